Source: an optimization exercise on an open RTL-to-GDS flow (aim: small area). Production flows keep margins and buffers that such runs may drop.
At most, simulation tests tie the RTL to the original design; equivalence was not proved.
The runs stand in the order in which they began. Some may have run side by side, so a run need not build on the results above it, and the first need not be the original design.
Some runs may be left out. An edit can pass the tests and still lose a function that they never use.
Function not checked in runs 1, 3, 6 and 9: the RTL went through the layout flow alone.
No activity file was given, so power comes from the tool's default toggle rates.

==> flow/design.v <==
module mx_unpack (
    input  wire               src_fp16,
    input  wire [15:0]        d,
    output wire               sgn,
    output reg                special,
    output wire               nonzero,
    output reg  [10:0]        sig,
    output reg  signed [9:0]  lexp,
    output reg  signed [9:0]  msbe
);
    assign sgn = d[15];
    reg [3:0] msb_pos;
    integer i;
    always @(*) begin
        if (src_fp16) begin
            special = (d[14:10] == 5'h1F);
            sig     = {d[14:10] != 5'd0, d[9:0]};
            if (d[14:10] == 5'd0)
                lexp = -10'sd24;
            else
                lexp = $signed({5'd0, d[14:10]}) - 10'sd25;
        end else begin
            special = (d[14:7] == 8'hFF);
            sig     = {d[14:7] != 8'd0, d[6:0], 3'b000};
            if (d[14:7] == 8'd0)
                lexp = -10'sd136;
            else
                lexp = $signed({2'd0, d[14:7]}) - 10'sd137;
        end
        msb_pos = 4'd0;
        for (i = 0; i < 11; i = i + 1)
            if (sig[i])
                msb_pos = i[3:0];
        msbe = lexp + $signed({6'd0, msb_pos});
    end
    assign nonzero = |sig;
endmodule
module mx_quant (
    input  wire               is_int,
    input  wire [1:0]         mbits,
    input  wire [4:0]         bias,
    input  wire [7:0]         maxcode,
    input  wire [2:0]         sign_pos,
    input  wire signed [9:0]  blk_e,
    input  wire               sgn,
    input  wire               nonzero,
    input  wire [10:0]        sig,
    input  wire signed [9:0]  lexp,
    input  wire signed [9:0]  msbe,
    output reg  [7:0]         elem,
    output reg                sat
);
    reg signed [10:0] l_rel;     
    reg signed [10:0] emin;      
    reg signed [10:0] q;         
    reg signed [11:0] sh;        
    reg [4:0]         sha;
    reg [33:0]        ext;
    reg [16:0]        n0;
    reg               guard, sticky;
    reg [17:0]        n;
    reg signed [10:0] kexp;
    reg [18:0]        code;
    reg [7:0]         mag;
    reg [7:0]         ival;
    always @(*) begin
        l_rel = $signed({msbe[9], msbe}) - $signed({blk_e[9], blk_e});
        emin  = 11'sd1 - $signed({6'd0, bias});
        if (is_int)
            q = -11'sd6;
        else if (l_rel < emin)
            q = emin - $signed({9'd0, mbits});
        else
            q = l_rel - $signed({9'd0, mbits});
        sh = $signed({q[10], q}) - $signed({{2{lexp[9]}}, lexp})
           + $signed({{2{blk_e[9]}}, blk_e}) + 12'sd6;
        if (sh < 0)
            sha = 5'd0;
        else if (sh > 12'sd31)
            sha = 5'd31;
        else
            sha = sh[4:0];
        ext    = {sig, 6'b000000, 17'd0} >> sha;
        n0     = ext[33:17];
        guard  = ext[16];
        sticky = |ext[15:0];
        n      = {1'b0, n0} + {17'd0, guard & (sticky | n0[0])};
        kexp = q + $signed({6'd0, bias}) + $signed({9'd0, mbits}) - 11'sd1;
        if (is_int)
            code = {1'b0, n};
        else
            code = ({14'd0, kexp[4:0]} << mbits) + {1'b0, n};
        sat = nonzero && (code > {11'd0, maxcode});
        if (!nonzero)
            mag = 8'd0;
        else if (sat)
            mag = maxcode;
        else
            mag = code[7:0];
        if (is_int) begin
            ival = (sgn && mag != 8'd0) ? (8'd0 - mag) : mag;
            elem = ival;
        end else begin
            elem = mag | ({7'd0, sgn} << sign_pos);
        end
    end
endmodule
module mx_caster (
    input  wire         clk,
    input  wire         rst,
    input  wire         in_valid,
    input  wire [3:0]   fmt,
    input  wire         src_fp16,
    input  wire [511:0] in_data,
    output reg          out_valid,
    output reg  [7:0]   out_scale,
    output reg  [255:0] out_elems,
    output reg  [5:0]   out_sat
);
    reg        is_int;
    reg [1:0]  mbits;       
    reg [4:0]  bias;
    reg [3:0]  emax;
    reg [7:0]  maxcode;     
    reg [2:0]  sign_pos;    
    always @(*) begin
        is_int   = 1'b0;
        mbits    = 2'd3;
        bias     = 5'd7;
        emax     = 4'd8;
        maxcode  = 8'h7E;
        sign_pos = 3'd7;
        case (fmt)
            4'd5: begin mbits = 2'd3; bias = 5'd7;  emax = 4'd8;  maxcode = 8'h7E; sign_pos = 3'd7; end
            4'd6: begin mbits = 2'd2; bias = 5'd15; emax = 4'd15; maxcode = 8'h7B; sign_pos = 3'd7; end
            4'd7: begin mbits = 2'd3; bias = 5'd1;  emax = 4'd2;  maxcode = 8'h1F; sign_pos = 3'd5; end
            4'd8: begin mbits = 2'd2; bias = 5'd3;  emax = 4'd4;  maxcode = 8'h1F; sign_pos = 3'd5; end
            4'd9: begin mbits = 2'd1; bias = 5'd1;  emax = 4'd2;  maxcode = 8'h07; sign_pos = 3'd3; end
            4'd10: begin is_int = 1'b1; mbits = 2'd0; bias = 5'd0; emax = 4'd0; maxcode = 8'h7F; sign_pos = 3'd7; end
            default: ;
        endcase
    end
    wire [31:0]        sgn;
    wire [31:0]        special;    
    wire [31:0]        nonzero;
    wire [10:0]        sig  [0:31];
    wire signed [9:0]  lexp [0:31];    
    wire signed [9:0]  msbe [0:31];    
    genvar gi;
    generate
        for (gi = 0; gi < 32; gi = gi + 1) begin : g_unpack
            mx_unpack u_unpack (
                .src_fp16 (src_fp16),
                .d        (in_data[16*gi +: 16]),
                .sgn      (sgn[gi]),
                .special  (special[gi]),
                .nonzero  (nonzero[gi]),
                .sig      (sig[gi]),
                .lexp     (lexp[gi]),
                .msbe     (msbe[gi])
            );
        end
    endgenerate
    reg               any_nz;
    reg signed [9:0]  max_e;
    reg signed [9:0]  e_raw;
    reg signed [9:0]  blk_e;
    reg signed [9:0]  node [0:62];    
    integer k;
    always @(*) begin
        any_nz = |nonzero;
        for (k = 0; k < 32; k = k + 1)
            node[31 + k] = nonzero[k] ? msbe[k] : -10'sd512;
        for (k = 30; k >= 0; k = k - 1)
            node[k] = (node[2*k+1] > node[2*k+2]) ? node[2*k+1] : node[2*k+2];
        max_e = node[0];
        if (!any_nz)
            e_raw = -10'sd127;
        else
            e_raw = max_e - $signed({6'd0, emax});
        if (e_raw < -10'sd127)
            blk_e = -10'sd127;
        else if (e_raw > 10'sd127)
            blk_e = 10'sd127;
        else
            blk_e = e_raw;
    end
    wire block_nan = |special;
    wire [7:0] q_elem [0:31];
    wire [31:0] q_sat;
    generate
        for (gi = 0; gi < 32; gi = gi + 1) begin : g_quant
            mx_quant u_quant (
                .is_int   (is_int),
                .mbits    (mbits),
                .bias     (bias),
                .maxcode  (maxcode),
                .sign_pos (sign_pos),
                .blk_e    (blk_e),
                .sgn      (sgn[gi]),
                .nonzero  (nonzero[gi]),
                .sig      (sig[gi]),
                .lexp     (lexp[gi]),
                .msbe     (msbe[gi]),
                .elem     (q_elem[gi]),
                .sat      (q_sat[gi])
            );
        end
    endgenerate
    reg [5:0]   sat_count;
    reg [255:0] elems;
    always @(*) begin
        sat_count = 6'd0;
        for (k = 0; k < 32; k = k + 1) begin
            sat_count = sat_count + {5'd0, q_sat[k]};
            elems[8*k +: 8] = q_elem[k];
        end
    end
    always @(posedge clk) begin
        if (rst)
            out_valid <= 1'b0;
        else
            out_valid <= in_valid;
    end
    always @(posedge clk) begin
        if (in_valid) begin
            if (block_nan) begin
                out_scale <= 8'hFF;
                out_elems <= 256'd0;
                out_sat   <= 6'd32;
            end else begin
                out_scale <= blk_e[7:0] + 8'd127;
                out_elems <= elems;
                out_sat   <= sat_count;
            end
        end
    end
endmodule
==> flow/run.sh <==
#!/bin/bash
# synth_recipe.tcl (not shown) runs the flow's synth.tcl, then flattens the netlist and writes it again
# the make line also repeats each setting of config.mk as NAME=value (left out here)
make -C /OpenROAD-flow-scripts/flow DESIGN_CONFIG=/design/flow/config.mk WORK_HOME=/design/flow/orfs CLKGATE_MAP_FILE= SYNTH_SCRIPT=/design/flow/synth_recipe.tcl finish
==> flow/config.mk <==
export PLATFORM = sky130hd
export DESIGN_NAME = mx_caster
export DESIGN_NICKNAME = mx_caster
export VERILOG_FILES = /design/flow/design.v
export SDC_FILE = /design/flow/constraint.sdc
export NUM_CORES = 8
export LEC_CHECK = 0
export CAP_MARGIN = 20
export CORE_MARGIN = 2
export CORE_UTILIZATION = 40
export SLEW_MARGIN = 20
==> flow/constraint.sdc <==
create_clock -name core_clock -period 50.0 [get_ports {clk}]
set_input_delay 10.0000 -clock core_clock [delete_from_list [all_inputs] [get_ports {clk}]]
set_output_delay 10.0000 -clock core_clock [all_outputs]
set_load 0.01 [all_outputs]
==> impl_metrics.ini, run 1 <==
[worst_setup_path]
crit_path_end_kind = register
critPathLaunchType = input port
critPathKind = input port to register
cp_common_cell = a21oi_1
crit_fanout = 19
cp.arrival_ps = 47930
cp.required_ps = 50410
max_stage_delay_ps = 890
crit_slowest_cell = a21oi_1

[yosys]
synth_mux_area_share_pct = 7.871
ys_seq_area_share_pct = 4.479
synth_seq_cells = 271
yosysWarnings = 5
synth_comb_area_leader = adder cells
syn_area_per_cell_sq_um = 7.193
synth_compound_area_share_pct = 23.49
syn-cell-area_sq_um = 181500
synth_edf_count = 270
async_flop_share_pct = 0
synth_xor_area_share_pct = 9.054
netlist_instances = 25228
yosysTopAreaCell = ha_1
synth_flop_cell = edfxtp_1
syn_nets = 29077
synth.top_cell.area_share_pct = 19.08
synthAdderAreaFrac_pct = 25.40
netlist_top_cells_area = ha_1 19%, fa_1 6.2%, xnor2_1 5.5%
synth_cell_types = 135
synth_top_cells_by_count = 2767 x ha_1, 2406 x nor2_1, 2219 x inv_1
synthSimpleGateAreaFrac_pct = 22.93
yosysMostFrequentCell = ha_1

[place]
io_buffers = 790
dpl.hpwl_um = 673400
gp_congestion = 1.019

[sta]
rsz0062_at_grt = no
finalMaxSlewViolations = 0
slew_headroom_pct = 12.29
fin_tns_setup_ps = 0
finalCritPeriodShare_pct = 95.05
setup_violations = 0
fmax_mhz = 21.04
finalCriticalPeriod_ps = 47520
finalHoldViolations = 0
worstMarginPinSlew_ps = 1312

[finish]
area_delta_synth_final_pct = 9.304
drive_gt1_share_pct = 5.076
fin_nets = 29373

[die]
initial_core_util_pct = 40.14
coreArea_sq_um = 452100
dieArea_sq_um = 459100
core.rowCount = 247
die_w_um = 677.5
die_y_um = 677.5
pin_count = 791

[cts]
cts_hold_buffers = 0
cts_tree = built
cts_buffer_depth = 3
cts_root_buffer = clkbuf_16
clk_pin_slew_worst_paths_ps = 50
htreeDepth = 2
cts_made_buffers = 37
cts_sinks = 271

[detailed_routing]
wl_met2_um = 350500
wl_um = 821100
wirelength_met1_um = 347100
wl_per_cell_um = 25.95
first_pass_iters = 8
ant_nets = 0
drc_errors = 0
vias = 193010
drtIter0Drc = 18991
top_layer = met5
dr_wl_met3_um = 66880
vias_per_cell = 6.100

[run]
cap_violations = 0

[grt]
grt_max_degree = 131
track_usage_pct = 33.97
grt_pass1_wl_um = 1180000
grt_pass1_vias = 176603
antenna_found_initial = 156
grt-ovfl-total = 0

[status]
outcome = timing/DRC/antenna clean

[worst_hold_path]
hold_class = input port to register
==> timing repair <==
item	in CTS	in global routing
resized for setup	0	2
endpoints found under the hold margin	0	0
setup buffers	0	0
setup endpoints to repair	0	2
==> cells in the final DEF, fill, tap and decap left out, types with 114 or more instances in the layout <==
master and instances:
xor2_1 742, or2_2 191, nand4_1 270, o31ai_1 154, inv_1 2202, a21o_1 580
nand3_1 550, mux2_2 313, ha_1 2765, o21ai_0 1519, edfxtp_1 270, clkdlybuf4s50_1 788
nor4_1 184, nand2_1 2110, o21a_1 203, a21oi_1 1908, or3_1 206, mux2i_1 925
nor3_1 668, fa_1 561, and3_1 198, nor2_1 2400, o22ai_1 236, xnor2_1 1128
nand2b_1 433, a211oi_1 293, buf_4 384, diode_2 114, a31oi_1 225, and2_1 320
nor2b_1 410, o211ai_1 243, nor3b_1 131, o21bai_1 254
==> final timing paths <==
| check | start | end | slack, ps | cells after the start |
|---|---|---|---|---|
| worst min-delay path | in_valid | out_scale[5] | 9680 | 1 |
| worst max-delay path | in_data[167] | out_sat[4] | 2480 | 151 |
==> layer usage <==
layer	GRT usage, %	vias up
met5	0	-
met4	20.71	24
met3	5.029	1497
met2	51.99	8232
met1	44.92	92193
li1	-	91064
==> flip-flops by register name, indices dropped and copies added, names as in the netlist <==
signal,flops
out_elems,256
out_scale,8
out_valid,1
out_sat,6
==> metrics by stage <==
stage / std cells / instance area [sq um] / hold slack [ps] / utilization (%) / worst slack [ps]
global placement: 31455 / 196700 / 10450 / 43.51 / 884.2
CTS: 31523 / 198000 / 9645 / 43.78 / 2931
finish: 31641 / 198400 / 9679 / 43.87 / 2477
detailed placement: 31457 / 196800 / 10450 / 43.52 / 2252
floorplan: 25228 / 181500 / 10070 / - / 848.2
global route: 31612 / 198300 / 9695 / 43.85 / 47.25
==> kinds of logic (layout without fill, tap and decap cells) <==
kind of cell             Yosys count  after routing
other                              0            114
AO/OA/AOI/OAI                   6714           6714
AND/OR/NAND/NOR                 8536           8536
XOR/XNOR                        1876           1876
flip-flops                       271            271
adder cells (fa/ha/maj)         3350           3350
buffers and inverters           3170           3493
multiplexers                    1311           1311
==> final cells by class <==
| class | instances | area (sq um) |
|---|---|---|
| clock inverters | 21 | 186.4 |
| well taps | 5976 | 7477 |
| diodes | 114 | 285.3 |
| repair buffers | 1199 | 11260 |
| fillers | 46801 | 253800 |
| multi-input cells | 21787 | 161600 |
| flip-flops and latches | 271 | 8128 |
| clock buffers | 45 | 997.2 |
| inverters | 2228 | 8429 |
==> worst max-delay path: cells and delay by family <==
family | cells | cell delay, ps
compound gates | 57 | 14230
xor+xnor | 3 | 460
fa+ha+maj | 25 | 9120
buf+inv | 13 | 1820
mux | 7 | 2460
simple gates | 46 | 9690
Power of run 1 is left out: the tool's default activity adds up to more than one toggle a clock period on the data nets, which glitch-free logic cannot reach.
==> inputs of run 2 (changes only) <==
==> flow/design.v (replaced) <==
module mx_unpack (
    input  wire [511:0] in_data,
    output wire [7:0]   emax8,      
    output wire [9:0]   om          
);
    reg [7:0] m [0:62];
    reg [9:0] o;
    integer k;
    always @(*) begin
        o = 10'd0;
        for (k = 0; k < 32; k = k + 1) begin
            m[31 + k] = in_data[16*k+7 +: 8];
            o = o | in_data[16*k +: 10];
        end
        for (k = 30; k >= 0; k = k - 1)
            m[k] = (m[2*k+1] > m[2*k+2]) ? m[2*k+1] : m[2*k+2];
    end
    assign emax8 = m[0];
    assign om = o;
endmodule
module mx_quant (
    input  wire [15:0] d,
    input  wire        fp16,
    input  wire [9:0]  nc,       
    input  wire [2:0]  sm,       
    input  wire        f_int,
    input  wire        f_e4m3,
    input  wire        f_e5m2,
    input  wire        f_fp6,
    input  wire        f_fp4,
    input  wire        f_fp8,
    output wire [7:0]  el,
    output wire        sat
);
    wire s = d[15];
    wire h = (|d[14:10]) | (~fp16 & (|d[9:7]));
    wire [10:0] sig = {fp16 & h, fp16 & d[9], fp16 & d[8], fp16 ? d[7] : h, d[6:0]};
    wire z8 = ~|sig[10:3];
    wire [10:0] n1 = z8 ? {sig[2:0], 8'd0} : sig;
    wire z4 = ~|n1[10:7];
    wire [10:0] n2 = z4 ? {n1[6:0], 4'd0} : n1;
    wire z2 = ~|n2[10:9];
    wire [10:0] n3 = z2 ? {n2[8:0], 2'd0} : n2;
    wire z1 = ~n3[10];
    wire [10:0] nn = z1 ? {n3[9:0], 1'b0} : n3;
    wire [3:0] shn = {z8, z4, z2, z1};
    wire [7:0] ee = fp16 ? {3'b000, d[14:10]} : d[14:7];
    wire [9:0] esub = (fp16 ? 10'd1 : 10'd4) - {6'd0, shn};
    wire [9:0] ein = h ? {2'b0, ee} : esub;
    wire [9:0] ef = ein + nc;                   
    wire [9:0] r9 = 10'd1 - ef;
    wire rneg = r9[9] | (r9 == 10'd0);          
    wire rbig = ~r9[9] & (|r9[8:3]);            
    wire [2:0] r = rneg ? 3'd0 : r9[2:0];
    wire [3:0] s4 = {1'b0, sm} + {1'b0, r};
    wire flush = rbig | s4[3] | ~nn[10];
    wire [2:0] sa = s4[2:0];
    wire [4:0] eh = rneg ? ef[4:0] : 5'b00001;
    wire [14:0] v = {eh, nn[9:0]};
    wire [10:0] y0 = v[14:4];
    wire g0 = v[3];
    wire t0 = |v[2:0];
    wire [10:0] y1 = sa[2] ? {4'd0, y0[10:4]} : y0;
    wire g1 = sa[2] ? y0[3] : g0;
    wire t1 = sa[2] ? (|y0[2:0] | g0 | t0) : t0;
    wire [10:0] y2 = sa[1] ? {2'd0, y1[10:2]} : y1;
    wire g2 = sa[1] ? y1[1] : g1;
    wire t2 = sa[1] ? (y1[0] | g1 | t1) : t1;
    wire [7:0] y3 = sa[0] ? y2[8:1] : y2[7:0];
    wire g3 = sa[0] ? y2[0] : g2;
    wire t3 = sa[0] ? (g2 | t2) : t2;
    wire [7:0] cp = flush ? 8'd0 : y3;
    wire guard = ~flush & g3;
    wire sticky = t3;
    wire rnd = guard & (sticky | cp[0]);
    wire top_e4m3 = &cp[6:1];
    wire top_e5m2 = &cp[6:3] & &cp[1:0];
    wire top_fp6  = &cp[4:0];
    wire top_fp4  = &cp[2:0];
    wire top_int  = &cp[6:0];
    assign sat = (f_e4m3 & top_e4m3 & (cp[0] | rnd))
               | (rnd & ((f_e5m2 & top_e5m2) | (f_fp6 & top_fp6) | (f_fp4 & top_fp4) | (f_int & top_int)));
    wire rnd_e = rnd & ~sat;
    wire sn = s & f_int;
    wire [7:0] x = cp ^ {8{sn}};
    wire [7:0] code = x + {7'd0, rnd_e ^ sn};
    wire [7:0] code_f = {code[7:1], code[0] & ~(f_e4m3 & sat)};
    assign el = code_f | {f_fp8 & s, 1'b0, f_fp6 & s, 1'b0, f_fp4 & s, 3'b000};
endmodule
module mx_caster (
    input  wire         clk,
    input  wire         rst,
    input  wire         in_valid,
    input  wire [3:0]   fmt,
    input  wire         src_fp16,
    input  wire [511:0] in_data,
    output reg          out_valid,
    output reg  [7:0]   out_scale,
    output reg  [255:0] out_elems,
    output reg  [5:0]   out_sat
);
    wire f_e4m3 = (fmt == 4'd5);
    wire f_e5m2 = (fmt == 4'd6);
    wire f_e2m3 = (fmt == 4'd7);
    wire f_e3m2 = (fmt == 4'd8);
    wire f_e2m1 = (fmt == 4'd9);
    wire f_int  = (fmt == 4'd10);
    wire f_fp8  = f_e4m3 | f_e5m2;
    wire f_fp6  = f_e2m3 | f_e3m2;
    wire f_fp4  = f_e2m1;
    reg [4:0] topef;      
    reg [3:0] emax;
    reg [2:0] sm;         
    always @(*) begin
        topef = 5'd15; emax = 4'd8; sm = 3'd3;
        if (f_e5m2) begin topef = 5'd30; emax = 4'd15; sm = 3'd4; end
        if (f_e2m3) begin topef = 5'd3;  emax = 4'd2;  sm = 3'd3; end
        if (f_e3m2) begin topef = 5'd7;  emax = 4'd4;  sm = 3'd4; end
        if (f_e2m1) begin topef = 5'd3;  emax = 4'd2;  sm = 3'd5; end
        if (f_int)  begin topef = 5'd1;  emax = 4'd0;  sm = 3'd0; end
    end
    wire [7:0] emax8;
    wire [9:0] om;
    mx_unpack u_red (.in_data(in_data), .emax8(emax8), .om(om));
    wire fp16 = src_fp16;
    wire [7:0] traw = fp16 ? {3'd0, emax8[7:3]} : emax8;
    wire nan = fp16 ? (&emax8[7:3]) : (&emax8);
    wire [9:0] omf = fp16 ? om : {3'd0, om[6:0]};
    reg [3:0] ol;
    integer k;
    always @(*) begin
        ol = 4'd0;
        for (k = 0; k < 10; k = k + 1) if (omf[k]) ol = k[3:0];
    end
    wire zero = (traw == 8'd0) & ~|omf;
    wire signed [9:0] tv = fp16 ? ($signed({6'd0, ol}) - 10'sd9) : ($signed({6'd0, ol}) - 10'sd6);
    wire signed [9:0] t  = (traw != 8'd0) ? $signed({2'd0, traw}) : tv;
    wire signed [9:0] te = t - $signed({6'd0, emax});
    wire signed [9:0] tc = (~fp16 & te[9]) ? $signed({6'd0, emax}) : t;
    wire [7:0] scale_f = (fp16 ? te + 10'sd112 : (te[9] ? 10'sd0 : te));
    wire [7:0] scale = zero ? 8'd0 : scale_f;
    wire [9:0] ncw = $signed({5'd0, topef}) - tc;
    wire [9:0] nc = ncw;
    wire [255:0] elems;
    wire [31:0]  sats;
    genvar gi;
    generate
        for (gi = 0; gi < 32; gi = gi + 1) begin : g_el
            mx_quant u_q (
                .d(in_data[16*gi +: 16]), .fp16(fp16), .nc(nc), .sm(sm),
                .f_int(f_int), .f_e4m3(f_e4m3), .f_e5m2(f_e5m2),
                .f_fp6(f_fp6), .f_fp4(f_fp4), .f_fp8(f_fp8),
                .el(elems[8*gi +: 8]), .sat(sats[gi]));
        end
    endgenerate
    reg [5:0] nsat;
    always @(*) begin
        nsat = 6'd0;
        for (k = 0; k < 32; k = k + 1) nsat = nsat + {5'd0, sats[k]};
    end
    always @(posedge clk) begin
        if (rst) out_valid <= 1'b0;
        else     out_valid <= in_valid;
    end
    always @(posedge clk) begin
        out_scale <= nan ? 8'hFF : scale;
        out_elems <= nan ? 256'd0 : elems;
        out_sat   <= nan ? 6'd32 : nsat;
    end
endmodule
--- a/flow/config.mk
+++ b/flow/config.mk
@@ -7,2 +7,3 @@
 export LEC_CHECK = 0
+export ABC_AREA = 1
 export CAP_MARGIN = 20
==> impl_metrics.ini, run 2 <==
[yosys]
syn_area_per_cell_sq_um = 5.542
syn_nets = 16559
synth_seq_cells = 271
async_flop_share_pct = 0
netlist_top_cells_area = nand2_1 20%, ha_1 13%, inv_1 8.7%
yosysTopAreaCell = nand2_1
yosysMostFrequentCell = nand2_1
synth_top_cells_by_count = 4530 x nand2_1, 1929 x inv_1, 1288 x nand3_1
yosysWarnings = 3
syn-cell-area_sq_um = 83610
synth_edf_count = 0
synth_flop_cell = dfxtp_1
ys_seq_area_share_pct = 6.489
synth.top_cell.area_share_pct = 20.34
netlist_instances = 15086
synth_cell_types = 77

[die]
core.rowCount = 167
die_y_um = 461.2
die_w_um = 461.2
pin_count = 791
initial_core_util_pct = 40.30
coreArea_sq_um = 207500
dieArea_sq_um = 212700

[worst_setup_path]
worstSetupStartpoint = in_data[312]
crit_fanout = 20
critPathLaunchType = input port
cp_common_cell = inv_1
critPathKind = input port to register
crit_slowest_cell = a21oi_1
cp.arrival_ps = 34710
crit_path_end_kind = register
cp.required_ps = 50620
max_stage_delay_ps = 850

[grt]
grt_pass1_wl_um = 555600
antenna_found_initial = 75
grt-ovfl-total = 0
track_usage_pct = 34.23
grt_pass1_vias = 90444
grt_max_degree = 170

[cts]
cts_root_buffer = clkbuf_16
cts_resized = 0
clk_pin_slew_worst_paths_ps = 60
htreeDepth = 2
cts_sinks = 271
cts_buffer_depth = 3
cts_hold_buffers = 0
cts_tree = built
post_cts_buffers = 0
cts_made_buffers = 41

[detailed_routing]
vias = 101658
wl_um = 378900
drtIter0Drc = 9322
wl_per_cell_um = 20.47
first_pass_iters = 8
ant_nets = 0
vias_per_cell = 5.492
drc_errors = 0

[finish]
top_register = out_elems
final_cell_mix = 4525 x nand2_1, 1917 x inv_1, 1288 x nand3_1, 1260 x o21ai_0, 1127 x nor2_1
area_delta_synth_final_pct = 14.25
final_util_pct = 46.04
reg_top3 = out_elems x256, out_scale x8, out_sat x6
drive_gt1_share_pct = 4.167
fillCellCount = 22873
final_common_cell = nand2_1
largest_register_ffs = 256
fin_nets = 17113

[sta]
worstMarginPinSlew_ps = 1287
finalHoldViolations = 0
finalCritPeriodShare_pct = 68.18
fmax_mhz = 29.34
rsz0062_at_grt = no
slew_headroom_pct = 13.28
finalCriticalPeriod_ps = 34090
finalMaxSlewViolations = 0
setup_violations = 0
fin_tns_setup_ps = 0

[run]
cap_violations = 0

[place]
dpl.hpwl_um = 309800
io_buffers = 790
gp_congestion = 1.001

[worst_hold_path]
worstHoldStart = in_valid
hold_class = input port to register

[status]
outcome = timing/DRC/antenna clean
## run 2: path summary, 6_finish.rpt
kind	cells after the start	slack [ps]	endpoint
setup / recovery	104	15910	out_sat[4]
hold / removal	3	9820	out_valid
## run 2: logic make-up (layout without fill, tap and decap cells)
kind of cell / after synthesis / count (layout) / synth area share (%)
fa+ha+maj: 953 / 953 / 15.07
other cells: 0 / 52 / 0
flops: 271 / 271 / 6.489
simple gates: 8107 / 8107 / 42.36
xor+xnor: 546 / 546 / 5.814
buf+inv: 2459 / 3042 / 11.62
mux: 84 / 84 / 1.006
compound gates: 2666 / 2666 / 17.64
## run 2: stage by stage
stage	setup slack (ps)	hold WS [ps]	instance area, sq um	cells
final	15910	9824	95520	18509
after floorplan	19420	10070	83610	15086
after global placement	15950	10520	94050	18385
after detailed placement	15600	10520	94050	18385
after CTS	16270	9763	95380	18457
after global routing	14060	9805	95450	18482
## run 2: cell type report
type                            instances  area [sq um]  area share (%)
Tap cell                             2788          3488           3.652
Sequential cell                       271          5425           5.680
Antenna cell                           52         130.1          0.1362
Multi-Input combinational cell      12356         68640           71.86
Clock inverter                         22         250.2          0.2620
Timing Repair Buffer                  878          8623           9.028
Inverter                             2092          7884           8.254
Clock buffer                           50          1080           1.130
## run 2: worst max-delay path: cells and delay by family
kind / cells / cell delay (ps)
AOI/OAI and AO/OA: 25 / 7640
xor gates and xnor gates: 5 / 1350
adders and majority gates: 18 / 7260
buffers and inverters: 18 / 3580
and+or+nand+nor: 38 / 4840
## run 2: per-layer routing
layer  global-route usage, %  vias up  share of wire (%)
li1                        -    51116                  -
met1                   45.20    46030                 43
met2                   52.40     3783                 42
met3                   6.048      699                8.7
met4                   18.96       30                6.2
met5                       0        -              0.051
Power of run 2 is left out for the same reason.
==> inputs of run 3 (changes only) <==
--- a/flow/design.v
+++ b/flow/design.v
@@ -23,4 +23,9 @@
     input  wire        fp16,
-    input  wire [9:0]  nc,       
+    input  wire [5:0]  tcl,      
+    input  wire [1:0]  tch,      
+    input  wire        fsub,     
+    input  wire [4:0]  wm,       
+    input  wire [5:0]  ff,       
     input  wire [2:0]  sm,       
+    input  wire [2:0]  sc,       
     input  wire        f_int,
@@ -38,22 +43,24 @@
     wire z8 = ~|sig[10:3];
-    wire [10:0] n1 = z8 ? {sig[2:0], 8'd0} : sig;
+    wire [10:0] n1 = {sig[10:8] | ({3{z8}} & sig[2:0]), sig[7:3], sig[2:0] & {3{~z8}}};
     wire z4 = ~|n1[10:7];
-    wire [10:0] n2 = z4 ? {n1[6:0], 4'd0} : n1;
+    wire [10:0] n2 = {n1[10:7] | ({4{z4}} & n1[6:3]), z4 ? n1[2:0] : n1[6:4], n1[3:0] & {4{~z4}}};
     wire z2 = ~|n2[10:9];
-    wire [10:0] n3 = z2 ? {n2[8:0], 2'd0} : n2;
+    wire [10:0] n3 = {n2[10:9] | ({2{z2}} & n2[8:7]), z2 ? n2[6:0] : n2[8:2], n2[1:0] & {2{~z2}}};
     wire z1 = ~n3[10];
-    wire [10:0] nn = z1 ? {n3[9:0], 1'b0} : n3;
+    wire [10:0] nn = {n3[10] | n3[9], z1 ? n3[8:0] : n3[9:1], n3[0] & ~z1};
     wire [3:0] shn = {z8, z4, z2, z1};
-    wire [7:0] ee = fp16 ? {3'b000, d[14:10]} : d[14:7];
-    wire [9:0] esub = (fp16 ? 10'd1 : 10'd4) - {6'd0, shn};
-    wire [9:0] ein = h ? {2'b0, ee} : esub;
-    wire [9:0] ef = ein + nc;                   
-    wire [9:0] r9 = 10'd1 - ef;
-    wire rneg = r9[9] | (r9 == 10'd0);          
-    wire rbig = ~r9[9] & (|r9[8:3]);            
-    wire [2:0] r = rneg ? 3'd0 : r9[2:0];
-    wire [3:0] s4 = {1'b0, sm} + {1'b0, r};
-    wire flush = rbig | s4[3] | ~nn[10];
-    wire [2:0] sa = s4[2:0];
-    wire [4:0] eh = rneg ? ef[4:0] : 5'b00001;
+    wire nz = nn[10];
+    wire [5:0] e6 = fp16 ? {1'b0, d[14:10]} : d[12:7];
+    wire [5:0] bsub = {2'b00, shn} - (fp16 ? 6'd2 : 6'd5);
+    wire [5:0] bo = ~e6 & (bsub | {6{h}});
+    wire [6:0] dsum = {1'b0, tcl} + {1'b0, bo} + 7'd1;
+    wire [5:0] dd = dsum[5:0];
+    wire [1:0] hi = tch - d[14:13] - {1'b0, ~dsum[6]};
+    wire far = h ? (~fp16 & (|hi)) : fsub;
+    wire [5:0] wm6 = {1'b0, wm};
+    wire normal = nz & ~far & ~|(dd & ~wm6) & ~&(dd | ~wm6);
+    wire flush = far | (dd >= ff);
+    wire [2:0] ssub = dd[2:0] + sc;
+    wire [2:0] sa = flush ? 3'd7 : (normal ? sm : ssub);
+    wire [4:0] eh = normal ? (~dd[4:0] & wm) : {4'b0000, nz};
     wire [14:0] v = {eh, nn[9:0]};
@@ -68,9 +75,7 @@
     wire t2 = sa[1] ? (y1[0] | g1 | t1) : t1;
-    wire [7:0] y3 = sa[0] ? y2[8:1] : y2[7:0];
+    wire [7:0] cp = sa[0] ? y2[8:1] : y2[7:0];
     wire g3 = sa[0] ? y2[0] : g2;
     wire t3 = sa[0] ? (g2 | t2) : t2;
-    wire [7:0] cp = flush ? 8'd0 : y3;
     wire guard = ~flush & g3;
-    wire sticky = t3;
-    wire rnd = guard & (sticky | cp[0]);
+    wire rnd = guard & (t3 | cp[0]);
     wire top_e4m3 = &cp[6:1];
@@ -141,4 +146,13 @@
     wire [7:0] scale = zero ? 8'd0 : scale_f;
-    wire [9:0] ncw = $signed({5'd0, topef}) - tc;
-    wire [9:0] nc = ncw;
+    reg [4:0] wm; reg [5:0] ff; reg [2:0] sc; reg dl;
+    always @(*) begin
+        wm = 5'd15; ff = 6'd19; sc = 3'd5; dl = 1'b0;
+        if (f_e5m2) begin wm = 5'd31; ff = 6'd34; sc = 3'd6; dl = 1'b1; end
+        if (f_e2m3) begin wm = 5'd3;  ff = 6'd7;  sc = 3'd1; end
+        if (f_e3m2) begin wm = 5'd7;  ff = 6'd10; sc = 3'd6; end
+        if (f_e2m1) begin wm = 5'd3;  ff = 6'd5;  sc = 3'd3; end
+        if (f_int)  begin wm = 5'd1;  ff = 6'd8;  sc = 3'd0; end
+    end
+    wire signed [9:0] tp = tc + {9'd0, dl};
+    wire fsub = ~fp16 & (tp >= 10'sd48);
     wire [255:0] elems;
@@ -149,3 +163,4 @@
             mx_quant u_q (
-                .d(in_data[16*gi +: 16]), .fp16(fp16), .nc(nc), .sm(sm),
+                .d(in_data[16*gi +: 16]), .fp16(fp16), .tcl(tp[5:0]), .tch(tp[7:6]), .fsub(fsub),
+                .wm(wm), .ff(ff), .sm(sm), .sc(sc),
                 .f_int(f_int), .f_e4m3(f_e4m3), .f_e5m2(f_e5m2),
==> flow/flow/run.sh (new file) <==
#!/bin/bash
# Own layout flow: the standard layout (standard.sh) with three changes.
#  - Synthesis is the standard synthesis script with another ABC script
#    (flow/abc_area.script, area-oriented) and without the Kogge-Stone carry
#    mapping; ADDER_MAP_FILE is empty, so no adder cells are placed before ABC.
#  - Ports are buffered with sky130_fd_sc_hd__buf_1.
# Every tool's output goes to logs in this folder (flow.log and orfs/logs).
set -euo pipefail
W=$(pwd)
F=${FLOW_HOME:-/OpenROAD-flow-scripts/flow}
mkdir -p "$W/own"
sed -e "s#^source \$::env(SCRIPTS_DIR)/synth_preamble.tcl\$#&\nset abc_args [list -script $W/flow/abc_area.script {*}\$lib_args {*}\$lib_dont_use_args]#" \
    -e 's#"-extra-map $::env(FLOW_HOME)/platforms/common/lcu_kogge_stone.v"#""#' \
    "$F/scripts/synth.tcl" > "$W/own/synth_core.tcl"
sed -e "s#\$::env(SCRIPTS_DIR)/synth.tcl#$W/own/synth_core.tcl#" "$W/synth_recipe.tcl" > "$W/own/synth.tcl"
grep -q "abc_area.script" "$W/own/synth_core.tcl"
if grep -q lcu_kogge_stone "$W/own/synth_core.tcl"; then echo "patch failed" >&2; exit 1; fi
grep -q "own/synth_core.tcl" "$W/own/synth.tcl"
bash "$W/standard.sh" "SYNTH_SCRIPT=$W/own/synth.tcl" "ADDER_MAP_FILE=" \
    "BUFFER_PORTS_ARGS=-buffer_cell sky130_fd_sc_hd__buf_1" finish > "$W/flow.log" 2>&1
==> flow/flow/abc_area.script (new file) <==
strash
&get -n
&fraig -x
&put
scorr
dc2
dretime
strash
&get -n
&dch -f
&nf
&put
==> flow/standard.sh (new file) <==
#!/bin/bash
# synth_recipe.tcl (not shown) runs the flow's synth.tcl, then flattens the netlist and writes it again
# the make line also repeats each setting of config.mk as NAME=value (left out here)
make -C /OpenROAD-flow-scripts/flow DESIGN_CONFIG=/design/flow/config.mk WORK_HOME=/design/flow/orfs CLKGATE_MAP_FILE= SYNTH_SCRIPT=/design/flow/synth_recipe.tcl "${@:-finish}"
--- a/flow/config.mk
+++ b/flow/config.mk
@@ -7,3 +7,2 @@
 export LEC_CHECK = 0
-export ABC_AREA = 1
 export CAP_MARGIN = 20
removed: flow/run.sh
==> impl_metrics.ini, run 3 <==
[status]
outcome = timing/DRC/antenna clean

[sta]
fmax_mhz = 29.51
worstMarginPinSlew_ps = 1268
finalMaxSlewViolations = 0
finalCriticalPeriod_ps = 33890
slew_headroom_pct = 14.72
setup_violations = 0
finalHoldViolations = 0
finalCritPeriodShare_pct = 67.77
fin_tns_setup_ps = 0
rsz0062_at_grt = no

[yosys]
synth.top_cell.area_share_pct = 10.64
netlist_instances = 9595
netlist_top_cells_area = mux2i_1 11%, xnor2_1 9.5%, dfxtp_1 8.4%
yosysMostFrequentCell = nand2_1
syn-cell-area_sq_um = 64840
synth_cell_types = 77
synth_edf_count = 0
yosysTopAreaCell = mux2i_1
synth_seq_cells = 271
async_flop_share_pct = 0
synth_flop_cell = dfxtp_1
syn_nets = 10115
syn_area_per_cell_sq_um = 6.758
yosysWarnings = 3
synth_top_cells_by_count = 1225 x nand2_1, 1042 x nor2_1, 833 x a21oi_1
ys_seq_area_share_pct = 8.366

[place]
post_dp_cell_area_sq_um = 72370
gp_congestion = 1.023
dpl.hpwl_um = 261300
io_buffers = 790

[worst_setup_path]
critPathKind = input port to register
crit_buf_inv = 5
cp.required_ps = 50600
max_stage_delay_ps = 840
path_delay_family = compound AO/OA/AOI/OAI gates
critPathLaunchType = input port
cp_common_cell = xnor2_1
crit_fanout = 23
crit_slowest_cell = nor4bb_1
cp.arrival_ps = 34480
crit_path_end_kind = register

[cts]
cts_buffer_depth = 3
cts_root_buffer = clkbuf_16
cts_sinks = 271
cts_made_buffers = 37
post_cts_buffers = 0
cts_resized = 0
cts_hold_buffers = 0
htreeDepth = 2
clk_pin_slew_worst_paths_ps = 60
cts_tree = built

[grt]
track_usage_pct = 38.60
gr-usage-met3_pct = 8.732
met1_usage_pct = 48.88
grt-ovfl-total = 0
grt_max_degree = 148
grt_pass1_wl_um = 481400
grt_use_met2_pct = 59.03
top_usage_layer = met2
antenna_found_initial = 88
grt_pass1_vias = 73613

[finish]
final_util_pct = 45.95
top_register = out_elems
final_cell_mix = 1215 x nand2_1, 1034 x nor2_1, 832 x a21oi_1, 809 x o21ai_0, 789 x buf_1
final_common_cell = nand2_1
largest_register_ffs = 256
fillCellCount = 17004
fin_nets = 11124
drive_gt1_share_pct = 2.925
reg_top3 = out_elems x256, out_scale x8, out_sat x6
area_delta_synth_final_pct = 13.92
fin_area_sq_um = 73870

[die]
die_y_um = 406.6
die_w_um = 406.6
coreArea_sq_um = 160800
core.rowCount = 147
initial_core_util_pct = 40.34
dieArea_sq_um = 165300
pin_count = 791

[detailed_routing]
vias = 81588
drtIter0Drc = 9209
vias_per_cell = 6.356
ant_nets = 0
drc_errors = 0
first_pass_iters = 9
wl_um = 337400
wl_per_cell_um = 26.28

[run]
cap_violations = 0

[worst_hold_path]
hold_class = input port to register
## run 3: cell count changes after synthesis, moves of 231 or more
cell,before,now
clkinv_1,94,334
mux2i_1,84,689
nand2_1,4530,1225
maj3_1,0,234
and2_0,1,232
nand3_1,1288,201
nand4_1,387,91
o21ai_0,1261,814
mux2_1,0,243
ha_1,863,0
inv_1,1929,0
xnor2_1,140,706
## run 3: layout make-up
cell class                      instances  area, sq um  area share, %
Antenna cell                           45        112.6         0.1524
Clock buffer                           48         1070          1.448
Clock inverter                         19        277.8         0.3760
Inverter                              334         1264          1.711
Multi-Input combinational cell       8990        58610          79.35
Sequential cell                       271         5425          7.344
Tap cell                             2160         2703          3.659
Timing Repair Buffer                  970         4405          5.964
## run 3: cell families (layout without fill, tap and decap cells)
logic type                 after synthesis  after routing  synth area share (%)
adders and majority gates              234            234                 3.612
buffers and inverters                  334           1371                 1.933
xor gates and xnor gates               960            960                 13.86
AOI/OAI and AO/OA                     2923           2923                 28.44
muxes                                  933            933                 14.89
other                                    0             45                     0
and+or+nand+nor                       3940           3940                 28.90
DFF                                    271            271                 8.366
## run 3: worst paths after layout
check | depth (start not counted) | slack, ps | startpoint | endpoint
max | 67 | 16110 | in_data[8] | out_sat[4]
min | 2 | 9490 | rst | out_valid
## run 3: metal layers
layer	vias to the layer above	wire length (um)
met3	942	33860
met1	38441	136500
met4	74	23160
met5	-	471
met2	4208	143400
li1	37923	-
## run 3: metrics by stage
stage / std cells / setup WS, ps / hold slack (ps)
global placement: 12723 / 16690 / 10150
CTS: 12791 / 16800 / 9454
floorplan: 9595 / 15860 / 10070
detailed placement: 12724 / 16220 / 10160
global route: 12825 / 14710 / 9477
finish: 12837 / 16110 / 9490
Power of run 3 is left out for the same reason.
==> inputs of run 4 (changes only) <==
--- a/flow/design.v
+++ b/flow/design.v
@@ -2,18 +2,21 @@
     input  wire [511:0] in_data,
-    output wire [7:0]   emax8,      
-    output wire [9:0]   om          
+    output reg  [7:0]   emax8,
+    output wire [9:0]   om
 );
-    reg [7:0] m [0:62];
-    reg [9:0] o;
-    integer k;
+    reg [31:0] alive;
+    reg [31:0] bits;
+    reg        any;
+    reg [9:0]  o;
+    integer b, k;
     always @(*) begin
+        alive = {32{1'b1}};
+        for (b = 7; b >= 0; b = b - 1) begin
+            for (k = 0; k < 32; k = k + 1) bits[k] = in_data[16*k + 7 + b];
+            any = |(alive & bits);
+            emax8[b] = any;
+            if (any) alive = alive & bits;
+        end
         o = 10'd0;
-        for (k = 0; k < 32; k = k + 1) begin
-            m[31 + k] = in_data[16*k+7 +: 8];
-            o = o | in_data[16*k +: 10];
-        end
-        for (k = 30; k >= 0; k = k - 1)
-            m[k] = (m[2*k+1] > m[2*k+2]) ? m[2*k+1] : m[2*k+2];
+        for (k = 0; k < 32; k = k + 1) o = o | in_data[16*k +: 10];
     end
-    assign emax8 = m[0];
     assign om = o;
@@ -23,9 +26,7 @@
     input  wire        fp16,
-    input  wire [5:0]  tcl,      
-    input  wire [1:0]  tch,      
-    input  wire        fsub,     
-    input  wire [4:0]  wm,       
-    input  wire [5:0]  ff,       
+    input  wire [9:0]  cc,       
+    input  wire        nan,      
+    input  wire [2:0]  mq,       
+    input  wire [2:0]  sm2,      
     input  wire [2:0]  sm,       
-    input  wire [2:0]  sc,       
     input  wire        f_int,
@@ -39,3 +40,3 @@
 );
-    wire s = d[15];
+    wire s = d[15] & ~nan;
     wire h = (|d[14:10]) | (~fp16 & (|d[9:7]));
@@ -52,15 +53,13 @@
     wire nz = nn[10];
-    wire [5:0] e6 = fp16 ? {1'b0, d[14:10]} : d[12:7];
-    wire [5:0] bsub = {2'b00, shn} - (fp16 ? 6'd2 : 6'd5);
-    wire [5:0] bo = ~e6 & (bsub | {6{h}});
-    wire [6:0] dsum = {1'b0, tcl} + {1'b0, bo} + 7'd1;
-    wire [5:0] dd = dsum[5:0];
-    wire [1:0] hi = tch - d[14:13] - {1'b0, ~dsum[6]};
-    wire far = h ? (~fp16 & (|hi)) : fsub;
-    wire [5:0] wm6 = {1'b0, wm};
-    wire normal = nz & ~far & ~|(dd & ~wm6) & ~&(dd | ~wm6);
-    wire flush = far | (dd >= ff);
-    wire [2:0] ssub = dd[2:0] + sc;
+    wire [7:0] e8 = fp16 ? {3'b000, d[14:10]} : d[14:7];
+    wire [9:0] esub = (fp16 ? 10'd1 : 10'd4) - {6'b0, shn};
+    wire [9:0] ein = {2'b0, e8} | (esub & {10{~h}});
+    wire [9:0] ef = ein - cc;
+    wire neg = ef[9];
+    wire normal = nz & ~nan & ~neg & (|ef[8:0]);
+    wire [9:0] nef = ~ef;
+    wire flush = nan | ~nz | (neg & ((|nef[8:3]) | (nef[2:0] >= mq)));
+    wire [2:0] ssub = sm2 + nef[2:0];
     wire [2:0] sa = flush ? 3'd7 : (normal ? sm : ssub);
-    wire [4:0] eh = normal ? (~dd[4:0] & wm) : {4'b0000, nz};
+    wire [4:0] eh = normal ? ef[4:0] : {4'b0000, nz};
     wire [14:0] v = {eh, nn[9:0]};
@@ -146,13 +145,4 @@
     wire [7:0] scale = zero ? 8'd0 : scale_f;
-    reg [4:0] wm; reg [5:0] ff; reg [2:0] sc; reg dl;
-    always @(*) begin
-        wm = 5'd15; ff = 6'd19; sc = 3'd5; dl = 1'b0;
-        if (f_e5m2) begin wm = 5'd31; ff = 6'd34; sc = 3'd6; dl = 1'b1; end
-        if (f_e2m3) begin wm = 5'd3;  ff = 6'd7;  sc = 3'd1; end
-        if (f_e3m2) begin wm = 5'd7;  ff = 6'd10; sc = 3'd6; end
-        if (f_e2m1) begin wm = 5'd3;  ff = 6'd5;  sc = 3'd3; end
-        if (f_int)  begin wm = 5'd1;  ff = 6'd8;  sc = 3'd0; end
-    end
-    wire signed [9:0] tp = tc + {9'd0, dl};
-    wire fsub = ~fp16 & (tp >= 10'sd48);
+    wire [9:0] cc = tc - $signed({5'd0, topef});
+    wire [2:0] mq = f_int ? 3'd6 : (3'd6 - sm);
     wire [255:0] elems;
@@ -163,4 +153,4 @@
             mx_quant u_q (
-                .d(in_data[16*gi +: 16]), .fp16(fp16), .tcl(tp[5:0]), .tch(tp[7:6]), .fsub(fsub),
-                .wm(wm), .ff(ff), .sm(sm), .sc(sc),
+                .d(in_data[16*gi +: 16]), .fp16(fp16), .cc(cc), .nan(nan),
+                .mq(mq), .sm(sm), .sm2(sm + 3'd2),
                 .f_int(f_int), .f_e4m3(f_e4m3), .f_e5m2(f_e5m2),
@@ -181,3 +171,3 @@
         out_scale <= nan ? 8'hFF : scale;
-        out_elems <= nan ? 256'd0 : elems;
+        out_elems <= elems;
         out_sat   <= nan ? 6'd32 : nsat;
==> flow/flow/abc_area.script (replaced) <==
strash
&get -n
&fraig -x
&put
scorr
dc2
dretime
strash
&get -n
&dch -f
&nf -R 1000
&put
==> impl_metrics.ini, run 4 <==
[status]
outcome = timing/DRC/antenna clean

[cts]
cts_buffer_depth = 3
htreeDepth = 2
cts_tree = built
cts_hold_buffers = 0
cts_resized = 0
post_cts_buffers = 0
cts_root_buffer = clkbuf_16
cts_made_buffers = 34
clk_pin_slew_worst_paths_ps = 60
cts_sinks = 271

[detailed_routing]
wl_per_cell_um = 27.20
ant_nets = 0
drc_errors = 0
vias_per_cell = 6.310
drtIter0Drc = 8073
vias = 71332
first_pass_iters = 8
wl_um = 307500

[finish]
largest_register_ffs = 256
area_delta_synth_final_pct = 15.19
drive_gt1_share_pct = 3.407
final_cell_mix = 888 x nand2_1, 847 x xnor2_1, 829 x nor2_1, 789 x buf_1, 740 x o21ai_0
final_common_cell = nand2_1
top_register = out_elems
reg_top3 = out_elems x256, out_scale x8, out_sat x6
fin_nets = 9859
fin_area_sq_um = 65510

[sta]
finalCriticalPeriod_ps = 36860
worst_hold_slack_ps = 9527
rsz0062_at_grt = no
setup_slack_ps = 13140
fin_tns_setup_ps = 0
finalHoldViolations = 0
slew_headroom_pct = 13.72
worstMarginPinSlew_ps = 1282
fmax_mhz = 27.13
setup_violations = 0
finalMaxSlewViolations = 0
finalCritPeriodShare_pct = 73.72

[yosys]
synth.top_cell.area_share_pct = 13.11
yosysMostFrequentCell = nand2_1
synthSimpleGateAreaFrac_pct = 27.40
synth_flop_cell = dfxtp_1
syn_nets = 8816
synth_edf_count = 0
ys_seq_area_share_pct = 9.540
syn-cell-area_sq_um = 56870
synth_mux_area_share_pct = 13.01
netlist_instances = 8296
netlist_top_cells_area = xnor2_1 13%, mux2i_1 11%, dfxtp_1 9.5%
async_flop_share_pct = 0
synth_top_cells_by_count = 892 x nand2_1, 851 x xnor2_1, 839 x nor2_1
syn_area_per_cell_sq_um = 6.855
synth_cell_types = 70
synth_xor_area_share_pct = 18.19
synth_seq_cells = 271
yosysWarnings = 2
synthAdderAreaFrac_pct = 3.679
synth_comb_area_leader = simple AND/OR/NAND/NOR gates
synth_compound_area_share_pct = 26.42
yosysTopAreaCell = xnor2_1

[die]
coreArea_sq_um = 141400
die_y_um = 381.1
pin_count = 791
dieArea_sq_um = 145200
die_w_um = 381.1
initial_core_util_pct = 40.21
core.rowCount = 138

[grt]
grt-ovfl-total = 0
track_usage_pct = 39.88
grt_max_degree = 133
grt_pass1_wl_um = 435300
antenna_found_initial = 94
grt_pass1_vias = 64871

[worst_setup_path]
critPathKind = input port to register
cp_common_cell = xnor2_1
crit_fanout = 52
critPathLaunchType = input port
crit_path_end_kind = register
cp.arrival_ps = 37370
crit_slowest_cell = nor2_4
max_stage_delay_ps = 900
cp.required_ps = 50510

[place]
dpl.hpwl_um = 248900
post_dp_cell_area_sq_um = 64140
dp_slack_ps = 13560
io_buffers = 790
gp_congestion = 1.045

[worst_hold_path]
hold_class = input port to register

[power]
power_density_nw_per_um2 = 44.99
p_total_mw = 2.947
leakage_nw = 22.56
vdd_ir_drop_max_v = 0.00003502

[run]
cap_violations = 0
==> run 4: cell count changes in the layout (fill, tap and decap cells not counted), sizes merged, moves of 113 or more <==
cell,previous run,this run
nand2,1225,892
nor2,1042,839
xnor2,706,851
a21oi,833,701
mux2,243,122
xor2,212,325
==> run 4: routing by layer <==
layer / track usage [%] / vias up / part of all wire [%]
met5: 0 / - / 0.14
met4: 24.74 / 68 / 7.0
met3: 11.94 / 902 / 11
met2: 59.75 / 3763 / 42
met1: 49.79 / 33622 / 40
li1: - / 32977 / -
==> run 4: power breakdown <==
part	internal (mW)	leakage (nW)	switching (mW)	total [mW]
sequential	0.300	2.24	0.0257	0.326
clock	0.163	0.591	0.114	0.277
combinational	0.863	19.7	1.48	2.34
total	1.33	22.6	1.62	2.95
==> run 4: path summary, 6_finish.rpt <==
check / startpoint / endpoint / cells past startpoint
setup / recovery: in_data[462] / out_sat[4] / 100
hold / removal: rst / out_valid / 2
==> run 4: area by class of cell <==
class / instances / area [sq um]
Antenna cell: 52 / 130.1
Inverter: 266 / 1006
Tap cell: 1890 / 2365
Multi-Input combinational cell: 7759 / 50720
Timing Repair Buffer: 1007 / 4656
Clock inverter: 19 / 284.0
Sequential cell: 271 / 5425
Fill cell: 14834 / 75910
Clock buffer: 41 / 917.1
==> run 4: worst max-delay path: cells and delay by family <==
kind	cells	cell delay, ps
AO/OA/AOI/OAI	33	8250
XOR/XNOR	14	3680
adder cells (fa/ha/maj)	6	2400
buffers and inverters	7	2300
multiplexers	2	400
AND/OR/NAND/NOR	38	10030
==> run 4: kinds of logic after synthesis <==
group	Yosys count
mux	724
buf+inv	266
fa+ha+maj	209
compound gates	2448
xor+xnor	1178
simple gates	3200
flops	271
==> run 4: metrics by stage <==
step	cells	util [%]
finish	11305	46.32
global route	11284	46.29
CTS	11252	46.20
detailed placement	11192	45.35
global placement	11191	45.34
floorplan	8296	-
==> inputs of run 5 (changes only) <==
--- a/flow/config.mk
+++ b/flow/config.mk
@@ -7,5 +7,6 @@
 export LEC_CHECK = 0
-export CAP_MARGIN = 20
+export CAP_MARGIN = 0
 export CORE_MARGIN = 2
 export CORE_UTILIZATION = 40
-export SLEW_MARGIN = 20
+export CTS_BUF_LIST = sky130_fd_sc_hd__clkbuf_4
+export SLEW_MARGIN = 0
==> impl_metrics.ini, run 5 <==
[status]
outcome = timing/DRC/antenna clean

[detailed_routing]
vias = 71669
drtIter0Drc = 7841
vias_per_cell = 6.303
ant_nets = 0
wl_per_cell_um = 27.07
first_pass_iters = 7
drc_errors = 0
wl_um = 307900

[cts]
cts_sinks = 271
post_cts_buffers = 0
cts_root_buffer = clkbuf_4
cts_resized = 0
cts_hold_buffers = 0
cts_made_buffers = 74
clk_pin_slew_worst_paths_ps = 70
cts_tree = built
cts_buffer_depth = 3
htreeDepth = 3

[yosys]
netlist_instances = 8296
ys_seq_area_share_pct = 9.540
yosysWarnings = 2
synth_cell_types = 70
netlist_top_cells_area = xnor2_1 13%, mux2i_1 11%, dfxtp_1 9.5%
synth_top_cells_by_count = 892 x nand2_1, 851 x xnor2_1, 839 x nor2_1
async_flop_share_pct = 0
syn_area_per_cell_sq_um = 6.855
synth.top_cell.area_share_pct = 13.11
synth_flop_cell = dfxtp_1
yosysMostFrequentCell = nand2_1
yosysTopAreaCell = xnor2_1
synth_edf_count = 0
syn-cell-area_sq_um = 56870
syn_nets = 8816
synth_seq_cells = 271

[finish]
final_cell_mix = 888 x nand2_1, 847 x xnor2_1, 829 x nor2_1, 789 x buf_1, 743 x o21ai_0
layoutNonFillerInstCount = 11371
fillCellCount = 14914
top_register = out_elems
drive_gt1_share_pct = 3.851
reg_top3 = out_elems x256, out_scale x8, out_sat x6
area_delta_synth_final_pct = 14.61
largest_register_ffs = 256
final_common_cell = nand2_1
fin_nets = 9898

[grt]
grt_pass1_wl_um = 436700
grt-ovfl-total = 0
grt_pass1_vias = 65359
antenna_found_initial = 89
grt_max_degree = 133
track_usage_pct = 40.07

[run]
cap_violations = 0

[worst_setup_path]
cp.arrival_ps = 37480
cp_common_cell = nor2_1
worstSetupStartpoint = in_data[254]
crit_buf_inv = 9
path_delay_family = simple AND/OR/NAND/NOR gates
cp.required_ps = 50970
crit_path_end_kind = register
max_stage_delay_ps = 1100
critPathLaunchType = input port
critPathKind = input port to register
cp.depth = 99
crit_fanout = 48
crit_path_end = out_sat[4]
crit_slowest_cell = o21ai_0

[power]
power_density_nw_per_um2 = 44.21
vdd_ir_drop_max_v = 0.00003799
p_total_mw = 2.881
leakage_nw = 22.50

[sta]
fin_tns_setup_ps = 0
finalCriticalPeriod_ps = 36510
fmax_mhz = 27.39
finalMaxSlewViolations = 0
worstMarginPinSlew_ps = 1400
rsz0062_at_grt = no
finalHoldViolations = 0
setup_slack_ps = 13490
slew_headroom_pct = 5.828
setup_violations = 0
finalCritPeriodShare_pct = 73.03

[place]
gp_congestion = 1.045
dpl.hpwl_um = 248800
io_buffers = 790
dp.cells = 11191
dp_slack_ps = 13310

[die]
die_y_um = 381.1
die_w_um = 381.1
coreArea_sq_um = 141400
initial_core_util_pct = 40.21
core.rowCount = 138
pin_count = 791
dieArea_sq_um = 145200

[worst_hold_path]
hold_class = input port to register
==> run 5: cell counts after synthesis <==
Identical to the previous run, type by type.
==> run 5: layout make-up <==
| class | count | area (sq um) | share of cell area, % |
|---|---|---|---|
| clock inverters | 32 | 214.0 | 0.3283 |
| repair buffers | 1006 | 4653 | 7.140 |
| flip-flops and latches | 271 | 5425 | 8.324 |
| clock buffers | 93 | 698.2 | 1.071 |
| inverters | 266 | 1006 | 1.543 |
| multi-input cells | 7759 | 50680 | 77.76 |
| diodes | 54 | 135.1 | 0.2073 |
| well taps | 1890 | 2365 | 3.628 |
==> run 5: kinds of logic after synthesis <==
family	Yosys count	share of synthesized area, %
DFF	271	9.540
adders and majority gates	209	3.679
buffers and inverters	266	1.756
muxes	724	13.01
AOI/OAI and AO/OA	2448	26.42
xor gates and xnor gates	1178	18.19
and+or+nand+nor	3200	27.40
==> run 5: per-layer routing <==
layer	track usage, %	up-vias	share of wire, %
met4	26.48	60	7.0
met2	59.79	4018	42
met3	11.54	903	12
met1	49.90	33608	40
li1	-	33080	-
met5	0	-	0.14
==> run 5: through the flow <==
step / cell area, sq um / utilization, % / hold slack (ps)
floorplan: 56870 / - / 10070
global placement: 64120 / 45.34 / 10170
detailed placement: 64120 / 45.34 / 10170
CTS: 65030 / 45.99 / 8980
global route: 65120 / 46.05 / 9056
finish: 65180 / 46.09 / 9090
==> run 5: where the power goes <==
| part | switching, mW | internal (mW) | leakage (nW) | total (mW) |
|---|---|---|---|---|
| Clock | 0.112 | 0.103 | 0.545 | 0.214 |
| Combinational | 1.48 | 0.862 | 19.7 | 2.34 |
| Sequential | 0.0253 | 0.300 | 2.24 | 0.325 |
| Total | 1.62 | 1.27 | 22.5 | 2.88 |
==> run 5: worst min path at each step <==
| stage | start | to | slack (ps) | cells after the start |
|---|---|---|---|---|
| floorplan | rst | out_valid | 10070 | 1 |
| global placement | rst | out_valid | 10170 | 2 |
| detailed placement | rst | out_valid | 10170 | 2 |
| global route | rst | out_valid | 9060 | 2 |
| finish | rst | out_valid | 9090 | 2 |
| CTS | rst | out_valid | 8980 | 2 |
==> inputs of run 6 (changes only) <==
--- a/flow/design.v
+++ b/flow/design.v
@@ -42,3 +42,3 @@
     wire h = (|d[14:10]) | (~fp16 & (|d[9:7]));
-    wire [10:0] sig = {fp16 & h, fp16 & d[9], fp16 & d[8], fp16 ? d[7] : h, d[6:0]};
+    wire [10:0] sig = {h, fp16 ? d[9:0] : {d[6:0], 3'b000}};
     wire z8 = ~|sig[10:3];
@@ -54,3 +54,3 @@
     wire [7:0] e8 = fp16 ? {3'b000, d[14:10]} : d[14:7];
-    wire [9:0] esub = (fp16 ? 10'd1 : 10'd4) - {6'b0, shn};
+    wire [9:0] esub = 10'd1 - {6'b0, shn};
     wire [9:0] ein = {2'b0, e8} | (esub & {10{~h}});
==> flow/flow/run.sh (replaced) <==
#!/bin/bash
# Own layout flow: the standard layout (standard.sh), with these changes.
#  - Synthesis is the standard synthesis script (synth_recipe.tcl and ORFS's
#    synth.tcl) with another ABC script, without the Kogge-Stone carry mapping
#    and with ADDER_MAP_FILE empty (no adder cells placed before ABC). It runs
#    once for each flow/abc_*.script, in parallel, and the netlist with the
#    smallest cell area goes on to the layout (SYNTH_NETLIST_FILES).
#  - Ports are buffered with sky130_fd_sc_hd__buf_1.
# Each tool's output goes to a log in this folder: own/<script>/..., own/*.log,
# flow.log and orfs/logs.
set -euo pipefail
W=$(pwd)
F=${FLOW_HOME:-/OpenROAD-flow-scripts/flow}
mkdir -p "$W/own"
pids=()
names=()
for s in "$W"/flow/abc_*.script; do
  n=$(basename "$s" .script)
  names+=("$n")
  sed -e "s#^source \$::env(SCRIPTS_DIR)/synth_preamble.tcl\$#&\nset abc_args [list -script $s {*}\$lib_args {*}\$lib_dont_use_args]#" \
      -e 's#"-extra-map $::env(FLOW_HOME)/platforms/common/lcu_kogge_stone.v"#""#' \
      "$F/scripts/synth.tcl" > "$W/own/core_$n.tcl"
  grep -q "$s" "$W/own/core_$n.tcl"
  if grep -q lcu_kogge_stone "$W/own/core_$n.tcl"; then echo "patch failed" >&2; exit 1; fi
  sed -e "s#\$::env(SCRIPTS_DIR)/synth.tcl#$W/own/core_$n.tcl#" "$W/synth_recipe.tcl" > "$W/own/synth_$n.tcl"
  grep -q "own/core_$n.tcl" "$W/own/synth_$n.tcl"
  make -C "$F" DESIGN_CONFIG="$W/config.mk" WORK_HOME="$W/own/$n" CLKGATE_MAP_FILE= \
      "SYNTH_SCRIPT=$W/own/synth_$n.tcl" "ADDER_MAP_FILE=" synth > "$W/own/$n.log" 2>&1 &
  pids+=($!)
done
for i in "${!pids[@]}"; do
  n=${names[$i]}
  if wait "${pids[$i]}"; then
    st="$W/own/$n/reports/sky130hd/mx_caster/base/synth_stat.txt"
    a=$(grep -E "Chip area for module" "$st" 2>/dev/null | tail -1 | awk '{print $NF}' || true)
    [[ -n "$a" ]] && echo "$n $a" >> "$W/own/areas.txt"
  else
    echo "$n failed" >> "$W/own/failed.txt"
  fi
done
# the smallest netlist, among those within 20% of the median (a guard against
# a script that lost logic)
best=$(awk '{print $2, $1}' "$W/own/areas.txt" | sort -g | awk '{a[NR]=$1; n[NR]=$2} END {m=a[int((NR+1)/2)]; for (i=1;i<=NR;i++) if (a[i] >= 0.8*m) {print n[i]; exit}}')
[[ -n "$best" ]]
echo "best $best" >> "$W/own/best.txt"
cp "$W/own/$best/results/sky130hd/mx_caster/base/1_2_yosys.v" "$W/own/netlist.v"
bash "$W/standard.sh" "SYNTH_NETLIST_FILES=$W/own/netlist.v" \
    "BUFFER_PORTS_ARGS=-buffer_cell sky130_fd_sc_hd__buf_1" finish > "$W/flow.log" 2>&1
==> flow/flow/abc_s1.script (new file) <==
strash
&get -n
&fraig -x
&put
scorr
dc2
dretime
strash
&get -n
&dch -f
&nf
&put
==> flow/flow/abc_s10.script (new file) <==
strash
&get -n
&fraig -x
&put
scorr
dc2
dretime
strash
&get -n
&dc2
&dch -f
&nf -R 1000
&put
==> flow/flow/abc_s11.script (new file) <==
strash
dc2
dc2
&get -n
&dch -f
&nf -R 1000
&put
==> flow/flow/abc_s13.script (new file) <==
strash
&get -n
&fraig -x
&put
scorr
dc2
dretime
strash
&get -n
&dch -f
&nf -R 1000
&put
&get -n
&nf -R 1000
&put
==> flow/flow/abc_s14.script (new file) <==
strash
&get -n
&fraig -x
&put
scorr
resub -K 8
dc2
dretime
strash
&get -n
&dch -f
&nf -R 1000
&put
==> flow/flow/abc_s4.script (new file) <==
strash
&get -n
&fraig -x
&put
scorr
dc2
dretime
strash
&get -n
&dch -f
&nf -R 1000
&put
==> flow/flow/abc_s7.script (new file) <==
strash
&get -n
&fraig -x
&put
scorr
dc2
dretime
strash
&get -n
&dch -f
&nf -R 1000
&put
strash
&get -n
&dch -f
&nf -R 1000
&put
removed: flow/flow/abc_area.script
==> impl_metrics.ini, run 6 <==
[status]
outcome = timing/DRC/antenna clean

[sta]
fin_tns_setup_ps = 0
fmax_mhz = 26.10
finalCritPeriodShare_pct = 76.63
finalMaxSlewViolations = 0
rsz0062_at_grt = no
worstMarginPinSlew_ps = 1315
setup_violations = 0
finalCriticalPeriod_ps = 38310
slew_headroom_pct = 11.52
finalHoldViolations = 0

[power]
combPwrFrac_pct = 79.7
swShare_pct = 56.54
p_clk_share_pct = 9.1
switching_power_mw = 1.551
power_density_nw_per_um2 = 41.57
p_int_mw = 1.192
vdd_ir_drop_max_v = 0.00002974
leakage_nw = 23.51
power_frac_seq_pct = 11.2

[run]
cap_violations = 0

[detailed_routing]
vias = 72703
vias_per_cell = 6.264
wl_per_cell_um = 27.69
drc_errors = 0
ant_nets = 0
drtIter0Drc = 7708
first_pass_iters = 8
wl_um = 321400

[finish]
largest_register_ffs = 256
fin_nets = 10134
fillCellCount = 15142
multi_input_area_sq_um = 51210
final_util_pct = 46.48
final_cell_mix = 1104 x nor2_1, 1069 x nand2_1, 816 x mux2i_1, 789 x buf_1, 723 x o21ai_0
final_common_cell = nor2_1
top_register = out_elems
reg_top3 = out_elems x256, out_scale x8, out_sat x6
drive_gt1_share_pct = 4.206
seq_area_sq_um = 5425
area_delta_synth_final_pct = 15.09

[worst_setup_path]
path_delay_family = simple AND/OR/NAND/NOR gates
max_stage_delay_ps = 890
crit_buf_inv = 8
critPathKind = input port to register
critPathLaunchType = input port
crit_slowest_cell = a211oi_1
cp.arrival_ps = 39330
crit_path_end_kind = register
cp_common_cell = nor2_1
crit_fanout = 47
worstSetupStartpoint = in_data[46]
cp.required_ps = 51020

[yosys]
yosysWarnings = 0
syn_area_per_cell_sq_um = 6.732
syn_nets = 9033
syn-cell-area_sq_um = 57310
netlist_instances = 8513

[grt]
grt_pass1_wl_um = 449600
antenna_found_initial = 89
track_usage_pct = 41.46
grt_max_degree = 147
grt_pass1_vias = 66185
grt-ovfl-total = 0

[cts]
post_cts_buffers = 0
cts_root_buffer = clkbuf_4
htreeDepth = 3
cts_resized = 0
cts_tree = built
cts_hold_buffers = 0
cts_sinks = 271
cts_buffer_depth = 3
clk_pin_slew_worst_paths_ps = 70
cts_made_buffers = 79

[die]
die_y_um = 382.5
dieArea_sq_um = 146300
core.rowCount = 138
die_w_um = 382.5
pin_count = 791
coreArea_sq_um = 141900
initial_core_util_pct = 40.38

[worst_hold_path]
worstHoldStart = rst
hold_class = input port to register

[place]
io_buffers = 790
gp_congestion = 1.068
dpl.hpwl_um = 259600
run 6: cell count changes in the layout (fill, tap and decap cells not counted), moves of 49 or more:
cell and change:
a21boi_0 -79, maj3_1 -67, a21oi_1 -49, mux2i_1 +214, nand2_1 +181, xnor2_1 -159, nor2_1 +275, nand4_1 -76
run 6: per-layer routing:
metal | part of all wire, % | global-route usage [%] | vias to the layer above | wire [um]
met5 | 0.15 | 0 | - | 477
met4 | 8.8 | 31.87 | 78 | 28420
met3 | 11 | 12.48 | 1093 | 35790
met2 | 42 | 62.81 | 3828 | 134700
met1 | 38 | 48.90 | 34134 | 122000
li1 | - | - | 33570 | -
run 6: cell type report:
cell class | instances | share of cell area [%]
diodes | 41 | 0.1555
clock buffers | 106 | 1.206
clock inverters | 37 | 0.4742
inverters | 268 | 1.533
multi-input cells | 7974 | 77.63
flip-flops and latches | 271 | 8.225
well taps | 1890 | 3.585
repair buffers | 1020 | 7.195
run 6: power groups by stage:
stage | combinational (mW) | sequential [mW] | clock (mW)
5_1_grt | 2.37 | 0.312 | 0.268
3_5_place_dp | 2.12 | 0.311 | 0
6_report | 2.18 | 0.307 | 0.250
4_1_cts | 2.14 | 0.308 | 0.259
2_1_floorplan | 1.52 | 0.341 | 0
3_3_place_gp | 2.11 | 0.311 | 0
run 6: per-stage QoR:
stage	instances	cell area, sq um	total power [mW]	hold slack (ps)	worst slack (ps)
3_3_place_gp	11423	64750	2.424	10200	12400
2_1_floorplan	8513	57310	1.861	10070	5318
5_1_grt	11580	65900	2.947	9081	10430
3_5_place_dp	11423	64750	2.435	10200	11860
4_1_cts	11566	65860	2.704	9001	12950
6_report	11607	65960	2.742	9112	11690
run 6: final timing paths:
| path | depth (start not counted) | slack [ps] | end |
|---|---|---|---|
| max | 102 | 11690 | out_sat[4] |
| min | 2 | 9110 | out_valid |
==> inputs of run 7 (changes only) <==
--- a/flow/design.v
+++ b/flow/design.v
@@ -42,3 +42,3 @@
     wire h = (|d[14:10]) | (~fp16 & (|d[9:7]));
-    wire [10:0] sig = {h, fp16 ? d[9:0] : {d[6:0], 3'b000}};
+    wire [10:0] sig = {fp16 & h, fp16 & d[9], fp16 & d[8], fp16 ? d[7] : h, d[6:0]};
     wire z8 = ~|sig[10:3];
@@ -54,3 +54,3 @@
     wire [7:0] e8 = fp16 ? {3'b000, d[14:10]} : d[14:7];
-    wire [9:0] esub = 10'd1 - {6'b0, shn};
+    wire [9:0] esub = (fp16 ? 10'd1 : 10'd4) - {6'b0, shn};
     wire [9:0] ein = {2'b0, e8} | (esub & {10{~h}});
--- a/flow/config.mk
+++ b/flow/config.mk
@@ -11,2 +11,3 @@
 export CTS_BUF_LIST = sky130_fd_sc_hd__clkbuf_4
+export GPL_TIMING_DRIVEN = 0
 export SLEW_MARGIN = 0
==> impl_metrics.ini, run 7 <==
[finish]
drive_gt1_share_pct = 2.866
reg_top3 = out_elems x256, out_scale x8, out_sat x6
top_register = out_elems
final_common_cell = nand2_1
fillCellCount = 14888
fin_nets = 9818
layoutNonFillerInstCount = 11293
fin_area_sq_um = 64920
largest_register_ffs = 256
area_delta_synth_final_pct = 15.37
final_util_pct = 46.53
final_cell_mix = 970 x nand2_1, 893 x xnor2_1, 860 x nor2_1, 789 x buf_1, 786 x a21oi_1

[cts]
cts_tree = built
htreeDepth = 3
clk_pin_slew_worst_paths_ps = 80
cts_root_buffer = clkbuf_4
cts_hold_buffers = 0
cts_buffer_depth = 3
cts_sinks = 271
cts_made_buffers = 77
cts_resized = 0
post_cts_buffers = 0

[detailed_routing]
vias = 70880
wl_per_cell_um = 26.55
first_pass_iters = 8
wl_um = 299800
ant_nets = 0
vias_per_cell = 6.276
drc_errors = 0
drtIter0Drc = 7786

[place]
dpl.hpwl_um = 243300
io_buffers = 790
gp_congestion = 1.012
dp_slack_ps = 8132
dp.cells = 11091
post_dp_cell_area_sq_um = 63700

[grt]
antenna_found_initial = 101
track_usage_pct = 39.44
grt_pass1_wl_um = 421000
grt-ovfl-total = 0
grt_pass1_vias = 63211
grt_max_degree = 90

[sta]
setup_slack_ps = 7457
slew_headroom_pct = -19.69
finalCritPeriodShare_pct = 85.09
worstMarginPinSlew_ps = 1779
finalCriticalPeriod_ps = 42540
worst_hold_slack_ps = 9134
fmax_mhz = 23.51
finalHoldViolations = 0
finalMaxSlewViolations = 6
rsz0062_at_grt = no
setup_violations = 0

[die]
core.rowCount = 137
die_w_um = 379.1
coreArea_sq_um = 139500
initial_core_util_pct = 40.33
die_y_um = 379.1
dieArea_sq_um = 143700
pin_count = 791

[power]
vdd_ir_drop_max_v = 0.00002913
leakage_nw = 22.47
power_density_nw_per_um2 = 45.39

[status]
outcome = finished with violations
checkFailReasons = max-capacitance violations, max-slew violations

[worst_setup_path]
crit_path_end_kind = register
cp.arrival_ps = 43520
cp.required_ps = 50980
cp_common_cell = xnor2_1
critPathLaunchType = input port
max_stage_delay_ps = 1110
crit_fanout = 41
crit_slowest_cell = a211oi_1
critPathKind = input port to register

[yosys]
syn_nets = 8846
syn_area_per_cell_sq_um = 6.759
netlist_instances = 8326
syn-cell-area_sq_um = 56270
yosysWarnings = 0

[worst_hold_path]
hold_class = input port to register

[run]
cap_violations = 3
run 7: changes by cell type in the layout (fill, tap and decap cells not counted), moves of 49 or more:
cell      before  now
maj3_1       142  222
buf_4        226    6
o211ai_1     120   49
nand4_1       72  139
a21boi_0      26  118
nand3_1      193  135
nor2_1      1104  860
xnor2_1      688  893
and2_0       145   90
a21oi_1      652  786
nand2_1     1069  970
or3_1         34   83
mux2_1       160   94
mux2i_1      816  514
run 7: area by class of cell:
| cell class | count | area (sq um) | area share, % |
|---|---|---|---|
| diodes | 67 | 167.7 | 0.2583 |
| flip-flops and latches | 271 | 5425 | 8.357 |
| multi-input cells | 7782 | 50120 | 77.21 |
| inverters | 273 | 1031 | 1.588 |
| well taps | 1876 | 2347 | 3.616 |
| clock buffers | 103 | 773.2 | 1.191 |
| repair buffers | 893 | 4855 | 7.478 |
| clock inverters | 28 | 198.9 | 0.3064 |
run 7: critical path, delay by kind of cell:
kind | cells | cell delay, ps
xor+xnor | 10 | 2490
buf+inv | 9 | 3260
simple gates | 41 | 12610
compound gates | 31 | 12080
mux | 1 | 210
fa+ha+maj | 7 | 2630
run 7: per-stage QoR:
step	total power [mW]	TNS [ps]
after floorplan	2.039	0
after global placement	2.619	-5111750
after detailed placement	2.656	0
after CTS	2.905	0
after global routing	3.173	0
final	2.947	0
run 7: where the power goes:
group	total, mW	internal (mW)	switching, mW
registers	0.329	0.299	0.0298
clock network	0.227	0.111	0.116
logic	2.39	0.902	1.49
run 7: path summary, 6_finish.rpt:
check / slack (ps) / cells after the start / to / from
min: 9130 / 2 / out_valid / rst
max: 7460 / 99 / out_sat[4] / in_data[270]
run 7: routing by layer:
metal / up-vias / global-route usage (%) / part of all wire, %
met5: - / 0 / 0.18
met4: 82 / 26.28 / 7.3
met3: 920 / 11.97 / 12
met2: 3905 / 58.37 / 41
met1: 33037 / 48.98 / 39
li1: 32936 / - / -
==> inputs of run 8 (changes only) <==
--- a/flow/design.v
+++ b/flow/design.v
@@ -27,3 +27,2 @@
     input  wire [9:0]  cc,       
-    input  wire        nan,      
     input  wire [2:0]  mq,       
@@ -40,3 +39,3 @@
 );
-    wire s = d[15] & ~nan;
+    wire s = d[15];
     wire h = (|d[14:10]) | (~fp16 & (|d[9:7]));
@@ -58,5 +57,5 @@
     wire neg = ef[9];
-    wire normal = nz & ~nan & ~neg & (|ef[8:0]);
+    wire normal = nz & ~neg & (|ef[8:0]);
     wire [9:0] nef = ~ef;
-    wire flush = nan | ~nz | (neg & ((|nef[8:3]) | (nef[2:0] >= mq)));
+    wire flush = neg & ((|nef[8:3]) | (nef[2:0] >= mq));
     wire [2:0] ssub = sm2 + nef[2:0];
@@ -79,11 +78,7 @@
     wire rnd = guard & (t3 | cp[0]);
-    wire top_e4m3 = &cp[6:1];
-    wire top_e5m2 = &cp[6:3] & &cp[1:0];
-    wire top_fp6  = &cp[4:0];
-    wire top_fp4  = &cp[2:0];
-    wire top_int  = &cp[6:0];
-    assign sat = (f_e4m3 & top_e4m3 & (cp[0] | rnd))
-               | (rnd & ((f_e5m2 & top_e5m2) | (f_fp6 & top_fp6) | (f_fp4 & top_fp4) | (f_int & top_int)));
+    wire [6:0] smask = f_e4m3 ? 7'h7E : f_e5m2 ? 7'h7B : f_fp6 ? 7'h1F : f_fp4 ? 7'h07 : 7'h7F;
+    wire atmax = &(cp[6:0] | ~smask);
+    assign sat = atmax & (rnd | (f_e4m3 & cp[0]));
     wire rnd_e = rnd & ~sat;
-    wire sn = s & f_int;
+    wire sn = s & f_int;    
     wire [7:0] x = cp ^ {8{sn}};
@@ -145,3 +140,3 @@
     wire [7:0] scale = zero ? 8'd0 : scale_f;
-    wire [9:0] cc = tc - $signed({5'd0, topef});
+    wire [9:0] cc = nan ? 10'd300 : (tc - $signed({5'd0, topef}));
     wire [2:0] mq = f_int ? 3'd6 : (3'd6 - sm);
@@ -153,6 +148,6 @@
             mx_quant u_q (
-                .d(in_data[16*gi +: 16]), .fp16(fp16), .cc(cc), .nan(nan),
+                .d(in_data[16*gi +: 16]), .fp16(fp16), .cc(cc),
                 .mq(mq), .sm(sm), .sm2(sm + 3'd2),
-                .f_int(f_int), .f_e4m3(f_e4m3), .f_e5m2(f_e5m2),
-                .f_fp6(f_fp6), .f_fp4(f_fp4), .f_fp8(f_fp8),
+                .f_int(f_int & ~nan), .f_e4m3(f_e4m3), .f_e5m2(f_e5m2),
+                .f_fp6(f_fp6 & ~nan), .f_fp4(f_fp4 & ~nan), .f_fp8(f_fp8 & ~nan),
                 .el(elems[8*gi +: 8]), .sat(sats[gi]));
==> flow/flow/abc_s18.script (new file) <==
strash
&get -n
&fraig -x
&put
scorr
dc2
dretime
strash
dch -f
amap
topo
==> flow/flow/abc_s19.script (new file) <==
strash
&get -n
&fraig -x
&put
scorr
dc2
dretime
strash
&get -n
&dch -f
&nf -R 1000
&put
strash
dch -f
amap
topo
==> flow/flow/abc_s22.script (new file) <==
strash
&get -n
&fraig -x
&put
scorr
dc2
dretime
strash
dch -f
amap -F 4 -A 8
topo
==> flow/flow/abc_s24.script (new file) <==
strash
&get -n
&fraig -x
&put
scorr
dc2
dretime
strash
dch -f
amap -m
topo
==> flow/flow/abc_s25.script (new file) <==
strash
&get -n
&fraig -x
&put
scorr
dc2
dretime
strash
dch -f
amap
strash
dch -f
amap
topo
==> flow/flow/abc_s26.script (new file) <==
strash
dch -f
amap
topo
==> flow/flow/abc_s27.script (new file) <==
strash
&get -n
&fraig -x
&put
scorr
dc2
dc2
dretime
strash
dch -f
amap -F 2 -A 8
topo
==> flow/flow/abc_s29.script (new file) <==
strash
&get -n
&fraig -x
&put
scorr
dc2
dretime
strash
dch -f
amap -C 2000 -A 8
topo
--- a/flow/config.mk
+++ b/flow/config.mk
@@ -7,3 +7,3 @@
 export LEC_CHECK = 0
-export CAP_MARGIN = 0
+export CAP_MARGIN = 20
 export CORE_MARGIN = 2
@@ -11,3 +11,2 @@
 export CTS_BUF_LIST = sky130_fd_sc_hd__clkbuf_4
-export GPL_TIMING_DRIVEN = 0
-export SLEW_MARGIN = 0
+export SLEW_MARGIN = 20
removed: flow/flow/abc_s1.script
removed: flow/flow/abc_s10.script
removed: flow/flow/abc_s11.script
removed: flow/flow/abc_s13.script
removed: flow/flow/abc_s14.script
removed: flow/flow/abc_s4.script
removed: flow/flow/abc_s7.script
==> impl_metrics.ini, run 8 <==
[detailed_routing]
drtIter0Drc = 11157
vias = 79472
ant_nets = 0
drc_errors = 0
wl_per_cell_um = 26.95
wl_um = 324600
vias_per_cell = 6.598
first_pass_iters = 9

[cts]
cts_sinks = 271
cts_tree = built
cts_made_buffers = 79
post_cts_buffers = 0
cts_root_buffer = clkbuf_4
clk_pin_slew_worst_paths_ps = 60
cts_buffer_depth = 3
htreeDepth = 3
cts_hold_buffers = 0
cts_resized = 0

[sta]
finalCriticalPeriod_ps = 41620
finalCritPeriodShare_pct = 83.24
finalMaxSlewViolations = 0
worstMarginPinSlew_ps = 1221
setup_violations = 0
finalHoldViolations = 0
fmax_mhz = 24.03
fin_tns_setup_ps = 0
slew_headroom_pct = 16.53
rsz0062_at_grt = no

[place]
io_buffers = 790
dpl.hpwl_um = 265800
post_dp_cell_area_sq_um = 57530
gp_congestion = 1.100

[yosys]
syn_nets = 9796
netlist_instances = 9276
yosysWarnings = 0
syn_area_per_cell_sq_um = 5.511
syn-cell-area_sq_um = 51120

[run]
cap_violations = 0

[finish]
top_register = out_elems
final_cell_mix = 1851 x nor2_1, 1240 x o21ai_0, 1120 x clkinv_1, 1061 x o22ai_1, 1022 x a21oi_1
fin_area_sq_um = 58680
area_delta_synth_final_pct = 14.78
fin_nets = 10817
reg_top3 = out_elems x256, out_scale x8, out_sat x6
final_common_cell = nor2_1
drive_gt1_share_pct = 3.150
largest_register_ffs = 256

[worst_setup_path]
cp_common_cell = nor2_1
max_stage_delay_ps = 940
critPathKind = input port to register
cp.depth = 121
crit_fanout = 37
cp.arrival_ps = 42590
critPathLaunchType = input port
crit_slowest_cell = o21ai_0
path_delay_family = compound AO/OA/AOI/OAI gates
crit_path_end_kind = register
crit_buf_inv = 16
cp.required_ps = 50970

[power]
leakage_nw = 18.64
vdd_ir_drop_max_v = 0.00002806
power_density_nw_per_um2 = 40.71

[grt]
grt_pass1_wl_um = 454800
grt_max_degree = 116
grt_pass1_vias = 68897
antenna_found_initial = 57
grt-ovfl-total = 0
track_usage_pct = 46.65

[die]
core.rowCount = 131
dieArea_sq_um = 130700
die_w_um = 361.5
initial_core_util_pct = 40.19
pin_count = 791
coreArea_sq_um = 127200
die_y_um = 361.5

[worst_hold_path]
min_path_cells = 2
hold_class = input port to register

[status]
outcome = timing/DRC/antenna clean
run 8: cell types whose count changed in the layout (fill, tap and decap cells not counted), sizes merged, moves of 154 or more:
cell / delta
nor2: +993
o22ai: +950
xnor2: -893
clkinv: +838
mux2i: -514
o21ai: +513
xor2: -322
a21oi: +236
maj3: -222
nand2: -154
run 8: final cells by class:
class / count / area [sq um]
clock inverters: 29 / 190.2
clock buffers: 105 / 788.3
fillers: 14144 / 68520
flip-flops and latches: 271 / 5425
inverters: 1118 / 4205
well taps: 1662 / 2079
repair buffers: 940 / 4115
multi-input cells: 7887 / 41790
diodes: 33 / 82.58
run 8: layer usage:
| metal | routed length, um | share of wire, % | GRT usage [%] |
|---|---|---|---|
| met5 | 285 | 0.088 | 0 |
| met4 | 28500 | 8.8 | 34.25 |
| met3 | 40720 | 13 | 11.71 |
| met2 | 131900 | 41 | 69.58 |
| met1 | 123100 | 38 | 57.95 |
run 8: path summary, 6_finish.rpt:
kind	startpoint	endpoint	slack, ps
max	in_data[286]	out_sat[4]	8380
min	rst	out_valid	9100
run 8: where the power goes:
part	leakage, nW	internal (mW)	switching, mW
clock network	0.584	0.108	0.116
registers	2.24	0.288	0.0214
logic	15.8	0.561	1.29
total	18.6	0.957	1.43
run 8: per-stage QoR:
step           setup slack, ps  hold slack, ps  instances  utilization, %  power, mW
2_1_floorplan             9114           10070       9276               -      1.578
3_3_place_gp              9470           10150      11876           45.21      2.077
3_5_place_dp              9045           10160      11876           45.23      2.092
4_1_cts                  10150            9006      12010           46.00      2.327
5_1_grt                   6672            9052      12030           46.10      2.580
6_report                  8381            9097      12045           46.13      2.388
==> inputs of run 9 (changes only) <==
--- a/flow/design.v
+++ b/flow/design.v
@@ -54,3 +54,3 @@
     wire [9:0] esub = (fp16 ? 10'd1 : 10'd4) - {6'b0, shn};
-    wire [9:0] ein = {2'b0, e8} | (esub & {10{~h}});
+    wire [9:0] ein = {2'b0, e8} | {esub[9:1], esub[0] & ~h};
     wire [9:0] ef = ein - cc;
--- a/flow/flow/run.sh
+++ b/flow/flow/run.sh
@@ -14,2 +14,9 @@
 mkdir -p "$W/own"
+# weaker cells of the same area as a stronger one of their family: ABC maps
+# to the stronger one instead, so that fewer nets need buffers later
+WEAK=""
+for c in a21bo_1 a21boi_0 a31o_1 and2_0 and4bb_1 inv_1 mux2_1 o211a_1 o21ai_0 \
+         o21ba_1 o221a_1 o311ai_0 or2_0 or2_1 or3b_1 or4b_1; do
+  WEAK="$WEAK -dont_use sky130_fd_sc_hd__$c"
+done
 pids=()
@@ -19,3 +26,3 @@
   names+=("$n")
-  sed -e "s#^source \$::env(SCRIPTS_DIR)/synth_preamble.tcl\$#&\nset abc_args [list -script $s {*}\$lib_args {*}\$lib_dont_use_args]#" \
+  sed -e "s#^source \$::env(SCRIPTS_DIR)/synth_preamble.tcl\$#&\nset abc_args [list -script $s {*}\$lib_args {*}\$lib_dont_use_args $WEAK]#" \
       -e 's#"-extra-map $::env(FLOW_HOME)/platforms/common/lcu_kogge_stone.v"#""#' \
==> impl_metrics.ini, run 9 <==
[detailed_routing]
first_pass_iters = 11
drc_errors = 0
vias_per_cell = 6.593
drtIter0Drc = 10447
wl_um = 317700
wl_per_cell_um = 26.40
vias = 79360
ant_nets = 0

[die]
die_y_um = 361.3
core.rowCount = 131
dieArea_sq_um = 130500
pin_count = 791
die_w_um = 361.3
initial_core_util_pct = 40.15
coreArea_sq_um = 127200

[sta]
worstMarginPinSlew_ps = 1221
finalCriticalPeriod_ps = 37600
setup_violations = 0
slew_headroom_pct = 17.44
rsz0062_at_grt = no
finalHoldViolations = 0
worst_hold_slack_ps = 9126
finalCritPeriodShare_pct = 75.21
finalMaxSlewViolations = 0
fmax_mhz = 26.59
setup_slack_ps = 12400
fin_tns_setup_ps = 0

[finish]
fin_nets = 10780
seq_area_sq_um = 5425
largest_register_ffs = 256
fin_area_sq_um = 58970
final_util_pct = 46.36
reg_top3 = out_elems x256, out_scale x8, out_sat x6
drive_gt1_share_pct = 4.069
top_register = out_elems
multi_input_area_sq_um = 41770
final_cell_mix = 1767 x nor2_1, 1274 x o21ai_1, 1119 x o22ai_1, 1096 x clkinv_1, 934 x a21oi_1
final_common_cell = nor2_1
layoutNonFillerInstCount = 12037
fillCellCount = 14102
area_delta_synth_final_pct = 15.48

[grt]
grt_pass1_wl_um = 445800
grt-ovfl-total = 0
grt_max_degree = 111
antenna_found_initial = 92
grt_pass1_vias = 68485
track_usage_pct = 45.68

[place]
dp_slack_ps = 11850
post_dp_cell_area_sq_um = 57670
dpl.hpwl_um = 260300
dp.cells = 11840
gp_congestion = 1.127
io_buffers = 790

[yosys]
yosysWarnings = 0
netlist_instances = 9213
syn_area_per_cell_sq_um = 5.542
syn-cell-area_sq_um = 51060
syn_nets = 9733

[worst_setup_path]
crit_fanout = 53
critPathKind = input port to register
cp.required_ps = 50980
critPathLaunchType = input port
cp.arrival_ps = 38590
max_stage_delay_ps = 820
crit_slowest_cell = a211oi_1
crit_path_end_kind = register
cp_common_cell = nor2_1

[cts]
cts_made_buffers = 77
cts_sinks = 271
cts_hold_buffers = 0
clk_pin_slew_worst_paths_ps = 60
cts_buffer_depth = 3
cts_root_buffer = clkbuf_4
htreeDepth = 3
post_cts_buffers = 0
cts_tree = built
cts_resized = 0

[power]
vdd_ir_drop_max_v = 0.00002920
leakage_nw = 19.17
p_total_mw = 2.616
power_density_nw_per_um2 = 44.37

[worst_hold_path]
hold_class = input port to register

[run]
cap_violations = 0

[status]
outcome = timing/DRC/antenna clean
-- run 9: path summary, 6_finish.rpt --
check	cells after the start	to	from	slack [ps]
min	2	out_valid	rst	9130
max	128	out_sat[4]	in_data[94]	12400
-- run 9: final cells by class --
| class | count | area share [%] |
|---|---|---|
| sequential | 271 | 9.200 |
| clock inverter | 43 | 0.6005 |
| timing repair buffer | 968 | 7.454 |
| clock buffer | 98 | 1.248 |
| inverter | 1084 | 6.913 |
| antenna | 53 | 0.2249 |
| tap | 1662 | 3.527 |
| multi-input combinational | 7858 | 70.83 |
-- run 9: worst max-delay path, delay by kind of cell --
family                 cells  cell delay [ps]
and+or+nand+nor           53            10000
buffers and inverters     19             6860
AOI/OAI and AO/OA         56            11540
-- run 9: power breakdown --
group | internal (mW) | leakage [nW] | switching [mW] | total, mW
Sequential | 0.296 | 2.24 | 0.0215 | 0.317
Clock | 0.125 | 0.633 | 0.119 | 0.244
Combinational | 0.652 | 16.3 | 1.40 | 2.06
Total | 1.07 | 19.2 | 1.54 | 2.62
-- run 9: metal layers --
layer | wire length (um) | share of wire, % | GRT usage (%)
met2 | 126700 | 40 | 66.13
met3 | 44260 | 14 | 15.34
met5 | 523 | 0.16 | 0
met1 | 119800 | 38 | 56.00
met4 | 26550 | 8.4 | 33.69
==> inputs of run 10 (changes only) <==
--- a/flow/design.v
+++ b/flow/design.v
@@ -57,3 +57,3 @@
     wire neg = ef[9];
-    wire normal = nz & ~neg & (|ef[8:0]);
+    wire normal = nz & ~neg & (|ef[4:0]);    
     wire [9:0] nef = ~ef;
@@ -73,3 +73,3 @@
     wire t2 = sa[1] ? (y1[0] | g1 | t1) : t1;
-    wire [7:0] cp = sa[0] ? y2[8:1] : y2[7:0];
+    wire [7:0] cp = {1'b0, sa[0] ? y2[7:1] : y2[6:0]};
     wire g3 = sa[0] ? y2[0] : g2;
==> flow/flow/run.sh (replaced) <==
#!/bin/bash
# Own layout flow: the standard layout (standard.sh) with its standard
# synthesis unchanged; only the port buffers differ (sky130_fd_sc_hd__buf_1).
# Each tool's output goes to flow.log and orfs/logs in this folder.
set -euo pipefail
W=$(pwd)
bash "$W/standard.sh" "BUFFER_PORTS_ARGS=-buffer_cell sky130_fd_sc_hd__buf_1" finish > "$W/flow.log" 2>&1
removed: flow/flow/abc_s18.script
removed: flow/flow/abc_s19.script
removed: flow/flow/abc_s22.script
removed: flow/flow/abc_s24.script
removed: flow/flow/abc_s25.script
removed: flow/flow/abc_s26.script
removed: flow/flow/abc_s27.script
removed: flow/flow/abc_s29.script
==> impl_metrics.ini, run 10 <==
[yosys]
synth_flop_cell = dfxtp_1
synth.top_cell.area_share_pct = 9.968
netlist_instances = 10699
synth_comb_area_leader = compound AO/OA/AOI/OAI gates
syn-cell-area_sq_um = 74430
synthSimpleGateAreaFrac_pct = 25.60
syn_area_per_cell_sq_um = 6.957
synth_mux_area_share_pct = 10.87
yosysWarnings = 2
synth_top_cells_by_count = 1186 x nand2_1, 840 x nor2_1, 685 x o21ai_0
synth_cell_types = 125
synth_edf_count = 0
synth_xor_area_share_pct = 7.986
async_flop_share_pct = 0
synth_seq_cells = 271
yosysTopAreaCell = ha_1
syn_nets = 11902
ys_seq_area_share_pct = 7.289
synth_compound_area_share_pct = 30.24
synthAdderAreaFrac_pct = 12.40
yosysMostFrequentCell = nand2_1
netlist_top_cells_area = ha_1 10%, mux2i_1 8.1%, dfxtp_1 7.3%

[sta]
fmax_mhz = 29.71
fin_tns_setup_ps = 0
rsz0062_at_grt = no
worstMarginPinSlew_ps = 1291
worst_hold_slack_ps = 9017
finalCritPeriodShare_pct = 67.32
finalMaxSlewViolations = 0
finalHoldViolations = 0
setup_violations = 0
slew_headroom_pct = 13.91
finalCriticalPeriod_ps = 33660

[worst_setup_path]
cp.arrival_ps = 34720
critPathLaunchType = input port
crit_path_end_kind = register
critPathKind = input port to register
cp.required_ps = 51060
crit_slowest_cell = a21boi_1
max_stage_delay_ps = 820
crit_fanout = 80

[grt]
antenna_found_initial = 94
grt-ovfl-total = 0
grt_max_degree = 81
track_usage_pct = 45.07
grt_pass1_wl_um = 627100
grt_pass1_vias = 85951

[detailed_routing]
wl_um = 450200
drc_errors = 0
wl_per_cell_um = 32.01
first_pass_iters = 7
vias = 93859
vias_per_cell = 6.674
ant_nets = 0
drtIter0Drc = 10869

[die]
die_w_um = 435.4
initial_core_util_pct = 40.18
dieArea_sq_um = 189600
die_y_um = 435.4
core.rowCount = 158
pin_count = 791
coreArea_sq_um = 185200

[cts]
cts_sinks = 271
clk_pin_slew_worst_paths_ps = 70
cts_root_buffer = clkbuf_4
cts_made_buffers = 80
cts_tree = built
cts_hold_buffers = 0
cts_resized = 0
post_cts_buffers = 0
htreeDepth = 3
cts_buffer_depth = 3

[run]
cap_violations = 0

[finish]
fin_nets = 12658
area_delta_synth_final_pct = 10.91
final_common_cell = nand2_1
fillCellCount = 19561
largest_register_ffs = 256
drive_gt1_share_pct = 6.975
final_cell_mix = 1182 x nand2_1, 830 x nor2_1, 789 x buf_1, 684 x o21ai_0, 666 x a21oi_1
top_register = out_elems
final_util_pct = 44.57
reg_top3 = out_elems x256, out_scale x8, out_sat x6

[place]
dpl.hpwl_um = 364100
io_buffers = 790
gp_congestion = 1.085

[worst_hold_path]
min_path_cells = 2
worstHoldStart = rst
hold_class = input port to register
whs_endpoint = out_valid

[power]
combPwrFrac_pct = 87.9
power_density_nw_per_um2 = 59.23
switching_power_mw = 2.849
leakage_nw = 33.91
power_frac_seq_pct = 7.1
swShare_pct = 58.26
vdd_ir_drop_max_v = 0.00004382
p_int_mw = 2.041
p_clk_share_pct = 5.0

[status]
outcome = timing/DRC/antenna clean
run 10: cell type report:
cell class / count / area (sq um) / area share, %
Inverter: 633 / 2384 / 2.887
Multi-Input combinational cell: 9377 / 65150 / 78.92
Timing Repair Buffer: 1092 / 5250 / 6.360
Tap cell: 2480 / 3103 / 3.759
Antenna cell: 71 / 177.7 / 0.2152
Clock buffer: 105 / 788.3 / 0.9549
Clock inverter: 34 / 271.5 / 0.3289
Sequential cell: 271 / 5425 / 6.572
run 10: cell families after synthesis:
| kind of cell | Yosys count |
|---|---|
| AO/OA/AOI/OAI | 3331 |
| AND/OR/NAND/NOR | 3909 |
| adder cells (fa/ha/maj) | 684 |
| buffers and inverters | 1051 |
| multiplexers | 776 |
| XOR/XNOR | 677 |
| flip-flops | 271 |
run 10: worst max path at each step:
stage / startpoint / end / slack (ps) / cells after the start
final: in_data[286] / out_sat[4] / 16340 / 83
after global routing: in_data[286] / out_sat[4] / 15570 / 83
after CTS: in_data[286] / out_sat[4] / 17430 / 82
after detailed placement: in_data[286] / out_sat[4] / 16160 / 83
after global placement: in_data[286] / out_sat[4] / 15250 / 84
after floorplan: in_data[446] / out_sat[4] / 20040 / 83
run 10: through the flow:
stage | worst slack [ps] | area [sq um] | instances | power (mW)
floorplan | 20040 | 74430 | 10699 | 3.435
global placement | 15250 | 81190 | 13844 | 4.460
detailed placement | 16160 | 81230 | 13848 | 4.506
CTS | 17430 | 82290 | 13987 | 4.783
global route | 15570 | 82490 | 14038 | 5.274
finish | 16340 | 82550 | 14063 | 4.890
run 10: layer usage:
layer | global-route usage, % | vias up | wire [um]
met5 | 0 | - | 278
met4 | 38.17 | 42 | 43300
met3 | 9.755 | 1331 | 43730
met2 | 66.80 | 5627 | 188200
met1 | 55.43 | 45223 | 174700
li1 | - | 41636 | -
run 10: critical path, delay by kind of cell:
family	cells	cell delay, ps
AO/OA/AOI/OAI	31	8960
adder cells (fa/ha/maj)	12	5240
AND/OR/NAND/NOR	23	5140
buffers and inverters	15	4570
multiplexers	1	440
XOR/XNOR	1	160
run 10: power by group through the flow:
| stage | Clock [mW] | Combinational [mW] | Sequential (mW) |
|---|---|---|---|
| final | 0.243 | 4.30 | 0.348 |
| after global routing | 0.259 | 4.66 | 0.355 |
| after CTS | 0.251 | 4.18 | 0.349 |
| after detailed placement | 0 | 4.15 | 0.352 |
| after global placement | 0 | 4.11 | 0.351 |
| after floorplan | 0 | 3.05 | 0.389 |
==> inputs of run 11 (changes only) <==
--- a/flow/design.v
+++ b/flow/design.v
@@ -22,2 +22,54 @@
     assign om = o;
+endmodule
+module mx_popcount (
+    input  wire [31:0] x,
+    output wire [5:0]  n
+);
+    function [1:0] fa;
+        input a, b, c;
+        fa = {(a & b) | (c & (a ^ b)), a ^ b ^ c};
+    endfunction
+    function [1:0] ha;
+        input a, b;
+        ha = {a & b, a ^ b};
+    endfunction
+    wire [1:0] a0 [0:9];      
+    genvar i;
+    generate
+        for (i = 0; i < 10; i = i + 1) begin : w1
+            assign a0[i] = fa(x[3*i], x[3*i+1], x[3*i+2]);
+        end
+    endgenerate
+    wire [1:0] b0 [0:3];
+    assign b0[0] = fa(a0[0][0], a0[1][0], a0[2][0]);
+    assign b0[1] = fa(a0[3][0], a0[4][0], a0[5][0]);
+    assign b0[2] = fa(a0[6][0], a0[7][0], a0[8][0]);
+    assign b0[3] = fa(a0[9][0], x[30], x[31]);
+    wire [1:0] c0 = fa(b0[0][0], b0[1][0], b0[2][0]);
+    wire [1:0] d0 = ha(c0[0], b0[3][0]);
+    assign n[0] = d0[0];
+    wire [15:0] w2 = {a0[0][1], a0[1][1], a0[2][1], a0[3][1], a0[4][1], a0[5][1], a0[6][1], a0[7][1],
+                      a0[8][1], a0[9][1], b0[0][1], b0[1][1], b0[2][1], b0[3][1], c0[1], d0[1]};
+    wire [1:0] e [0:4];
+    generate
+        for (i = 0; i < 5; i = i + 1) begin : w2a
+            assign e[i] = fa(w2[3*i], w2[3*i+1], w2[3*i+2]);
+        end
+    endgenerate
+    wire [1:0] f0 = fa(e[0][0], e[1][0], e[2][0]);
+    wire [1:0] f1 = fa(e[3][0], e[4][0], w2[15]);
+    wire [1:0] g0 = ha(f0[0], f1[0]);
+    assign n[1] = g0[0];
+    wire [7:0] w4 = {e[0][1], e[1][1], e[2][1], e[3][1], e[4][1], f0[1], f1[1], g0[1]};
+    wire [1:0] h0 = fa(w4[0], w4[1], w4[2]);
+    wire [1:0] h1 = fa(w4[3], w4[4], w4[5]);
+    wire [1:0] h2 = ha(w4[6], w4[7]);
+    wire [1:0] j0 = fa(h0[0], h1[0], h2[0]);
+    assign n[2] = j0[0];
+    wire [1:0] k0 = fa(h0[1], h1[1], h2[1]);
+    wire [1:0] k1 = ha(k0[0], j0[1]);
+    assign n[3] = k1[0];
+    wire [1:0] m0 = ha(k0[1], k1[1]);
+    assign n[4] = m0[0];
+    assign n[5] = m0[1];
 endmodule
@@ -55,3 +107,13 @@
     wire [9:0] ein = {2'b0, e8} | {esub[9:1], esub[0] & ~h};
-    wire [9:0] ef = ein - cc;
+    wire [9:0] ncc = ~cc;
+    wire [10:0] efc;
+    wire [9:0] ef;
+    assign efc[0] = 1'b1;
+    genvar gk;
+    generate
+        for (gk = 0; gk < 10; gk = gk + 1) begin : g_ef
+            assign ef[gk] = ein[gk] ^ ncc[gk] ^ efc[gk];
+            assign efc[gk+1] = (ein[gk] & ncc[gk]) | (efc[gk] & (ein[gk] ^ ncc[gk]));
+        end
+    endgenerate
     wire neg = ef[9];
@@ -60,3 +122,8 @@
     wire flush = neg & ((|nef[8:3]) | (nef[2:0] >= mq));
-    wire [2:0] ssub = sm2 + nef[2:0];
+    wire [2:0] ssub;
+    assign ssub[0] = sm2[0] ^ nef[0];
+    wire sc1 = sm2[0] & nef[0];
+    assign ssub[1] = sm2[1] ^ nef[1] ^ sc1;
+    wire sc2 = (sm2[1] & nef[1]) | (sc1 & (sm2[1] ^ nef[1]));
+    assign ssub[2] = sm2[2] ^ nef[2] ^ sc2;
     wire [2:0] sa = flush ? 3'd7 : (normal ? sm : ssub);
@@ -84,3 +151,11 @@
     wire [7:0] x = cp ^ {8{sn}};
-    wire [7:0] code = x + {7'd0, rnd_e ^ sn};
+    wire [8:0] ic;
+    wire [7:0] code;
+    assign ic[0] = rnd_e ^ sn;
+    generate
+        for (gk = 0; gk < 8; gk = gk + 1) begin : g_inc
+            assign code[gk] = x[gk] ^ ic[gk];
+            assign ic[gk+1] = x[gk] & ic[gk];
+        end
+    endgenerate
     wire [7:0] code_f = {code[7:1], code[0] & ~(f_e4m3 & sat)};
@@ -155,7 +230,4 @@
     endgenerate
-    reg [5:0] nsat;
-    always @(*) begin
-        nsat = 6'd0;
-        for (k = 0; k < 32; k = k + 1) nsat = nsat + {5'd0, sats[k]};
-    end
+    wire [5:0] nsat;
+    mx_popcount u_pc (.x(sats), .n(nsat));
     always @(posedge clk) begin
==> impl_metrics.ini, run 11 <==
[finish]
final_common_cell = nand2_1
fillCellCount = 16728
area_delta_synth_final_pct = 11.09
final_cell_mix = 949 x nand2_1, 887 x nor2_1, 789 x buf_1, 713 x o21ai_0, 693 x a21oi_1
final_util_pct = 44.73
layoutNonFillerInstCount = 11916
reg_top3 = out_elems x256, out_scale x8, out_sat x6
drive_gt1_share_pct = 6.240
largest_register_ffs = 256
fin_nets = 11071
top_register = out_elems

[sta]
fmax_mhz = 27.02
finalCritPeriodShare_pct = 74.02
worstMarginPinSlew_ps = 1250
finalCriticalPeriod_ps = 37010
worst_hold_slack_ps = 8921
finalHoldViolations = 0
slew_headroom_pct = 15.91
fin_tns_setup_ps = 0
rsz0062_at_grt = no
setup_violations = 0
finalMaxSlewViolations = 0

[place]
dpl.hpwl_um = 284200
io_buffers = 790
dp.cells = 11731
gp_congestion = 1.097

[grt]
antenna_found_initial = 92
grt_max_degree = 147
track_usage_pct = 41.78
grt_pass1_wl_um = 498700
grt_pass1_vias = 71090
grt-ovfl-total = 0

[worst_hold_path]
min_path_cells = 2
worstHoldStart = rst
hold_class = input port to register
whs_endpoint = out_valid

[yosys]
yosysMostFrequentCell = nand2_1
netlist_top_cells_area = ha_1 11%, dfxtp_1 8.5%, fa_1 7.9%
synth_cell_types = 104
yosysWarnings = 3
ys_seq_area_share_pct = 8.518
syn_nets = 10356
synth.top_cell.area_share_pct = 10.98
yosysTopAreaCell = ha_1
synth_top_cells_by_count = 950 x nand2_1, 893 x nor2_1, 719 x o21ai_0
synth_flop_cell = dfxtp_1
synth_edf_count = 0
syn_area_per_cell_sq_um = 7.057
netlist_instances = 9025
async_flop_share_pct = 0
syn-cell-area_sq_um = 63690
synth_seq_cells = 271

[cts]
post_cts_buffers = 0
htreeDepth = 3
cts_hold_buffers = 0
clk_pin_slew_worst_paths_ps = 60
cts_buffer_depth = 3
cts_tree = built
cts_resized = 0
cts_root_buffer = clkbuf_4
cts_sinks = 271
cts_made_buffers = 77

[die]
pin_count = 791
initial_core_util_pct = 40.26
coreArea_sq_um = 158200
die_w_um = 403.0
dieArea_sq_um = 162400
core.rowCount = 146
die_y_um = 403.0

[worst_setup_path]
max_stage_delay_ps = 860
cp_common_cell = fa_1
cp.required_ps = 51110
crit_fanout = 67
critPathLaunchType = input port
crit_slowest_cell = nor2_4
crit_buf_inv = 17
crit_path_end_kind = register
cp.arrival_ps = 38120
critPathKind = input port to register
path_delay_family = simple AND/OR/NAND/NOR gates

[detailed_routing]
wl_per_cell_um = 29.78
drtIter0Drc = 8709
drc_errors = 0
wl_um = 354900
first_pass_iters = 7
vias = 76816
ant_nets = 0
vias_per_cell = 6.446

[run]
cap_violations = 0

[status]
outcome = timing/DRC/antenna clean

[power]
leakage_nw = 29.78
vdd_ir_drop_max_v = 0.00003795
power_density_nw_per_um2 = 56.06
## run 11: cell types whose count changed after synthesis, sizes merged, moves of 76 or more
cell / before / now
nand3: 287 / 192
and2: 141 / 65
fa: 90 / 252
xnor2: 483 / 287
nor3: 374 / 165
nand2: 1187 / 980
mux2i: 615 / 380
## run 11: power by group
group          internal (mW)  switching, mW
clock network          0.112          0.115
registers              0.326         0.0263
logic                   1.30           2.09
## run 11: worst max path at each step
stage,endpoint,depth (start not counted),from,slack (ps)
after floorplan,out_sat[5],92,in_data[398],19640
after global placement,out_sat[5],92,in_data[286],12720
after detailed placement,out_sat[5],91,in_data[190],12420
after CTS,out_sat[5],91,in_data[190],13740
after global routing,out_sat[5],90,in_data[190],12110
final,out_sat[5],90,in_data[190],12990
## run 11: per-layer routing
layer  part of all wire (%)  track usage, %
met1                     39           51.25
met2                     42           62.14
met3                     12           12.23
met4                    8.0           30.23
met5                   0.14               0
## run 11: area by class of cell
type / count / area (sq um) / area share, %
sequential: 271 / 5425 / 7.668
timing repair buffer: 1003 / 4616 / 6.523
inverter: 626 / 2357 / 3.332
clock buffer: 105 / 788.3 / 1.114
multi-input combinational: 7761 / 54650 / 77.24
antenna: 52 / 130.1 / 0.1839
clock inverter: 26 / 197.7 / 0.2794
tap: 2072 / 2592 / 3.664
## run 11: stage by stage
step / cell area, sq um / setup WS [ps] / power [mW]
2_1_floorplan: 63690 / 19640 / 2.766
3_3_place_gp: 69560 / 12720 / 3.626
3_5_place_dp: 69570 / 12420 / 3.651
4_1_cts: 70560 / 13740 / 3.911
5_1_grt: 70700 / 12110 / 4.336
6_report: 70760 / 12990 / 3.967
## run 11: cell families (layout without fill, tap and decap cells)
| group | after synthesis | in the layout | synth area share [%] |
|---|---|---|---|
| flip-flops | 271 | 271 | 8.518 |
| AND/OR/NAND/NOR | 3108 | 3108 | 22.99 |
| buffers and inverters | 993 | 1760 | 6.135 |
| XOR/XNOR | 497 | 497 | 6.856 |
| AO/OA/AOI/OAI | 2879 | 2879 | 29.09 |
| multiplexers | 466 | 466 | 7.510 |
| other | 0 | 52 | 0 |
| adder cells (fa/ha/maj) | 811 | 811 | 18.90 |
==> inputs of run 12 (changes only) <==
==> flow/flow/run.sh: back to that of run 6 <==
==> flow/flow/abc_d0.script (new file) <==
strash
&get -n
&deepsyn -T 900 -S 3
&put
dch -f
amap
topo
==> flow/flow/abc_d1.script (new file) <==
strash
&get -n
&deepsyn -T 900 -S 2
&put
dch -f
amap
topo
==> flow/flow/abc_d2.script (new file) <==
strash
&get -n
&deepsyn -T 900 -S 7
&put
dch -f
amap
topo
==> flow/flow/abc_d3.script (new file) <==
strash
&get -n
&fraig -x
&put
scorr
dc2
dretime
strash
&get -n
&deepsyn -T 900 -S 5
&put
dch -f
amap
topo
==> flow/flow/abc_d4.script (new file) <==
strash
&get -n
&deepsyn -T 900 -S 11
&put
dch -f
amap
topo
==> flow/flow/abc_s19.script (new file) <==
strash
&get -n
&fraig -x
&put
scorr
dc2
dretime
strash
&get -n
&dch -f
&nf -R 1000
&put
strash
dch -f
amap
topo
==> flow/flow/abc_s25.script (new file) <==
strash
&get -n
&fraig -x
&put
scorr
dc2
dretime
strash
dch -f
amap
strash
dch -f
amap
topo
==> flow/flow/abc_s27.script (new file) <==
strash
&get -n
&fraig -x
&put
scorr
dc2
dc2
dretime
strash
dch -f
amap -F 2 -A 8
topo
--- a/flow/config.mk
+++ b/flow/config.mk
@@ -9,3 +9,3 @@
 export CORE_MARGIN = 2
-export CORE_UTILIZATION = 40
+export CORE_UTILIZATION = 50
 export CTS_BUF_LIST = sky130_fd_sc_hd__clkbuf_4
==> impl_metrics.ini, run 12 <==
[status]
outcome = timing/DRC/antenna clean

[cts]
cts_sinks = 271
cts_root_buffer = clkbuf_4
htreeDepth = 3
cts_made_buffers = 76
post_cts_buffers = 0
cts_tree = built
cts_resized = 0
clk_pin_slew_worst_paths_ps = 80
cts_buffer_depth = 3
cts_hold_buffers = 0

[power]
p_clk_share_pct = 7.3
p_total_mw = 3.218
vdd_ir_drop_max_v = 0.00004431
power_frac_seq_pct = 10.8
power_density_nw_per_um2 = 57.14
p_int_mw = 1.227
switching_power_mw = 1.990
leakage_nw = 18.45
swShare_pct = 61.86
combPwrFrac_pct = 81.9

[detailed_routing]
drc_errors = 0
ant_nets = 0
vias_per_cell = 7.296
vias = 82858
drtIter0Drc = 15824
first_pass_iters = 22
wl_per_cell_um = 29.17
wl_um = 331200

[grt]
grt_pass1_wl_um = 463500
grt-ovfl-total = 0
grt_max_degree = 83
antenna_found_initial = 109
grt_pass1_vias = 72076
track_usage_pct = 61.25

[yosys]
syn_nets = 9413
syn_area_per_cell_sq_um = 5.534
yosysWarnings = 0
syn-cell-area_sq_um = 49220
netlist_instances = 8893

[finish]
multi_input_area_sq_um = 39810
seq_area_sq_um = 5425
area_delta_synth_final_pct = 14.41
final_util_pct = 57.47
fin_nets = 10420
layoutNonFillerInstCount = 11356
final_common_cell = nor2_1
reg_top3 = out_elems x256, out_scale x8, out_sat x6
final_cell_mix = 1973 x nor2_1, 1107 x clkinv_1, 975 x o21ai_0, 928 x a21oi_1, 868 x o22ai_1
largest_register_ffs = 256
fin_area_sq_um = 56310
top_register = out_elems
fillCellCount = 9720
drive_gt1_share_pct = 2.953

[sta]
finalHoldViolations = 0
setup_slack_ps = 7184
finalCriticalPeriod_ps = 42820
worst_hold_slack_ps = 9092
finalMaxSlewViolations = 0
rsz0062_at_grt = no
fin_tns_setup_ps = 0
finalCritPeriodShare_pct = 85.63
slew_headroom_pct = 9.252
fmax_mhz = 23.36
setup_violations = 0
worstMarginPinSlew_ps = 1358

[worst_setup_path]
cp_common_cell = o21ai_0
critPathKind = input port to register
max_stage_delay_ps = 1080
crit_path_end = out_sat[4]
cp.arrival_ps = 43710
crit_path_end_kind = register
crit_fanout = 53
cp.required_ps = 50890
worstSetupStartpoint = in_data[270]
critPathLaunchType = input port
crit_slowest_cell = and2_2

[die]
dieArea_sq_um = 101000
die_y_um = 317.7
pin_count = 791
initial_core_util_pct = 50.23
coreArea_sq_um = 97990
core.rowCount = 115
die_w_um = 317.7

[place]
dp_slack_ps = 8926
gp_congestion = 1.244
post_dp_cell_area_sq_um = 54990
io_buffers = 790
dp.cells = 11108
dpl.hpwl_um = 262500

[worst_hold_path]
hold_class = input port to register
worstHoldStart = rst

[run]
cap_violations = 0
-- run 12: worst max-delay path: cells and delay by family --
family                 cells  cell delay [ps]
AOI/OAI and AO/OA         50            14830
and+or+nand+nor           47            11830
buffers and inverters     15             6740
-- run 12: layout make-up --
type | count | area share [%]
Timing Repair Buffer | 929 | 7.188
Sequential cell | 271 | 9.634
Antenna cell | 113 | 0.5022
Multi-Input combinational cell | 7524 | 70.70
Clock inverter | 22 | 0.2933
Inverter | 1098 | 7.328
Clock buffer | 112 | 1.493
Tap cell | 1287 | 2.860
-- run 12: power groups by stage --
stage | sequential, mW | combinational (mW) | clock [mW]
6_report | 0.348 | 2.63 | 0.236
5_1_grt | 0.352 | 2.80 | 0.241
4_1_cts | 0.346 | 2.46 | 0.231
3_5_place_dp | 0.350 | 2.45 | 0
3_3_place_gp | 0.347 | 2.38 | 0
2_1_floorplan | 0.392 | 1.70 | 0
-- run 12: how the worst min path moves through the flow --
| stage | to | slack (ps) | cells past startpoint |
|---|---|---|---|
| 5_1_grt | out_valid | 9110 | 2 |
| 4_1_cts | out_valid | 9110 | 2 |
| 6_report | out_valid | 9090 | 2 |
| 3_5_place_dp | out_valid | 10160 | 2 |
| 2_1_floorplan | out_valid | 10070 | 1 |
| 3_3_place_gp | out_valid | 10150 | 2 |
-- run 12: metal layers --
| metal | global-route usage [%] | vias up | part of all wire (%) |
|---|---|---|---|
| met2 | 81.93 | 8057 | 36 |
| met4 | 62.04 | 62 | 13 |
| met5 | 0.4728 | - | 0.15 |
| met3 | 32.85 | 2963 | 19 |
| met1 | 66.80 | 36187 | 32 |
| li1 | - | 35589 | - |
==> inputs of run 13 (changes only) <==
==> flow/flow/abc_s24.script (new file) <==
strash
&get -n
&fraig -x
&put
scorr
dc2
dretime
strash
dch -f
amap -m
topo
--- a/flow/config.mk
+++ b/flow/config.mk
@@ -10,3 +10,5 @@
 export CORE_UTILIZATION = 50
-export CTS_BUF_LIST = sky130_fd_sc_hd__clkbuf_4
+export CTS_BUF_LIST = sky130_fd_sc_hd__clkbuf_8
+export CTS_CLUSTER_DIAMETER = 80
+export CTS_CLUSTER_SIZE = 12
 export SLEW_MARGIN = 20
removed: flow/flow/abc_d0.script
removed: flow/flow/abc_d1.script
removed: flow/flow/abc_d2.script
removed: flow/flow/abc_d3.script
removed: flow/flow/abc_d4.script
==> impl_metrics.ini, run 13 <==
[die]
dieArea_sq_um = 104300
core.rowCount = 117
initial_core_util_pct = 50.22
die_w_um = 323.0
die_y_um = 323.0
coreArea_sq_um = 101300
pin_count = 791

[yosys]
syn_nets = 9564
syn-cell-area_sq_um = 50880
yosysWarnings = 0
netlist_instances = 9044
syn_area_per_cell_sq_um = 5.625

[finish]
largest_register_ffs = 256
final_common_cell = nor2_1
layoutNonFillerInstCount = 11379
final_cell_mix = 1542 x nor2_1, 1239 x o21ai_0, 1167 x clkinv_1, 1001 x nand2_1, 920 x a21oi_1
area_delta_synth_final_pct = 12.07
top_register = out_elems
reg_top3 = out_elems x256, out_scale x8, out_sat x6
drive_gt1_share_pct = 1.598
fillCellCount = 10640
fin_nets = 10469

[cts]
cts_buffer_depth = 3
post_cts_buffers = 0
cts_made_buffers = 27
clk_pin_slew_worst_paths_ps = 80
cts_hold_buffers = 0
htreeDepth = 1
cts_tree = built
cts_resized = 0
cts_sinks = 271
cts_root_buffer = clkbuf_8

[sta]
fmax_mhz = 24.89
slew_headroom_pct = 7.486
setup_violations = 0
fin_tns_setup_ps = 0
finalHoldViolations = 0
finalCriticalPeriod_ps = 40180
worstMarginPinSlew_ps = 1375
rsz0062_at_grt = no
finalMaxSlewViolations = 0
finalCritPeriodShare_pct = 80.36

[grt]
grt-ovfl-total = 0
grt_pass1_vias = 66376
antenna_found_initial = 66
grt_max_degree = 170
grt_pass1_wl_um = 404700
track_usage_pct = 50.93

[place]
dpl.hpwl_um = 227900
gp_congestion = 1.169
io_buffers = 790
dp.cells = 11288

[detailed_routing]
first_pass_iters = 13
ant_nets = 0
drc_errors = 0
drtIter0Drc = 11582
vias = 77647
wl_per_cell_um = 25.01
wl_um = 284600
vias_per_cell = 6.824

[power]
vdd_ir_drop_max_v = 0.00003227
leakage_nw = 18.39
power_density_nw_per_um2 = 39.16

[worst_setup_path]
crit_fanout = 40
cp.arrival_ps = 40810
crit_buf_inv = 18
cp.depth = 127
crit_slowest_cell = clkinv_1
critPathKind = input port to register
crit_path_end_kind = register
cp_common_cell = o21ai_0
cp.required_ps = 50630
worstSetupStartpoint = in_data[254]
crit_path_end = out_sat[4]
critPathLaunchType = input port
path_delay_family = compound AO/OA/AOI/OAI gates
max_stage_delay_ps = 980

[run]
cap_violations = 0

[status]
outcome = timing/DRC/antenna clean

[worst_hold_path]
hold_class = input port to register
==> run 13: metal layers <==
layer / track usage, % / wire [um] / up-vias
li1: - / - / 36175
met1: 59.98 / 100100 / 34200
met2: 72.83 / 110100 / 5701
met3: 17.24 / 43450 / 1519
met4: 45.89 / 30490 / 52
met5: 0 / 348 / -
==> run 13: worst min-delay path by stage <==
stage          from         to  slack (ps)  depth (start not counted)
2_1_floorplan   rst  out_valid       10070                          1
3_3_place_gp    rst  out_valid       10150                          2
3_5_place_dp    rst  out_valid       10160                          2
4_1_cts         rst  out_valid        9410                          2
5_1_grt         rst  out_valid        9470                          2
6_report        rst  out_valid        9460                          2
==> run 13: per-stage QoR <==
step / setup slack [ps] / utilization (%) / hold WS, ps / total power, mW / area (sq um)
2_1_floorplan: 11700 / - / 10070 / 1.564 / 50880
3_3_place_gp: 10730 / 55.69 / 10150 / 1.991 / 56420
3_5_place_dp: 11340 / 55.70 / 10160 / 2.020 / 56420
4_1_cts: 12020 / 56.13 / 9408 / 2.167 / 56860
5_1_grt: 8468 / 56.20 / 9466 / 2.415 / 56930
6_report: 9819 / 56.28 / 9455 / 2.233 / 57020
==> run 13: final cells by class <==
type	count	area [sq um]	share of cell area, %
clock buffer	28	385.4	0.6759
antenna	59	147.6	0.2589
inverter	1180	4441	7.788
sequential	271	5425	9.515
timing repair buffer	876	3652	6.406
tap	1368	1712	3.002
multi-input combinational	7593	41200	72.26
clock inverter	4	51.30	0.08997
==> run 13: where the power goes <==
group          internal (mW)  switching, mW  leakage [nW]  total (mW)
logic                  0.565           1.22          15.9        1.79
registers              0.289         0.0195          2.24       0.309
clock network         0.0554         0.0824         0.224       0.138
==> inputs of run 14 (changes only) <==
==> flow/flow/abc_e11.script (new file) <==
strash
&get -n
&deepsyn -T 1200 -S 11
&put
dch -f
amap
topo
==> flow/flow/abc_e13.script (new file) <==
strash
&get -n
&deepsyn -T 1200 -S 13
&put
dch -f
amap
topo
==> flow/flow/abc_e17.script (new file) <==
strash
&get -n
&deepsyn -T 1200 -S 17
&put
dch -f
amap
topo
==> flow/flow/abc_e2.script (new file) <==
strash
&get -n
&deepsyn -T 1200 -S 2
&put
dch -f
amap
topo
==> flow/flow/abc_e3.script (new file) <==
strash
&get -n
&deepsyn -T 1200 -S 3
&put
dch -f
amap
topo
==> flow/flow/abc_e7.script (new file) <==
strash
&get -n
&deepsyn -T 1200 -S 7
&put
dch -f
amap
topo
removed: flow/flow/abc_s19.script
removed: flow/flow/abc_s27.script
==> impl_metrics.ini, run 14 <==
[worst_setup_path]
crit_slowest_cell = nor2_1
cp_common_cell = o21ai_0
critPathKind = input port to register
cp.arrival_ps = 41160
crit_fanout = 28
critPathLaunchType = input port
crit_path_end_kind = register
cp.required_ps = 50670
max_stage_delay_ps = 970

[place]
io_buffers = 790
dp_slack_ps = 10670
gp_congestion = 1.192
dpl.hpwl_um = 255100
dp.cells = 11070

[detailed_routing]
first_pass_iters = 14
drc_errors = 0
drtIter0Drc = 15350
vias_per_cell = 7.269
wl_um = 320300
wirelength_met1_um = 105000
dr_wl_met3_um = 57210
wl_met2_um = 119500
top_layer = met5
vias = 81427
ant_nets = 0
wl_per_cell_um = 28.59

[cts]
cts_hold_buffers = 0
cts_tree = built
cts_made_buffers = 27
post_cts_buffers = 0
cts_sinks = 271
cts_buffer_depth = 3
htreeDepth = 1
cts_root_buffer = clkbuf_8
clk_pin_slew_worst_paths_ps = 80
cts_resized = 0

[finish]
area_delta_synth_final_pct = 13.45
largest_register_ffs = 256
final_common_cell = nor2_1
drive_gt1_share_pct = 2.208
fin_nets = 10343
final_util_pct = 57.39
top_register = out_elems
reg_top3 = out_elems x256, out_scale x8, out_sat x6
final_cell_mix = 1890 x nor2_1, 1121 x clkinv_1, 1059 x o21ai_0, 904 x a21oi_1, 807 x nand2_1
layoutNonFillerInstCount = 11202

[yosys]
netlist_instances = 8850
yosysWarnings = 0
syn-cell-area_sq_um = 49060
syn_area_per_cell_sq_um = 5.544
syn_nets = 9370

[die]
die_w_um = 317.3
pin_count = 791
die_y_um = 317.3
core.rowCount = 114
initial_core_util_pct = 50.58
dieArea_sq_um = 100600
coreArea_sq_um = 96990

[sta]
setup_slack_ps = 9518
finalCriticalPeriod_ps = 40480
slew_headroom_pct = 11.71
fmax_mhz = 24.70
setup_violations = 0
finalCritPeriodShare_pct = 80.96
finalHoldViolations = 0
worst_hold_slack_ps = 9420
rsz0062_at_grt = no
worstMarginPinSlew_ps = 1322
fin_tns_setup_ps = 0
finalMaxSlewViolations = 0

[power]
power_frac_seq_pct = 10.6
power_density_nw_per_um2 = 59.09
p_clk_share_pct = 4.6
p_int_mw = 1.230
swShare_pct = 62.59
switching_power_mw = 2.059
leakage_nw = 18.07
combPwrFrac_pct = 84.8
vdd_ir_drop_max_v = 0.00009487

[run]
cap_violations = 0

[grt]
grt_pass1_wl_um = 449100
grt_max_degree = 116
grt_pass1_vias = 70453
track_usage_pct = 59.55
antenna_found_initial = 84
grt-ovfl-total = 0

[worst_hold_path]
hold_class = input port to register

[status]
outcome = timing/DRC/antenna clean
-- run 14: critical path, delay by kind of cell --
| family | cells | cell delay [ps] |
|---|---|---|
| and+or+nand+nor | 48 | 11630 |
| buffers and inverters | 19 | 7760 |
| AOI/OAI and AO/OA | 53 | 11660 |
-- run 14: final timing paths --
kind | start | endpoint | slack [ps] | cells past startpoint
worst min-delay path | rst | out_valid | 9420 | 2
worst max-delay path | in_data[462] | out_sat[4] | 9520 | 120
-- run 14: area by class of cell --
type / instances / area (sq um)
timing repair buffer: 944 / 4173
clock inverter: 5 / 81.33
multi-input combinational: 7453 / 39530
inverter: 1126 / 4233
sequential: 271 / 5425
tap: 1276 / 1597
antenna: 100 / 250.2
fill: 9718 / 41330
clock buffer: 27 / 371.6
-- run 14: power by group through the flow --
stage | Clock, mW | Combinational, mW | Sequential [mW]
after floorplan | 0 | 1.82 | 0.391
after global placement | 0 | 2.53 | 0.348
after detailed placement | 0 | 2.60 | 0.350
after CTS | 0.148 | 2.62 | 0.346
after global routing | 0.154 | 2.98 | 0.355
final | 0.150 | 2.79 | 0.348
-- run 14: through the flow --
stage	total power, mW	cell area, sq um
2_1_floorplan	2.207	49060
3_3_place_gp	2.878	54930
3_5_place_dp	2.950	54940
4_1_cts	3.113	55390
5_1_grt	3.488	55490
6_report	3.289	55660
-- run 14: metal layers --
metal  vias to the layer above  track usage (%)
li1                      35244                -
met1                     35737            67.17
met2                      7798            81.07
met3                      2604            29.47
met4                        44            55.16
met5                         -           0.4735
==> inputs of run 15 (changes only) <==
==> flow/flow/abc_f17.script (new file) <==
strash
&get -n
&deepsyn -T 1200 -S 17
&put
dch -f
amap -x -A 32 -F 16
topo
==> flow/flow/abc_f19.script (new file) <==
strash
&get -n
&deepsyn -T 1200 -S 19
&put
dch -f
amap -x -A 32 -F 16
topo
==> flow/flow/abc_f2.script (new file) <==
strash
&get -n
&deepsyn -T 1200 -S 2
&put
dch -f
amap -x -A 32 -F 16
topo
==> flow/flow/abc_f29.script (new file) <==
strash
&get -n
&deepsyn -T 1200 -S 29
&put
dch -f
amap -x -A 32 -F 16
topo
==> flow/flow/abc_f3.script (new file) <==
strash
&get -n
&deepsyn -T 1200 -S 3
&put
dch -f
amap -x -A 32 -F 16
topo
==> flow/flow/abc_f31.script (new file) <==
strash
&get -n
&deepsyn -T 1200 -S 31
&put
dch -f
amap -x -A 32 -F 16
topo
==> flow/flow/abc_f37.script (new file) <==
strash
&get -n
&deepsyn -T 1200 -S 37
&put
dch -f
amap -x -A 32 -F 16
topo
==> flow/flow/abc_f41.script (new file) <==
strash
&get -n
&deepsyn -T 1200 -S 41
&put
dch -f
amap -x -A 32 -F 16
topo
--- a/flow/config.mk
+++ b/flow/config.mk
@@ -9,3 +9,3 @@
 export CORE_MARGIN = 2
-export CORE_UTILIZATION = 50
+export CORE_UTILIZATION = 40
 export CTS_BUF_LIST = sky130_fd_sc_hd__clkbuf_8
removed: flow/flow/abc_e11.script
removed: flow/flow/abc_e13.script
removed: flow/flow/abc_e17.script
removed: flow/flow/abc_e2.script
removed: flow/flow/abc_e3.script
removed: flow/flow/abc_e7.script
removed: flow/flow/abc_s24.script
removed: flow/flow/abc_s25.script
==> impl_metrics.ini, run 15 <==
[status]
outcome = timing/DRC/antenna clean

[cts]
cts_buffer_depth = 3
post_cts_buffers = 0
cts_made_buffers = 27
cts_resized = 0
cts_root_buffer = clkbuf_8
cts_tree = built
cts_hold_buffers = 0
clk_pin_slew_worst_paths_ps = 80
htreeDepth = 1
cts_sinks = 271

[finish]
fin_area_sq_um = 55470
layoutNonFillerInstCount = 11284
fin_nets = 10109
final_util_pct = 46.18
final_common_cell = nor2_1
drive_gt1_share_pct = 2.200
fillCellCount = 13245
area_delta_synth_final_pct = 14.26
final_cell_mix = 1498 x nor2_1, 1144 x clkinv_1, 1132 x o21ai_0, 947 x o22ai_1, 838 x nand2_1
largest_register_ffs = 256
top_register = out_elems
reg_top3 = out_elems x256, out_scale x8, out_sat x6

[die]
die_y_um = 352.4
dieArea_sq_um = 124200
die_w_um = 352.4
pin_count = 791
initial_core_util_pct = 40.42
coreArea_sq_um = 120100
core.rowCount = 127

[grt]
grt-ovfl-total = 0
grt_pass1_vias = 67006
grt_max_degree = 85
track_usage_pct = 49.87
antenna_found_initial = 134
grt_pass1_wl_um = 460100

[place]
post_dp_cell_area_sq_um = 54810
gp_congestion = 1.169
dpl.hpwl_um = 270600
dp.cells = 11171
io_buffers = 790
dp_slack_ps = 11340

[detailed_routing]
ant_nets = 0
vias = 77604
drc_errors = 0
wl_per_cell_um = 29.49
wl_um = 332800
drtIter0Drc = 12881
first_pass_iters = 14
vias_per_cell = 6.877

[sta]
finalMaxSlewViolations = 0
worst_hold_slack_ps = 9419
finalCriticalPeriod_ps = 39480
finalCritPeriodShare_pct = 78.95
setup_slack_ps = 10520
rsz0062_at_grt = no
slew_headroom_pct = 9.852
finalHoldViolations = 0
setup_violations = 0
fin_tns_setup_ps = 0
worstMarginPinSlew_ps = 1343
fmax_mhz = 25.33

[worst_setup_path]
critPathKind = input port to register
cp.required_ps = 50610
critPathLaunchType = input port
crit_path_end_kind = register
cp.arrival_ps = 40090
crit_slowest_cell = nor2_1
crit_fanout = 33
cp_common_cell = o21ai_0
max_stage_delay_ps = 960

[yosys]
syn_area_per_cell_sq_um = 5.632
syn-cell-area_sq_um = 48550
yosysWarnings = 0
netlist_instances = 8621
syn_nets = 9141

[power]
power_frac_seq_pct = 10.8
swShare_pct = 62.44
p_clk_share_pct = 4.2
leakage_nw = 17.65
power_density_nw_per_um2 = 58.26
vdd_ir_drop_max_v = 0.0001064
switching_power_mw = 2.018
p_total_mw = 3.232
p_int_mw = 1.214
combPwrFrac_pct = 85.0

[worst_hold_path]
hold_class = input port to register

[run]
cap_violations = 0
[run 15: critical path: cells and delay by family]
family | cells | cell delay (ps)
simple gates | 44 | 10030
buf+inv | 18 | 6420
compound gates | 55 | 13480
[run 15: area by class of cell]
type	count	area (sq um)	area share (%)
inverter	1147	4310	7.770
sequential	271	5425	9.780
multi-input combinational	7203	38960	70.23
antenna	80	200.2	0.3609
clock buffer	28	385.4	0.6947
tap	1612	2017	3.636
clock inverter	4	28.78	0.05188
timing repair buffer	939	4145	7.472
[run 15: worst paths after layout]
check / start / endpoint / slack (ps) / cells past startpoint
setup / recovery: in_data[30] / out_sat[4] / 10520 / 117
hold / removal: rst / out_valid / 9420 / 2
[run 15: power by group through the flow]
stage               clock (mW)  combinational (mW)  sequential [mW]
floorplan                    0                1.81            0.395
global placement             0                2.60            0.352
detailed placement           0                2.62            0.352
CTS                      0.139                2.64            0.349
global route             0.146                2.99            0.356
finish                   0.135                2.75            0.349
[run 15: layer usage]
| metal | global-route usage, % | wire length [um] | up-vias |
|---|---|---|---|
| li1 | - | - | 34737 |
| met1 | 61.48 | 122500 | 35074 |
| met2 | 67.83 | 125300 | 6173 |
| met3 | 20.48 | 53860 | 1532 |
| met4 | 39.03 | 30500 | 88 |
| met5 | 0.03846 | 670 | - |
==> inputs of run 16 (changes only) <==
==> flow/flow/abc_f43.script (new file) <==
strash
&get -n
&deepsyn -T 1200 -S 43
&put
dch -f
amap -x -A 32 -F 16
topo
==> flow/flow/abc_f47.script (new file) <==
strash
&get -n
&deepsyn -T 1200 -S 47
&put
dch -f
amap -x -A 32 -F 16
topo
==> flow/flow/abc_f53.script (new file) <==
strash
&get -n
&deepsyn -T 1200 -S 53
&put
dch -f
amap -x -A 32 -F 16
topo
==> flow/flow/abc_f59.script (new file) <==
strash
&get -n
&deepsyn -T 1200 -S 59
&put
dch -f
amap -x -A 32 -F 16
topo
--- a/flow/config.mk
+++ b/flow/config.mk
@@ -7,3 +7,3 @@
 export LEC_CHECK = 0
-export CAP_MARGIN = 20
+export CAP_MARGIN = 35
 export CORE_MARGIN = 2
@@ -13,2 +13,2 @@
 export CTS_CLUSTER_SIZE = 12
-export SLEW_MARGIN = 20
+export SLEW_MARGIN = 35
removed: flow/flow/abc_f2.script
removed: flow/flow/abc_f29.script
removed: flow/flow/abc_f31.script
removed: flow/flow/abc_f37.script
==> impl_metrics.ini, run 16 <==
[status]
outcome = timing/DRC/antenna clean

[sta]
finalCriticalPeriod_ps = 40470
fmax_mhz = 24.71
finalMaxSlewViolations = 0
setup_slack_ps = 9526
slew_headroom_pct = 26.10
worstMarginPinSlew_ps = 1098
finalCritPeriodShare_pct = 80.95
setup_violations = 0
fin_tns_setup_ps = 0
finalHoldViolations = 0
rsz0062_at_grt = no

[cts]
post_cts_buffers = 0
cts_root_buffer = clkbuf_8
cts_made_buffers = 28
clk_pin_slew_worst_paths_ps = 80
cts_resized = 0
cts_buffer_depth = 3
htreeDepth = 1
cts_hold_buffers = 0
cts_tree = built
cts_sinks = 271

[finish]
drive_gt1_share_pct = 2.658
top_register = out_elems
largest_register_ffs = 256
layoutNonFillerInstCount = 11274
final_cell_mix = 1555 x nor2_1, 1122 x o21ai_0, 1114 x clkinv_1, 852 x o22ai_1, 819 x a21oi_1
reg_top3 = out_elems x256, out_scale x8, out_sat x6
final_util_pct = 46.35
fin_nets = 10106
final_common_cell = nor2_1
area_delta_synth_final_pct = 14.75

[power]
vdd_ir_drop_max_v = 0.00004950
p_total_mw = 2.891
power_density_nw_per_um2 = 51.85
leakage_nw = 17.70

[worst_hold_path]
hold_class = input port to register

[die]
pin_count = 791
core.rowCount = 127
initial_core_util_pct = 40.39
coreArea_sq_um = 120300
die_w_um = 352.5
die_y_um = 352.5
dieArea_sq_um = 124300

[place]
io_buffers = 790
dpl.hpwl_um = 273500
dp.cells = 11168
dp_slack_ps = 9450
gp_congestion = 1.142

[yosys]
yosysWarnings = 0
syn_nets = 9123
syn-cell-area_sq_um = 48590
syn_area_per_cell_sq_um = 5.648
netlist_instances = 8603

[detailed_routing]
drc_errors = 0
vias = 78317
wl_um = 337400
vias_per_cell = 6.947
ant_nets = 0
first_pass_iters = 22
wl_per_cell_um = 29.93
drtIter0Drc = 12583

[worst_setup_path]
crit_slowest_cell = nor4_1
critPathLaunchType = input port
crit_fanout = 31
crit_path_end_kind = register
critPathKind = input port to register
cp.required_ps = 50640
max_stage_delay_ps = 950
cp.arrival_ps = 41120

[grt]
grt-ovfl-total = 0
track_usage_pct = 50.61
grt_max_degree = 98
grt_pass1_wl_um = 468800
grt_pass1_vias = 68497
antenna_found_initial = 91

[run]
cap_violations = 0
==> run 16: cell count changes in the layout (fill, tap and decap cells not counted), sizes merged, moves of 19 or more <==
cell,delta
nand2,-49
a221oi,+19
nor2,+61
clkinv,-26
a22oi,+22
a21oi,+42
o21bai,-24
nand4,-21
a222oi,+32
a32oi,-21
nand3,-19
and2,+21
o22ai,-95
==> run 16: path summary, 6_finish.rpt <==
check | start | endpoint | slack [ps] | depth (start not counted)
setup / recovery | in_data[254] | out_sat[4] | 9530 | 119
hold / removal | rst | out_valid | 9410 | 2
==> run 16: layer usage <==
layer	up-vias	routed length [um]	track usage [%]
met5	-	374	0
met4	50	33670	42.15
met3	1626	48560	16.07
met2	6239	133200	72.82
met1	35611	121600	61.12
li1	34791	-	-
==> run 16: final cells by class <==
| cell class | instances | area (sq um) |
|---|---|---|
| flip-flops and latches | 271 | 5425 |
| clock buffers | 31 | 426.7 |
| repair buffers | 953 | 4208 |
| multi-input cells | 7207 | 39210 |
| fillers | 13205 | 64540 |
| diodes | 69 | 172.7 |
| well taps | 1612 | 2017 |
| clock inverters | 6 | 62.56 |
| inverters | 1125 | 4232 |
==> run 16: report_power, final <==
part / switching [mW] / internal, mW
Sequential: 0.0287 / 0.313
Combinational: 1.67 / 0.723
Clock: 0.0899 / 0.0609
Total: 1.79 / 1.10
==> run 16: worst max-delay path: cells and delay by family <==
kind,cells,cell delay [ps]
simple gates,48,11380
compound gates,50,12400
buf+inv,21,7130
==> run 16: stage by stage <==
stage	area, sq um	hold WS [ps]
2_1_floorplan	48590	10070
3_3_place_gp	54950	10160
4_1_cts	55540	9388
5_1_grt	55690	9420
3_5_place_dp	55050	10160
6_report	55750	9414
==> inputs of run 17 (changes only) <==
==> flow/flow/abc_h1.script (new file) <==
strash
&get -n
&deepsyn -T 700 -S 3
&deepsyn -T 700 -S 11
&deepsyn -T 700 -S 5
&put
dch -f
amap -x -A 32 -F 16
topo
==> flow/flow/abc_h2.script (new file) <==
strash
&get -n
&deepsyn -T 700 -S 41
&deepsyn -T 700 -S 7
&deepsyn -T 700 -S 13
&put
dch -f
amap -x -A 32 -F 16
topo
==> flow/flow/abc_h3.script (new file) <==
strash
&get -n
&deepsyn -T 700 -S 19
&deepsyn -T 700 -S 17
&deepsyn -T 700 -S 23
&put
dch -f
amap -x -A 32 -F 16
topo
==> flow/flow/abc_h4.script (new file) <==
strash
&get -n
&deepsyn -T 700 -S 53
&deepsyn -T 700 -S 29
&deepsyn -T 700 -S 31
&put
dch -f
amap -x -A 32 -F 16
topo
==> flow/flow/abc_h5.script (new file) <==
strash
&get -n
&deepsyn -T 700 -S 47
&deepsyn -T 700 -S 37
&deepsyn -T 700 -S 43
&put
dch -f
amap -x -A 32 -F 16
topo
==> flow/flow/abc_h6.script (new file) <==
strash
&get -n
&deepsyn -T 700 -S 59
&deepsyn -T 700 -S 61
&deepsyn -T 700 -S 67
&put
dch -f
amap -x -A 32 -F 16
topo
==> flow/flow/abc_h7.script (new file) <==
strash
&get -n
&deepsyn -T 700 -S 2
&deepsyn -T 700 -S 71
&deepsyn -T 700 -S 73
&put
dch -f
amap -x -A 32 -F 16
topo
==> flow/flow/abc_h8.script (new file) <==
strash
&get -n
&deepsyn -T 700 -S 17
&deepsyn -T 700 -S 79
&deepsyn -T 700 -S 83
&put
dch -f
amap -x -A 32 -F 16
topo
--- a/flow/config.mk
+++ b/flow/config.mk
@@ -7,3 +7,3 @@
 export LEC_CHECK = 0
-export CAP_MARGIN = 35
+export CAP_MARGIN = 30
 export CORE_MARGIN = 2
@@ -13,2 +13,2 @@
 export CTS_CLUSTER_SIZE = 12
-export SLEW_MARGIN = 35
+export SLEW_MARGIN = 30
removed: flow/flow/abc_f17.script
removed: flow/flow/abc_f19.script
removed: flow/flow/abc_f3.script
removed: flow/flow/abc_f41.script
removed: flow/flow/abc_f43.script
removed: flow/flow/abc_f47.script
removed: flow/flow/abc_f53.script
removed: flow/flow/abc_f59.script
==> impl_metrics.ini, run 17 <==
[finish]
fin_nets = 10090
drive_gt1_share_pct = 2.590
fillCellCount = 13055
final_cell_mix = 1622 x nor2_1, 1114 x o21ai_0, 1073 x clkinv_1, 879 x a21oi_1, 804 x o22ai_1
area_delta_synth_final_pct = 14.83
top_register = out_elems
final_util_pct = 46.28
final_common_cell = nor2_1
reg_top3 = out_elems x256, out_scale x8, out_sat x6
largest_register_ffs = 256

[grt]
grt_pass1_wl_um = 471100
grt-ovfl-total = 0
track_usage_pct = 52.18
antenna_found_initial = 96
grt_max_degree = 104
grt_pass1_vias = 67294

[sta]
setup_violations = 0
finalCritPeriodShare_pct = 82.14
rsz0062_at_grt = no
slew_headroom_pct = 17.46
finalMaxSlewViolations = 0
fin_tns_setup_ps = 0
worstMarginPinSlew_ps = 1231
fmax_mhz = 24.35
finalCriticalPeriod_ps = 41070
finalHoldViolations = 0

[power]
leakage_nw = 17.59
power_density_nw_per_um2 = 52.29
combPwrFrac_pct = 83.5
p_int_mw = 1.094
swShare_pct = 62.26
switching_power_mw = 1.805
power_frac_seq_pct = 11.7
p_clk_share_pct = 4.8
vdd_ir_drop_max_v = 0.00004204

[yosys]
syn-cell-area_sq_um = 48290
netlist_instances = 8580
syn_nets = 9100
syn_area_per_cell_sq_um = 5.628
yosysWarnings = 0

[die]
core.rowCount = 127
die_w_um = 351.4
initial_core_util_pct = 40.30
pin_count = 791
coreArea_sq_um = 119800
die_y_um = 351.4
dieArea_sq_um = 123500

[worst_setup_path]
crit_fanout = 32
cp.required_ps = 50680
worstSetupStartpoint = in_data[494]
cp_common_cell = o21ai_0
max_stage_delay_ps = 810
crit_slowest_cell = clkinv_1
critPathLaunchType = input port
cp.arrival_ps = 41750
crit_path_end_kind = register
critPathKind = input port to register

[status]
outcome = timing/DRC/antenna clean

[cts]
cts_hold_buffers = 0
post_cts_buffers = 0
htreeDepth = 1
cts_tree = built
cts_resized = 0
clk_pin_slew_worst_paths_ps = 90
cts_sinks = 271
cts_root_buffer = clkbuf_8
cts_made_buffers = 27
cts_buffer_depth = 3

[place]
io_buffers = 790
dpl.hpwl_um = 274900
gp_congestion = 1.159

[detailed_routing]
first_pass_iters = 14
drtIter0Drc = 12849
wl_um = 343300
wl_per_cell_um = 30.45
drc_errors = 0
vias_per_cell = 6.913
vias = 77928
ant_nets = 0

[worst_hold_path]
worstHoldStart = rst
hold_class = input port to register

[run]
cap_violations = 0
[run 17: power by group through the flow]
| stage | clock network [mW] | registers (mW) | logic [mW] |
|---|---|---|---|
| floorplan | 0 | 0.381 | 1.57 |
| global placement | 0 | 0.342 | 2.27 |
| detailed placement | 0 | 0.342 | 2.29 |
| CTS | 0.140 | 0.339 | 2.31 |
| global route | 0.146 | 0.347 | 2.62 |
| finish | 0.138 | 0.340 | 2.42 |
[run 17: critical path, delay by kind of cell]
| family | cells | cell delay [ps] |
|---|---|---|
| buffers and inverters | 16 | 5920 |
| AO/OA/AOI/OAI | 57 | 16190 |
| AND/OR/NAND/NOR | 51 | 9500 |
[run 17: path summary, 6_finish.rpt]
| check | to | slack [ps] | cells past startpoint |
|---|---|---|---|
| setup / recovery | out_sat[4] | 8930 | 124 |
| hold / removal | out_valid | 9400 | 2 |
[run 17: final cells by class]
| class | count | area [sq um] | share of cell area [%] |
|---|---|---|---|
| Clock buffer | 27 | 371.6 | 0.6702 |
| Clock inverter | 7 | 35.03 | 0.06318 |
| Sequential cell | 271 | 5425 | 9.784 |
| Tap cell | 1612 | 2017 | 3.637 |
| Multi-Input combinational cell | 7227 | 39040 | 70.40 |
| Timing Repair Buffer | 961 | 4283 | 7.724 |
| Inverter | 1082 | 4069 | 7.338 |
| Antenna cell | 85 | 212.7 | 0.3836 |
[run 17: routing by layer]
layer / global-route usage [%] / vias up / share of wire [%] / wire, um
met5: 0.4710 / - / 0.18 / 601
met4: 44.21 / 63 / 10 / 34550
met3: 20.53 / 1650 / 15 / 52810
met2: 72.60 / 6195 / 39 / 132200
met1: 62.30 / 35351 / 36 / 123100
li1: - / 34669 / - / -
[run 17: through the flow]
stage / hold slack [ps] / setup slack (ps) / power (mW) / cell area (sq um) / cells
after global routing: 9421 / 7269 / 3.115 / 55330 / 11223
after floorplan: 10070 / 15940 / 1.947 / 48290 / 8580
final: 9395 / 8931 / 2.899 / 55450 / 11272
after global placement: 10160 / 9944 / 2.610 / 54710 / 11150
after detailed placement: 10170 / 9915 / 2.637 / 54770 / 11151
after CTS: 9402 / 10600 / 2.788 / 55180 / 11185
==> inputs of run 18 (changes only) <==
==> flow/flow/abc_k1.script (new file) <==
strash
&get -n
&deepsyn -T 550 -S 59
&deepsyn -T 550 -S 61
&deepsyn -T 550 -S 67
&deepsyn -T 550 -S 3
&put
dch -f
amap -x -A 32 -F 16
topo
==> flow/flow/abc_k2.script (new file) <==
strash
&get -n
&deepsyn -T 550 -S 3
&deepsyn -T 550 -S 11
&deepsyn -T 550 -S 5
&deepsyn -T 550 -S 89
&put
dch -f
amap -x -A 32 -F 16
topo
==> flow/flow/abc_k3.script (new file) <==
strash
&get -n
&deepsyn -T 550 -S 97
&deepsyn -T 550 -S 101
&deepsyn -T 550 -S 103
&deepsyn -T 550 -S 107
&put
dch -f
amap -x -A 32 -F 16
topo
==> flow/flow/abc_k4.script (new file) <==
strash
&get -n
&deepsyn -T 550 -S 109
&deepsyn -T 550 -S 113
&deepsyn -T 550 -S 127
&deepsyn -T 550 -S 131
&put
dch -f
amap -x -A 32 -F 16
topo
==> flow/flow/abc_k5.script (new file) <==
strash
&get -n
&deepsyn -T 550 -S 59
&deepsyn -T 550 -S 3
&deepsyn -T 550 -S 11
&deepsyn -T 550 -S 5
&put
dch -f
amap -x -A 32 -F 16
topo
==> flow/flow/abc_k6.script (new file) <==
strash
&get -n
&deepsyn -T 550 -S 137
&deepsyn -T 550 -S 139
&deepsyn -T 550 -S 149
&deepsyn -T 550 -S 151
&put
dch -f
amap -x -A 32 -F 16
topo
==> flow/flow/abc_k7.script (new file) <==
strash
&get -n
&deepsyn -T 550 -S 157
&deepsyn -T 550 -S 163
&deepsyn -T 550 -S 167
&deepsyn -T 550 -S 173
&put
dch -f
amap -x -A 32 -F 16
topo
==> flow/flow/abc_k8.script (new file) <==
strash
&get -n
&deepsyn -T 550 -S 179
&deepsyn -T 550 -S 181
&deepsyn -T 550 -S 191
&deepsyn -T 550 -S 193
&put
dch -f
amap -x -A 32 -F 16
topo
--- a/flow/config.mk
+++ b/flow/config.mk
@@ -7,3 +7,3 @@
 export LEC_CHECK = 0
-export CAP_MARGIN = 30
+export CAP_MARGIN = 25
 export CORE_MARGIN = 2
@@ -13,2 +13,2 @@
 export CTS_CLUSTER_SIZE = 12
-export SLEW_MARGIN = 30
+export SLEW_MARGIN = 25
removed: flow/flow/abc_h1.script
removed: flow/flow/abc_h2.script
removed: flow/flow/abc_h3.script
removed: flow/flow/abc_h4.script
removed: flow/flow/abc_h5.script
removed: flow/flow/abc_h6.script
removed: flow/flow/abc_h7.script
removed: flow/flow/abc_h8.script
==> impl_metrics.ini, run 18 <==
[finish]
final_common_cell = nor2_1
top_register = out_elems
fin_nets = 10119
layoutNonFillerInstCount = 11279
largest_register_ffs = 256
fin_area_sq_um = 55730
final_util_pct = 46.51
area_delta_synth_final_pct = 15.44
reg_top3 = out_elems x256, out_scale x8, out_sat x6
final_cell_mix = 1606 x nor2_1, 1130 x o21ai_0, 1054 x clkinv_1, 933 x a21oi_1, 807 x o22ai_1
drive_gt1_share_pct = 2.914

[yosys]
syn-cell-area_sq_um = 48270
syn_area_per_cell_sq_um = 5.627
syn_nets = 9099
netlist_instances = 8579
yosysWarnings = 0

[die]
core.rowCount = 127
die_w_um = 351.4
pin_count = 791
initial_core_util_pct = 40.29
coreArea_sq_um = 119800
die_y_um = 351.4
dieArea_sq_um = 123500

[sta]
rsz0062_at_grt = no
finalHoldViolations = 0
setup_slack_ps = 7980
fin_tns_setup_ps = 0
worst_hold_slack_ps = 9367
slew_headroom_pct = 22.19
fmax_mhz = 23.80
finalMaxSlewViolations = 0
setup_violations = 0
finalCriticalPeriod_ps = 42020
worstMarginPinSlew_ps = 1167
finalCritPeriodShare_pct = 84.04

[cts]
cts_made_buffers = 29
cts_root_buffer = clkbuf_8
htreeDepth = 1
cts_buffer_depth = 3
cts_resized = 0
cts_tree = built
post_cts_buffers = 0
cts_sinks = 271
clk_pin_slew_worst_paths_ps = 100
cts_hold_buffers = 0

[place]
post_dp_cell_area_sq_um = 54990
dp_slack_ps = 9654
dpl.hpwl_um = 283000
gp_congestion = 1.190
io_buffers = 790
dp.cells = 11179

[detailed_routing]
first_pass_iters = 11
vias_per_cell = 6.976
drtIter0Drc = 12259
wl_per_cell_um = 30.97
wl_um = 349300
vias = 78681
ant_nets = 0
drc_errors = 0

[worst_setup_path]
crit_path_end = out_sat[4]
crit_path_end_kind = register
max_stage_delay_ps = 920
critPathLaunchType = input port
worstSetupStartpoint = in_data[30]
crit_fanout = 26
cp.required_ps = 50680
crit_slowest_cell = nor2_1
critPathKind = input port to register
cp_common_cell = o21ai_0
cp.arrival_ps = 42700

[power]
leakage_nw = 17.81
vdd_ir_drop_max_v = 0.00003735
p_total_mw = 2.961
power_density_nw_per_um2 = 53.14

[grt]
met1_usage_pct = 62.03
grt_pass1_wl_um = 478100
grt_use_met2_pct = 73.97
grt_pass1_vias = 68687
grt-ovfl-total = 0
top_usage_layer = met2
antenna_found_initial = 108
grt_max_degree = 106
track_usage_pct = 53.21
gr-usage-met3_pct = 21.94

[run]
cap_violations = 0

[status]
outcome = timing/DRC/antenna clean

[worst_hold_path]
hold_class = input port to register
==> run 18: cell types whose count changed in the layout (fill, tap and decap cells not counted), moves of 9 or more <==
cell / delta
a222oi_1: -30
a22oi_1: -12
o221ai_1: +14
diode_2: -26
a41oi_1: +9
nor2_1: -16
buf_4: +26
o22a_1: +16
clkinv_1: -19
o21ai_0: +16
a21oi_1: +54
a221oi_1: -11
nor2b_1: -10
or2_0: +9
==> run 18: how the worst min path moves through the flow <==
stage / startpoint / to / slack, ps / depth (start not counted)
global placement: rst / out_valid / 10150 / 2
global route: rst / out_valid / 9380 / 2
CTS: rst / out_valid / 9350 / 2
floorplan: rst / out_valid / 10070 / 1
finish: rst / out_valid / 9370 / 2
detailed placement: rst / out_valid / 10170 / 2
==> run 18: worst max-delay path: cells and delay by family <==
kind | cells | cell delay, ps
buffers and inverters | 18 | 8290
AO/OA/AOI/OAI | 64 | 15470
AND/OR/NAND/NOR | 44 | 8750
==> run 18: area by class of cell <==
type	count	area, sq um
Multi-Input combinational cell	7248	39090
Inverter	1060	3984
Antenna cell	59	147.6
Fill cell	13169	64090
Timing Repair Buffer	989	4533
Clock buffer	30	412.9
Sequential cell	271	5425
Tap cell	1612	2017
Clock inverter	10	116.4
==> run 18: metal layers <==
layer | vias up | share of wire [%]
met3 | 1863 | 16
met2 | 6525 | 38
li1 | 34669 | -
met1 | 35536 | 35
met5 | - | 0.17
met4 | 88 | 11
==> run 18: power by group <==
part / switching, mW / internal, mW / total [mW] / leakage (nW)
Sequential: 0.0274 / 0.314 / 0.342 / 2.26
Combinational: 1.72 / 0.735 / 2.46 / 15.3
Clock: 0.0955 / 0.0655 / 0.161 / 0.268

==> port drivers added, routing unchanged <==
Ports are ideal in the flow. The routed layouts listed here were re-timed in OpenROAD. Step 1: set_driving_cell puts a clkbuf_16 on clk and a buf_2 on each other input, an assumption about the parent block. Step 2 times the ports against the registers' clock, not the clock port: input delays grow and output delays shrink by t, the midpoint of the rising clock arrivals with the driver on. Three values: ideal ports, drivers, drivers and shift; two values: the first two.
run	shift t [ns]	setup WS [ns]	hold WS [ns]	worst register clock-pin slew, ns
run 1	0.818	2.477 / 2.527 / 1.710	9.679 / 9.617 / 10.434	0.08 / 0.08
run 2	0.765	15.911 / 15.979 / 15.214	9.824 / 9.753 / 10.518	0.07 / 0.07
run 3	0.754	16.114 / 16.178 / 15.424	9.490 / 9.428 / 10.182	0.08 / 0.08
run 4	0.709	13.141 / 13.203 / 12.494	9.527 / 9.463 / 10.172	0.07 / 0.07
run 5	1.118	13.487 / 13.521 / 12.404	9.090 / 9.045 / 10.162	0.10 / 0.10
run 6	1.143	11.686 / 11.747 / 10.603	9.112 / 9.050 / 10.194	0.09 / 0.09
run 7	1.121	7.457 / 7.511 / 6.390	9.134 / 9.075 / 10.196	0.08 / 0.08
run 8	1.140	8.381 / 8.425 / 7.284	9.097 / 9.038 / 10.178	0.08 / 0.08
run 9	1.135	12.397 / 12.455 / 11.321	9.126 / 9.070 / 10.204	0.08 / 0.08
run 10	1.246	16.339 / 16.375 / 15.129	9.017 / 8.947 / 10.193	0.08 / 0.08
run 11	1.256	12.991 / 13.005 / 11.749	8.921 / 8.857 / 10.113	0.10 / 0.10
run 12	1.123	7.184 / 7.242 / 6.119	9.092 / 9.031 / 10.154	0.08 / 0.08
run 13	0.809	9.819 / 9.775 / 8.966	9.455 / 9.398 / 10.207	0.09 / 0.09
run 14	0.851	9.518 / 9.517 / 8.665	9.420 / 9.360 / 10.212	0.10 / 0.10
run 15	0.810	10.524 / 10.524 / 9.713	9.419 / 9.372 / 10.183	0.09 / 0.09
run 16	0.833	9.526 / 9.585 / 8.752	9.414 / 9.352 / 10.185	0.09 / 0.09
run 17	0.835	8.931 / 8.948 / 8.113	9.395 / 9.335 / 10.170	0.10 / 0.10
run 18	0.860	7.980 / 8.035 / 7.175	9.367 / 9.307 / 10.167	0.10 / 0.10
The setup slack of run 11, which loses most, moves by +0.014 ns with the drivers and by -1.242 ns with both steps.
